Background: an optimization exercise with open tools, aiming at small area, a short achievable clock period and few clock cycles per item. Do not read the settings as production practice.
RTL that was checked went through simulation tests only; none was proved equivalent to the original.
The runs stand in the order in which they began. Some may have run side by side, so a run need not build on the results above it, and the first need not be the original design.
The series may have gaps, and a smaller design here may also do less where the tests do not look.
No functional check of the RTL was part of runs 2, 3, 5 and 8.
Power is estimated from default activity; no workload was simulated.

==> flow/design.v <==
module cvu_contexts (
    input  wire        clk,
    input  wire        rst,
    input  wire        req_valid,
    output wire        req_ready,
    input  wire        req_write,
    input  wire [7:0]  req_waddr,    
    input  wire [31:0] req_wdata,
    input  wire [3:0]  req_be,
    output wire        rsp_valid,
    output wire [31:0] rsp_rdata
);
    localparam [2:0] R_CFG    = 3'd0;
    localparam [2:0] R_CMD    = 3'd1;
    localparam [2:0] R_FEED   = 3'd2;
    localparam [2:0] R_STATE  = 3'd3;
    localparam [2:0] R_RESULT = 3'd4;
    localparam [2:0] R_COUNT  = 3'd5;
    localparam [1:0] ALG_CRC32C = 2'd0;
    localparam [1:0] ALG_CRC32  = 2'd1;
    localparam [1:0] ALG_CRC16  = 2'd2;
    localparam [1:0] ST_IDLE = 2'd0;
    localparam [1:0] ST_EXEC = 2'd1;
    localparam [1:0] ST_RESP = 2'd2;
    function [31:0] crc_byte;
        input [31:0] s_in;
        input [7:0]  x;
        input [1:0]  alg;
        reg   [31:0] s;
        reg   [15:0] h;
        integer i;
        begin
            if (alg == ALG_CRC16) begin
                h = s_in[15:0] ^ {x, 8'h00};
                for (i = 0; i < 8; i = i + 1)
                    h = h[15] ? ((h << 1) ^ 16'h1021) : (h << 1);
                crc_byte = {16'h0000, h};
            end else begin
                s = s_in ^ {24'h000000, x};
                for (i = 0; i < 8; i = i + 1)
                    s = s[0] ? ((s >> 1) ^ ((alg == ALG_CRC32) ? 32'hEDB88320 : 32'h82F63B78))
                             : (s >> 1);
                crc_byte = s;
            end
        end
    endfunction
    wire [16*32-1:0] s_all;
    wire [16*32-1:0] cnt_all;
    wire [16*2-1:0]  alg_all;
    wire [15:0]      swap_all;
    reg [5:0]  dg_q;             
    reg [1:0]  state_q;
    reg        op_write_q;
    reg [7:0]  op_waddr_q;
    reg [31:0] op_wdata_q;
    reg [3:0]  op_lanes_q;       
    reg [31:0] rdata_q;
    wire       op_is_ctx = (op_waddr_q >= 8'h40) && (op_waddr_q < 8'hC0);
    wire [7:0] op_ctx_off = op_waddr_q - 8'h40;
    wire [3:0] op_ctx    = op_ctx_off[6:3];
    wire [2:0] op_reg    = op_ctx_off[2:0];
    wire [31:0] cur_s    = s_all[32*op_ctx +: 32];
    wire [31:0] cur_cnt  = cnt_all[32*op_ctx +: 32];
    wire [1:0]  cur_alg  = alg_all[2*op_ctx +: 2];
    wire        cur_swap = swap_all[op_ctx];
    wire        cur_16   = (cur_alg == ALG_CRC16);
    reg [1:0] lane;
    always @(*) begin
        lane = 2'd0;
        if (cur_swap) begin
            if      (op_lanes_q[3]) lane = 2'd3;
            else if (op_lanes_q[2]) lane = 2'd2;
            else if (op_lanes_q[1]) lane = 2'd1;
            else                    lane = 2'd0;
        end else begin
            if      (op_lanes_q[0]) lane = 2'd0;
            else if (op_lanes_q[1]) lane = 2'd1;
            else if (op_lanes_q[2]) lane = 2'd2;
            else                    lane = 2'd3;
        end
    end
    wire [7:0]  feed_byte  = op_wdata_q[8*lane +: 8];
    wire [31:0] feed_s     = crc_byte(cur_s, feed_byte, cur_alg);
    wire [3:0]  lanes_left = op_lanes_q & ~(4'b0001 << lane);
    wire exec     = (state_q == ST_EXEC);
    wire do_ctx_w = exec && op_write_q && op_is_ctx;
    wire do_feed  = do_ctx_w && (op_reg == R_FEED) && (op_lanes_q != 4'b0000);
    wire do_init  = do_ctx_w && (op_reg == R_CMD) && op_wdata_q[0];
    wire do_cfg   = do_ctx_w && (op_reg == R_CFG);
    wire do_st_w  = do_ctx_w && (op_reg == R_STATE);
    wire do_cnt_w = do_ctx_w && (op_reg == R_COUNT);
    reg [31:0] rd_val;
    always @(*) begin
        rd_val = 32'h0;
        if (op_waddr_q == 8'h01) begin
            rd_val = {26'h0, dg_q};
        end else if (op_is_ctx) begin
            case (op_reg)
                R_CFG:    rd_val = {27'h0, cur_swap, 2'b00, cur_alg};
                R_STATE:  rd_val = cur_16 ? {16'h0, cur_s[15:0]} : cur_s;
                R_RESULT: rd_val = cur_16 ? {16'h0, cur_s[15:0]} : ~cur_s;
                R_COUNT:  rd_val = cur_cnt;
                default:  rd_val = 32'h0;
            endcase
        end
    end
    genvar c;
    generate
        for (c = 0; c < 16; c = c + 1) begin : g_ctx
            wire sel = (op_ctx == c);
            reg [31:0] s_q;
            reg [31:0] cnt_q;
            reg [1:0]  alg_q;
            reg        swap_q;
            assign s_all[32*c +: 32]  = s_q;
            assign cnt_all[32*c +: 32] = cnt_q;
            assign alg_all[2*c +: 2]  = alg_q;
            assign swap_all[c]        = swap_q;
            always @(posedge clk) begin
                if (rst) begin
                    s_q    <= 32'h0;
                    cnt_q  <= 32'h0;
                    alg_q  <= 2'd0;
                    swap_q <= 1'b0;
                end else if (sel) begin
                    if (do_cfg) begin
                        alg_q  <= op_wdata_q[1:0];
                        swap_q <= op_wdata_q[4];
                    end
                    if (do_init) begin
                        s_q   <= cur_16 ? 32'h0000FFFF : 32'hFFFFFFFF;
                        cnt_q <= 32'h0;
                    end
                    if (do_st_w)
                        s_q <= cur_16 ? {16'h0, op_wdata_q[15:0]} : op_wdata_q;
                    if (do_cnt_w)
                        cnt_q <= op_wdata_q;
                    if (do_feed) begin
                        s_q   <= feed_s;
                        cnt_q <= cur_cnt + 32'd1;
                    end
                end
            end
        end
    endgenerate
    always @(posedge clk) begin
        if (rst) begin
            state_q    <= ST_IDLE;
            dg_q       <= 6'h0;
            op_write_q <= 1'b0;
            op_waddr_q <= 8'h0;
            op_wdata_q <= 32'h0;
            op_lanes_q <= 4'h0;
            rdata_q    <= 32'h0;
        end else begin
            case (state_q)
                ST_IDLE: begin
                    if (req_valid) begin
                        op_write_q <= req_write;
                        op_waddr_q <= req_waddr;
                        op_wdata_q <= req_wdata;
                        op_lanes_q <= req_be;
                        state_q    <= ST_EXEC;
                    end
                end
                ST_EXEC: begin
                    if (op_write_q) begin
                        rdata_q <= 32'h0;
                        if (op_waddr_q == 8'h01)
                            dg_q <= op_wdata_q[5:0];
                        if (do_feed) begin
                            op_lanes_q <= lanes_left;
                            if (lanes_left == 4'b0000)
                                state_q <= ST_RESP;
                        end else begin
                            state_q <= ST_RESP;
                        end
                    end else begin
                        rdata_q <= rd_val;
                        state_q <= ST_RESP;
                    end
                end
                default: begin
                    state_q <= ST_IDLE;
                end
            endcase
        end
    end
    assign req_ready = (state_q == ST_IDLE);
    assign rsp_valid = (state_q == ST_RESP);
    assign rsp_rdata = rdata_q;
endmodule
==> flow/run.sh <==
#!/bin/bash
# synth_recipe.tcl (not shown) runs the flow's synth.tcl, then flattens the netlist and writes it again
# the make line also repeats each setting of config.mk as NAME=value (left out here)
make -C /OpenROAD-flow-scripts/flow DESIGN_CONFIG=/design/flow/config.mk WORK_HOME=/design/flow/orfs CLKGATE_MAP_FILE= SYNTH_SCRIPT=/design/flow/synth_recipe.tcl finish
==> flow/config.mk <==
export PLATFORM = sky130hd
export DESIGN_NAME = cvu_contexts
export DESIGN_NICKNAME = cvu_contexts
export VERILOG_FILES = /design/flow/design.v
export SDC_FILE = /design/flow/constraint.sdc
export NUM_CORES = 4
export LEC_CHECK = 0
export CAP_MARGIN = 20
export CORE_MARGIN = 2
export CORE_UTILIZATION = 45
export PLACE_DENSITY = 0.6
export SLEW_MARGIN = 20
==> flow/constraint.sdc <==
create_clock -name core_clock -period 8.0 [get_ports {clk}]
set_input_delay 1.6000 -clock core_clock [delete_from_list [all_inputs] [get_ports {clk}]]
set_output_delay 1.6000 -clock core_clock [all_outputs]
set_load 0.01 [all_outputs]
==> out/metrics.yaml, run 1 <==
grt-ovfl-total: 0
min_to: "g_ctx[6].s_q[14]$_SDFFE_PP0P_"
crit_arrival_ps: 6490
die_h_um: 346
grt_pass1_wl_mm: 276
post_cts_buffers: 0
placed_cell_area_sq_um: 54500
tightestPinTransition_ps: 1180
grt_max_degree: 199
whs_ps: 450
syn_nets: 5579
drt_pass1_iterations: 6
cts_hold_buf: 0
die_x_um: 346
grt_usage_pct: 30.2
leakagePower_nw: 18.9
syn_inst: 5529
startpoint_type: "flop"
drt-total-wl_mm: 186
reg2reg_depth: 14
critPathKind: "flop to flop"
fin_util_pct: 50.3
finalInstanceArea_sq_um: 58500
pin_count: 82
path_common_cell: "xnor2_1"
slew_headroom_pct: 20.9
finalWeightedCongestion: 1.02
initial_core_util_pct: 45.4
power_density_nw_per_um2: 224
rrSetupSlack_ps: 2090
clock_latency_ps: 750
vias: 43600
status: "complete, no violations"
reg_top3: "g_ctx.cnt_q: 512 flops, g_ctx.s_q: 512 flops"
final.setup.tns_ps: 0
synth_area_sq_um: 52800
wire_per_inst_um: 26.9
drv_cap: 0
worstPathMaxFanout: 16
drive_above_1_share_pct: 14.8
hold_path_class: "flop to flop"
cts_resized: 0
fin_crit_sh_pct: 73.8
synth_edf_count: 0
yosys_most_used_dff: "dfxtp_1"
dieArea_sq_um: 120000
setup_viol_count_final: 0
drv_slew: 0
async_flop_share_pct: 0
synth_seq_cells: 1157
postRouteAntennaNets: 0
numCtsBuffers: 116
grt_pass1_vias: 41200
cts_tree: "built"
routed_via_density: 6.28
period_minus_slack_ps: 5910
core_sq_um: 116000
worst_hold_startpoint: "g_ctx[6].s_q[14]$_SDFFE_PP0P_"
hpwl_mm: 112
final_nets: 5368
yosysUniqueCellTypes: 88
rsz0062_at_grt: "no"
worst_path_max_delay_cell: "dfxtp_1"
crit_required_ps: 8580
finalPower_mw: 13.1
yosys_warnings: 1
cts_root_buf: "clkbuf_16"
drtIter0Drc: 5334
ir_drop_v: 0.000175
num_rows: 125
fmax_ghz: 0.169
hold_violations: 0
clk_pin_slew_ps: 60
ys_seq_area_share_pct: 43.9
r2r_end: "g_ctx[13].s_q[22]$_SDFFE_PP0P_"
syn2layout_area_growth_pct: 10.8
regToRegStartpoint: "op_waddr_q[6]$_SDFFE_PP0P_"
regArea_sq_um: 23200
post-route-drc-count: 0
antenna_found_initial: 1
path_cells: "mux4_2 > mux2i_4 > o22ai_4 > a32o_1 > a221oi_1 > a21oi_1 > nor2_1 > buf_4 > xor2_1 > xnor2_1 > xnor2_1 > xnor2_1 > nor2_2 > o32ai_1"
cts.sinks: 1157
fillCellCount: 10700
hold_depth: 2
slowest_delay_ps: 780
worst_clock_skew_ps: 42.0
multi_input_area_sq_um: 27300
critPathCaptureType: "flop"
syn_area_per_cell_sq_um: 9.54
portBuffers: 81
htreeDepth: 3
cts_buffer_depth: 3
-- kinds of logic after synthesis --
family | count (synthesis) | synth area share [%]
AND/OR/NAND/NOR | 1684 | 13.0
AO/OA/AOI/OAI | 1547 | 19.3
flip-flops | 1157 | 43.9
buffers and inverters | 586 | 4.93
multiplexers | 370 | 14.9
XOR/XNOR | 182 | 3.86
adder cells (fa/ha/maj) | 3 | 0.0664
-- how the worst max path moves through the flow --
stage | from | end | slack [ps]
after floorplan | op_waddr_q[6]$_SDFFE_PP0P_ | g_ctx[6].s_q[30]$_SDFFE_PP0P_ | 3570
final | op_waddr_q[6]$_SDFFE_PP0P_ | g_ctx[13].s_q[22]$_SDFFE_PP0P_ | 2090
after detailed placement | op_waddr_q[3]$_SDFFE_PP0P_ | g_ctx[8].s_q[20]$_SDFFE_PP0P_ | 2220
after global routing | op_waddr_q[3]$_SDFFE_PP0P_ | g_ctx[5].s_q[20]$_SDFFE_PP0P_ | 1900
after global placement | op_waddr_q[3]$_SDFFE_PP0P_ | g_ctx[6].s_q[3]$_SDFFE_PP0P_ | 2280
after CTS | op_waddr_q[3]$_SDFFE_PP0P_ | g_ctx[6].s_q[20]$_SDFFE_PP0P_ | 2230
-- worst max-delay path: cells and delay by family, from the launching register on --
kind | cells | cell delay (ps)
AOI/OAI and AO/OA | 5 | 1410
and+or+nand+nor | 2 | 1170
xor gates and xnor gates | 4 | 1150
muxes | 2 | 970
DFF | 1 | 780
buffers and inverters | 1 | 290
-- through the flow --
stage / instances / setup WS (ps)
2_1_floorplan: 5529 / 3570
3_3_place_gp: 6720 / 2280
3_5_place_dp: 6723 / 2220
4_1_cts: 6931 / 2230
5_1_grt: 6932 / 1900
6_report: 6933 / 2090
-- cell usage after synthesis (32+ instances only) --
cell type / instances / area share, %
dfxtp_1: 1157 / 44
nand2_1: 792 / 5.6
nor2_1: 599 / 4.3
a21oi_1: 468 / 4.4
clkbuf_1: 437 / 3.1
a211oi_1: 378 / 5.4
mux4_2: 329 / 14
o21ai_0: 227 / 2.2
nand3_1: 132 / 1.3
o32ai_1: 120 / 2.0
xnor2_1: 103 / 1.7
a22oi_1: 64 / 0.91
buf_2: 55 / 0.52
o22ai_1: 51 / 0.60
a22o_1: 45 / 0.75
xor2_1: 44 / 0.73
nor3_1: 41 / 0.39
mux2i_1: 38 / 0.72
buf_4: 34 / 0.48
o21ai_1: 32 / 0.30
-- area by class of cell --
type | instances | share of cell area [%]
antenna | 1 | 0.00428
clock buffer | 172 | 5.88
clock inverter | 36 | 0.843
inverter | 22 | 0.163
multi-input combinational | 3786 | 46.7
sequential | 1157 | 39.6
tap | 1524 | 3.26
timing repair buffer | 235 | 3.52
-- power by group --
group          switching [mW]  leakage, nW  internal, mW
Clock                    2.38         1.94          3.26
Sequential             0.0676         9.32          5.78
Combinational           0.996         7.67         0.617
-- per-layer routing --
layer,wire (um),share of wire (%),GRT usage [%]
met1,76900,41,41.2
met3,16100,8.7,5.38
met4,9160,4.9,13.0
met2,84100,45,47.2
met5,0,0,0
-- layout by cell type (no fill, tap or decap), types with 10 or more instances in the layout --
cell / instances
dfxtp_1: 1154
nand2_1: 789
nor2_1: 567
a21oi_1: 467
a211oi_1: 377
mux4_2: 329
o21ai_0: 227
buf_4: 147
nand3_1: 132
o32ai_1: 120
clkbuf_16: 118
xnor2_1: 103
clkdlybuf4s50_1: 80
a22oi_1: 64
o22ai_1: 51
a22o_1: 45
xor2_1: 44
mux2i_1: 38
nor3_1: 36
nor2_4: 35
o21ai_1: 31
and2_1: 28
clkbuf_8: 28
clkbuf_1: 26
inv_1: 20
and3_1: 20
clkinv_2: 19
o211ai_1: 18
xnor3_1: 18
o21a_1: 17
a21oi_2: 17
o31ai_1: 16
a221oi_1: 14
nand2b_1: 12
a2111oi_0: 12
nor2b_1: 10
or3_1: 10
Testbench counts, summed over its fixed seeds: cycles 106,955, accesses 24,000.
==> run 2: changes to the inputs <==
==> flow/design.v (replaced) <==
module cvu_contexts (
    input  wire        clk,
    input  wire        rst,
    input  wire        req_valid,
    output wire        req_ready,
    input  wire        req_write,
    input  wire [7:0]  req_waddr,
    input  wire [31:0] req_wdata,
    input  wire [3:0]  req_be,
    output wire        rsp_valid,
    output wire [31:0] rsp_rdata
);
    localparam [2:0] R_CFG    = 3'd0;
    localparam [2:0] R_CMD    = 3'd1;
    localparam [2:0] R_FEED   = 3'd2;
    localparam [2:0] R_STATE  = 3'd3;
    localparam [2:0] R_RESULT = 3'd4;
    localparam [2:0] R_COUNT  = 3'd5;
    localparam [1:0] ALG_CRC32  = 2'd1;
    localparam [1:0] ALG_CRC16  = 2'd2;
    function [31:0] crc_byte;
        input [31:0] s_in;
        input [7:0]  x;
        input [1:0]  alg;
        reg   [31:0] s;
        reg   [15:0] h;
        integer i;
        begin
            if (alg == ALG_CRC16) begin
                h = s_in[15:0] ^ {x, 8'h00};
                for (i = 0; i < 8; i = i + 1)
                    h = h[15] ? ((h << 1) ^ 16'h1021) : (h << 1);
                crc_byte = {16'h0000, h};
            end else begin
                s = s_in ^ {24'h000000, x};
                for (i = 0; i < 8; i = i + 1)
                    s = s[0] ? ((s >> 1) ^ ((alg == ALG_CRC32) ? 32'hEDB88320 : 32'h82F63B78))
                             : (s >> 1);
                crc_byte = s;
            end
        end
    endfunction
    function [31:0] crc_two;
        input [31:0] s_in;
        input [7:0]  b0;
        input        e0;
        input [7:0]  b1;
        input        e1;
        input [1:0]  alg;
        reg   [31:0] t;
        begin
            t = e0 ? crc_byte(s_in, b0, alg) : s_in;
            crc_two = e1 ? crc_byte(t, b1, alg) : t;
        end
    endfunction
    reg        stall_q;
    reg        a_v;
    reg        a_wr;
    reg        a_ctxacc;
    reg        a_dg;
    reg [3:0]  a_ctx;
    reg [2:0]  a_reg;
    reg [31:0] a_wd;
    reg [3:0]  a_be;
    reg [5:0]  dg_q;
    wire acc = req_valid & ~stall_q;
    wire       in_ctxacc = req_waddr[7] ^ req_waddr[6];
    wire [3:0] in_ctx    = {req_waddr[7], req_waddr[5:3]};
    wire [2:0] in_reg    = req_waddr[2:0];
    wire in_needsc = in_ctxacc &&
                     (req_write ? (in_reg == R_FEED)
                                : (in_reg == R_STATE || in_reg == R_RESULT || in_reg == R_COUNT));
    wire a_feed = a_v && a_wr && a_ctxacc && (a_reg == R_FEED);
    always @(posedge clk) begin
        if (rst) begin
            stall_q <= 1'b0;
            a_v     <= 1'b0;
        end else begin
            stall_q <= acc && a_feed && in_needsc && (in_ctx == a_ctx);
            if (!stall_q)
                a_v <= req_valid;
        end
        if (acc) begin
            a_wr     <= req_write;
            a_ctxacc <= in_ctxacc;
            a_dg     <= (req_waddr == 8'h01);
            a_ctx    <= in_ctx;
            a_reg    <= in_reg;
            a_wd     <= req_wdata;
            a_be     <= req_be;
        end
    end
    always @(posedge clk) begin
        if (rst)
            dg_q <= 6'h0;
        else if (a_v && !stall_q && a_wr && a_dg)
            dg_q <= a_wd[5:0];
    end
    wire [16*32-1:0] s_all;
    wire [16*32-1:0] cnt_all;
    wire [16*2-1:0]  alg_all;
    wire [15:0]      swap_all;
    reg        r_v;
    reg [3:0]  r_ctx;
    reg        r_feed, r_cfgw, r_init, r_stw, r_cntw, r_rd;
    reg [2:0]  r_rsel;           
    reg [31:0] r_wd;             
    reg [3:0]  r_be;
    reg [31:0] r_s;
    reg [31:0] r_cnt;
    reg [1:0]  r_alg;
    reg        r_swap;
    reg        x_v;
    reg [3:0]  x_ctx;
    reg        x_feed, x_ws, x_wc, x_wcfg;
    reg [31:0] x_data;           
    reg [31:0] x_cnt;
    reg [1:0]  x_alg;
    reg        x_swap;
    reg [7:0]  x_b2, x_b3;
    reg        x_e2, x_e3;
    wire [31:0] x_s_fin = x_feed ? crc_two(x_data, x_b2, x_e2, x_b3, x_e3, x_alg) : x_data;
    wire        r_16 = (r_alg == ALG_CRC16);
    wire [7:0]  ob0 = r_swap ? r_wd[31:24] : r_wd[7:0];
    wire [7:0]  ob1 = r_swap ? r_wd[23:16] : r_wd[15:8];
    wire [7:0]  ob2 = r_swap ? r_wd[15:8]  : r_wd[23:16];
    wire [7:0]  ob3 = r_swap ? r_wd[7:0]   : r_wd[31:24];
    wire        oe0 = r_swap ? r_be[3] : r_be[0];
    wire        oe1 = r_swap ? r_be[2] : r_be[1];
    wire        oe2 = r_swap ? r_be[1] : r_be[2];
    wire        oe3 = r_swap ? r_be[0] : r_be[3];
    wire [2:0]  r_nb = {2'b00, r_be[0]} + {2'b00, r_be[1]} + {2'b00, r_be[2]} + {2'b00, r_be[3]};
    wire [31:0] r_s_two = crc_two(r_s, ob0, oe0, ob1, oe1, r_alg);
    wire [31:0] r_s_simple = r_init ? (r_16 ? 32'h0000FFFF : 32'hFFFFFFFF)
                                    : (r_16 ? {16'h0, r_wd[15:0]} : r_wd);
    wire [31:0] r_cnt_simple = r_init ? 32'h0 : r_wd;
    reg [31:0] r_rdata;
    always @(*) begin
        case (r_rsel)
            R_CFG:    r_rdata = {27'h0, r_swap, 2'b00, r_alg};
            R_STATE:  r_rdata = r_16 ? {16'h0, r_s[15:0]} : r_s;
            R_RESULT: r_rdata = r_16 ? {16'h0, r_s[15:0]} : ~r_s;
            R_COUNT:  r_rdata = r_cnt;
            3'd6:     r_rdata = r_wd;
            default:  r_rdata = 32'h0;
        endcase
    end
    wire hit_r = r_v && (r_ctx == a_ctx);
    wire hit_x = x_v && (x_ctx == a_ctx);
    wire [31:0] a_s = (hit_r && (r_init || r_stw)) ? r_s_simple :
                      (hit_x && x_ws)              ? x_s_fin    : s_all[32*a_ctx +: 32];
    wire [31:0] a_cnt = (hit_r && (r_init || r_cntw)) ? r_cnt_simple :
                        (hit_x && x_wc)               ? x_cnt        : cnt_all[32*a_ctx +: 32];
    wire [1:0]  a_alg = (hit_r && r_cfgw) ? r_wd[1:0] :
                        (hit_x && x_wcfg) ? x_alg     : alg_all[2*a_ctx +: 2];
    wire        a_swap = (hit_r && r_cfgw) ? r_wd[4] :
                         (hit_x && x_wcfg) ? x_swap  : swap_all[a_ctx];
    wire a_ok  = a_v && !stall_q;
    wire a_cw  = a_wr && a_ctxacc;
    always @(posedge clk) begin
        if (rst)
            r_v <= 1'b0;
        else
            r_v <= a_ok;
        r_ctx  <= a_ctx;
        r_feed <= a_cw && (a_reg == R_FEED);
        r_cfgw <= a_cw && (a_reg == R_CFG);
        r_init <= a_cw && (a_reg == R_CMD) && a_wd[0];
        r_stw  <= a_cw && (a_reg == R_STATE);
        r_cntw <= a_cw && (a_reg == R_COUNT);
        r_rd   <= !a_wr;
        r_rsel <= a_dg ? 3'd6 : a_ctxacc ? ((a_reg[2:1] == 2'b11) ? 3'd7 : a_reg) : 3'd7;
        r_wd   <= (a_dg && !a_wr) ? {26'h0, dg_q} : a_wd;
        r_be   <= a_be;
        r_s    <= a_s;
        r_cnt  <= a_cnt;
        r_alg  <= a_alg;
        r_swap <= a_swap;
    end
    always @(posedge clk) begin
        if (rst)
            x_v <= 1'b0;
        else
            x_v <= r_v;
        x_ctx  <= r_ctx;
        x_feed <= r_feed;
        x_ws   <= r_v && (r_feed || r_init || r_stw);
        x_wc   <= r_v && (r_feed || r_init || r_cntw);
        x_wcfg <= r_v && r_cfgw;
        x_data <= r_feed ? r_s_two : r_rd ? r_rdata : r_s_simple;
        x_cnt  <= r_feed ? r_cnt + {29'h0, r_nb} : r_cnt_simple;
        x_alg  <= r_cfgw ? r_wd[1:0] : r_alg;
        x_swap <= r_wd[4];
        x_b2   <= ob2;
        x_b3   <= ob3;
        x_e2   <= oe2;
        x_e3   <= oe3;
    end
    genvar c;
    generate
        for (c = 0; c < 16; c = c + 1) begin : g_ctx
            wire sel = x_v && (x_ctx == c);
            reg [31:0] s_q;
            reg [31:0] cnt_q;
            reg [1:0]  alg_q;
            reg        swap_q;
            assign s_all[32*c +: 32]   = s_q;
            assign cnt_all[32*c +: 32] = cnt_q;
            assign alg_all[2*c +: 2]   = alg_q;
            assign swap_all[c]         = swap_q;
            always @(posedge clk) begin
                if (rst) begin
                    s_q    <= 32'h0;
                    cnt_q  <= 32'h0;
                    alg_q  <= 2'd0;
                    swap_q <= 1'b0;
                end else if (sel) begin
                    if (x_ws)   s_q    <= x_s_fin;
                    if (x_wc)   cnt_q  <= x_cnt;
                    if (x_wcfg) begin
                        alg_q  <= x_alg;
                        swap_q <= x_swap;
                    end
                end
            end
        end
    endgenerate
    assign req_ready = ~stall_q;
    assign rsp_valid = x_v;
    assign rsp_rdata = x_data;
endmodule
==> out/metrics.yaml, run 2 <==
regArea_sq_um: 27200  # +18%
antenna_found_initial: 15  # +14
hold_path_class: "flop to flop"
fillCellCount: 14000  # +31%
vias: 56900  # +31%
grt_pass1_vias: 53500  # +30%
p_int_mw: 14.8  # +54%
reg_top3: "g_ctx.cnt_q: 512 flops, g_ctx.s_q: 512 flops"
syn_nets: 7706  # +38%
worstPathMaxFanout: 28  # +12
path_common_cell: "buf_4"
wire_per_inst_um: 26.2  # -2.4%
cts.sinks: 1337  # +16%
switching_share_pct: 37.2  # +11 points
worst_path_max_delay_cell: "a22oi_1"
grt-ovfl-total: 0  # unchanged
post_cts_buffers: 0  # unchanged
power_switching_mw: 8.80  # +160%
htreeDepth: 4  # +1
crit_required_ps: 8640  # +60 ps
drt-total-wl_mm: 246  # +32%
power_density_nw_per_um2: 317  # +42%
pin_count: 82  # unchanged
yosysMostFrequentCell: "nand2_1"
final_nets: 7321  # +36%
power_frac_clock_pct: 29.2  # -14 points
num_rows: 142  # +14%
dpl.cell_count: 9138  # +36%
synth_top_area_share_pct: 38.1  # -5.8 points
seq_power_share_pct: 30.0  # -15 points
yosysTopAreaCell: "dfxtp_1"
routed_via_density: 6.05  # -3.7%
dieArea_sq_um: 154000  # +28%
final_common_cell: "nand2_1"
syn2layout_area_growth_pct: 9.89
leakagePower_nw: 24.7  # +31%
grt_max_degree: 202  # +1.5%
fin_crit_sh_pct: 72.7  # -1.1 points
fmax_ghz: 0.172  # +1.5%
yosys_warnings: 1  # unchanged
cts_buffer_depth: 3  # unchanged
hpwl_mm: 155  # +39%
yosysUniqueCellTypes: 109  # +24%
final.setup.tns_ps: 0  # unchanged
post-route-drc-count: 0  # unchanged
drt_pass1_iterations: 8  # +2
path_delay_family: "compound AO/OA/AOI/OAI gates"
cts_hold_buf: 0  # unchanged
grt_pass1_wl_mm: 361  # +31%
portBuffers: 81  # unchanged
synth.area.top_cells: "dfxtp_1, mux4_2, nand2_1"
drv_cap: 0  # unchanged
numCtsBuffers: 144  # +24%
initial_core_util_pct: 45.3  # -0.11 points
synth_area_sq_um: 67800  # +28%
core_sq_um: 150000  # +29%
finalWeightedCongestion: 0.991  # -2.5%
drv_slew: 0  # unchanged
critPathKind: "flop to flop"
status: "complete, no violations"
power_frac_comb_pct: 40.8  # +28 points
ys_seq_area_share_pct: 40.2  # -3.7 points
slowest_delay_ps: 800  # +20 ps
ir_drop_v: 0.000403  # +130%
die_x_um: 392  # +13%
rsz0062_at_grt: "no"
cts_resized: 0  # unchanged
fin_cells: 9401  # +36%
cts_tree: "built"
synth_common_cells: "nand2_1, dfxtp_1, a21oi_1, clkbuf_1, nor2_1"
yosys_most_used_dff: "dfxtp_1"
period_minus_slack_ps: 5820  # -88.3 ps
drtIter0Drc: 6598  # +24%
drive_above_1_share_pct: 12.7  # -2.1 points
setup_viol_count_final: 0  # unchanged
async_flop_share_pct: 0  # unchanged
slew_headroom_pct: 18.3  # -2.6 points
critPathCaptureType: "flop"
path_cells: "buf_4 > inv_1 > nor2_1 > a22oi_1 > mux2i_1 > o41ai_2 > nor2_2 > buf_4 > xnor3_2 > xnor2_4 > nand2_1 > a21o_1 > a31oi_2 > a211o_1 > o21ai_0"
worst_clock_skew_ps: 47.0  # +4.99 ps
tightestPinTransition_ps: 1220  # +32.8 ps
synth_seq_cells: 1337  # +16%
postRouteAntennaNets: 0  # unchanged
cp.buffers_inverters: 3  # +2
multi_input_area_sq_um: 37800  # +38%
hold_violations: 0  # unchanged
die_h_um: 392  # +13%
startpoint_type: "flop"
clk_pin_slew_ps: 60  # about the same
grt_usage_pct: 31.4  # +1.2 points
crit_arrival_ps: 6460  # -30 ps
cts_root_buf: "clkbuf_16"
synth_edf_count: 46  # +46
syn_inst: 7653  # +38%
final_cell_mix: "nand2_1, dfxtp_1, a21oi_1"
clock_latency_ps: 800  # +50 ps
syn_area_per_cell_sq_um: 8.85  # -7.2%
-- run 2: final cells by class --
cell class	instances	share of cell area, %
diodes	4	0.0134
clock buffers	206	5.57
clock inverters	53	1.04
inverters	34	0.171
multi-input cells	5543	50.7
flip-flops and latches	1337	36.6
well taps	2016	3.39
repair buffers	208	2.53
-- run 2: worst register-to-register path: stages (launching register included) --
cell and delay (ps):
dfxtp_1 300, buf_4 220, inv_1 620, nor2_1 310
a22oi_1 800, mux2i_1 360, o41ai_2 130, nor2_2 110
buf_4 280, xnor3_2 650, xnor2_4 240, nand2_1 150
a21o_1 210, a31oi_2 760, a211o_1 370, o21ai_0 150
-- run 2: metrics by stage --
step / total power [mW] / cell area (sq um) / setup WS (ps) / utilization [%] / hold WS [ps]
after global placement: 16.7 / 69500 / 2110 / 46.4 / 327
after floorplan: 14.2 / 67800 / 3600 / - / 323
after CTS: 23.5 / 74400 / 2350 / 49.7 / 344
after global routing: 24.5 / 74400 / 1950 / 49.8 / 345
after detailed placement: 16.6 / 69500 / 2360 / 46.5 / 328
final: 23.6 / 74500 / 2180 / 49.8 / 345
-- run 2: worst paths after layout --
path,from,endpoint,slack (ps),cells after the start
hold reg to reg,a_be[2]$_DFFE_PP_,r_be[2]$_DFF_P_,340,0
setup reg to reg,x_e2$_DFF_P_,r_s[18]$_DFF_P_,2180,15
setup / recovery,x_e2$_DFF_P_,r_s[18]$_DFF_P_,2180,15
hold / removal,a_be[2]$_DFFE_PP_,r_be[2]$_DFF_P_,340,0
-- run 2: power groups by stage --
stage / combinational [mW] / clock, mW / sequential (mW)
finish: 9.65 / 6.90 / 7.08
global route: 10.1 / 7.29 / 7.08
global placement: 9.43 / 0 / 7.22
floorplan: 7.18 / 0 / 7.02
CTS: 9.43 / 7.01 / 7.07
detailed placement: 9.36 / 0 / 7.22
-- run 2: cell families after synthesis --
group / after synthesis / share of synthesized area (%)
AOI/OAI and AO/OA: 1739 / 15.6
xor gates and xnor gates: 594 / 9.73
adders and majority gates: 6 / 0.140
buffers and inverters: 773 / 4.45
DFF: 1337 / 40.2
muxes: 466 / 13.2
and+or+nand+nor: 2738 / 16.7
-- run 2: routing by layer --
metal	routed length, um	up-vias	global-route usage [%]
li1	-	25800	-
met1	102000	27700	42.7
met2	111000	2791	48.9
met3	22000	631	6.00
met4	11000	14	13.1
met5	92	-	0
==> run 3: changes to the inputs <==
--- a/flow/design.v
+++ b/flow/design.v
@@ -20,35 +20,287 @@
     localparam [1:0] ALG_CRC16  = 2'd2;
-    function [31:0] crc_byte;
-        input [31:0] s_in;
-        input [7:0]  x;
+    function [31:0] f_c32c_1;
+        input [31:0] s;
+        input [7:0] b;
+        input [7:0] c;
+        begin
+            f_c32c_1[0] = b[0] ^ b[1] ^ b[2] ^ b[3] ^ b[4] ^ s[0] ^ s[1] ^ s[2] ^ s[3] ^ s[4] ^ s[8];
+            f_c32c_1[1] = b[0] ^ b[1] ^ b[2] ^ b[3] ^ b[4] ^ b[5] ^ s[0] ^ s[1] ^ s[2] ^ s[3] ^ s[4] ^ s[5] ^ s[9];
+            f_c32c_1[2] = b[1] ^ b[2] ^ b[3] ^ b[4] ^ b[5] ^ b[6] ^ s[1] ^ s[2] ^ s[3] ^ s[4] ^ s[5] ^ s[6] ^ s[10];
+            f_c32c_1[3] = b[2] ^ b[3] ^ b[4] ^ b[5] ^ b[6] ^ b[7] ^ s[2] ^ s[3] ^ s[4] ^ s[5] ^ s[6] ^ s[7] ^ s[11];
+            f_c32c_1[4] = b[1] ^ b[2] ^ b[5] ^ b[6] ^ b[7] ^ s[1] ^ s[2] ^ s[5] ^ s[6] ^ s[7] ^ s[12];
+            f_c32c_1[5] = b[1] ^ b[4] ^ b[6] ^ b[7] ^ s[1] ^ s[4] ^ s[6] ^ s[7] ^ s[13];
+            f_c32c_1[6] = b[1] ^ b[3] ^ b[4] ^ b[5] ^ b[7] ^ s[1] ^ s[3] ^ s[4] ^ s[5] ^ s[7] ^ s[14];
+            f_c32c_1[7] = b[1] ^ b[3] ^ b[5] ^ b[6] ^ s[1] ^ s[3] ^ s[5] ^ s[6] ^ s[15];
+            f_c32c_1[8] = b[0] ^ b[2] ^ b[4] ^ b[6] ^ b[7] ^ s[0] ^ s[2] ^ s[4] ^ s[6] ^ s[7] ^ s[16];
+            f_c32c_1[9] = b[0] ^ b[2] ^ b[4] ^ b[5] ^ b[7] ^ s[0] ^ s[2] ^ s[4] ^ s[5] ^ s[7] ^ s[17];
+            f_c32c_1[10] = b[2] ^ b[4] ^ b[5] ^ b[6] ^ s[2] ^ s[4] ^ s[5] ^ s[6] ^ s[18];
+            f_c32c_1[11] = b[3] ^ b[5] ^ b[6] ^ b[7] ^ s[3] ^ s[5] ^ s[6] ^ s[7] ^ s[19];
+            f_c32c_1[12] = b[1] ^ b[2] ^ b[3] ^ b[6] ^ b[7] ^ s[1] ^ s[2] ^ s[3] ^ s[6] ^ s[7] ^ s[20];
+            f_c32c_1[13] = b[1] ^ b[7] ^ s[1] ^ s[7] ^ s[21];
+            f_c32c_1[14] = b[1] ^ b[3] ^ b[4] ^ s[1] ^ s[3] ^ s[4] ^ s[22];
+            f_c32c_1[15] = b[0] ^ b[2] ^ b[4] ^ b[5] ^ s[0] ^ s[2] ^ s[4] ^ s[5] ^ s[23];
+            f_c32c_1[16] = b[0] ^ b[1] ^ b[3] ^ b[5] ^ b[6] ^ s[0] ^ s[1] ^ s[3] ^ s[5] ^ s[6] ^ s[24];
+            f_c32c_1[17] = b[0] ^ b[1] ^ b[2] ^ b[4] ^ b[6] ^ b[7] ^ s[0] ^ s[1] ^ s[2] ^ s[4] ^ s[6] ^ s[7] ^ s[25];
+            f_c32c_1[18] = b[4] ^ b[5] ^ b[7] ^ s[4] ^ s[5] ^ s[7] ^ s[26];
+            f_c32c_1[19] = b[0] ^ b[1] ^ b[2] ^ b[3] ^ b[4] ^ b[5] ^ b[6] ^ s[0] ^ s[1] ^ s[2] ^ s[3] ^ s[4] ^ s[5] ^ s[6] ^ s[27];
+            f_c32c_1[20] = b[1] ^ b[2] ^ b[3] ^ b[4] ^ b[5] ^ b[6] ^ b[7] ^ s[1] ^ s[2] ^ s[3] ^ s[4] ^ s[5] ^ s[6] ^ s[7] ^ s[28];
+            f_c32c_1[21] = b[0] ^ b[1] ^ b[5] ^ b[6] ^ b[7] ^ s[0] ^ s[1] ^ s[5] ^ s[6] ^ s[7] ^ s[29];
+            f_c32c_1[22] = b[0] ^ b[3] ^ b[4] ^ b[6] ^ b[7] ^ s[0] ^ s[3] ^ s[4] ^ s[6] ^ s[7] ^ s[30];
+            f_c32c_1[23] = b[2] ^ b[3] ^ b[5] ^ b[7] ^ s[2] ^ s[3] ^ s[5] ^ s[7] ^ s[31];
+            f_c32c_1[24] = b[1] ^ b[2] ^ b[6] ^ s[1] ^ s[2] ^ s[6];
+            f_c32c_1[25] = b[0] ^ b[2] ^ b[3] ^ b[7] ^ s[0] ^ s[2] ^ s[3] ^ s[7];
+            f_c32c_1[26] = b[2] ^ s[2];
+            f_c32c_1[27] = b[3] ^ s[3];
+            f_c32c_1[28] = b[0] ^ b[4] ^ s[0] ^ s[4];
+            f_c32c_1[29] = b[0] ^ b[1] ^ b[5] ^ s[0] ^ s[1] ^ s[5];
+            f_c32c_1[30] = b[0] ^ b[1] ^ b[2] ^ b[6] ^ s[0] ^ s[1] ^ s[2] ^ s[6];
+            f_c32c_1[31] = b[0] ^ b[1] ^ b[2] ^ b[3] ^ b[7] ^ s[0] ^ s[1] ^ s[2] ^ s[3] ^ s[7];
+        end
+    endfunction
+    function [31:0] f_c32c_2;
+        input [31:0] s;
+        input [7:0] b;
+        input [7:0] c;
+        begin
+            f_c32c_2[0] = b[0] ^ b[4] ^ b[7] ^ c[0] ^ c[1] ^ c[2] ^ c[3] ^ c[4] ^ s[0] ^ s[4] ^ s[7] ^ s[8] ^ s[9] ^ s[10] ^ s[11] ^ s[12] ^ s[16];
+            f_c32c_2[1] = b[0] ^ b[1] ^ b[5] ^ c[0] ^ c[1] ^ c[2] ^ c[3] ^ c[4] ^ c[5] ^ s[0] ^ s[1] ^ s[5] ^ s[8] ^ s[9] ^ s[10] ^ s[11] ^ s[12] ^ s[13] ^ s[17];
+            f_c32c_2[2] = b[0] ^ b[1] ^ b[2] ^ b[6] ^ c[1] ^ c[2] ^ c[3] ^ c[4] ^ c[5] ^ c[6] ^ s[0] ^ s[1] ^ s[2] ^ s[6] ^ s[9] ^ s[10] ^ s[11] ^ s[12] ^ s[13] ^ s[14] ^ s[18];
+            f_c32c_2[3] = b[1] ^ b[2] ^ b[3] ^ b[7] ^ c[2] ^ c[3] ^ c[4] ^ c[5] ^ c[6] ^ c[7] ^ s[1] ^ s[2] ^ s[3] ^ s[7] ^ s[10] ^ s[11] ^ s[12] ^ s[13] ^ s[14] ^ s[15] ^ s[19];
+            f_c32c_2[4] = b[0] ^ b[2] ^ b[3] ^ b[7] ^ c[1] ^ c[2] ^ c[5] ^ c[6] ^ c[7] ^ s[0] ^ s[2] ^ s[3] ^ s[7] ^ s[9] ^ s[10] ^ s[13] ^ s[14] ^ s[15] ^ s[20];
+            f_c32c_2[5] = b[0] ^ b[1] ^ b[3] ^ b[7] ^ c[1] ^ c[4] ^ c[6] ^ c[7] ^ s[0] ^ s[1] ^ s[3] ^ s[7] ^ s[9] ^ s[12] ^ s[14] ^ s[15] ^ s[21];
+            f_c32c_2[6] = b[0] ^ b[1] ^ b[2] ^ b[7] ^ c[1] ^ c[3] ^ c[4] ^ c[5] ^ c[7] ^ s[0] ^ s[1] ^ s[2] ^ s[7] ^ s[9] ^ s[11] ^ s[12] ^ s[13] ^ s[15] ^ s[22];
+            f_c32c_2[7] = b[1] ^ b[2] ^ b[3] ^ b[4] ^ b[7] ^ c[1] ^ c[3] ^ c[5] ^ c[6] ^ s[1] ^ s[2] ^ s[3] ^ s[4] ^ s[7] ^ s[9] ^ s[11] ^ s[13] ^ s[14] ^ s[23];
+            f_c32c_2[8] = b[2] ^ b[3] ^ b[4] ^ b[5] ^ c[0] ^ c[2] ^ c[4] ^ c[6] ^ c[7] ^ s[2] ^ s[3] ^ s[4] ^ s[5] ^ s[8] ^ s[10] ^ s[12] ^ s[14] ^ s[15] ^ s[24];
+            f_c32c_2[9] = b[3] ^ b[5] ^ b[6] ^ b[7] ^ c[0] ^ c[2] ^ c[4] ^ c[5] ^ c[7] ^ s[3] ^ s[5] ^ s[6] ^ s[7] ^ s[8] ^ s[10] ^ s[12] ^ s[13] ^ s[15] ^ s[25];
+            f_c32c_2[10] = b[6] ^ c[2] ^ c[4] ^ c[5] ^ c[6] ^ s[6] ^ s[10] ^ s[12] ^ s[13] ^ s[14] ^ s[26];
+            f_c32c_2[11] = b[0] ^ b[7] ^ c[3] ^ c[5] ^ c[6] ^ c[7] ^ s[0] ^ s[7] ^ s[11] ^ s[13] ^ s[14] ^ s[15] ^ s[27];
+            f_c32c_2[12] = b[0] ^ b[1] ^ b[4] ^ b[7] ^ c[1] ^ c[2] ^ c[3] ^ c[6] ^ c[7] ^ s[0] ^ s[1] ^ s[4] ^ s[7] ^ s[9] ^ s[10] ^ s[11] ^ s[14] ^ s[15] ^ s[28];
+            f_c32c_2[13] = b[1] ^ b[2] ^ b[4] ^ b[5] ^ b[7] ^ c[1] ^ c[7] ^ s[1] ^ s[2] ^ s[4] ^ s[5] ^ s[7] ^ s[9] ^ s[15] ^ s[29];
+            f_c32c_2[14] = b[2] ^ b[3] ^ b[4] ^ b[5] ^ b[6] ^ b[7] ^ c[1] ^ c[3] ^ c[4] ^ s[2] ^ s[3] ^ s[4] ^ s[5] ^ s[6] ^ s[7] ^ s[9] ^ s[11] ^ s[12] ^ s[30];
+            f_c32c_2[15] = b[0] ^ b[3] ^ b[4] ^ b[5] ^ b[6] ^ b[7] ^ c[0] ^ c[2] ^ c[4] ^ c[5] ^ s[0] ^ s[3] ^ s[4] ^ s[5] ^ s[6] ^ s[7] ^ s[8] ^ s[10] ^ s[12] ^ s[13] ^ s[31];
+            f_c32c_2[16] = b[1] ^ b[4] ^ b[5] ^ b[6] ^ b[7] ^ c[0] ^ c[1] ^ c[3] ^ c[5] ^ c[6] ^ s[1] ^ s[4] ^ s[5] ^ s[6] ^ s[7] ^ s[8] ^ s[9] ^ s[11] ^ s[13] ^ s[14];
+            f_c32c_2[17] = b[0] ^ b[2] ^ b[5] ^ b[6] ^ b[7] ^ c[0] ^ c[1] ^ c[2] ^ c[4] ^ c[6] ^ c[7] ^ s[0] ^ s[2] ^ s[5] ^ s[6] ^ s[7] ^ s[8] ^ s[9] ^ s[10] ^ s[12] ^ s[14] ^ s[15];
+            f_c32c_2[18] = b[1] ^ b[3] ^ b[4] ^ b[6] ^ c[4] ^ c[5] ^ c[7] ^ s[1] ^ s[3] ^ s[4] ^ s[6] ^ s[12] ^ s[13] ^ s[15];
+            f_c32c_2[19] = b[2] ^ b[5] ^ c[0] ^ c[1] ^ c[2] ^ c[3] ^ c[4] ^ c[5] ^ c[6] ^ s[2] ^ s[5] ^ s[8] ^ s[9] ^ s[10] ^ s[11] ^ s[12] ^ s[13] ^ s[14];
+            f_c32c_2[20] = b[3] ^ b[6] ^ c[1] ^ c[2] ^ c[3] ^ c[4] ^ c[5] ^ c[6] ^ c[7] ^ s[3] ^ s[6] ^ s[9] ^ s[10] ^ s[11] ^ s[12] ^ s[13] ^ s[14] ^ s[15];
+            f_c32c_2[21] = b[0] ^ c[0] ^ c[1] ^ c[5] ^ c[6] ^ c[7] ^ s[0] ^ s[8] ^ s[9] ^ s[13] ^ s[14] ^ s[15];
+            f_c32c_2[22] = b[1] ^ b[4] ^ b[7] ^ c[0] ^ c[3] ^ c[4] ^ c[6] ^ c[7] ^ s[1] ^ s[4] ^ s[7] ^ s[8] ^ s[11] ^ s[12] ^ s[14] ^ s[15];
+            f_c32c_2[23] = b[0] ^ b[2] ^ b[4] ^ b[5] ^ b[7] ^ c[2] ^ c[3] ^ c[5] ^ c[7] ^ s[0] ^ s[2] ^ s[4] ^ s[5] ^ s[7] ^ s[10] ^ s[11] ^ s[13] ^ s[15];
+            f_c32c_2[24] = b[0] ^ b[1] ^ b[3] ^ b[4] ^ b[5] ^ b[6] ^ b[7] ^ c[1] ^ c[2] ^ c[6] ^ s[0] ^ s[1] ^ s[3] ^ s[4] ^ s[5] ^ s[6] ^ s[7] ^ s[9] ^ s[10] ^ s[14];
+            f_c32c_2[25] = b[0] ^ b[1] ^ b[2] ^ b[4] ^ b[5] ^ b[6] ^ b[7] ^ c[0] ^ c[2] ^ c[3] ^ c[7] ^ s[0] ^ s[1] ^ s[2] ^ s[4] ^ s[5] ^ s[6] ^ s[7] ^ s[8] ^ s[10] ^ s[11] ^ s[15];
+            f_c32c_2[26] = b[1] ^ b[2] ^ b[3] ^ b[4] ^ b[5] ^ b[6] ^ c[2] ^ s[1] ^ s[2] ^ s[3] ^ s[4] ^ s[5] ^ s[6] ^ s[10];
+            f_c32c_2[27] = b[2] ^ b[3] ^ b[4] ^ b[5] ^ b[6] ^ b[7] ^ c[3] ^ s[2] ^ s[3] ^ s[4] ^ s[5] ^ s[6] ^ s[7] ^ s[11];
+            f_c32c_2[28] = b[0] ^ b[3] ^ b[4] ^ b[5] ^ b[6] ^ b[7] ^ c[0] ^ c[4] ^ s[0] ^ s[3] ^ s[4] ^ s[5] ^ s[6] ^ s[7] ^ s[8] ^ s[12];
+            f_c32c_2[29] = b[1] ^ b[4] ^ b[5] ^ b[6] ^ b[7] ^ c[0] ^ c[1] ^ c[5] ^ s[1] ^ s[4] ^ s[5] ^ s[6] ^ s[7] ^ s[8] ^ s[9] ^ s[13];
+            f_c32c_2[30] = b[2] ^ b[5] ^ b[6] ^ b[7] ^ c[0] ^ c[1] ^ c[2] ^ c[6] ^ s[2] ^ s[5] ^ s[6] ^ s[7] ^ s[8] ^ s[9] ^ s[10] ^ s[14];
+            f_c32c_2[31] = b[3] ^ b[6] ^ b[7] ^ c[0] ^ c[1] ^ c[2] ^ c[3] ^ c[7] ^ s[3] ^ s[6] ^ s[7] ^ s[8] ^ s[9] ^ s[10] ^ s[11] ^ s[15];
+        end
+    endfunction
+    function [31:0] f_c32_1;
+        input [31:0] s;
+        input [7:0] b;
+        input [7:0] c;
+        begin
+            f_c32_1[0] = b[2] ^ s[2] ^ s[8];
+            f_c32_1[1] = b[0] ^ b[3] ^ s[0] ^ s[3] ^ s[9];
+            f_c32_1[2] = b[0] ^ b[1] ^ b[4] ^ s[0] ^ s[1] ^ s[4] ^ s[10];
+            f_c32_1[3] = b[1] ^ b[2] ^ b[5] ^ s[1] ^ s[2] ^ s[5] ^ s[11];
+            f_c32_1[4] = b[0] ^ b[2] ^ b[3] ^ b[6] ^ s[0] ^ s[2] ^ s[3] ^ s[6] ^ s[12];
+            f_c32_1[5] = b[1] ^ b[3] ^ b[4] ^ b[7] ^ s[1] ^ s[3] ^ s[4] ^ s[7] ^ s[13];
+            f_c32_1[6] = b[4] ^ b[5] ^ s[4] ^ s[5] ^ s[14];
+            f_c32_1[7] = b[0] ^ b[5] ^ b[6] ^ s[0] ^ s[5] ^ s[6] ^ s[15];
+            f_c32_1[8] = b[1] ^ b[6] ^ b[7] ^ s[1] ^ s[6] ^ s[7] ^ s[16];
+            f_c32_1[9] = b[7] ^ s[7] ^ s[17];
+            f_c32_1[10] = b[2] ^ s[2] ^ s[18];
+            f_c32_1[11] = b[3] ^ s[3] ^ s[19];
+            f_c32_1[12] = b[0] ^ b[4] ^ s[0] ^ s[4] ^ s[20];
+            f_c32_1[13] = b[0] ^ b[1] ^ b[5] ^ s[0] ^ s[1] ^ s[5] ^ s[21];
+            f_c32_1[14] = b[1] ^ b[2] ^ b[6] ^ s[1] ^ s[2] ^ s[6] ^ s[22];
+            f_c32_1[15] = b[2] ^ b[3] ^ b[7] ^ s[2] ^ s[3] ^ s[7] ^ s[23];
+            f_c32_1[16] = b[0] ^ b[2] ^ b[3] ^ b[4] ^ s[0] ^ s[2] ^ s[3] ^ s[4] ^ s[24];
+            f_c32_1[17] = b[0] ^ b[1] ^ b[3] ^ b[4] ^ b[5] ^ s[0] ^ s[1] ^ s[3] ^ s[4] ^ s[5] ^ s[25];
+            f_c32_1[18] = b[0] ^ b[1] ^ b[2] ^ b[4] ^ b[5] ^ b[6] ^ s[0] ^ s[1] ^ s[2] ^ s[4] ^ s[5] ^ s[6] ^ s[26];
+            f_c32_1[19] = b[1] ^ b[2] ^ b[3] ^ b[5] ^ b[6] ^ b[7] ^ s[1] ^ s[2] ^ s[3] ^ s[5] ^ s[6] ^ s[7] ^ s[27];
+            f_c32_1[20] = b[3] ^ b[4] ^ b[6] ^ b[7] ^ s[3] ^ s[4] ^ s[6] ^ s[7] ^ s[28];
+            f_c32_1[21] = b[2] ^ b[4] ^ b[5] ^ b[7] ^ s[2] ^ s[4] ^ s[5] ^ s[7] ^ s[29];
+            f_c32_1[22] = b[2] ^ b[3] ^ b[5] ^ b[6] ^ s[2] ^ s[3] ^ s[5] ^ s[6] ^ s[30];
+            f_c32_1[23] = b[3] ^ b[4] ^ b[6] ^ b[7] ^ s[3] ^ s[4] ^ s[6] ^ s[7] ^ s[31];
+            f_c32_1[24] = b[0] ^ b[2] ^ b[4] ^ b[5] ^ b[7] ^ s[0] ^ s[2] ^ s[4] ^ s[5] ^ s[7];
+            f_c32_1[25] = b[0] ^ b[1] ^ b[2] ^ b[3] ^ b[5] ^ b[6] ^ s[0] ^ s[1] ^ s[2] ^ s[3] ^ s[5] ^ s[6];
+            f_c32_1[26] = b[0] ^ b[1] ^ b[2] ^ b[3] ^ b[4] ^ b[6] ^ b[7] ^ s[0] ^ s[1] ^ s[2] ^ s[3] ^ s[4] ^ s[6] ^ s[7];
+            f_c32_1[27] = b[1] ^ b[3] ^ b[4] ^ b[5] ^ b[7] ^ s[1] ^ s[3] ^ s[4] ^ s[5] ^ s[7];
+            f_c32_1[28] = b[0] ^ b[4] ^ b[5] ^ b[6] ^ s[0] ^ s[4] ^ s[5] ^ s[6];
+            f_c32_1[29] = b[0] ^ b[1] ^ b[5] ^ b[6] ^ b[7] ^ s[0] ^ s[1] ^ s[5] ^ s[6] ^ s[7];
+            f_c32_1[30] = b[0] ^ b[1] ^ b[6] ^ b[7] ^ s[0] ^ s[1] ^ s[6] ^ s[7];
+            f_c32_1[31] = b[1] ^ b[7] ^ s[1] ^ s[7];
+        end
+    endfunction
+    function [31:0] f_c32_2;
+        input [31:0] s;
+        input [7:0] b;
+        input [7:0] c;
+        begin
+            f_c32_2[0] = b[0] ^ b[4] ^ b[6] ^ b[7] ^ c[2] ^ s[0] ^ s[4] ^ s[6] ^ s[7] ^ s[10] ^ s[16];
+            f_c32_2[1] = b[1] ^ b[5] ^ b[7] ^ c[0] ^ c[3] ^ s[1] ^ s[5] ^ s[7] ^ s[8] ^ s[11] ^ s[17];
+            f_c32_2[2] = b[2] ^ b[6] ^ c[0] ^ c[1] ^ c[4] ^ s[2] ^ s[6] ^ s[8] ^ s[9] ^ s[12] ^ s[18];
+            f_c32_2[3] = b[3] ^ b[7] ^ c[1] ^ c[2] ^ c[5] ^ s[3] ^ s[7] ^ s[9] ^ s[10] ^ s[13] ^ s[19];
+            f_c32_2[4] = b[4] ^ c[0] ^ c[2] ^ c[3] ^ c[6] ^ s[4] ^ s[8] ^ s[10] ^ s[11] ^ s[14] ^ s[20];
+            f_c32_2[5] = b[5] ^ c[1] ^ c[3] ^ c[4] ^ c[7] ^ s[5] ^ s[9] ^ s[11] ^ s[12] ^ s[15] ^ s[21];
+            f_c32_2[6] = b[0] ^ b[4] ^ b[7] ^ c[4] ^ c[5] ^ s[0] ^ s[4] ^ s[7] ^ s[12] ^ s[13] ^ s[22];
+            f_c32_2[7] = b[1] ^ b[5] ^ c[0] ^ c[5] ^ c[6] ^ s[1] ^ s[5] ^ s[8] ^ s[13] ^ s[14] ^ s[23];
+            f_c32_2[8] = b[0] ^ b[2] ^ b[6] ^ c[1] ^ c[6] ^ c[7] ^ s[0] ^ s[2] ^ s[6] ^ s[9] ^ s[14] ^ s[15] ^ s[24];
+            f_c32_2[9] = b[1] ^ b[3] ^ b[4] ^ b[6] ^ c[7] ^ s[1] ^ s[3] ^ s[4] ^ s[6] ^ s[15] ^ s[25];
+            f_c32_2[10] = b[2] ^ b[5] ^ b[6] ^ c[2] ^ s[2] ^ s[5] ^ s[6] ^ s[10] ^ s[26];
+            f_c32_2[11] = b[3] ^ b[6] ^ b[7] ^ c[3] ^ s[3] ^ s[6] ^ s[7] ^ s[11] ^ s[27];
+            f_c32_2[12] = b[0] ^ b[4] ^ b[7] ^ c[0] ^ c[4] ^ s[0] ^ s[4] ^ s[7] ^ s[8] ^ s[12] ^ s[28];
+            f_c32_2[13] = b[0] ^ b[1] ^ b[5] ^ c[0] ^ c[1] ^ c[5] ^ s[0] ^ s[1] ^ s[5] ^ s[8] ^ s[9] ^ s[13] ^ s[29];
+            f_c32_2[14] = b[1] ^ b[2] ^ b[6] ^ c[1] ^ c[2] ^ c[6] ^ s[1] ^ s[2] ^ s[6] ^ s[9] ^ s[10] ^ s[14] ^ s[30];
+            f_c32_2[15] = b[2] ^ b[3] ^ b[7] ^ c[2] ^ c[3] ^ c[7] ^ s[2] ^ s[3] ^ s[7] ^ s[10] ^ s[11] ^ s[15] ^ s[31];
+            f_c32_2[16] = b[0] ^ b[3] ^ b[6] ^ b[7] ^ c[0] ^ c[2] ^ c[3] ^ c[4] ^ s[0] ^ s[3] ^ s[6] ^ s[7] ^ s[8] ^ s[10] ^ s[11] ^ s[12];
+            f_c32_2[17] = b[0] ^ b[1] ^ b[4] ^ b[7] ^ c[0] ^ c[1] ^ c[3] ^ c[4] ^ c[5] ^ s[0] ^ s[1] ^ s[4] ^ s[7] ^ s[8] ^ s[9] ^ s[11] ^ s[12] ^ s[13];
+            f_c32_2[18] = b[1] ^ b[2] ^ b[5] ^ c[0] ^ c[1] ^ c[2] ^ c[4] ^ c[5] ^ c[6] ^ s[1] ^ s[2] ^ s[5] ^ s[8] ^ s[9] ^ s[10] ^ s[12] ^ s[13] ^ s[14];
+            f_c32_2[19] = b[0] ^ b[2] ^ b[3] ^ b[6] ^ c[1] ^ c[2] ^ c[3] ^ c[5] ^ c[6] ^ c[7] ^ s[0] ^ s[2] ^ s[3] ^ s[6] ^ s[9] ^ s[10] ^ s[11] ^ s[13] ^ s[14] ^ s[15];
+            f_c32_2[20] = b[0] ^ b[1] ^ b[3] ^ b[6] ^ c[3] ^ c[4] ^ c[6] ^ c[7] ^ s[0] ^ s[1] ^ s[3] ^ s[6] ^ s[11] ^ s[12] ^ s[14] ^ s[15];
+            f_c32_2[21] = b[1] ^ b[2] ^ b[6] ^ c[2] ^ c[4] ^ c[5] ^ c[7] ^ s[1] ^ s[2] ^ s[6] ^ s[10] ^ s[12] ^ s[13] ^ s[15];
+            f_c32_2[22] = b[2] ^ b[3] ^ b[4] ^ b[6] ^ c[2] ^ c[3] ^ c[5] ^ c[6] ^ s[2] ^ s[3] ^ s[4] ^ s[6] ^ s[10] ^ s[11] ^ s[13] ^ s[14];
+            f_c32_2[23] = b[3] ^ b[4] ^ b[5] ^ b[7] ^ c[3] ^ c[4] ^ c[6] ^ c[7] ^ s[3] ^ s[4] ^ s[5] ^ s[7] ^ s[11] ^ s[12] ^ s[14] ^ s[15];
+            f_c32_2[24] = b[0] ^ b[5] ^ b[7] ^ c[0] ^ c[2] ^ c[4] ^ c[5] ^ c[7] ^ s[0] ^ s[5] ^ s[7] ^ s[8] ^ s[10] ^ s[12] ^ s[13] ^ s[15];
+            f_c32_2[25] = b[1] ^ b[4] ^ b[7] ^ c[0] ^ c[1] ^ c[2] ^ c[3] ^ c[5] ^ c[6] ^ s[1] ^ s[4] ^ s[7] ^ s[8] ^ s[9] ^ s[10] ^ s[11] ^ s[13] ^ s[14];
+            f_c32_2[26] = b[2] ^ b[5] ^ c[0] ^ c[1] ^ c[2] ^ c[3] ^ c[4] ^ c[6] ^ c[7] ^ s[2] ^ s[5] ^ s[8] ^ s[9] ^ s[10] ^ s[11] ^ s[12] ^ s[14] ^ s[15];
+            f_c32_2[27] = b[0] ^ b[3] ^ b[4] ^ b[7] ^ c[1] ^ c[3] ^ c[4] ^ c[5] ^ c[7] ^ s[0] ^ s[3] ^ s[4] ^ s[7] ^ s[9] ^ s[11] ^ s[12] ^ s[13] ^ s[15];
+            f_c32_2[28] = b[0] ^ b[1] ^ b[5] ^ b[6] ^ b[7] ^ c[0] ^ c[4] ^ c[5] ^ c[6] ^ s[0] ^ s[1] ^ s[5] ^ s[6] ^ s[7] ^ s[8] ^ s[12] ^ s[13] ^ s[14];
+            f_c32_2[29] = b[1] ^ b[2] ^ b[6] ^ b[7] ^ c[0] ^ c[1] ^ c[5] ^ c[6] ^ c[7] ^ s[1] ^ s[2] ^ s[6] ^ s[7] ^ s[8] ^ s[9] ^ s[13] ^ s[14] ^ s[15];
+            f_c32_2[30] = b[2] ^ b[3] ^ b[4] ^ b[6] ^ c[0] ^ c[1] ^ c[6] ^ c[7] ^ s[2] ^ s[3] ^ s[4] ^ s[6] ^ s[8] ^ s[9] ^ s[14] ^ s[15];
+            f_c32_2[31] = b[3] ^ b[5] ^ b[6] ^ c[1] ^ c[7] ^ s[3] ^ s[5] ^ s[6] ^ s[9] ^ s[15];
+        end
+    endfunction
+    function [31:0] f_c16_1;
+        input [31:0] s;
+        input [7:0] b;
+        input [7:0] c;
+        begin
+            f_c16_1[0] = b[0] ^ b[4] ^ s[8] ^ s[12];
+            f_c16_1[1] = b[1] ^ b[5] ^ s[9] ^ s[13];
+            f_c16_1[2] = b[2] ^ b[6] ^ s[10] ^ s[14];
+            f_c16_1[3] = b[3] ^ b[7] ^ s[11] ^ s[15];
+            f_c16_1[4] = b[4] ^ s[12];
+            f_c16_1[5] = b[0] ^ b[4] ^ b[5] ^ s[8] ^ s[12] ^ s[13];
+            f_c16_1[6] = b[1] ^ b[5] ^ b[6] ^ s[9] ^ s[13] ^ s[14];
+            f_c16_1[7] = b[2] ^ b[6] ^ b[7] ^ s[10] ^ s[14] ^ s[15];
+            f_c16_1[8] = b[3] ^ b[7] ^ s[0] ^ s[11] ^ s[15];
+            f_c16_1[9] = b[4] ^ s[1] ^ s[12];
+            f_c16_1[10] = b[5] ^ s[2] ^ s[13];
+            f_c16_1[11] = b[6] ^ s[3] ^ s[14];
+            f_c16_1[12] = b[0] ^ b[4] ^ b[7] ^ s[4] ^ s[8] ^ s[12] ^ s[15];
+            f_c16_1[13] = b[1] ^ b[5] ^ s[5] ^ s[9] ^ s[13];
+            f_c16_1[14] = b[2] ^ b[6] ^ s[6] ^ s[10] ^ s[14];
+            f_c16_1[15] = b[3] ^ b[7] ^ s[7] ^ s[11] ^ s[15];
+            f_c16_1[16] = 1'b0;
+            f_c16_1[17] = 1'b0;
+            f_c16_1[18] = 1'b0;
+            f_c16_1[19] = 1'b0;
+            f_c16_1[20] = 1'b0;
+            f_c16_1[21] = 1'b0;
+            f_c16_1[22] = 1'b0;
+            f_c16_1[23] = 1'b0;
+            f_c16_1[24] = 1'b0;
+            f_c16_1[25] = 1'b0;
+            f_c16_1[26] = 1'b0;
+            f_c16_1[27] = 1'b0;
+            f_c16_1[28] = 1'b0;
+            f_c16_1[29] = 1'b0;
+            f_c16_1[30] = 1'b0;
+            f_c16_1[31] = 1'b0;
+        end
+    endfunction
+    function [31:0] f_c16_2;
+        input [31:0] s;
+        input [7:0] b;
+        input [7:0] c;
+        begin
+            f_c16_2[0] = b[0] ^ b[3] ^ b[4] ^ c[0] ^ c[4] ^ s[0] ^ s[4] ^ s[8] ^ s[11] ^ s[12];
+            f_c16_2[1] = b[1] ^ b[4] ^ b[5] ^ c[1] ^ c[5] ^ s[1] ^ s[5] ^ s[9] ^ s[12] ^ s[13];
+            f_c16_2[2] = b[2] ^ b[5] ^ b[6] ^ c[2] ^ c[6] ^ s[2] ^ s[6] ^ s[10] ^ s[13] ^ s[14];
+            f_c16_2[3] = b[3] ^ b[6] ^ b[7] ^ c[3] ^ c[7] ^ s[3] ^ s[7] ^ s[11] ^ s[14] ^ s[15];
+            f_c16_2[4] = b[0] ^ b[4] ^ b[7] ^ c[4] ^ s[4] ^ s[8] ^ s[12] ^ s[15];
+            f_c16_2[5] = b[0] ^ b[1] ^ b[3] ^ b[4] ^ b[5] ^ c[0] ^ c[4] ^ c[5] ^ s[0] ^ s[4] ^ s[5] ^ s[8] ^ s[9] ^ s[11] ^ s[12] ^ s[13];
+            f_c16_2[6] = b[1] ^ b[2] ^ b[4] ^ b[5] ^ b[6] ^ c[1] ^ c[5] ^ c[6] ^ s[1] ^ s[5] ^ s[6] ^ s[9] ^ s[10] ^ s[12] ^ s[13] ^ s[14];
+            f_c16_2[7] = b[2] ^ b[3] ^ b[5] ^ b[6] ^ b[7] ^ c[2] ^ c[6] ^ c[7] ^ s[2] ^ s[6] ^ s[7] ^ s[10] ^ s[11] ^ s[13] ^ s[14] ^ s[15];
+            f_c16_2[8] = b[0] ^ b[3] ^ b[4] ^ b[6] ^ b[7] ^ c[3] ^ c[7] ^ s[3] ^ s[7] ^ s[8] ^ s[11] ^ s[12] ^ s[14] ^ s[15];
+            f_c16_2[9] = b[0] ^ b[1] ^ b[4] ^ b[5] ^ b[7] ^ c[4] ^ s[4] ^ s[8] ^ s[9] ^ s[12] ^ s[13] ^ s[15];
+            f_c16_2[10] = b[1] ^ b[2] ^ b[5] ^ b[6] ^ c[5] ^ s[5] ^ s[9] ^ s[10] ^ s[13] ^ s[14];
+            f_c16_2[11] = b[2] ^ b[3] ^ b[6] ^ b[7] ^ c[6] ^ s[6] ^ s[10] ^ s[11] ^ s[14] ^ s[15];
+            f_c16_2[12] = b[0] ^ b[7] ^ c[0] ^ c[4] ^ c[7] ^ s[0] ^ s[4] ^ s[7] ^ s[8] ^ s[15];
+            f_c16_2[13] = b[0] ^ b[1] ^ c[1] ^ c[5] ^ s[1] ^ s[5] ^ s[8] ^ s[9];
+            f_c16_2[14] = b[1] ^ b[2] ^ c[2] ^ c[6] ^ s[2] ^ s[6] ^ s[9] ^ s[10];
+            f_c16_2[15] = b[2] ^ b[3] ^ c[3] ^ c[7] ^ s[3] ^ s[7] ^ s[10] ^ s[11];
+            f_c16_2[16] = 1'b0;
+            f_c16_2[17] = 1'b0;
+            f_c16_2[18] = 1'b0;
+            f_c16_2[19] = 1'b0;
+            f_c16_2[20] = 1'b0;
+            f_c16_2[21] = 1'b0;
+            f_c16_2[22] = 1'b0;
+            f_c16_2[23] = 1'b0;
+            f_c16_2[24] = 1'b0;
+            f_c16_2[25] = 1'b0;
+            f_c16_2[26] = 1'b0;
+            f_c16_2[27] = 1'b0;
+            f_c16_2[28] = 1'b0;
+            f_c16_2[29] = 1'b0;
+            f_c16_2[30] = 1'b0;
+            f_c16_2[31] = 1'b0;
+        end
+    endfunction
+    function [31:0] crc_upto2;
+        input [31:0] s;
+        input [7:0]  b;
+        input [7:0]  c;
+        input        one;
+        input        two;
         input [1:0]  alg;
-        reg   [31:0] s;
-        reg   [15:0] h;
-        integer i;
-        begin
-            if (alg == ALG_CRC16) begin
-                h = s_in[15:0] ^ {x, 8'h00};
-                for (i = 0; i < 8; i = i + 1)
-                    h = h[15] ? ((h << 1) ^ 16'h1021) : (h << 1);
-                crc_byte = {16'h0000, h};
-            end else begin
-                s = s_in ^ {24'h000000, x};
-                for (i = 0; i < 8; i = i + 1)
-                    s = s[0] ? ((s >> 1) ^ ((alg == ALG_CRC32) ? 32'hEDB88320 : 32'h82F63B78))
-                             : (s >> 1);
-                crc_byte = s;
-            end
+        reg   [31:0] t1, t2;
+        begin
+            case (alg)
+                ALG_CRC32: begin t1 = f_c32_1(s, b, 8'h0);  t2 = f_c32_2(s, b, c);  end
+                ALG_CRC16: begin t1 = f_c16_1(s, b, 8'h0);  t2 = f_c16_2(s, b, c);  end
+                default:   begin t1 = f_c32c_1(s, b, 8'h0); t2 = f_c32c_2(s, b, c); end
+            endcase
+            crc_upto2 = two ? t2 : one ? t1 : s;
         end
     endfunction
-    function [31:0] crc_two;
-        input [31:0] s_in;
-        input [7:0]  b0;
-        input        e0;
-        input [7:0]  b1;
-        input        e1;
+    function [31:0] crc_2;
+        input [31:0] s;
+        input [7:0]  b;
+        input [7:0]  c;
         input [1:0]  alg;
-        reg   [31:0] t;
         begin
-            t = e0 ? crc_byte(s_in, b0, alg) : s_in;
-            crc_two = e1 ? crc_byte(t, b1, alg) : t;
+            case (alg)
+                ALG_CRC32: crc_2 = f_c32_2(s, b, c);
+                ALG_CRC16: crc_2 = f_c16_2(s, b, c);
+                default:   crc_2 = f_c32c_2(s, b, c);
+            endcase
+        end
+    endfunction
+    function [31:0] pack_feed;
+        input [31:0] wd;
+        input [3:0]  be;
+        input        swap;
+        reg   [7:0]  q [0:3];
+        reg   [2:0]  n;
+        integer i, l;
+        begin
+            q[0] = 8'h0; q[1] = 8'h0; q[2] = 8'h0; q[3] = 8'h0;
+            n = 3'd0;
+            for (i = 0; i < 4; i = i + 1) begin
+                l = swap ? 3 - i : i;
+                if (be[l]) begin
+                    q[n[1:0]] = wd[8*l +: 8];
+                    n = n + 3'd1;
+                end
+            end
+            if (n[0])
+                pack_feed = {q[2], q[1], 8'h00, q[0]};
+            else
+                pack_feed = {q[3], q[2], q[1], q[0]};
         end
@@ -61,2 +313,3 @@
     reg [3:0]  a_ctx;
+    reg [15:0] a_oh;             
     reg [2:0]  a_reg;
@@ -87,2 +340,3 @@
             a_ctx    <= in_ctx;
+            a_oh     <= 16'h0001 << in_ctx;
             a_reg    <= in_reg;
@@ -107,3 +361,3 @@
     reg [31:0] r_wd;             
-    reg [3:0]  r_be;
+    reg [2:0]  r_nb;             
     reg [31:0] r_s;
@@ -119,16 +373,17 @@
     reg        x_swap;
-    reg [7:0]  x_b2, x_b3;
-    reg        x_e2, x_e3;
-    wire [31:0] x_s_fin = x_feed ? crc_two(x_data, x_b2, x_e2, x_b3, x_e3, x_alg) : x_data;
+    reg        x_two;            
+    reg [15:0] x_bytes;
+    reg        w_v;
+    reg [3:0]  w_ctx;
+    reg [15:0] w_oh;             
+    reg        w_ws, w_wc, w_wcfg;
+    reg [31:0] w_s;
+    reg [31:0] w_cnt;
+    reg [1:0]  w_alg;
+    reg        w_swap;
+    reg        r_usew;           
+    wire [31:0] x_s_fin = (x_feed && x_two) ? crc_2(x_data, x_bytes[7:0], x_bytes[15:8], x_alg) : x_data;
     wire        r_16 = (r_alg == ALG_CRC16);
-    wire [7:0]  ob0 = r_swap ? r_wd[31:24] : r_wd[7:0];
-    wire [7:0]  ob1 = r_swap ? r_wd[23:16] : r_wd[15:8];
-    wire [7:0]  ob2 = r_swap ? r_wd[15:8]  : r_wd[23:16];
-    wire [7:0]  ob3 = r_swap ? r_wd[7:0]   : r_wd[31:24];
-    wire        oe0 = r_swap ? r_be[3] : r_be[0];
-    wire        oe1 = r_swap ? r_be[2] : r_be[1];
-    wire        oe2 = r_swap ? r_be[1] : r_be[2];
-    wire        oe3 = r_swap ? r_be[0] : r_be[3];
-    wire [2:0]  r_nb = {2'b00, r_be[0]} + {2'b00, r_be[1]} + {2'b00, r_be[2]} + {2'b00, r_be[3]};
-    wire [31:0] r_s_two = crc_two(r_s, ob0, oe0, ob1, oe1, r_alg);
+    wire [31:0] r_sv    = r_usew ? w_s : r_s;
+    wire [31:0] r_s_two = crc_upto2(r_sv, r_wd[7:0], r_wd[15:8], r_nb[0], ~r_nb[0] & (r_nb[2] | r_nb[1]), r_alg);
     wire [31:0] r_s_simple = r_init ? (r_16 ? 32'h0000FFFF : 32'hFFFFFFFF)
@@ -140,4 +395,4 @@
             R_CFG:    r_rdata = {27'h0, r_swap, 2'b00, r_alg};
-            R_STATE:  r_rdata = r_16 ? {16'h0, r_s[15:0]} : r_s;
-            R_RESULT: r_rdata = r_16 ? {16'h0, r_s[15:0]} : ~r_s;
+            R_STATE:  r_rdata = r_16 ? {16'h0, r_sv[15:0]} : r_sv;
+            R_RESULT: r_rdata = r_16 ? {16'h0, r_sv[15:0]} : ~r_sv;
             R_COUNT:  r_rdata = r_cnt;
@@ -147,12 +402,32 @@
     end
+    reg [31:0] rf_s, rf_cnt;
+    reg [1:0]  rf_alg;
+    reg        rf_swap;
+    integer k;
+    always @(*) begin
+        rf_s = 32'h0; rf_cnt = 32'h0; rf_alg = 2'h0; rf_swap = 1'b0;
+        for (k = 0; k < 16; k = k + 1) begin
+            rf_s    = rf_s    | (s_all[32*k +: 32]   & {32{a_oh[k]}});
+            rf_cnt  = rf_cnt  | (cnt_all[32*k +: 32] & {32{a_oh[k]}});
+            rf_alg  = rf_alg  | (alg_all[2*k +: 2]   & {2{a_oh[k]}});
+            rf_swap = rf_swap | (swap_all[k] & a_oh[k]);
+        end
+    end
     wire hit_r = r_v && (r_ctx == a_ctx);
     wire hit_x = x_v && (x_ctx == a_ctx);
-    wire [31:0] a_s = (hit_r && (r_init || r_stw)) ? r_s_simple :
-                      (hit_x && x_ws)              ? x_s_fin    : s_all[32*a_ctx +: 32];
+    wire hit_w = w_v && (w_ctx == a_ctx);
+    wire hit_rs = hit_r && (r_init || r_stw);
+    wire a_usew = !hit_rs && hit_x && x_ws && x_feed;
+    wire [31:0] a_s = hit_rs           ? r_s_simple :
+                      (hit_x && x_ws)  ? x_data     :
+                      (hit_w && w_ws)  ? w_s        : rf_s;
     wire [31:0] a_cnt = (hit_r && (r_init || r_cntw)) ? r_cnt_simple :
-                        (hit_x && x_wc)               ? x_cnt        : cnt_all[32*a_ctx +: 32];
+                        (hit_x && x_wc)               ? x_cnt        :
+                        (hit_w && w_wc)               ? w_cnt        : rf_cnt;
     wire [1:0]  a_alg = (hit_r && r_cfgw) ? r_wd[1:0] :
-                        (hit_x && x_wcfg) ? x_alg     : alg_all[2*a_ctx +: 2];
+                        (hit_x && x_wcfg) ? x_alg     :
+                        (hit_w && w_wcfg) ? w_alg     : rf_alg;
     wire        a_swap = (hit_r && r_cfgw) ? r_wd[4] :
-                         (hit_x && x_wcfg) ? x_swap  : swap_all[a_ctx];
+                         (hit_x && x_wcfg) ? x_swap  :
+                         (hit_w && w_wcfg) ? w_swap  : rf_swap;
     wire a_ok  = a_v && !stall_q;
@@ -172,4 +447,6 @@
         r_rsel <= a_dg ? 3'd6 : a_ctxacc ? ((a_reg[2:1] == 2'b11) ? 3'd7 : a_reg) : 3'd7;
-        r_wd   <= (a_dg && !a_wr) ? {26'h0, dg_q} : a_wd;
-        r_be   <= a_be;
+        r_wd   <= (a_dg && !a_wr)             ? {26'h0, dg_q} :
+                  (a_cw && (a_reg == R_FEED)) ? pack_feed(a_wd, a_be, a_swap) :
+                                                a_wd;
+        r_nb   <= {2'b00, a_be[0]} + {2'b00, a_be[1]} + {2'b00, a_be[2]} + {2'b00, a_be[3]};
         r_s    <= a_s;
@@ -178,2 +455,3 @@
         r_swap <= a_swap;
+        r_usew <= a_usew;
     end
@@ -193,7 +471,26 @@
         x_swap <= r_wd[4];
-        x_b2   <= ob2;
-        x_b3   <= ob3;
-        x_e2   <= oe2;
-        x_e3   <= oe3;
+        x_two   <= r_nb[2] | (r_nb[1] & r_nb[0]);
+        x_bytes <= r_wd[31:16];
+    end
+    always @(posedge clk) begin
+        if (rst) begin
+            w_v  <= 1'b0;
+            w_oh <= 16'h0;
+        end else begin
+            w_v  <= x_v;
+            w_oh <= x_v ? (16'h0001 << x_ctx) : 16'h0;
+        end
+        w_ctx  <= x_ctx;
+        w_ws   <= x_ws;
+        w_wc   <= x_wc;
+        w_wcfg <= x_wcfg;
+        w_s    <= x_s_fin;
+        w_cnt  <= x_cnt;
+        w_alg  <= x_alg;
+        w_swap <= x_swap;
     end
+    wire [31:0] wb_s    = rst ? 32'h0 : w_s;
+    wire [31:0] wb_cnt  = rst ? 32'h0 : w_cnt;
+    wire [1:0]  wb_alg  = rst ? 2'h0  : w_alg;
+    wire        wb_swap = ~rst & w_swap;
     genvar c;
@@ -201,3 +498,5 @@
         for (c = 0; c < 16; c = c + 1) begin : g_ctx
-            wire sel = x_v && (x_ctx == c);
+            wire we_s  = rst | (w_oh[c] & w_ws);
+            wire we_c  = rst | (w_oh[c] & w_wc);
+            wire we_g  = rst | (w_oh[c] & w_wcfg);
             reg [31:0] s_q;
@@ -211,15 +510,6 @@
             always @(posedge clk) begin
-                if (rst) begin
-                    s_q    <= 32'h0;
-                    cnt_q  <= 32'h0;
-                    alg_q  <= 2'd0;
-                    swap_q <= 1'b0;
-                end else if (sel) begin
-                    if (x_ws)   s_q    <= x_s_fin;
-                    if (x_wc)   cnt_q  <= x_cnt;
-                    if (x_wcfg) begin
-                        alg_q  <= x_alg;
-                        swap_q <= x_swap;
-                    end
-                end
+                s_q    <= (wb_s & {32{we_s}})    | (s_q & {32{~we_s}});
+                cnt_q  <= (wb_cnt & {32{we_c}})  | (cnt_q & {32{~we_c}});
+                alg_q  <= (wb_alg & {2{we_g}})   | (alg_q & {2{~we_g}});
+                swap_q <= (wb_swap & we_g)       | (swap_q & ~we_g);
             end
--- a/flow/config.mk
+++ b/flow/config.mk
@@ -11,2 +11,3 @@
 export PLACE_DENSITY = 0.6
+export SETUP_SLACK_MARGIN = 4.7
 export SLEW_MARGIN = 20
==> out/metrics.yaml, run 3 <==
die_h_um: 388  # -0.98%
power_switching_mw: 8.52  # -3.1%
wire_per_inst_um: 33.1  # +26%
yosysTopAreaCell: "edfxtp_1"
worst_hold_startpoint: "x_swap$_DFF_P_"
yosysMostFrequentCell: "edfxtp_1"
synth_seq_cells: 1443  # +7.9%
yosys_warnings: 2  # +1
clock_latency_ps: 800  # about the same
worstPathMaxFanout: 7  # -75%
slew_headroom_pct: 23.0  # +4.7 points
fin_crit_sh_pct: 47.9  # -25 points
ys_seq_area_share_pct: 60.6  # +20 points
cts_tree: "built"
startpoint: "a_ctx[1]$_DFFE_PP_"
synthSimpleGateAreaFrac_pct: 6.65  # -10 points
synth_fa_ha_area_share_pct: 0.267  # +0.13 points
p_int_mw: 16.3  # +9.8%
worst_clock_skew_ps: 31.5  # -15.6 ps
ir_drop_v: 0.000209  # -48%
muxShareOfSynthArea_pct: 1.42  # -12 points
antenna_found_initial: 8  # -7
drv_slew: 0  # unchanged
grt-ovfl-total: 0  # unchanged
post-route-drc-count: 0  # unchanged
yosys_most_used_dff: "edfxtp_1"
synth_edf_count: 1134  # +2400%
synth_area_sq_um: 66400  # -2.0%
reg2reg_depth: 17  # +2
drtIter0Drc: 5990  # -9.2%
critPathCaptureType: "flop"
dieArea_sq_um: 151000  # -1.9%
drive_above_1_share_pct: 15.5  # +2.8 points
seq_power_share_pct: 37.8  # +7.8 points
power_frac_comb_pct: 34.2  # -6.6 points
syn2layout_area_growth_pct: 17.0
drt_pass1_iterations: 7  # -1
tightestPinTransition_ps: 1150  # -61.6 ps
yosysUniqueCellTypes: 86  # -21%
portBuffers: 81  # unchanged
switching_share_pct: 34.3  # -2.9 points
initial_core_util_pct: 45.5  # +0.18 points
final_cell_mix: "edfxtp_1, xnor2_1, nand2_1"
clk_pin_slew_ps: 60  # about the same
grt_usage_pct: 31.9  # +0.51 points
fmax_ghz: 0.261  # +52%
fin_cells: 7419  # -21%
power_density_nw_per_um2: 319  # +0.64%
core_sq_um: 146000  # -2.3%
synth.area.top_cells: "edfxtp_1, dfxtp_1, xnor2_1"
synth_top_area_share_pct: 51.3  # +13 points
final_common_cell: "edfxtp_1"
finalInstanceArea_sq_um: 77700  # +4.4%
die_x_um: 388  # -0.98%
hold_violations: 0  # unchanged
status: "complete, no violations"
synth_xor_area_share_pct: 14.2  # +4.5 points
synth_compound_area_share_pct: 14.4  # -1.2 points
htreeDepth: 4  # unchanged
finalWeightedCongestion: 1.00  # +1.0%
num_rows: 140  # -1.4%
cts_buffer_depth: 3  # unchanged
syn_nets: 5250  # -32%
syn_area_per_cell_sq_um: 12.8  # +45%
final.setup.tns_ps: 0  # unchanged
postRouteAntennaNets: 0  # unchanged
period_minus_slack_ps: 3830  # -1990 ps
async_flop_share_pct: 0  # unchanged
pin_count: 82  # unchanged
grt_pass1_vias: 45300  # -15%
hpwl_mm: 149  # -4.0%
drt-total-wl_mm: 246  # -0.22%
crit_required_ps: 8650  # about the same
power_frac_clock_pct: 27.9  # -1.3 points
vias: 47500  # -17%
rrSetupSlack_ps: 4170  # +1990 ps
leakagePower_nw: 27.6  # +12%
cts.sinks: 1443  # +7.9%
syn_inst: 5189  # -32%
synth_comb_area_leader: "compound AO/OA/AOI/OAI gates"
dpl.cell_count: 6992  # -23%
final_nets: 5433  # -26%
drv_cap: 0  # unchanged
r2r_end: "r_wd[21]$_SDFF_PP0_"
setup_viol_count_final: 0  # unchanged
placed_cell_area_sq_um: 69700  # +0.31%
grt_pass1_wl_mm: 345  # -4.4%
routed_via_density: 6.40  # +5.7%
crit_arrival_ps: 4480  # -1980 ps
synth_common_cells: "edfxtp_1, xnor2_1, dfxtp_1, nand2_1, nor2_1"
endpoint: "r_wd[21]$_SDFF_PP0_"
rsz0062_at_grt: "yes"
hold_path_class: "flop to flop"
startpoint_type: "flop"
regToRegStartpoint: "a_ctx[1]$_DFFE_PP_"
cts_root_buf: "clkbuf_16"
critPathKind: "flop to flop"
grt_max_degree: 79  # -61%
numCtsBuffers: 147  # +2.1%
[run 3: cell families (layout without fill, tap and decap cells)]
family / after synthesis / count (layout)
buffers and inverters: 396 / 700
other: 0 / 8
flip-flops: 1443 / 1443
XOR/XNOR: 976 / 976
multiplexers: 79 / 79
adder cells (fa/ha/maj): 13 / 13
AND/OR/NAND/NOR: 951 / 951
AO/OA/AOI/OAI: 1331 / 1332
[run 3: cell type report]
cell class | count | area, sq um
diodes | 8 | 20.0
fillers | 12400 | 68400
repair inverters | 1 | 8.76
inverters | 36 | 160
clock inverters | 68 | 723
multi-input cells | 3351 | 26000
repair buffers | 392 | 3950
flip-flops and latches | 1443 | 40300
clock buffers | 203 | 4140
well taps | 1917 | 2400
[run 3: routing by layer]
metal	wire length (um)	track usage (%)	share of wire (%)
met5	391	1.18	0.16
met4	10400	12.9	4.2
met3	26300	7.11	11
met2	110000	48.4	45
met1	99000	44.4	40
[run 3: power by group through the flow]
stage | logic, mW | registers (mW) | clock network (mW)
3_5_place_dp | 7.81 | 9.53 | 0
6_report | 8.50 | 9.39 | 6.93
3_3_place_gp | 7.82 | 9.51 | 0
2_1_floorplan | 5.52 | 9.25 | 0
5_1_grt | 8.88 | 9.43 | 7.28
4_1_cts | 8.11 | 9.37 | 6.98
[run 3: repair_timing]
item	in CTS	in global routing
hold buffers	0	0
setup buffers	91	45
gates resized for setup	263	100
cloned	12	0
pin swaps	37	36
endpoints found under the hold margin	0	0
endpoints found under the setup margin	245	104
[run 3: through the flow]
| stage | setup WS (ps) | hold WS [ps] | power [mW] | util (%) |
|---|---|---|---|---|
| after floorplan | 4510 | 323 | 14.8 | - |
| after global placement | 2700 | 334 | 17.3 | 47.7 |
| after detailed placement | 2740 | 342 | 17.3 | 47.7 |
| after CTS | 4330 | 347 | 24.5 | 52.5 |
| after global routing | 4000 | 339 | 25.6 | 53.2 |
| final | 4170 | 347 | 24.8 | 53.2 |
[run 3: critical path: stages (launching register included)]
cell and delay (ps):
edfxtp_1 480, xor2_2 190, nor3_2 220, nand4_1 200, buf_4 200, a221o_2 360, o211ai_1 220, and2_4 220
inv_4 40, ha_4 330, nand2_1 130, nor2_2 150, o221ai_2 120, buf_4 170, o311a_4 160, buf_6 150
a31oi_4 220, o221ai_2 120
[run 3: how the worst min path moves through the flow]
| stage | slack (ps) | depth (start not counted) | end |
|---|---|---|---|
| 2_1_floorplan | 320 | 0 | w_wc$_DFF_P_ |
| 3_3_place_gp | 330 | 0 | w_wc$_DFF_P_ |
| 3_5_place_dp | 340 | 0 | w_wc$_DFF_P_ |
| 4_1_cts | 350 | 0 | w_swap$_DFF_P_ |
| 5_1_grt | 340 | 0 | w_swap$_DFF_P_ |
| 6_report | 350 | 0 | w_swap$_DFF_P_ |
==> run 4: changes to the inputs <==
--- a/flow/design.v
+++ b/flow/design.v
@@ -254,53 +254,19 @@
     endfunction
-    function [31:0] crc_upto2;
+    function [31:0] crc_two;
         input [31:0] s;
-        input [7:0]  b;
-        input [7:0]  c;
-        input        one;
-        input        two;
+        input [7:0]  b0;
+        input        e0;
+        input [7:0]  b1;
+        input        e1;
         input [1:0]  alg;
+        reg   [7:0]  bb;
         reg   [31:0] t1, t2;
         begin
+            bb = e0 ? b0 : b1;
             case (alg)
-                ALG_CRC32: begin t1 = f_c32_1(s, b, 8'h0);  t2 = f_c32_2(s, b, c);  end
-                ALG_CRC16: begin t1 = f_c16_1(s, b, 8'h0);  t2 = f_c16_2(s, b, c);  end
-                default:   begin t1 = f_c32c_1(s, b, 8'h0); t2 = f_c32c_2(s, b, c); end
+                ALG_CRC32: begin t1 = f_c32_1(s, bb, 8'h0);  t2 = f_c32_2(s, b0, b1);  end
+                ALG_CRC16: begin t1 = f_c16_1(s, bb, 8'h0);  t2 = f_c16_2(s, b0, b1);  end
+                default:   begin t1 = f_c32c_1(s, bb, 8'h0); t2 = f_c32c_2(s, b0, b1); end
             endcase
-            crc_upto2 = two ? t2 : one ? t1 : s;
-        end
-    endfunction
-    function [31:0] crc_2;
-        input [31:0] s;
-        input [7:0]  b;
-        input [7:0]  c;
-        input [1:0]  alg;
-        begin
-            case (alg)
-                ALG_CRC32: crc_2 = f_c32_2(s, b, c);
-                ALG_CRC16: crc_2 = f_c16_2(s, b, c);
-                default:   crc_2 = f_c32c_2(s, b, c);
-            endcase
-        end
-    endfunction
-    function [31:0] pack_feed;
-        input [31:0] wd;
-        input [3:0]  be;
-        input        swap;
-        reg   [7:0]  q [0:3];
-        reg   [2:0]  n;
-        integer i, l;
-        begin
-            q[0] = 8'h0; q[1] = 8'h0; q[2] = 8'h0; q[3] = 8'h0;
-            n = 3'd0;
-            for (i = 0; i < 4; i = i + 1) begin
-                l = swap ? 3 - i : i;
-                if (be[l]) begin
-                    q[n[1:0]] = wd[8*l +: 8];
-                    n = n + 3'd1;
-                end
-            end
-            if (n[0])
-                pack_feed = {q[2], q[1], 8'h00, q[0]};
-            else
-                pack_feed = {q[3], q[2], q[1], q[0]};
+            crc_two = (e0 & e1) ? t2 : (e0 | e1) ? t1 : s;
         end
@@ -361,3 +327,3 @@
     reg [31:0] r_wd;             
-    reg [2:0]  r_nb;             
+    reg [3:0]  r_be;
     reg [31:0] r_s;
@@ -373,4 +339,4 @@
     reg        x_swap;
-    reg        x_two;            
-    reg [15:0] x_bytes;
+    reg [7:0]  x_b2, x_b3;
+    reg        x_e2, x_e3;
     reg        w_v;
@@ -384,6 +350,15 @@
     reg        r_usew;           
-    wire [31:0] x_s_fin = (x_feed && x_two) ? crc_2(x_data, x_bytes[7:0], x_bytes[15:8], x_alg) : x_data;
+    wire [31:0] x_s_fin = x_feed ? crc_two(x_data, x_b2, x_e2, x_b3, x_e3, x_alg) : x_data;
     wire        r_16 = (r_alg == ALG_CRC16);
+    wire [7:0]  ob0 = r_wd[7:0];
+    wire [7:0]  ob1 = r_wd[15:8];
+    wire [7:0]  ob2 = r_wd[23:16];
+    wire [7:0]  ob3 = r_wd[31:24];
+    wire        oe0 = r_be[0];
+    wire        oe1 = r_be[1];
+    wire        oe2 = r_be[2];
+    wire        oe3 = r_be[3];
+    wire [2:0]  r_nb = {2'b00, r_be[0]} + {2'b00, r_be[1]} + {2'b00, r_be[2]} + {2'b00, r_be[3]};
     wire [31:0] r_sv    = r_usew ? w_s : r_s;
-    wire [31:0] r_s_two = crc_upto2(r_sv, r_wd[7:0], r_wd[15:8], r_nb[0], ~r_nb[0] & (r_nb[2] | r_nb[1]), r_alg);
+    wire [31:0] r_s_two = crc_two(r_sv, ob0, oe0, ob1, oe1, r_alg);
     wire [31:0] r_s_simple = r_init ? (r_16 ? 32'h0000FFFF : 32'hFFFFFFFF)
@@ -447,6 +422,6 @@
         r_rsel <= a_dg ? 3'd6 : a_ctxacc ? ((a_reg[2:1] == 2'b11) ? 3'd7 : a_reg) : 3'd7;
-        r_wd   <= (a_dg && !a_wr)             ? {26'h0, dg_q} :
-                  (a_cw && (a_reg == R_FEED)) ? pack_feed(a_wd, a_be, a_swap) :
-                                                a_wd;
-        r_nb   <= {2'b00, a_be[0]} + {2'b00, a_be[1]} + {2'b00, a_be[2]} + {2'b00, a_be[3]};
+        r_wd   <= (a_dg && !a_wr)                      ? {26'h0, dg_q} :
+                  (a_cw && (a_reg == R_FEED) && a_swap) ? {a_wd[7:0], a_wd[15:8], a_wd[23:16], a_wd[31:24]} :
+                                                          a_wd;
+        r_be   <= a_swap ? {a_be[0], a_be[1], a_be[2], a_be[3]} : a_be;
         r_s    <= a_s;
@@ -471,4 +446,6 @@
         x_swap <= r_wd[4];
-        x_two   <= r_nb[2] | (r_nb[1] & r_nb[0]);
-        x_bytes <= r_wd[31:16];
+        x_b2   <= ob2;
+        x_b3   <= ob3;
+        x_e2   <= oe2;
+        x_e3   <= oe3;
     end
--- a/flow/config.mk
+++ b/flow/config.mk
@@ -11,3 +11,3 @@
 export PLACE_DENSITY = 0.6
-export SETUP_SLACK_MARGIN = 4.7
+export SETUP_SLACK_MARGIN = 4.5
 export SLEW_MARGIN = 20
==> out/metrics.yaml, run 4 <==
routed_via_density: 6.35  # -0.67%
synth_top_area_share_pct: 49.1  # -2.2 points
slew_headroom_pct: 9.87  # -13 points
grt_max_degree: 81  # +2.5%
path_common_cell: "xnor2_1"
grt_util_met3_pct: 9.13  # +2.0 points
cts_buffer_depth: 3  # unchanged
initial_core_util_pct: 45.2  # -0.31 points
cts_root_buf: "clkbuf_16"
yosysTopAreaCell: "edfxtp_1"
drt_pass1_iterations: 7  # unchanged
worst_clock_skew_ps: 50.1  # +18.7 ps
synth_edf_count: 1134  # unchanged
cts_tree: "built"
slowest_delay_ps: 750  # +270 ps
whs_ps: 335  # -12.0 ps
crit_arrival_ps: 4280  # -200 ps
status: "complete, no violations"
hold_violations: 0  # unchanged
core_sq_um: 154000  # +5.2%
fmax_ghz: 0.274  # +4.9%
syn_nets: 5599  # +6.6%
rsz0062_at_grt: "yes"
antenna_found_initial: 17  # +9
portBuffers: 81  # unchanged
tightestPinTransition_ps: 1350  # +195 ps
yosysUniqueCellTypes: 79  # -8.1%
grt_usage_pct: 32.2  # +0.26 points
pin_count: 82  # unchanged
dieArea_sq_um: 157000  # +4.4%
setup_viol_count_final: 0  # unchanged
num_rows: 144  # +2.9%
die_x_um: 397  # +2.2%
crit_required_ps: 8630  # -20 ps
syn2layout_area_growth_pct: 13.2
numCtsBuffers: 149  # +1.4%
yosys_most_used_dff: "edfxtp_1"
power_density_nw_per_um2: 325  # +1.9%
final_cell_mix: "edfxtp_1, xnor2_1, xor2_1"
worst_path_max_delay_cell: "mux2i_2"
hold_path_class: "flop to flop"
gr-max-usage-layer: "met2"
cp.buffers_inverters: 0  # -4
yosys_warnings: 1  # -1
synth_area_sq_um: 69400  # +4.5%
period_minus_slack_ps: 3650  # -178 ps
drv_cap: 0  # unchanged
grt-ovfl-total: 0  # unchanged
hpwl_mm: 160  # +7.0%
leakagePower_nw: 27.5  # -0.41%
drt-total-wl_mm: 258  # +5.1%
path_cells: "mux2i_2 > xnor2_2 > xnor2_1 > xor2_1 > nand2_1 > o21ai_0 > xnor2_1 > a211oi_1 > a311oi_1"
die_h_um: 397  # +2.2%
final.setup.tns_ps: 0  # unchanged
clock_latency_ps: 810  # about the same
syn_area_per_cell_sq_um: 12.5  # -2.1%
path_delay_family: "XOR/XNOR gates"
yosysMostFrequentCell: "edfxtp_1"
synth_common_cells: "edfxtp_1, xnor2_1, xor2_1, dfxtp_1, a22oi_1"
critPathCaptureType: "flop"
finalInstanceArea_sq_um: 78600  # +1.1%
synth_seq_cells: 1445  # +0.14%
syn_inst: 5540  # +6.8%
use_met2_pct: 47.6  # -0.74 points
ir_drop_v: 0.000211  # +0.95%
cts.sinks: 1445  # +0.14%
clk_pin_slew_ps: 70  # about the same
startpoint_type: "flop"
drv_slew: 0  # unchanged
grt_pass1_wl_mm: 360  # +4.2%
placed_cell_area_sq_um: 72700  # +4.3%
postRouteAntennaNets: 0  # unchanged
vias: 49400  # +4.0%
grt_pass1_vias: 46800  # +3.3%
post-route-drc-count: 0  # unchanged
finalWeightedCongestion: 1.07  # +6.4%
fin_util_pct: 51.1  # -2.1 points
async_flop_share_pct: 0  # unchanged
grt.met1_usage_pct: 44.1  # -0.28 points
drtIter0Drc: 6874  # +15%
htreeDepth: 4  # unchanged
worstPathMaxFanout: 11  # +4
final_nets: 5653  # +4.0%
final_common_cell: "edfxtp_1"
finalPower_mw: 25.6  # +3.0%
synth.area.top_cells: "edfxtp_1, xnor2_1, dfxtp_1"
wire_per_inst_um: 33.3  # +0.38%
critPathKind: "flop to flop"
ys_seq_area_share_pct: 58.0  # -2.5 points
drive_above_1_share_pct: 12.1  # -3.4 points
fin_crit_sh_pct: 45.7  # -2.2 points
[run 4: timing repair]
action | 4_1_cts | 5_1_grt
gates resized for setup | 119 | 42
hold buffers | 0 | 0
setup buffers | 27 | 7
gates cloned | 0 | 1
setup endpoints to repair | 114 | 78
pin swaps | 0 | 1
[run 4: cells by family after synthesis]
kind of cell	count (synthesis)	synth area share [%]
and+or+nand+nor	894	6.06
xor gates and xnor gates	1332	17.7
adders and majority gates	11	0.231
AOI/OAI and AO/OA	1337	13.7
muxes	105	1.83
buffers and inverters	416	2.46
DFF	1445	58.0
[run 4: metrics by stage]
stage / instances / worst slack (ps)
after detailed placement: 7449 / 3770
after global routing: 7760 / 4320
final: 7769 / 4350
after global placement: 7447 / 3720
after floorplan: 5540 / 4740
after CTS: 7749 / 4450
[run 4: report_power, final]
| group | switching, mW | total, mW | internal (mW) |
|---|---|---|---|
| registers | 0.501 | 9.41 | 8.91 |
| logic | 5.52 | 9.31 | 3.79 |
| clock network | 3.08 | 6.86 | 3.78 |
[run 4: area by class of cell]
cell class | instances | area [sq um]
Fill cell | 13300 | 75100
Sequential cell | 1445 | 40400
Multi-Input combinational cell | 3679 | 27900
Clock buffer | 199 | 4000
Timing Repair Buffer | 289 | 2760
Tap cell | 2044 | 2560
Clock inverter | 74 | 822
Inverter | 30 | 123
Antenna cell | 9 | 22.5
[run 4: worst paths after layout]
kind | from | endpoint | slack, ps | cells after the start
worst max register to register | r_be[0]$_DFF_P_ | x_data[15]$_DFF_P_ | 4350 | 9
worst min register to register | x_cnt[30]$_DFF_P_ | w_cnt[30]$_DFF_P_ | 340 | 0
worst max-delay path | r_be[0]$_DFF_P_ | x_data[15]$_DFF_P_ | 4350 | 9
worst min-delay path | x_cnt[30]$_DFF_P_ | w_cnt[30]$_DFF_P_ | 340 | 0
[run 4: routing by layer]
metal  vias up  part of all wire, %
li1      20600                    -
met1     25000                   40
met2      3119                   44
met3       658                   11
met4        10                  5.0
met5         -                0.022
Testbench counts for the RTL of run 4, summed over its fixed seeds: cycles 24,624, accesses 24,000.
==> run 5: changes to the inputs <==
--- a/flow/design.v
+++ b/flow/design.v
@@ -254,19 +254,47 @@
     endfunction
-    function [31:0] crc_two;
+    function [31:0] crc_upto2;
         input [31:0] s;
-        input [7:0]  b0;
-        input        e0;
-        input [7:0]  b1;
-        input        e1;
+        input [7:0]  b;
+        input [7:0]  c;
+        input        one;
+        input        two;
         input [1:0]  alg;
-        reg   [7:0]  bb;
         reg   [31:0] t1, t2;
         begin
-            bb = e0 ? b0 : b1;
             case (alg)
-                ALG_CRC32: begin t1 = f_c32_1(s, bb, 8'h0);  t2 = f_c32_2(s, b0, b1);  end
-                ALG_CRC16: begin t1 = f_c16_1(s, bb, 8'h0);  t2 = f_c16_2(s, b0, b1);  end
-                default:   begin t1 = f_c32c_1(s, bb, 8'h0); t2 = f_c32c_2(s, b0, b1); end
+                ALG_CRC32: begin t1 = f_c32_1(s, b, 8'h0);  t2 = f_c32_2(s, b, c);  end
+                ALG_CRC16: begin t1 = f_c16_1(s, b, 8'h0);  t2 = f_c16_2(s, b, c);  end
+                default:   begin t1 = f_c32c_1(s, b, 8'h0); t2 = f_c32c_2(s, b, c); end
             endcase
-            crc_two = (e0 & e1) ? t2 : (e0 | e1) ? t1 : s;
+            crc_upto2 = two ? t2 : one ? t1 : s;
+        end
+    endfunction
+    function [31:0] crc_2;
+        input [31:0] s;
+        input [7:0]  b;
+        input [7:0]  c;
+        input [1:0]  alg;
+        begin
+            case (alg)
+                ALG_CRC32: crc_2 = f_c32_2(s, b, c);
+                ALG_CRC16: crc_2 = f_c16_2(s, b, c);
+                default:   crc_2 = f_c32c_2(s, b, c);
+            endcase
+        end
+    endfunction
+    function [1:0] lane_first;
+        input [3:0] e;
+        input       swap;
+        begin
+            if (!swap) lane_first = e[0] ? 2'd0 : e[1] ? 2'd1 : e[2] ? 2'd2 : 2'd3;
+            else       lane_first = e[3] ? 2'd3 : e[2] ? 2'd2 : e[1] ? 2'd1 : 2'd0;
+        end
+    endfunction
+    function [1:0] lane_second;
+        input [3:0] e;
+        input       swap;
+        reg   [3:0] m;
+        begin
+            m = e & ~(4'b0001 << lane_first(e, swap));
+            lane_second = lane_first(m, swap);
         end
@@ -327,3 +355,3 @@
     reg [31:0] r_wd;             
-    reg [3:0]  r_be;
+    reg [2:0]  r_nb;             
     reg [31:0] r_s;
@@ -339,4 +367,4 @@
     reg        x_swap;
-    reg [7:0]  x_b2, x_b3;
-    reg        x_e2, x_e3;
+    reg        x_two;            
+    reg [15:0] x_bytes;
     reg        w_v;
@@ -350,15 +378,6 @@
     reg        r_usew;           
-    wire [31:0] x_s_fin = x_feed ? crc_two(x_data, x_b2, x_e2, x_b3, x_e3, x_alg) : x_data;
+    wire [31:0] x_s_fin = (x_feed && x_two) ? crc_2(x_data, x_bytes[7:0], x_bytes[15:8], x_alg) : x_data;
     wire        r_16 = (r_alg == ALG_CRC16);
-    wire [7:0]  ob0 = r_wd[7:0];
-    wire [7:0]  ob1 = r_wd[15:8];
-    wire [7:0]  ob2 = r_wd[23:16];
-    wire [7:0]  ob3 = r_wd[31:24];
-    wire        oe0 = r_be[0];
-    wire        oe1 = r_be[1];
-    wire        oe2 = r_be[2];
-    wire        oe3 = r_be[3];
-    wire [2:0]  r_nb = {2'b00, r_be[0]} + {2'b00, r_be[1]} + {2'b00, r_be[2]} + {2'b00, r_be[3]};
     wire [31:0] r_sv    = r_usew ? w_s : r_s;
-    wire [31:0] r_s_two = crc_two(r_sv, ob0, oe0, ob1, oe1, r_alg);
+    wire [31:0] r_s_two = crc_upto2(r_sv, r_wd[7:0], r_wd[15:8], r_nb[0], ~r_nb[0] & (r_nb[2] | r_nb[1]), r_alg);
     wire [31:0] r_s_simple = r_init ? (r_16 ? 32'h0000FFFF : 32'hFFFFFFFF)
@@ -390,5 +409,18 @@
     end
-    wire hit_r = r_v && (r_ctx == a_ctx);
-    wire hit_x = x_v && (x_ctx == a_ctx);
-    wire hit_w = w_v && (w_ctx == a_ctx);
+    reg hit_r, hit_x, hit_w;
+    always @(posedge clk) begin
+        if (rst) begin
+            hit_r <= 1'b0;
+            hit_x <= 1'b0;
+            hit_w <= 1'b0;
+        end else if (stall_q) begin
+            hit_r <= 1'b0;
+            hit_x <= hit_r;
+            hit_w <= hit_x;
+        end else begin
+            hit_r <= a_v && (a_ctx == in_ctx);
+            hit_x <= r_v && (r_ctx == in_ctx);
+            hit_w <= x_v && (x_ctx == in_ctx);
+        end
+    end
     wire hit_rs = hit_r && (r_init || r_stw);
@@ -407,2 +439,11 @@
                          (hit_w && w_wcfg) ? w_swap  : rf_swap;
+    wire [1:0] a_l0f = lane_first(a_be, 1'b0),  a_l1f = lane_first(a_be, 1'b1);
+    wire [1:0] a_l0s = lane_second(a_be, 1'b0), a_l1s = lane_second(a_be, 1'b1);
+    wire [1:0] a_l0l = lane_first(a_be, 1'b1),  a_l1l = lane_first(a_be, 1'b0);
+    wire       a_all = &a_be;
+    wire [1:0] a_lf  = a_swap ? a_l1f : a_l0f;
+    wire [1:0] a_ls  = a_swap ? a_l1s : a_l0s;
+    wire [1:0] a_ll  = a_swap ? a_l1l : a_l0l;
+    wire [1:0] a_lx  = a_all ? (a_swap ? 2'd1 : 2'd2) : a_ls;
+    wire [31:0] a_pack = {a_wd[8*a_ll +: 8], a_wd[8*a_lx +: 8], a_wd[8*a_ls +: 8], a_wd[8*a_lf +: 8]};
     wire a_ok  = a_v && !stall_q;
@@ -422,6 +463,6 @@
         r_rsel <= a_dg ? 3'd6 : a_ctxacc ? ((a_reg[2:1] == 2'b11) ? 3'd7 : a_reg) : 3'd7;
-        r_wd   <= (a_dg && !a_wr)                      ? {26'h0, dg_q} :
-                  (a_cw && (a_reg == R_FEED) && a_swap) ? {a_wd[7:0], a_wd[15:8], a_wd[23:16], a_wd[31:24]} :
-                                                          a_wd;
-        r_be   <= a_swap ? {a_be[0], a_be[1], a_be[2], a_be[3]} : a_be;
+        r_wd   <= (a_dg && !a_wr)             ? {26'h0, dg_q} :
+                  (a_cw && (a_reg == R_FEED)) ? a_pack :
+                                                a_wd;
+        r_nb   <= {2'b00, a_be[0]} + {2'b00, a_be[1]} + {2'b00, a_be[2]} + {2'b00, a_be[3]};
         r_s    <= a_s;
@@ -446,6 +487,4 @@
         x_swap <= r_wd[4];
-        x_b2   <= ob2;
-        x_b3   <= ob3;
-        x_e2   <= oe2;
-        x_e3   <= oe3;
+        x_two   <= r_nb[2] | (r_nb[1] & r_nb[0]);
+        x_bytes <= r_wd[31:16];
     end
--- a/flow/config.mk
+++ b/flow/config.mk
@@ -11,3 +11,3 @@
 export PLACE_DENSITY = 0.6
-export SETUP_SLACK_MARGIN = 4.5
+export SETUP_SLACK_MARGIN = 4.8
 export SLEW_MARGIN = 20
==> out/metrics.yaml, run 5 <==
grt-ovfl-total: 0  # unchanged
die_x_um: 388  # -2.2%
worstPathMaxFanout: 12  # +1
drv_cap: 0  # unchanged
num_rows: 140  # -2.8%
initial_core_util_pct: 45.4  # +0.26 points
rsz0062_at_grt: "yes"
yosysUniqueCellTypes: 87  # +10%
tightestPinTransition_ps: 1130  # -221 ps
fmax_ghz: 0.312  # +14%
final.setup.tns_ps: 0  # unchanged
yosysMostFrequentCell: "edfxtp_1"
fin_util_pct: 52.9  # +1.8 points
syn_nets: 5161  # -7.8%
synth.area.top_cells: "edfxtp_1, dfxtp_1, xnor2_1"
gr-max-usage-layer: "met2"
clk_pin_slew_ps: 70  # about the same
critPathKind: "flop to flop"
final_common_cell: "edfxtp_1"
r2r_end: "x_data[8]$_DFF_P_"
synth_area_sq_um: 66300  # -4.4%
ys_seq_area_share_pct: 60.6  # +2.6 points
startpoint: "r_usew$_DFF_P_"
status: "complete, no violations"
grt_max_degree: 69  # -15%
rrSetupSlack_ps: 4790  # +440 ps
leakagePower_nw: 27.9  # +1.5%
power_frac_clock_pct: 28.2  # +1.4 points
startpoint_type: "flop"
p_int_mw: 16.3  # -1.3%
drv_slew: 0  # unchanged
power_switching_mw: 8.23  # -9.6%
power_frac_comb_pct: 33.5  # -2.9 points
drt_pass1_iterations: 6  # -1
dieArea_sq_um: 151000  # -4.4%
worst_slack_ps: 4790  # +444 ps
power_density_nw_per_um2: 317  # -2.7%
cts_buffer_depth: 3  # unchanged
cts_tree: "built"
grt_pass1_wl_mm: 336  # -6.7%
synth_edf_count: 1134  # unchanged
grt_util_met3_pct: 7.96  # -1.2 points
period_minus_slack_ps: 3210  # -444 ps
reg2reg_depth: 12  # +3
wire_per_inst_um: 32.8  # -1.5%
yosys_most_used_dff: "edfxtp_1"
drive_above_1_share_pct: 15.5  # +3.4 points
slew_headroom_pct: 24.6  # +15 points
regToRegStartpoint: "r_usew$_DFF_P_"
grt_pass1_vias: 44600  # -4.6%
cts.sinks: 1441  # -0.28%
endpoint: "x_data[8]$_DFF_P_"
die_h_um: 388  # -2.2%
antenna_found_initial: 9  # -8
worst_clock_skew_ps: 43.5  # -6.62 ps
core_sq_um: 146000  # -4.9%
fillCellCount: 12400  # -6.6%
crit_arrival_ps: 3870  # -410 ps
crit_required_ps: 8670  # +40 ps
numCtsBuffers: 150  # +0.67%
hpwl_mm: 145  # -8.9%
drtIter0Drc: 5584  # -19%
dp_slack_ps: 3700  # -70.2 ps
clock_latency_ps: 800  # about the same
use_met2_pct: 47.2  # -0.44 points
portBuffers: 81  # unchanged
switching_share_pct: 33.6  # -2.0 points
grt_usage_pct: 31.1  # -1.1 points
async_flop_share_pct: 0  # unchanged
grt.met1_usage_pct: 42.2  # -1.9 points
syn_inst: 5098  # -8.0%
yosys_warnings: 1  # unchanged
final_nets: 5349  # -5.4%
vias: 46700  # -5.4%
synth_seq_cells: 1441  # -0.28%
pin_count: 82  # unchanged
final_cell_mix: "edfxtp_1, xnor2_1, dfxtp_1"
syn_area_per_cell_sq_um: 13.0  # +3.9%
yosysTopAreaCell: "edfxtp_1"
post-route-drc-count: 0  # unchanged
drt-total-wl_mm: 240  # -7.0%
seq_power_share_pct: 38.3  # +1.5 points
fin_crit_sh_pct: 40.1  # -5.5 points
cts_root_buf: "clkbuf_16"
hold_violations: 0  # unchanged
cts_hold_buf: 0  # unchanged
postRouteAntennaNets: 0  # unchanged
syn2layout_area_growth_pct: 16.6
synth_top_area_share_pct: 51.3  # +2.3 points
htreeDepth: 4  # unchanged
whs_ps: 341  # +5.94 ps
setup_viol_count_final: 0  # unchanged
routed_via_density: 6.37  # +0.25%
synth_common_cells: "edfxtp_1, xnor2_1, dfxtp_1, a22oi_1, clkbuf_1"
ir_drop_v: 0.000237  # +12%
hold_path_class: "flop to flop"
finalWeightedCongestion: 1.08  # +0.94%
critPathCaptureType: "flop"
==> run 5: changes by cell type after synthesis, sizes merged, moves of 26 or more <==
cell	change
a22oi	-29
xor2	-146
a211oi	-26
buf	-37
a21oi	-70
xnor3	+36
xnor2	-304
nor2	-45
inv	+33
==> run 5: worst min path at each step <==
stage / depth (start not counted) / end / slack (ps) / startpoint
floorplan: 0 / w_wc$_DFF_P_ / 320 / x_wc$_DFF_P_
global placement: 0 / w_cnt[14]$_DFF_P_ / 330 / x_cnt[14]$_DFF_P_
detailed placement: 0 / w_cnt[22]$_DFF_P_ / 340 / x_cnt[22]$_DFF_P_
CTS: 0 / w_cnt[9]$_DFF_P_ / 340 / x_cnt[9]$_DFF_P_
global route: 0 / w_cnt[9]$_DFF_P_ / 360 / x_cnt[9]$_DFF_P_
finish: 0 / w_cnt[9]$_DFF_P_ / 340 / x_cnt[9]$_DFF_P_
==> run 5: cell families (layout without fill, tap and decap cells) <==
| logic type | Yosys count | after routing | share of synthesized area [%] |
|---|---|---|---|
| AO/OA/AOI/OAI | 1321 | 1321 | 14.4 |
| XOR/XNOR | 924 | 924 | 14.1 |
| adder cells (fa/ha/maj) | 15 | 15 | 0.306 |
| buffers and inverters | 416 | 727 | 2.50 |
| flip-flops | 1441 | 1441 | 60.6 |
| multiplexers | 94 | 94 | 1.65 |
| other | 0 | 4 | 0 |
| AND/OR/NAND/NOR | 887 | 887 | 6.42 |
==> run 5: critical path, stage by stage, from the launching register on <==
cell      delay (ps)
dfxtp_4          380
buf_12           150
buf_6            130
mux2i_4          190
buf_12           180
buf_4            160
xnor2_2          320
xor2_1           480
xor2_1           280
xnor2_1          140
o21ai_0          110
a211oi_1         420
nor3_1           110
==> run 5: layer usage <==
layer / part of all wire, % / wire (um)
met2: 45 / 107000
met3: 11 / 26900
met4: 4.7 / 11400
met1: 39 / 94800
met5: 0.067 / 161
==> run 5: layout make-up <==
cell class	instances	area, sq um	area share, %
Clock inverter	79	786	1.02
Clock buffer	196	4080	5.28
Sequential cell	1441	40300	52.1
Inverter	61	236	0.306
Timing Repair Buffer	391	3810	4.93
Tap cell	1917	2400	3.10
Antenna cell	4	10.0	0.0129
Multi-Input combinational cell	3241	25700	33.2
==> run 5: power by group through the flow <==
| stage | clock network (mW) | registers, mW | logic, mW |
|---|---|---|---|
| after floorplan | 0 | 9.26 | 5.34 |
| after global placement | 0 | 9.50 | 7.47 |
| after detailed placement | 0 | 9.51 | 7.44 |
| after CTS | 6.97 | 9.35 | 7.78 |
| after global routing | 7.27 | 9.41 | 8.56 |
| final | 6.92 | 9.37 | 8.21 |
==> run 5: per-stage QoR <==
step	std cells	area [sq um]	power, mW
4_1_cts	7260	76100	24.1
3_5_place_dp	6889	69500	17.0
3_3_place_gp	6887	69400	17.0
6_report	7330	77300	24.5
2_1_floorplan	5098	66400	14.6
5_1_grt	7327	77300	25.2
==> run 5: what timing repair did <==
item                                    4_1_cts  5_1_grt
cloned                                        2        2
gates resized for setup                     240      109
endpoints found under the hold margin         0        0
setup buffers                                94       61
endpoints found under the setup margin      407      576
pin swaps                                    19       32
==> run 6: changes to the inputs <==
--- a/flow/design.v
+++ b/flow/design.v
@@ -254,32 +254,2 @@
     endfunction
-    function [31:0] crc_upto2;
-        input [31:0] s;
-        input [7:0]  b;
-        input [7:0]  c;
-        input        one;
-        input        two;
-        input [1:0]  alg;
-        reg   [31:0] t1, t2;
-        begin
-            case (alg)
-                ALG_CRC32: begin t1 = f_c32_1(s, b, 8'h0);  t2 = f_c32_2(s, b, c);  end
-                ALG_CRC16: begin t1 = f_c16_1(s, b, 8'h0);  t2 = f_c16_2(s, b, c);  end
-                default:   begin t1 = f_c32c_1(s, b, 8'h0); t2 = f_c32c_2(s, b, c); end
-            endcase
-            crc_upto2 = two ? t2 : one ? t1 : s;
-        end
-    endfunction
-    function [31:0] crc_2;
-        input [31:0] s;
-        input [7:0]  b;
-        input [7:0]  c;
-        input [1:0]  alg;
-        begin
-            case (alg)
-                ALG_CRC32: crc_2 = f_c32_2(s, b, c);
-                ALG_CRC16: crc_2 = f_c16_2(s, b, c);
-                default:   crc_2 = f_c32c_2(s, b, c);
-            endcase
-        end
-    endfunction
     function [1:0] lane_first;
@@ -356,2 +326,3 @@
     reg [2:0]  r_nb;             
+    reg [8:0]  r_k;              
     reg [31:0] r_s;
@@ -367,3 +338,3 @@
     reg        x_swap;
-    reg        x_two;            
+    reg [3:0]  x_k;              
     reg [15:0] x_bytes;
@@ -378,6 +349,8 @@
     reg        r_usew;           
-    wire [31:0] x_s_fin = (x_feed && x_two) ? crc_2(x_data, x_bytes[7:0], x_bytes[15:8], x_alg) : x_data;
+    wire [31:0] x_s_fin = ({32{x_k[0]}} & f_c32c_2(x_data, x_bytes[7:0], x_bytes[15:8])) |
+                          ({32{x_k[1]}} & f_c32_2(x_data, x_bytes[7:0], x_bytes[15:8]))  |
+                          ({32{x_k[2]}} & f_c16_2(x_data, x_bytes[7:0], x_bytes[15:8]))  |
+                          ({32{x_k[3]}} & x_data);
     wire        r_16 = (r_alg == ALG_CRC16);
     wire [31:0] r_sv    = r_usew ? w_s : r_s;
-    wire [31:0] r_s_two = crc_upto2(r_sv, r_wd[7:0], r_wd[15:8], r_nb[0], ~r_nb[0] & (r_nb[2] | r_nb[1]), r_alg);
     wire [31:0] r_s_simple = r_init ? (r_16 ? 32'h0000FFFF : 32'hFFFFFFFF)
@@ -450,2 +423,9 @@
     wire a_cw  = a_wr && a_ctxacc;
+    wire       a_feedop = a_cw && (a_reg == R_FEED);
+    wire [2:0] a_nb  = {2'b00, a_be[0]} + {2'b00, a_be[1]} + {2'b00, a_be[2]} + {2'b00, a_be[3]};
+    wire       a_one = a_nb[0];
+    wire       a_two = !a_nb[0] && (a_nb[2] || a_nb[1]);
+    wire       a_c32  = (a_alg == ALG_CRC32);
+    wire       a_c16  = (a_alg == ALG_CRC16);
+    wire       a_c32c = !a_c32 && !a_c16;
     always @(posedge clk) begin
@@ -466,3 +446,12 @@
                                                 a_wd;
-        r_nb   <= {2'b00, a_be[0]} + {2'b00, a_be[1]} + {2'b00, a_be[2]} + {2'b00, a_be[3]};
+        r_nb   <= a_nb;
+        r_k[0] <= a_feedop && a_one && a_c32c;
+        r_k[1] <= a_feedop && a_one && a_c32;
+        r_k[2] <= a_feedop && a_one && a_c16;
+        r_k[3] <= a_feedop && a_two && a_c32c;
+        r_k[4] <= a_feedop && a_two && a_c32;
+        r_k[5] <= a_feedop && a_two && a_c16;
+        r_k[6] <= a_feedop && (a_nb == 3'd0);
+        r_k[7] <= !a_wr;
+        r_k[8] <= a_wr && !a_feedop;
         r_s    <= a_s;
@@ -473,2 +462,3 @@
     end
+    wire x_two_n = r_feed && (r_nb[2] || (r_nb[1] && r_nb[0]));
     always @(posedge clk) begin
@@ -483,3 +473,11 @@
         x_wcfg <= r_v && r_cfgw;
-        x_data <= r_feed ? r_s_two : r_rd ? r_rdata : r_s_simple;
+        x_data <= ({32{r_k[0]}} & f_c32c_1(r_sv, r_wd[7:0], 8'h0))        |
+                  ({32{r_k[1]}} & f_c32_1(r_sv, r_wd[7:0], 8'h0))         |
+                  ({32{r_k[2]}} & f_c16_1(r_sv, r_wd[7:0], 8'h0))         |
+                  ({32{r_k[3]}} & f_c32c_2(r_sv, r_wd[7:0], r_wd[15:8])) |
+                  ({32{r_k[4]}} & f_c32_2(r_sv, r_wd[7:0], r_wd[15:8]))  |
+                  ({32{r_k[5]}} & f_c16_2(r_sv, r_wd[7:0], r_wd[15:8]))  |
+                  ({32{r_k[6]}} & r_sv)                                  |
+                  ({32{r_k[7]}} & r_rdata)                               |
+                  ({32{r_k[8]}} & r_s_simple);
         x_cnt  <= r_feed ? r_cnt + {29'h0, r_nb} : r_cnt_simple;
@@ -487,3 +485,6 @@
         x_swap <= r_wd[4];
-        x_two   <= r_nb[2] | (r_nb[1] & r_nb[0]);
+        x_k[0]  <= x_two_n && (r_alg != ALG_CRC32) && (r_alg != ALG_CRC16);
+        x_k[1]  <= x_two_n && (r_alg == ALG_CRC32);
+        x_k[2]  <= x_two_n && (r_alg == ALG_CRC16);
+        x_k[3]  <= !x_two_n;
         x_bytes <= r_wd[31:16];
--- a/flow/config.mk
+++ b/flow/config.mk
@@ -10,2 +10,5 @@
 export CORE_UTILIZATION = 45
+export CTS_BUF_LIST = sky130_fd_sc_hd__clkbuf_16
+export CTS_CLUSTER_DIAMETER = 60
+export CTS_CLUSTER_SIZE = 30
 export PLACE_DENSITY = 0.6
==> out/metrics.yaml, run 6 <==
yosysTopAreaCell: "edfxtp_1"
drive_above_1_share_pct: 12.4  # -3.1 points
leakagePower_nw: 26.5  # -4.9%
p_int_mw: 15.3  # -6.1%
htreeDepth: 3  # -1
wire_per_inst_um: 35.3  # +7.5%
startpoint_type: "flop"
reg2reg_depth: 7  # -5
postRouteAntennaNets: 0  # unchanged
portBuffers: 81  # unchanged
critPathCaptureType: "flop"
core_sq_um: 146000  # unchanged
slew_headroom_pct: 12.1  # -13 points
final_common_cell: "edfxtp_1"
grt_pass1_vias: 42500  # -4.7%
setup_viol_count_final: 0  # unchanged
dpl.cell_count: 6752  # -2.0%
whs_ps: 334  # -6.76 ps
yosys_most_used_dff: "edfxtp_1"
initial_core_util_pct: 45.4  # about the same
yosys_warnings: 1  # unchanged
hold_path_class: "flop to flop"
path_delay_family: "XOR/XNOR gates"
worst_slack_ps: 4740  # -55.1 ps
switching_share_pct: 35.4  # +1.8 points
final.setup.tns_ps: 0  # unchanged
hpwl_mm: 153  # +5.1%
yosysUniqueCellTypes: 75  # -14%
critPathKind: "flop to flop"
clk_pin_slew_ps: 90  # +20 ps
fmax_ghz: 0.306  # -1.7%
cts_root_buf: "clkbuf_16"
syn_area_per_cell_sq_um: 13.4  # +3.2%
fin_cells: 7001  # -4.5%
finalPower_mw: 23.7  # -3.4%
yosysMostFrequentCell: "edfxtp_1"
drt_pass1_iterations: 8  # +2
path_cells: "xor2_1 > xnor2_1 > mux2i_2 > xor2_1 > xnor3_1 > xnor2_1 > a211o_1"
grt_max_degree: 83  # +20%
crit_arrival_ps: 3980  # +110 ps
grt_usage_pct: 32.1  # +1.0 points
hold_violations: 0  # unchanged
power_frac_clock_pct: 25.9  # -2.3 points
period_minus_slack_ps: 3260  # +55.1 ps
power_density_nw_per_um2: 315  # -0.43%
seq_power_share_pct: 40.2  # +1.9 points
num_rows: 140  # unchanged
cts_tree: "built"
die_x_um: 388  # about the same
final_nets: 5047  # -5.6%
status: "complete, no violations"
cts.sinks: 1452  # +0.76%
cp.buffers_inverters: 0  # -4
drt-total-wl_mm: 247  # +2.7%
synth_edf_count: 1134  # unchanged
worstPathMaxFanout: 6  # -6
clock_latency_ps: 790  # about the same
slowest_delay_ps: 680  # +200 ps
drv_slew: 0  # unchanged
synth_seq_cells: 1452  # +0.76%
routed_via_density: 6.44  # +1.1%
synth_common_cells: "edfxtp_1, xnor2_1, dfxtp_1, xor2_1, clkbuf_1"
cp_num_cells: 7  # -5
synth.area.top_cells: "edfxtp_1, xnor2_1, dfxtp_1"
finalWeightedCongestion: 1.02  # -5.1%
die_h_um: 388  # about the same
worst_path_max_delay_cell: "dfxtp_1"
cts_buffer_depth: 3  # unchanged
grt-ovfl-total: 0  # unchanged
numCtsBuffers: 107  # -29%
syn_nets: 5003  # -3.1%
fillCellCount: 12600  # +1.4%
async_flop_share_pct: 0  # unchanged
drtIter0Drc: 6478  # +16%
finalInstanceArea_sq_um: 75000  # -3.0%
syn2layout_area_growth_pct: 13.0
syn_inst: 4941  # -3.1%
antenna_found_initial: 8  # -1
synth_area_sq_um: 66400  # about the same
drv_cap: 0  # unchanged
ys_seq_area_share_pct: 60.9  # +0.29 points
dp_slack_ps: 3730  # +24.6 ps
worst_clock_skew_ps: 53.8  # +10.3 ps
vias: 45100  # -3.4%
synth_top_area_share_pct: 51.3  # about the same
fin_util_pct: 51.3  # -1.6 points
fin_crit_sh_pct: 40.8  # +0.69 points
placed_cell_area_sq_um: 69800  # +0.38%
ir_drop_v: 0.000243  # +2.5%
final_cell_mix: "edfxtp_1, xnor2_1, dfxtp_1"
crit_required_ps: 8720  # +50 ps
dieArea_sq_um: 151000  # about the same
power_frac_comb_pct: 33.9  # +0.4 points
post-route-drc-count: 0  # unchanged
hold_depth: 0  # unchanged
pin_count: 82  # unchanged
tightestPinTransition_ps: 1290  # +164 ps
rsz0062_at_grt: "yes"
grt_pass1_wl_mm: 342  # +1.9%
power_switching_mw: 8.38  # +1.8%
run 6: changes by cell type after synthesis, moves of 30 or more:
cell      change
a21oi_1      -95
o21ai_0      -67
a221oi_1     +51
xor2_1       +49
o211ai_1     +42
xnor2_1     +154
a31oi_1      +40
a222oi_1     +35
a22oi_1      -63
a211oi_1     -72
nor2_1      -116
nand3_1      -47
nand2b_1     -30
run 6: power groups by stage:
stage | sequential, mW | combinational, mW | clock (mW)
after floorplan | 9.37 | 5.48 | 0
after global placement | 9.68 | 7.64 | 0
after detailed placement | 9.69 | 7.58 | 0
after CTS | 9.49 | 7.79 | 6.18
after global routing | 9.56 | 8.35 | 6.44
final | 9.51 | 8.01 | 6.13
run 6: cell type report:
class	instances	area, sq um	share of cell area [%]
antenna	5	12.5	0.0167
tap	1917	2400	3.20
inverter	60	229	0.305
multi-input combinational	3089	25300	33.7
clock inverter	95	1330	1.77
timing repair buffer	275	2520	3.36
clock buffer	108	2700	3.60
sequential	1452	40500	54.0
run 6: cell families (layout without fill, tap and decap cells):
logic type / Yosys count / in the layout / synth area share (%)
AO/OA/AOI/OAI: 1171 / 1171 / 13.4
XOR/XNOR: 1097 / 1097 / 15.8
adder cells (fa/ha/maj): 14 / 14 / 0.286
buffers and inverters: 400 / 538 / 2.40
flip-flops: 1452 / 1452 / 60.9
multiplexers: 109 / 109 / 1.82
other: 0 / 5 / 0
AND/OR/NAND/NOR: 698 / 698 / 5.35
run 6: worst paths after layout:
kind / start / to / slack, ps
max: w_s[6]$_DFF_P_ / x_data[15]$_DFF_P_ / 4740
min: x_cnt[18]$_DFF_P_ / w_cnt[18]$_DFF_P_ / 330
max reg2reg: w_s[6]$_DFF_P_ / x_data[15]$_DFF_P_ / 4740
min reg2reg: x_cnt[18]$_DFF_P_ / w_cnt[18]$_DFF_P_ / 330
run 6: metal layers:
metal / part of all wire (%) / routed length [um] / global-route usage [%] / vias up
met1: 41 / 101000 / 45.0 / 23000
met4: 4.7 / 11500 / 12.8 / 8
li1: - / - / - / 18900
met3: 10 / 25400 / 7.05 / 525
met5: 0.041 / 101 / 0 / -
met2: 44 / 109000 / 48.5 / 2672
run 6: repair_timing:
action,CTS,global route
hold buffers,0,0
pin swaps,2,3
resized for setup,180,52
hold endpoints to repair,0,0
setup buffers,36,5
setup endpoints to repair,181,572
Testbench counts for the RTL of run 6, summed over its fixed seeds: cycles 24,624, accesses 24,000.
==> run 7: changes to the inputs <==
--- a/flow/config.mk
+++ b/flow/config.mk
@@ -10,5 +10,5 @@
 export CORE_UTILIZATION = 45
-export CTS_BUF_LIST = sky130_fd_sc_hd__clkbuf_16
-export CTS_CLUSTER_DIAMETER = 60
-export CTS_CLUSTER_SIZE = 30
+export CTS_BUF_LIST = sky130_fd_sc_hd__clkbuf_8
+export CTS_CLUSTER_DIAMETER = 40
+export CTS_CLUSTER_SIZE = 16
 export PLACE_DENSITY = 0.6
==> out/metrics.yaml, run 7 <==
status: "complete, no violations"
vias: 45900  # +1.8%
post-route-drc-count: 0  # unchanged
cts_root_buf: "clkbuf_8"
clk_pin_slew_ps: 80  # about the same
grt_usage_pct: 32.4  # +0.30 points
die_x_um: 388  # unchanged
worstPathMaxFanout: 7  # +1
syn2layout_area_growth_pct: 13.9
startpoint_type: "flop"
num_rows: 140  # unchanged
syn_area_per_cell_sq_um: 13.4  # unchanged
antenna_found_initial: 10  # +2
core_sq_um: 146000  # unchanged
tightestPinTransition_ps: 1310  # +18.5 ps
yosysTopAreaCell: "edfxtp_1"
final.setup.tns_ps: 0  # unchanged
worst_clock_skew_ps: 75.1  # +21.3 ps
hpwl_mm: 153  # unchanged
power_density_nw_per_um2: 316  # +0.29%
grt_max_degree: 83  # unchanged
setup_viol_count_final: 0  # unchanged
wire_per_inst_um: 34.8  # -1.3%
grt-ovfl-total: 0  # unchanged
ir_drop_v: 0.000189  # -22%
numCtsBuffers: 186  # +74%
cts_buffer_depth: 3  # unchanged
synth_area_sq_um: 66400  # unchanged
yosysUniqueCellTypes: 75  # unchanged
routed_via_density: 6.40  # -0.62%
syn_nets: 5003  # unchanged
synth.area.top_cells: "edfxtp_1, xnor2_1, dfxtp_1"
crit_arrival_ps: 4080  # +100 ps
synth_common_cells: "edfxtp_1, xnor2_1, dfxtp_1, xor2_1, clkbuf_1"
clock_latency_ps: 970  # +180 ps
async_flop_share_pct: 0  # unchanged
grt_pass1_vias: 43500  # +2.2%
drtIter0Drc: 6130  # -5.4%
die_h_um: 388  # unchanged
synth_seq_cells: 1452  # unchanged
drv_slew: 0  # unchanged
drt_pass1_iterations: 10  # +2
yosys_most_used_dff: "edfxtp_1"
yosysMostFrequentCell: "edfxtp_1"
syn_inst: 4941  # unchanged
initial_core_util_pct: 45.4  # unchanged
hold_violations: 0  # unchanged
synth_top_area_share_pct: 51.3  # unchanged
cts.sinks: 1452  # unchanged
final_cell_mix: "edfxtp_1, xnor2_1, dfxtp_1"
htreeDepth: 4  # +1
fmax_ghz: 0.307  # +0.29%
drt-total-wl_mm: 249  # +1.1%
yosys_warnings: 1  # unchanged
drive_above_1_share_pct: 15.7  # +3.3 points
fin_cells: 7169  # +2.4%
cts_tree: "built"
rsz0062_at_grt: "yes"
portBuffers: 81  # unchanged
pin_count: 82  # unchanged
hold_path_class: "flop to flop"
dpl.cell_count: 6752  # unchanged
crit_required_ps: 8820  # +100 ps
critPathCaptureType: "flop"
final_common_cell: "edfxtp_1"
drv_cap: 0  # unchanged
slew_headroom_pct: 10.9  # -1.3 points
fin_crit_sh_pct: 40.7  # -0.12 points
period_minus_slack_ps: 3260  # -9.48 ps
dieArea_sq_um: 151000  # unchanged
critPathKind: "flop to flop"
ys_seq_area_share_pct: 60.9  # unchanged
finalWeightedCongestion: 1.02  # unchanged
leakagePower_nw: 26.9  # +1.3%
final_nets: 5146  # +2.0%
grt_pass1_wl_mm: 345  # +0.96%
synth_edf_count: 1134  # unchanged
fillCellCount: 12600  # -0.13%
postRouteAntennaNets: 0  # unchanged
## run 7: power breakdown
group          total (mW)  internal [mW]  switching [mW]  leakage [nW]
Clock                6.31           3.07            3.24          2.18
Combinational        8.10           3.40            4.70          10.5
Sequential           9.51           8.99           0.513          14.2
Total                23.9           15.5            8.45          26.9
## run 7: cell families after synthesis
| group | share of synthesized area (%) |
|---|---|
| DFF | 60.9 |
| AOI/OAI and AO/OA | 13.4 |
| adders and majority gates | 0.286 |
| and+or+nand+nor | 5.35 |
| buffers and inverters | 2.40 |
| xor gates and xnor gates | 15.8 |
| muxes | 1.82 |
## run 7: routing by layer
metal	vias to the layer above	global-route usage (%)	wire length [um]
met1	23400	44.7	101000
li1	19100	-	-
met3	578	8.49	26900
met2	2769	47.9	109000
met5	-	0	30
met4	4	14.6	12500
## run 7: final timing paths
kind,endpoint,slack [ps],depth (start not counted),start
hold reg to reg,w_cnt[18]$_DFF_P_,350,0,x_cnt[18]$_DFF_P_
hold / removal,w_cnt[18]$_DFF_P_,350,0,x_cnt[18]$_DFF_P_
setup / recovery,x_data[21]$_DFF_P_,4740,7,w_s[14]$_DFF_P_
setup reg to reg,x_data[21]$_DFF_P_,4740,7,w_s[14]$_DFF_P_
## run 7: per-stage QoR
| step | power [mW] | setup WS, ps | utilization, % | hold WS [ps] | instance area [sq um] |
|---|---|---|---|---|---|
| 3_5_place_dp | 17.3 | 3730 | 47.8 | 335 | 69800 |
| 4_1_cts | 23.7 | 4760 | 51.4 | 344 | 75100 |
| 2_1_floorplan | 14.8 | 4800 | - | 329 | 66600 |
| 5_1_grt | 24.7 | 4770 | 51.8 | 349 | 75600 |
| 3_3_place_gp | 17.3 | 3740 | 47.8 | 336 | 69800 |
| 6_report | 23.9 | 4740 | 51.8 | 346 | 75600 |
## run 7: final cells by class
type / instances / area [sq um] / area share (%)
multi-input cells: 3089 / 25400 / 33.6
flip-flops and latches: 1452 / 40500 / 53.6
diodes: 9 / 22.5 / 0.0298
clock inverters: 155 / 1700 / 2.25
repair buffers: 295 / 2640 / 3.49
inverters: 60 / 231 / 0.306
clock buffers: 192 / 2640 / 3.49
well taps: 1917 / 2400 / 3.17
## run 7: repair_timing
action                                  in CTS  in global routing
endpoints found under the setup margin     180                 71
cloned                                       0                  1
endpoints found under the hold margin        0                  0
hold buffers                                 0                  0
setup buffers                               49                 11
resized for setup                          283                 64
pin swaps                                    2                  3
## run 7: worst max-delay path: stages (launching register included)
cell and delay (ps):
dfxtp_1 770, xnor3_1 440, mux2i_1 630, xnor2_1 280
xnor2_1 550, xnor2_1 190, nand2_1 170, o211ai_1 140
==> run 8: changes to the inputs <==
--- a/flow/design.v
+++ b/flow/design.v
@@ -372,2 +372,5 @@
     reg        rf_swap;
+    wire [15:0] sel_s = a_oh & vs_q;
+    wire [15:0] sel_c = a_oh & vc_q;
+    wire [15:0] sel_g = a_oh & vg_q;
     integer k;
@@ -376,6 +379,6 @@
         for (k = 0; k < 16; k = k + 1) begin
-            rf_s    = rf_s    | (s_all[32*k +: 32]   & {32{a_oh[k]}});
-            rf_cnt  = rf_cnt  | (cnt_all[32*k +: 32] & {32{a_oh[k]}});
-            rf_alg  = rf_alg  | (alg_all[2*k +: 2]   & {2{a_oh[k]}});
-            rf_swap = rf_swap | (swap_all[k] & a_oh[k]);
+            rf_s    = rf_s    | (s_all[32*k +: 32]   & {32{sel_s[k]}});
+            rf_cnt  = rf_cnt  | (cnt_all[32*k +: 32] & {32{sel_c[k]}});
+            rf_alg  = rf_alg  | (alg_all[2*k +: 2]   & {2{sel_g[k]}});
+            rf_swap = rf_swap | (swap_all[k] & sel_g[k]);
         end
@@ -508,6 +511,14 @@
     end
-    wire [31:0] wb_s    = rst ? 32'h0 : w_s;
-    wire [31:0] wb_cnt  = rst ? 32'h0 : w_cnt;
-    wire [1:0]  wb_alg  = rst ? 2'h0  : w_alg;
-    wire        wb_swap = ~rst & w_swap;
+    reg [15:0] vs_q, vc_q, vg_q;
+    always @(posedge clk) begin
+        if (rst) begin
+            vs_q <= 16'h0;
+            vc_q <= 16'h0;
+            vg_q <= 16'h0;
+        end else begin
+            vs_q <= vs_q | (w_oh & {16{w_ws}});
+            vc_q <= vc_q | (w_oh & {16{w_wc}});
+            vg_q <= vg_q | (w_oh & {16{w_wcfg}});
+        end
+    end
     genvar c;
@@ -515,5 +526,2 @@
         for (c = 0; c < 16; c = c + 1) begin : g_ctx
-            wire we_s  = rst | (w_oh[c] & w_ws);
-            wire we_c  = rst | (w_oh[c] & w_wc);
-            wire we_g  = rst | (w_oh[c] & w_wcfg);
             reg [31:0] s_q;
@@ -527,6 +535,10 @@
             always @(posedge clk) begin
-                s_q    <= (wb_s & {32{we_s}})    | (s_q & {32{~we_s}});
-                cnt_q  <= (wb_cnt & {32{we_c}})  | (cnt_q & {32{~we_c}});
-                alg_q  <= (wb_alg & {2{we_g}})   | (alg_q & {2{~we_g}});
-                swap_q <= (wb_swap & we_g)       | (swap_q & ~we_g);
+                if (w_oh[c] && w_ws)
+                    s_q <= w_s;
+                if (w_oh[c] && w_wc)
+                    cnt_q <= w_cnt;
+                if (w_oh[c] && w_wcfg) begin
+                    alg_q  <= w_alg;
+                    swap_q <= w_swap;
+                end
             end
--- a/flow/config.mk
+++ b/flow/config.mk
@@ -10,7 +10,7 @@
 export CORE_UTILIZATION = 45
-export CTS_BUF_LIST = sky130_fd_sc_hd__clkbuf_8
-export CTS_CLUSTER_DIAMETER = 40
-export CTS_CLUSTER_SIZE = 16
+export CTS_BUF_LIST = sky130_fd_sc_hd__clkbuf_16
+export CTS_CLUSTER_DIAMETER = 60
+export CTS_CLUSTER_SIZE = 30
 export PLACE_DENSITY = 0.6
-export SETUP_SLACK_MARGIN = 4.8
+export SETUP_SLACK_MARGIN = 5.0
 export SLEW_MARGIN = 20
==> out/metrics.yaml, run 8 <==
status: "complete, no violations"
dieArea_sq_um: 152000  # +0.90%
hold_violations: 0  # unchanged
clock_latency_ps: 800  # -170 ps
top_layer: "met5"
path_delay_family: "XOR/XNOR gates"
critPathCaptureType: "flop"
final.setup.tns_ps: 0  # unchanged
htreeDepth: 3  # -1
syn_nets: 5189  # +3.7%
post-route-drc-count: 0  # unchanged
clk_pin_slew_ps: 80  # about the same
syn2layout_area_growth_pct: 14.7
synth_common_cells: "edfxtp_1, xnor2_1, dfxtp_1, clkbuf_1, nor2_1"
wl_met1_mm: 99.2  # -2.0%
path_common_cell: "xnor2_1"
fillCellCount: 12600  # +0.35%
yosysTopAreaCell: "edfxtp_1"
yosysUniqueCellTypes: 87  # +16%
initial_core_util_pct: 45.3  # -0.13 points
route.met2.wl_mm: 107  # -1.5%
hold_path_class: "flop to flop"
syn_inst: 5127  # +3.8%
tightestPinTransition_ps: 1080  # -231 ps
vias: 47100  # +2.6%
cts_tree: "built"
muxShareOfSynthArea_pct: 1.46  # -0.37 points
final_common_cell: "edfxtp_1"
die_x_um: 390  # +0.45%
grt-ovfl-total: 0  # unchanged
drv_slew: 0  # unchanged
drt-total-wl_mm: 251  # +0.48%
rrSetupSlack_ps: 4860  # +120 ps
setup_viol_count_final: 0  # unchanged
finalWeightedCongestion: 1.05  # +3.1%
fmax_ghz: 0.319  # +3.8%
antenna_found_initial: 13  # +3
synth_area_sq_um: 67000  # +0.91%
fin_crit_sh_pct: 39.2  # -1.5 points
fin_util_pct: 52.0  # +0.22 points
crit_required_ps: 8570  # -250 ps
synth_fa_ha_area_share_pct: 0.299  # +0.012 points
worst_clock_skew_ps: 85.4  # +10.3 ps
slowest_delay_ps: 850  # +80 ps
period_minus_slack_ps: 3140  # -120 ps
drt_pass1_iterations: 8  # -2
yosysMostFrequentCell: "edfxtp_1"
grt_pass1_wl_mm: 346  # +0.19%
drive_above_1_share_pct: 15.9  # +0.13 points
worst_hold_startpoint: "x_swap$_DFF_P_"
hold_depth: 0  # unchanged
cts_root_buf: "clkbuf_16"
synth_comb_area_leader: "XOR/XNOR gates"
numCtsBuffers: 105  # -44%
ir_drop_v: 0.000278  # +48%
wire_per_inst_um: 34.2  # -1.7%
leakagePower_nw: 25.3  # -5.9%
path_cells: "xnor2_1 > xor2_1 > xnor2_1 > xor2_1 > xnor2_1 > o21ai_1"
portBuffers: 81  # unchanged
regToRegStartpoint: "x_bytes[9]$_DFF_P_"
critPathKind: "flop to flop"
pin_count: 82  # unchanged
synth_seq_cells: 1500  # +3.3%
postRouteAntennaNets: 0  # unchanged
slew_headroom_pct: 27.2  # +16 points
r2r_end: "w_s[5]$_DFF_P_"
yosys_warnings: 1  # unchanged
drv_cap: 0  # unchanged
drtIter0Drc: 7249  # +18%
whs_ps: 347  # +1.54 ps
final_nets: 5357  # +4.1%
synth_edf_count: 1134  # unchanged
min_to: "w_swap$_DFF_P_"
routed-wl-met3_mm: 28.1  # +4.5%
synth_compound_area_share_pct: 12.8  # -0.57 points
grt_max_degree: 66  # -20%
finalInstanceArea_sq_um: 76900  # +1.6%
die_h_um: 390  # +0.45%
cts_buffer_depth: 3  # unchanged
grt_pass1_vias: 43900  # +1.0%
ys_seq_area_share_pct: 61.8  # +0.89 points
power_density_nw_per_um2: 271  # -14%
synth_top_area_share_pct: 50.8  # -0.46 points
core_sq_um: 148000  # +1.2%
cp.buffers_inverters: 0  # unchanged
startpoint_type: "flop"
rsz0062_at_grt: "yes"
synth.area.top_cells: "edfxtp_1, dfxtp_1, xnor2_1"
syn_area_per_cell_sq_um: 13.1  # -2.8%
reg2reg_depth: 6  # -1
hpwl_mm: 153  # about the same
crit_arrival_ps: 3700  # -380 ps
routed_via_density: 6.42  # +0.30%
synth_xor_area_share_pct: 14.8  # -1.0 points
final_cell_mix: "edfxtp_1, xnor2_1, dfxtp_1"
cts.sinks: 1500  # +3.3%
async_flop_share_pct: 0  # unchanged
num_rows: 141  # +0.71%
yosys_most_used_dff: "edfxtp_1"
synthSimpleGateAreaFrac_pct: 6.46  # +1.1 points
worstPathMaxFanout: 9  # +2
grt_usage_pct: 32.3  # -0.14 points
reg_top3: "g_ctx.cnt_q: 512 flops, g_ctx.s_q: 512 flops"
cts_hold_buf: 0  # unchanged
worst_path_max_delay_cell: "dfxtp_1"
placed_cell_area_sq_um: 70400  # +0.83%
-- run 8: cell types whose count changed in the layout (fill, tap and decap cells not counted), moves of 34 or more --
cell	change
a221oi_1	-36
a22oi_1	+40
and2_2	+64
buf_4	+101
clkbuf_16	+105
clkbuf_8	-192
nand3_1	+34
nor2_1	+139
nor2b_1	-48
xnor2_1	+41
xnor3_1	-41
-- run 8: through the flow --
stage	total power [mW]	worst slack, ps	std cells
4_1_cts	20.6	4810	7280
6_report	20.8	4860	7330
2_1_floorplan	12.8	4990	5127
5_1_grt	21.4	4870	7318
3_3_place_gp	14.5	3820	6976
3_5_place_dp	14.4	3770	6976
-- run 8: per-layer routing --
layer / GRT usage, % / up-vias
met5: 0.670 / -
met3: 8.33 / 659
met4: 17.5 / 16
li1: - / 19700
met2: 46.8 / 2962
met1: 44.2 / 23700
-- run 8: final cells by class --
cell class / count / area, sq um / area share, %
clock inverter: 94 / 1310 / 1.71
timing repair buffer: 399 / 3490 / 4.54
multi-input combinational: 3224 / 25200 / 32.7
sequential: 1500 / 41500 / 54.0
antenna: 12 / 30.0 / 0.0391
tap: 1930 / 2410 / 3.14
inverter: 65 / 255 / 0.332
clock buffer: 106 / 2650 / 3.45
-- run 8: power breakdown --
group	internal [mW]	leakage [nW]	total [mW]	switching [mW]
registers	8.73	13.4	9.26	0.526
clock network	2.86	1.90	6.07	3.20
logic	2.39	10.0	5.53	3.14
total	14.0	25.3	20.8	6.87
-- run 8: repair_timing --
action,CTS,global route
pin swaps,20,24
endpoints found under the setup margin,124,74
setup buffers,104,38
resized for setup,329,81
-- run 8: logic make-up (layout without fill, tap and decap cells) --
family,count (synthesis),after routing
multiplexers,83,83
XOR/XNOR,1093,1093
adder cells (fa/ha/maj),15,15
other,0,12
buffers and inverters,403,664
flip-flops,1500,1500
AND/OR/NAND/NOR,885,885
AO/OA/AOI/OAI,1148,1148
-- run 8: worst register-to-register path: cells and delay by family (launching register included) --
family	cells	cell delay, ps
xor+xnor	5	1420
compound gates	1	710
flops	1	850
-- run 8: worst max path at each step --
stage                                   from                 end  slack (ps)  cells past startpoint
final                     x_bytes[9]$_DFF_P_      w_s[5]$_DFF_P_        4860                      6
after global placement        r_usew$_DFF_P_  x_data[15]$_DFF_P_        3820                      8
after detailed placement      r_usew$_DFF_P_  x_data[15]$_DFF_P_        3770                      8
after global routing          r_usew$_DFF_P_  x_data[15]$_DFF_P_        4870                     12
after floorplan                    req_valid  stall_q$_SDFF_PP0_        4990                      3
after CTS                    r_wd[3]$_DFF_P_  x_data[15]$_DFF_P_        4810                      9
==> run 9: changes to the inputs <==
--- a/flow/design.v
+++ b/flow/design.v
@@ -372,5 +372,2 @@
     reg        rf_swap;
-    wire [15:0] sel_s = a_oh & vs_q;
-    wire [15:0] sel_c = a_oh & vc_q;
-    wire [15:0] sel_g = a_oh & vg_q;
     integer k;
@@ -379,6 +376,6 @@
         for (k = 0; k < 16; k = k + 1) begin
-            rf_s    = rf_s    | (s_all[32*k +: 32]   & {32{sel_s[k]}});
-            rf_cnt  = rf_cnt  | (cnt_all[32*k +: 32] & {32{sel_c[k]}});
-            rf_alg  = rf_alg  | (alg_all[2*k +: 2]   & {2{sel_g[k]}});
-            rf_swap = rf_swap | (swap_all[k] & sel_g[k]);
+            rf_s    = rf_s    | (s_all[32*k +: 32]   & {32{a_oh[k]}});
+            rf_cnt  = rf_cnt  | (cnt_all[32*k +: 32] & {32{a_oh[k]}});
+            rf_alg  = rf_alg  | (alg_all[2*k +: 2]   & {2{a_oh[k]}});
+            rf_swap = rf_swap | (swap_all[k] & a_oh[k]);
         end
@@ -511,14 +508,6 @@
     end
-    reg [15:0] vs_q, vc_q, vg_q;
-    always @(posedge clk) begin
-        if (rst) begin
-            vs_q <= 16'h0;
-            vc_q <= 16'h0;
-            vg_q <= 16'h0;
-        end else begin
-            vs_q <= vs_q | (w_oh & {16{w_ws}});
-            vc_q <= vc_q | (w_oh & {16{w_wc}});
-            vg_q <= vg_q | (w_oh & {16{w_wcfg}});
-        end
-    end
+    wire [31:0] wb_s    = rst ? 32'h0 : w_s;
+    wire [31:0] wb_cnt  = rst ? 32'h0 : w_cnt;
+    wire [1:0]  wb_alg  = rst ? 2'h0  : w_alg;
+    wire        wb_swap = ~rst & w_swap;
     genvar c;
@@ -526,2 +515,5 @@
         for (c = 0; c < 16; c = c + 1) begin : g_ctx
+            wire we_s  = rst | (w_oh[c] & w_ws);
+            wire we_c  = rst | (w_oh[c] & w_wc);
+            wire we_g  = rst | (w_oh[c] & w_wcfg);
             reg [31:0] s_q;
@@ -535,10 +527,6 @@
             always @(posedge clk) begin
-                if (w_oh[c] && w_ws)
-                    s_q <= w_s;
-                if (w_oh[c] && w_wc)
-                    cnt_q <= w_cnt;
-                if (w_oh[c] && w_wcfg) begin
-                    alg_q  <= w_alg;
-                    swap_q <= w_swap;
-                end
+                s_q    <= (wb_s & {32{we_s}})    | (s_q & {32{~we_s}});
+                cnt_q  <= (wb_cnt & {32{we_c}})  | (cnt_q & {32{~we_c}});
+                alg_q  <= (wb_alg & {2{we_g}})   | (alg_q & {2{~we_g}});
+                swap_q <= (wb_swap & we_g)       | (swap_q & ~we_g);
             end
==> out/metrics.yaml, run 9 <==
hpwl_mm: 151  # -1.4%
crit_arrival_ps: 3720  # +20 ps
power_switching_mw: 8.49  # +24%
drv_slew: 0  # unchanged
worst_hold_startpoint: "x_cnt[26]$_DFF_P_"
finalWeightedCongestion: 1.04  # -1.5%
grt_max_degree: 93  # +41%
clk_pin_slew_ps: 90  # about the same
cts_tree: "built"
pin_count: 82  # unchanged
fin_crit_sh_pct: 38.9  # -0.27 points
async_flop_share_pct: 0  # unchanged
synth_top_area_share_pct: 51.3  # +0.46 points
synth.area.top_cells: "edfxtp_1, xnor2_1, dfxtp_1"
period_minus_slack_ps: 3110  # -21.7 ps
switching_share_pct: 35.6  # +2.6 points
yosysUniqueCellTypes: 75  # -14%
numCtsBuffers: 107  # +1.9%
startpoint_type: "flop"
worst_clock_skew_ps: 66.0  # -19.4 ps
syn_nets: 5003  # -3.6%
drv_cap: 0  # unchanged
cts_root_buf: "clkbuf_16"
seq_power_share_pct: 39.7  # -4.7 points
power_frac_clock_pct: 25.6  # -3.5 points
drt_pass1_iterations: 9  # +1
drive_above_1_share_pct: 16.1  # +0.25 points
final_cell_mix: "edfxtp_1, xnor2_1, dfxtp_1"
cts_buffer_depth: 3  # unchanged
status: "complete, no violations"
routed_via_density: 6.43  # +0.18%
slew_headroom_pct: 17.9  # -9.4 points
synth_area_sq_um: 66400  # -0.90%
synth_seq_cells: 1452  # -3.2%
hold_violations: 0  # unchanged
startpoint: "r_wd[10]$_SDFF_PP0_"
grt_pass1_wl_mm: 341  # -1.3%
final_common_cell: "edfxtp_1"
wire_per_inst_um: 35.1  # +2.8%
post-route-drc-count: 0  # unchanged
dieArea_sq_um: 151000  # -0.89%
drt-total-wl_mm: 250  # about the same
hold_path_class: "flop to flop"
p_int_mw: 15.4  # +10%
leakagePower_nw: 27.4  # +8.1%
die_h_um: 388  # -0.45%
critPathCaptureType: "flop"
final_nets: 5167  # -3.5%
setup_viol_count_final: 0  # unchanged
grt_usage_pct: 32.0  # -0.30 points
whs_ps: 338  # -9.20 ps
clock_latency_ps: 780  # -20 ps
htreeDepth: 3  # unchanged
power_density_nw_per_um2: 311  # +15%
yosys_most_used_dff: "edfxtp_1"
num_rows: 140  # -0.71%
worstPathMaxFanout: 15  # +6
synth_edf_count: 1134  # unchanged
postRouteAntennaNets: 0  # unchanged
cts.sinks: 1452  # -3.2%
initial_core_util_pct: 45.4  # +0.13 points
ir_drop_v: 0.000264  # -5.2%
syn_inst: 4941  # -3.6%
critPathKind: "flop to flop"
yosys_warnings: 1  # unchanged
yosysTopAreaCell: "edfxtp_1"
regToRegStartpoint: "r_wd[10]$_SDFF_PP0_"
ys_seq_area_share_pct: 60.9  # -0.89 points
antenna_found_initial: 10  # -3
drtIter0Drc: 6704  # -7.5%
portBuffers: 81  # unchanged
synth_common_cells: "edfxtp_1, xnor2_1, dfxtp_1, xor2_1, clkbuf_1"
crit_required_ps: 8610  # +40 ps
grt-ovfl-total: 0  # unchanged
power_frac_comb_pct: 34.7  # +8.2 points
syn_area_per_cell_sq_um: 13.4  # +2.8%
die_x_um: 388  # -0.45%
yosysMostFrequentCell: "edfxtp_1"
grt_pass1_vias: 42900  # -2.4%
vias: 45800  # -2.6%
tightestPinTransition_ps: 1210  # +128 ps
core_sq_um: 146000  # -1.2%
syn2layout_area_growth_pct: 15.7
final.setup.tns_ps: 0  # unchanged
rsz0062_at_grt: "yes"
fmax_ghz: 0.321  # +0.70%
run 9: changes by cell type after synthesis, sizes merged, moves of 45 or more:
| cell | before | now |
|---|---|---|
| nor2 | 259 | 118 |
| buf | 43 | 100 |
| nor2b | 17 | 83 |
| xnor2 | 847 | 796 |
| xnor3 | 1 | 46 |
| a21o | 7 | 57 |
| clkbuf | 295 | 240 |
| dfxtp | 366 | 318 |
| and2 | 90 | 11 |
run 9: cell type report:
| cell class | count | area (sq um) |
|---|---|---|
| Antenna cell | 7 | 17.5 |
| Clock buffer | 108 | 2700 |
| Clock inverter | 96 | 1350 |
| Fill cell | 12300 | 69300 |
| Inverter | 60 | 231 |
| Multi-Input combinational cell | 3100 | 26000 |
| Sequential cell | 1452 | 40500 |
| Tap cell | 1917 | 2400 |
| Timing Repair Buffer | 384 | 3550 |
run 9: worst max-delay path, cell delays in order, from the launching register on:
cell,delay [ps]
dfxtp_1,300
buf_4,260
xnor2_1,660
xnor2_1,240
xnor2_1,430
xor2_1,220
xnor2_1,120
a221oi_2,530
o211ai_1,160
run 9: through the flow:
stage	cell area, sq um	worst slack (ps)	std cells	util (%)	total power, mW
floorplan	66600	4930	4941	-	14.8
global placement	69900	3880	6769	47.8	17.3
detailed placement	69900	3810	6769	47.8	17.2
CTS	75500	4670	7047	51.7	23.5
global route	76800	4930	7117	52.6	24.6
finish	76800	4890	7124	52.6	23.9
run 9: power groups by stage:
stage / Clock, mW / Combinational [mW] / Sequential [mW]
final: 6.10 / 8.29 / 9.48
after global routing: 6.42 / 8.63 / 9.52
after CTS: 6.15 / 7.91 / 9.45
after detailed placement: 0 / 7.57 / 9.65
after global placement: 0 / 7.62 / 9.64
after floorplan: 0 / 5.48 / 9.37
run 9: kinds of logic after synthesis:
| family | share of synthesized area (%) |
|---|---|
| AO/OA/AOI/OAI | 13.4 |
| XOR/XNOR | 15.8 |
| adder cells (fa/ha/maj) | 0.286 |
| buffers and inverters | 2.40 |
| flip-flops | 60.9 |
| multiplexers | 1.82 |
| AND/OR/NAND/NOR | 5.35 |
run 9: timing repair:
item	in CTS	in global routing
gates resized for setup	357	109
hold endpoints to repair	0	0
endpoints found under the setup margin	333	534
pin swaps	6	14
setup buffers	73	55
gates cloned	1	14
hold buffers	0	0
run 9: worst paths after layout:
check                       to  slack (ps)  depth (start not counted)
max          x_data[9]$_DFF_P_        4890                          8
min          w_cnt[26]$_DFF_P_         340                          0
max reg2reg  x_data[9]$_DFF_P_        4890                          8
min reg2reg  w_cnt[26]$_DFF_P_         340                          0
run 9: routing by layer:
layer	routed length [um]	up-vias	GRT usage (%)
li1	-	19100	-
met5	42	-	0
met4	11500	6	13.0
met3	28000	537	7.24
met2	111000	2836	48.1
met1	100000	23300	44.7
Testbench counts for the RTL of run 9, summed over its fixed seeds: cycles 24,624, accesses 24,000.
==> run 10: changes to the inputs <==
--- a/flow/design.v
+++ b/flow/design.v
@@ -335,2 +335,3 @@
     reg [31:0] x_data;           
+    reg [31:0] x_rdata;          
     reg [31:0] x_cnt;
@@ -480,4 +481,4 @@
                   ({32{r_k[6]}} & r_sv)                                  |
-                  ({32{r_k[7]}} & r_rdata)                               |
                   ({32{r_k[8]}} & r_s_simple);
+        x_rdata <= r_rdata;
         x_cnt  <= r_feed ? r_cnt + {29'h0, r_nb} : r_cnt_simple;
@@ -536,3 +537,3 @@
     assign rsp_valid = x_v;
-    assign rsp_rdata = x_data;
+    assign rsp_rdata = x_rdata;
 endmodule
--- a/flow/config.mk
+++ b/flow/config.mk
@@ -9,3 +9,3 @@
 export CORE_MARGIN = 2
-export CORE_UTILIZATION = 45
+export CORE_UTILIZATION = 60
 export CTS_BUF_LIST = sky130_fd_sc_hd__clkbuf_16
@@ -13,3 +13,3 @@
 export CTS_CLUSTER_SIZE = 30
-export PLACE_DENSITY = 0.6
+export PLACE_DENSITY = 0.72
 export SETUP_SLACK_MARGIN = 5.0
==> out/metrics.yaml, run 10 <==
critPathCaptureType: "flop"
final_cell_mix: "edfxtp_1, xnor2_1, dfxtp_1"
startpoint_type: "flop"
final_common_cell: "edfxtp_1"
yosysUniqueCellTypes: 67  # -11%
whs_ps: 333  # -4.59 ps
power_switching_mw: 7.48  # -12%
period_minus_slack_ps: 3100  # -16.6 ps
synth_area_sq_um: 65200  # -1.8%
final_nets: 5000  # -3.2%
slew_headroom_pct: 17.4  # -0.48 points
synth_seq_cells: 1483  # +2.1%
post-route-drc-count: 0  # unchanged
final.setup.tns_ps: 0  # unchanged
fmax_ghz: 0.323  # +0.54%
finalPower_mw: 22.3  # -6.5%
drt-total-wl_mm: 222  # -11%
drtIter0Drc: 6868  # +2.4%
synth_common_cells: "edfxtp_1, xnor2_1, dfxtp_1, a22oi_1, xor2_1"
core_sq_um: 107000  # -27%
synth.area.top_cells: "edfxtp_1, dfxtp_1, xnor2_1"
ir_drop_v: 0.000233  # -12%
postRouteAntennaNets: 0  # unchanged
antenna_found_initial: 2  # -8
drt_pass1_iterations: 9  # unchanged
yosys_most_used_dff: "edfxtp_1"
seq_power_share_pct: 43.0  # +3.3 points
hpwl_mm: 134  # -11%
dp_slack_ps: 3820  # +2.57 ps
yosys_warnings: 1  # unchanged
clk_pin_slew_ps: 80  # about the same
async_flop_share_pct: 0  # unchanged
placed_cell_area_sq_um: 67800  # -3.0%
p_int_mw: 14.8  # -3.6%
syn_nets: 4923  # -1.6%
drv_slew: 0  # unchanged
wire_per_inst_um: 34.4  # -2.1%
htreeDepth: 3  # unchanged
synth_edf_count: 1134  # unchanged
dieArea_sq_um: 111000  # -26%
ys_seq_area_share_pct: 62.9  # +2.1 points
grt_usage_pct: 38.9  # +6.9 points
portBuffers: 81  # unchanged
clock_latency_ps: 750  # -30 ps
cts_root_buf: "clkbuf_16"
crit_required_ps: 8630  # +20 ps
die_h_um: 334  # -14%
finalWeightedCongestion: 1.04  # +0.19%
leakagePower_nw: 26.0  # -5.0%
worstPathMaxFanout: 10  # -5
grt-ovfl-total: 0  # unchanged
power_density_nw_per_um2: 303  # -2.6%
fillCellCount: 7547  # -39%
initial_core_util_pct: 60.7  # +15 points
numCtsBuffers: 111  # +3.7%
regArea_sq_um: 41100  # +1.3%
cts_tree: "built"
setup_viol_count_final: 0  # unchanged
hold_path_class: "flop to flop"
worst_slack_ps: 4900  # +16.6 ps
power_frac_clock_pct: 26.7  # +1.1 points
grt_pass1_wl_mm: 308  # -9.9%
fin_cells: 6449  # -9.5%
syn2layout_area_growth_pct: 13.1
power_frac_comb_pct: 30.4  # -4.3 points
drive_above_1_share_pct: 13.0  # -3.1 points
grt_pass1_vias: 42000  # -2.0%
status: "complete, no violations"
drv_cap: 0  # unchanged
grt_max_degree: 129  # +39%
cts_hold_buf: 0  # unchanged
worst_path_max_delay_cell: "dfxtp_4"
yosysMostFrequentCell: "edfxtp_1"
cts.sinks: 1483  # +2.1%
multi_input_area_sq_um: 24000  # -7.6%
vias: 44300  # -3.3%
yosysTopAreaCell: "edfxtp_1"
hold_violations: 0  # unchanged
path_cells: "buf_12 > mux2i_4 > buf_4 > xor2_4 > xor2_4 > xnor2_2 > xnor2_1 > xnor2_1 > xor2_1 > a221o_1"
syn_inst: 4861  # -1.6%
fin_util_pct: 68.7  # +16 points
fin_crit_sh_pct: 38.7  # -0.21 points
switching_share_pct: 33.5  # -2.0 points
syn_area_per_cell_sq_um: 13.4  # -0.17%
finalInstanceArea_sq_um: 73700  # -4.0%
worst_clock_skew_ps: 34.1  # -31.9 ps
pin_count: 82  # unchanged
rsz0062_at_grt: "yes"
synth_top_area_share_pct: 52.2  # +0.94 points
slowest_delay_ps: 400  # -260 ps
critPathKind: "flop to flop"
dpl.cell_count: 6147  # -9.2%
routed_via_density: 6.87  # +6.8%
die_x_um: 334  # -14%
crit_arrival_ps: 3720  # about the same
num_rows: 120  # -14%
tightestPinTransition_ps: 1240  # +29.4 ps
cts_buffer_depth: 3  # unchanged
run 10: cell types whose count changed after synthesis, moves of 40 or more:
cell      change
nor2_1       +80
xnor3_1      -45
a211oi_1     +71
a21oi_1      +40
a221oi_1     -81
a31oi_1      -47
nand3_1      +53
a22oi_1     +123
a22o_1       -61
o211ai_1     -58
nand2_1      -70
run 10: logic make-up after synthesis:
group	after synthesis	synth area share (%)
AO/OA/AOI/OAI	1167	13.3
XOR/XNOR	1017	14.3
buffers and inverters	379	2.30
flip-flops	1483	62.9
multiplexers	74	1.31
AND/OR/NAND/NOR	726	5.48
adder cells (fa/ha/maj)	15	0.307
run 10: worst paths after layout:
path,from,to,slack [ps],cells past startpoint
max,r_usew$_DFF_P_,x_data[19]$_DFF_P_,4900,10
min,x_ws$_DFF_P_,w_ws$_DFF_P_,330,0
max reg2reg,r_usew$_DFF_P_,x_data[19]$_DFF_P_,4900,10
min reg2reg,x_ws$_DFF_P_,w_ws$_DFF_P_,330,0
run 10: layer usage:
layer  wire, um  GRT usage (%)  part of all wire, %
met4      12900           19.3                  5.8
met5        237          0.782                 0.11
met3      26900           9.52                   12
met2      99400           59.0                   45
met1      82500           52.6                   37
run 10: cell type report:
type                            count  area share [%]
Sequential cell                  1483            55.7
Multi-Input combinational cell   3001            32.6
Clock buffer                      113            3.84
Timing Repair Buffer              278            3.65
Tap cell                         1403            2.38
Clock inverter                     99            1.45
Inverter                           62           0.321
Antenna cell                        9          0.0305
Timing Repair inverter              1         0.00679
run 10: power by group through the flow:
| stage | clock, mW | sequential [mW] | combinational (mW) |
|---|---|---|---|
| 5_1_grt | 6.21 | 9.62 | 7.08 |
| 2_1_floorplan | 0 | 9.44 | 4.66 |
| 3_5_place_dp | 0 | 9.72 | 6.29 |
| 3_3_place_gp | 0 | 9.69 | 6.30 |
| 4_1_cts | 5.95 | 9.55 | 6.50 |
| 6_report | 5.95 | 9.59 | 6.78 |
run 10: repair_timing:
action,CTS,global route
pin swaps,11,11
resized for setup,154,92
setup buffers,49,22
endpoints found under the setup margin,154,92
cloned,2,7
run 10: worst max-delay path, delay by kind of cell (launching register included):
| family | cells | cell delay [ps] |
|---|---|---|
| compound gates | 1 | 320 |
| xor+xnor | 6 | 1500 |
| buf+inv | 2 | 520 |
| flops | 1 | 400 |
| mux | 1 | 220 |
Testbench counts for the RTL of run 10, summed over its fixed seeds: cycles 24,624, accesses 24,000.
==> run 11: changes to the inputs <==
--- a/flow/config.mk
+++ b/flow/config.mk
@@ -9,3 +9,3 @@
 export CORE_MARGIN = 2
-export CORE_UTILIZATION = 60
+export CORE_UTILIZATION = 55
 export CTS_BUF_LIST = sky130_fd_sc_hd__clkbuf_16
@@ -13,3 +13,3 @@
 export CTS_CLUSTER_SIZE = 30
-export PLACE_DENSITY = 0.72
+export PLACE_DENSITY = 0.68
 export SETUP_SLACK_MARGIN = 5.0
==> out/metrics.yaml, run 11 <==
grt_usage_pct: 36.2  # -2.7 points
cts_buffer_depth: 3  # unchanged
syn_inst: 4861  # unchanged
postRouteAntennaNets: 0  # unchanged
dpl.cell_count: 6284  # +2.2%
synth_edf_count: 1134  # unchanged
crit_required_ps: 8600  # -30 ps
finalPower_mw: 22.4  # +0.20%
grt_pass1_wl_mm: 312  # +1.3%
yosys_warnings: 1  # unchanged
drive_above_1_share_pct: 13.7  # +0.72 points
worst_slack_ps: 4930  # +27.9 ps
final_nets: 5020  # +0.40%
worst_clock_skew_ps: 49.8  # +15.8 ps
grt_max_degree: 68  # -47%
final_common_cell: "edfxtp_1"
drtIter0Drc: 6944  # +1.1%
fin_cells: 6597  # +2.3%
power_switching_mw: 7.56  # +1.1%
seq_power_share_pct: 42.9  # about the same
die_h_um: 348  # +4.4%
power_frac_comb_pct: 30.6  # +0.2 points
synth_area_sq_um: 65200  # unchanged
slew_headroom_pct: 6.74  # -11 points
post-route-drc-count: 0  # unchanged
status: "complete, no violations"
drv_cap: 0  # unchanged
yosys_most_used_dff: "edfxtp_1"
rsz0062_at_grt: "yes"
final.setup.tns_ps: 0  # unchanged
syn_nets: 4923  # unchanged
yosysMostFrequentCell: "edfxtp_1"
dp_slack_ps: 3710  # -104 ps
drt_pass1_iterations: 11  # +2
period_minus_slack_ps: 3070  # -27.9 ps
regArea_sq_um: 41100  # unchanged
cts_root_buf: "clkbuf_16"
syn_area_per_cell_sq_um: 13.4  # unchanged
hpwl_mm: 136  # +0.96%
hold_path_class: "flop to flop"
wire_per_inst_um: 34.1  # -0.92%
critPathKind: "flop to flop"
synth_common_cells: "edfxtp_1, xnor2_1, dfxtp_1, a22oi_1, xor2_1"
p_int_mw: 14.8  # -0.23%
fin_crit_sh_pct: 38.4  # -0.35 points
antenna_found_initial: 10  # +8
setup_viol_count_final: 0  # unchanged
core_sq_um: 118000  # +9.7%
synth_seq_cells: 1483  # unchanged
htreeDepth: 3  # unchanged
power_frac_clock_pct: 26.5  # -0.2 points
clk_pin_slew_ps: 100  # +20 ps
numCtsBuffers: 104  # -6.3%
synth_top_area_share_pct: 52.2  # unchanged
worstPathMaxFanout: 21  # +11
grt-ovfl-total: 0  # unchanged
tightestPinTransition_ps: 1370  # +134 ps
pin_count: 82  # unchanged
portBuffers: 81  # unchanged
dieArea_sq_um: 121000  # +9.0%
ys_seq_area_share_pct: 62.9  # unchanged
multi_input_area_sq_um: 24200  # +0.78%
drt-total-wl_mm: 225  # +1.4%
final_cell_mix: "edfxtp_1, xnor2_1, dfxtp_1"
ir_drop_v: 0.000223  # -4.2%
num_rows: 126  # +5.0%
cts_tree: "built"
vias: 44600  # +0.65%
leakagePower_nw: 26.1  # +0.31%
cts.sinks: 1483  # unchanged
drv_slew: 0  # unchanged
hold_violations: 0  # unchanged
grt_pass1_vias: 41800  # -0.53%
async_flop_share_pct: 0  # unchanged
clock_latency_ps: 760  # about the same
synth.area.top_cells: "edfxtp_1, dfxtp_1, xnor2_1"
initial_core_util_pct: 55.4  # -5.4 points
switching_share_pct: 33.8  # +0.29 points
critPathCaptureType: "flop"
die_x_um: 348  # +4.4%
yosysTopAreaCell: "edfxtp_1"
power_density_nw_per_um2: 302  # -0.30%
routed_via_density: 6.76  # -1.6%
crit_arrival_ps: 3670  # -50 ps
finalWeightedCongestion: 1.05  # +1.3%
syn2layout_area_growth_pct: 13.7
yosysUniqueCellTypes: 67  # unchanged
startpoint_type: "flop"
fillCellCount: 8912  # +18%
fmax_ghz: 0.326  # +0.91%
cts_hold_buf: 0  # unchanged
## run 11: cell counts after synthesis
No cell type changed its count.
## run 11: cells by family after synthesis
| family | count (synthesis) | share of synthesized area [%] |
|---|---|---|
| AOI/OAI and AO/OA | 1167 | 13.3 |
| muxes | 74 | 1.31 |
| buffers and inverters | 379 | 2.30 |
| DFF | 1483 | 62.9 |
| adders and majority gates | 15 | 0.307 |
| xor gates and xnor gates | 1017 | 14.3 |
| and+or+nand+nor | 726 | 5.48 |
## run 11: layout make-up
type | instances | share of cell area (%)
multi-input combinational | 3006 | 32.7
clock buffer | 109 | 3.68
timing repair inverter | 1 | 0.00675
inverter | 62 | 0.319
clock inverter | 89 | 1.50
tap | 1536 | 2.59
timing repair buffer | 300 | 3.73
antenna | 11 | 0.0371
sequential | 1483 | 55.4
## run 11: worst paths after layout
check / slack (ps) / cells past startpoint / startpoint / endpoint
max: 4930 / 9 / r_usew$_DFF_P_ / x_data[8]$_DFF_P_
min: 320 / 0 / x_cnt[27]$_DFF_P_ / w_cnt[27]$_DFF_P_
max reg2reg: 4930 / 9 / r_usew$_DFF_P_ / x_data[8]$_DFF_P_
min reg2reg: 320 / 0 / x_cnt[27]$_DFF_P_ / w_cnt[27]$_DFF_P_
## run 11: layer usage
metal | GRT usage (%) | part of all wire (%)
met4 | 18.3 | 5.8
met2 | 54.0 | 44
met3 | 8.05 | 12
met1 | 50.1 | 38
met5 | 0 | 0.017
## run 11: worst max-delay path: stages (launching register included)
cell and delay [ps]:
dfxtp_2 440, bufbuf_16 380, mux2i_1 110, buf_4 200, xnor2_1 840, xor2_1 200
xnor2_1 290, xor2_1 140, a22oi_1 180, o211ai_1 140
## run 11: power by group through the flow
stage | combinational [mW] | clock, mW | sequential (mW)
global placement | 6.32 | 0 | 9.70
finish | 6.85 | 5.92 | 9.59
detailed placement | 6.29 | 0 | 9.72
floorplan | 4.66 | 0 | 9.44
global route | 7.14 | 6.20 | 9.62
CTS | 6.51 | 5.93 | 9.55
## run 11: stage by stage
stage,hold WS (ps),area (sq um),util (%)
floorplan,324,65400,-
global route,330,74100,62.9
global placement,331,67900,57.7
CTS,330,73000,62.0
detailed placement,336,67900,57.7
finish,320,74100,62.9
## run 11: repair_timing
action | in CTS | in global routing
setup endpoints to repair | 722 | 242
pin swaps | 8 | 16
gates cloned | 7 | 5
setup buffers | 36 | 56
gates resized for setup | 189 | 95

static timing again, ports no longer ideal:
In the flow no input, the clock included, has a driving cell. The finished layouts below were timed again as built, in two steps. Step 1 assumes that a clkbuf_16 drives the clock port and a buf_2 every other input. Step 2, shift: input delay + t, output delay - t, t = (earliest + latest rising clock arrival at the registers) / 2. This alone moves slack from input paths to output paths. Slacks: ideal ports / drivers / drivers and shift; pairs: ideal ports / drivers.
run | shift t [ns] | setup slack, ns | hold WS [ns] | latest minus earliest clock arrival (ns) | worst slew at a driven data input, ns
run 1 | 0.798 | 2.094 / 2.094 / 2.094 | 0.450 / 0.450 / 0.450 | 0.042 / 0.042 | 0.07
run 2 | 0.859 | 2.182 / 2.182 / 2.182 | 0.345 / 0.345 / 0.345 | 0.049 / 0.049 | 0.05
run 3 | 0.862 | 4.168 / 4.168 / 3.969 | 0.347 / 0.347 / 0.347 | 0.033 / 0.032 | 0.06
run 4 | 0.870 | 4.347 / 4.347 / 3.778 | 0.335 / 0.335 / 0.335 | 0.051 / 0.050 | 0.09
run 5 | 0.855 | 4.790 / 4.758 / 4.133 | 0.341 / 0.341 / 0.341 | 0.050 / 0.050 | 0.06
run 6 | 0.836 | 4.735 / 4.735 / 4.081 | 0.334 / 0.334 / 0.334 | 0.065 / 0.065 | 0.04
run 7 | 1.002 | 4.745 / 4.745 / 3.873 | 0.346 / 0.346 / 0.346 | 0.079 / 0.079 | 0.04
run 8 | 0.840 | 4.865 / 4.865 / 4.252 | 0.347 / 0.347 / 0.347 | 0.097 / 0.097 | 0.22
run 9 | 0.831 | 4.886 / 4.886 / 4.133 | 0.338 / 0.338 / 0.338 | 0.073 / 0.073 | 0.04
run 10 | 0.809 | 4.903 / 4.903 / 4.286 | 0.333 / 0.333 / 0.333 | 0.037 / 0.038 | 0.05
run 11 | 0.818 | 4.931 / 4.931 / 4.153 | 0.320 / 0.320 / 0.320 | 0.065 / 0.065 | 0.04
After both steps every run listed still meets setup and hold. For run 7, which loses most, drivers alone change the setup slack by 0.000 ns; drivers and shift together by -0.872 ns.
